Context: an optimization exercise on an open-source flow, tuned for small area, a short achievable clock period and few clock cycles per item. The choices shown serve that exercise and are no tape-out recipe.
Where RTL was checked, it was by simulation tests only, not by an equivalence proof against the original.
Runs are listed by start time; runs that overlapped did not see each other's results, and the first one shown may already differ from the original design.
Not every run is shown, and edits may drop behaviour that the tests do not exercise.
Function not checked in runs 8, 9, 18 and 19: the RTL went through the layout flow alone.
Power and IR drop assume default switching activity.

[config.mk]
export PLATFORM = sky130hd
export DESIGN_NAME = rafter_sweep
export DESIGN_NICKNAME = rafter_sweep
export VERILOG_FILES = /design/flow/design.v
export SDC_FILE = /design/flow/constraint.sdc
export NUM_CORES = 4
export LEC_CHECK = 0
export CAP_MARGIN = 20
export CORE_MARGIN = 2
export CORE_UTILIZATION = 40
export SLEW_MARGIN = 20
[constraint.sdc]
create_clock -name core_clock -period 40.0 [get_ports {clk}]
set_input_delay 8.0000 -clock core_clock [delete_from_list [all_inputs] [get_ports {clk}]]
set_output_delay 8.0000 -clock core_clock [all_outputs]
set_load 0.01 [all_outputs]
[design.v]
module rafter_sweep (
    input  wire         clk,
    input  wire         rst,
    input  wire         in_valid,
    output wire         in_ready,
    input  wire         first_pass,    
    input  wire         present,       
    input  wire [9:0]   p_i,           
    input  wire [15:0]  p_a,           
    input  wire [2:0]   p_h,           
    input  wire [31:0]  p_t,           
    input  wire [9:0]   ipeak,
    input  wire [31:0]  hold,
    input  wire [9:0]   decay,
    input  wire [3:0]   edge_count,    
    input  wire [63:0]  e_d,           
    input  wire [63:0]  e_a,           
    input  wire [63:0]  e_mask,        
    input  wire [87:0]  e_speed,       
    input  wire [79:0]  s_i,           
    input  wire [127:0] s_a,           
    input  wire [23:0]  s_h,           
    output reg          out_valid,
    input  wire         out_ready,
    output reg  [9:0]   q_i,
    output reg  [15:0]  q_a,
    output reg  [2:0]   q_h,
    output reg  [31:0]  q_t,
    output reg          refreshed
);
    assign in_ready = !out_valid || out_ready;
    wire accept = in_valid && in_ready;
    reg [9:0]  n_i;
    reg [15:0] n_a;
    reg [2:0]  n_h;
    reg [31:0] n_t;
    reg        n_r;
    reg [7:0]  d, a, mask;
    reg [10:0] spd;
    reg [9:0]  si;
    reg [15:0] sa;
    reg [2:0]  sh;
    reg [18:0] d_prod;
    reg [10:0] d_eff;
    reg [9:0]  c;
    integer    j;
    always @(*) begin
        n_i = p_i;
        n_a = p_a;
        n_h = p_h;
        n_t = p_t;
        n_r = 1'b0;
        if (first_pass) begin
            if (present) begin
                if (p_i < ipeak) begin
                    n_i = ipeak;
                    n_a = 16'd0;
                    n_r = 1'b1;
                end
                n_t = hold;
            end else if (p_t != 32'd0) begin
                n_t = p_t - 32'd1;
            end else begin
                n_i = (p_i > decay) ? p_i - decay : 10'd0;
                if (n_i == 10'd0)
                    n_h = 3'd0;
            end
        end
        for (j = 0; j < 8; j = j + 1) begin
            d      = e_d[j*8 +: 8];
            a      = e_a[j*8 +: 8];
            mask   = e_mask[j*8 +: 8];
            spd    = e_speed[j*11 +: 11];
            si     = s_i[j*10 +: 10];
            sa     = s_a[j*16 +: 16];
            sh     = s_h[j*3 +: 3];
            d_prod = d * spd;
            d_eff  = d_prod[18:8];
            c      = si - {2'b00, a};
            if (!present && j < edge_count &&
                sa >= {5'd0, d_eff} && mask[sh] && si > {2'b00, a}) begin
                if (c > n_i) begin
                    n_i = c;
                    n_a = 16'd0;
                    n_h = sh;
                    n_t = hold;
                    n_r = 1'b1;
                end else if (c == n_i) begin
                    n_t = hold;              
                end
            end
        end
    end
    always @(posedge clk) begin
        if (rst) begin
            out_valid <= 1'b0;
        end else if (accept) begin
            out_valid <= 1'b1;
        end else if (out_ready) begin
            out_valid <= 1'b0;
        end
    end
    always @(posedge clk) begin
        if (accept) begin
            q_i       <= n_i;
            q_a       <= n_a;
            q_h       <= n_h;
            q_t       <= n_t;
            refreshed <= n_r;
        end
    end
endmodule
[run.sh]
#!/bin/bash
# synth_recipe.tcl (not shown) runs the flow's synth.tcl, then flattens the netlist and writes it again
# the make line also repeats each setting of config.mk as NAME=value (left out here)
make -C /OpenROAD-flow-scripts/flow DESIGN_CONFIG=/design/flow/config.mk WORK_HOME=/design/flow/orfs CLKGATE_MAP_FILE= SYNTH_SCRIPT=/design/flow/synth_recipe.tcl finish
==> results of run 1 <==
-- cell type report --
cell class,count,share of cell area (%)
clock inverter,6,0.205
clock buffer,10,0.553
tap,1070,3.23
inverter,607,5.50
timing repair buffer,707,17.0
multi-input combinational,3108,68.9
antenna,11,0.0665
sequential,63,4.54
-- metal layers --
layer	track usage (%)	wire length (µm)	share of wire [%]	vias up
met3	4.86	7560	6.8	120
met1	33.1	46300	42	14200
met2	45.2	54100	49	850
met5	0	154	0.14	-
li1	-	-	-	14200
met4	5.33	2350	2.1	24
-- final timing paths --
kind | from | to | slack [ps] | cells past startpoint
hold / removal | out_valid | out_valid | 530 | 2
setup / recovery | e_d[2] | q_t[31] | 7410 | 102
hold reg to reg | out_valid | out_valid | 530 | 2
setup reg to reg | out_valid | q_h[1] | 38360 | 3
-- critical path: cells and delay by family --
kind / cells / cell delay [ps]
multiplexers: 6 / 2070
AO/OA/AOI/OAI: 39 / 8710
buffers and inverters: 7 / 1460
AND/OR/NAND/NOR: 35 / 7610
adder cells (fa/ha/maj): 15 / 4730
-- per-stage QoR --
step	setup WS (ps)	hold WS, ps	area (µm²)
floorplan	10790	593	33200
global placement	7540	510	41100
detailed placement	6820	518	41100
CTS	7170	525	41400
global route	5220	545	41400
finish	7410	530	41400
-- cells by family after synthesis --
| family | Yosys count | share of synthesized area, % |
|---|---|---|
| AO/OA/AOI/OAI | 615 | 12.9 |
| XOR/XNOR | 112 | 2.96 |
| adder cells (fa/ha/maj) | 966 | 46.2 |
| buffers and inverters | 721 | 8.35 |
| flip-flops | 63 | 5.68 |
| multiplexers | 55 | 2.32 |
| AND/OR/NAND/NOR | 1360 | 21.6 |
-- power groups by stage --
stage / Sequential, mW / Clock (mW) / Combinational, mW
after detailed placement: 0.106 / 0 / 1.35
after global routing: 0.106 / 0.0890 / 1.55
final: 0.105 / 0.0846 / 1.34
after floorplan: 0.112 / 0 / 0.960
after CTS: 0.105 / 0.0861 / 1.36
after global placement: 0.106 / 0 / 1.33
-- sequential cells by signal, indices dropped and copies added, names as in the netlist --
register   count
out_valid      1
q_a           16
q_h            3
q_i           10
q_t           32
refreshed      1
-- Yosys cell counts, types with 29 or more instances --
cell type and count:
a21o_1 84, a21oi_1 123, and2_1 374, clkbuf_1 93, edfxtp_1 62, fa_1 433
ha_1 529, inv_1 606, nand2_1 406, nand2b_1 58, nand3_1 45, nand4_1 29
nor2_1 132, nor2b_1 62, nor3_1 89, o21a_1 87, o21ai_0 96, o22ai_1 38
or2_2 68, xnor2_1 60, xor2_1 52
==> results.cfg, run 1 <==
[run_status]
status = finished clean

[synth]
ys.flop_type = edfxtp_1
syn-cell-area_um2 = 33200
async_flop_share_pct = 0
syn_avg_cell_area_um2 = 8.52
synth_edf_count = 62
synth_cells = 3892
yosys_warnings = 1
yosys.cell_types.count = 102
synth_top_area_share_pct = 26.1
yosysSeqAreaShare_pct = 5.68
synth_seq_cells = 63
netlist_top_cells_area = fa_1 (26%), ha_1 (20%), and2_1 (7.1%)
yosys.area.top_type = fa_1

[worst_setup_path]
cp_slowest_stage_delay_ps = 770
crit_type = input port to flop
worstPathRequired_ps = 40060
critPathCaptureType = flop
start_kind = input port
cp.arrival_ps = 32650
cp_max_fo = 32
crit_slowest_cell = o211ai_1
crit_top_cell = ha_1

[pwr]
p_leak_nw = 19.4
p_sw_mw = 0.722
seqPwrFrac_pct = 6.9
powerDensity_nw_per_um2 = 36.9
pwr-share-comb_pct = 87.6
power.share.switching_pct = 47.2
p_int_mw = 0.807
p_clk_share_pct = 5.5
ir_drop_v = 0.0000208
total_power_mw = 1.53

[sta]
skew_ps = 5.19
setup_viol = 0
max_freq_mhz = 30.7
drv_slew = 0
rsz0062_at_grt = false
tightest_slew_ps = 923
finalSetupTns_ps = 0
finalCritPeriodShare_pct = 81.5
slew_headroom_pct = 36.9
fin_crit_ps = 32590
hold_viol = 0

[clock_network]
hold_buffers = 0
clk_pin_slew_ps = 60
cts-buffers-inserted = 9
htreeDepth = 3
cts_resized = 0
cts_root_buffer = clkbuf_16
cts_tree = built
cts_max_path_buffers = 2
clk_latency_ps = 340
clock-sinks = 63
cts_setup_buffers = 0

[floorplan]
fp-row-count = 105
die_w_um = 292
start_util_pct = 40.4
fp.dieH_um = 292
dieArea_um2 = 85200
io_pins = 699
coreArea_um2 = 82100

[routing]
vias_per_cell = 5.26
wl_per_cell_um = 19.8
drt-total-wl_um = 110000
dr_total_vias = 29300
drc = 0
first_pass_iters = 5
antenna_left = 0
drt_iter0_markers = 1608

[layout]
final_common_cell = clkdlybuf4s50_1
final_core_util_pct = 50.4
seq_area_um2 = 1880
area_growth_pct = 24.9
nets = 6093
multiInputGateArea_um2 = 28500
final_cells = 5582
drive_above_1_share_pct = 3.69
final_cell_mix = clkdlybuf4s50_1 (696), inv_1 (606), ha_1 (529)
fillerInstances = 7935

[grt]
gr-total-overflow = 0
grt_max_degree = 75
track_usage_pct = 25.9
grt_pass1_vias = 30100
grt_pass1_wl_um = 172000
antenna_found_initial = 28

[place]
dp.cells = 5554
place_congestion = 0.919
dp_hpwl_um = 97000
port_buffers = 698

[hold_path]
hold_path_class = flop to flop

[job]
cap_violations = 0
Testbench counts, summed over its fixed seeds: cycles 20,488, items 20,480.
==> run 2: changes to the inputs <==
==> design.v (replaced) <==
module rafter_sweep (
    input  wire         clk,
    input  wire         rst,
    input  wire         in_valid,
    output reg          in_ready,
    input  wire         first_pass,    
    input  wire         present,       
    input  wire [9:0]   p_i,           
    input  wire [15:0]  p_a,           
    input  wire [2:0]   p_h,           
    input  wire [31:0]  p_t,           
    input  wire [9:0]   ipeak,
    input  wire [31:0]  hold,
    input  wire [9:0]   decay,
    input  wire [3:0]   edge_count,    
    input  wire [63:0]  e_d,           
    input  wire [63:0]  e_a,           
    input  wire [63:0]  e_mask,        
    input  wire [87:0]  e_speed,       
    input  wire [79:0]  s_i,           
    input  wire [127:0] s_a,           
    input  wire [23:0]  s_h,           
    output reg          out_valid,
    input  wire         out_ready,
    output wire [9:0]   q_i,
    output wire [15:0]  q_a,
    output wire [2:0]   q_h,
    output wire [31:0]  q_t,
    output wire         refreshed
);
    function automatic gt10(input [9:0] a, input [9:0] b);
        integer i;
        reg     cy;
        begin
            cy = 1'b0;
            for (i = 0; i < 10; i = i + 1)
                cy = (a[i] & ~b[i]) | ((a[i] | ~b[i]) & cy);
            gt10 = cy;
        end
    endfunction
    wire accept  = in_valid && in_ready;
    wire deliver = out_valid && out_ready;
    reg         v0;
    reg         r_first_pass, r_present;
    reg [9:0]   r_p_i;
    reg [15:0]  r_p_a;
    reg [2:0]   r_p_h;
    reg [31:0]  r_p_t;
    reg [9:0]   r_ipeak;
    reg [31:0]  r_hold;
    reg [9:0]   r_decay;
    reg [3:0]   r_edge_count;
    reg [63:0]  r_e_d, r_e_a, r_e_mask;
    reg [87:0]  r_e_speed;
    reg [79:0]  r_s_i;
    reg [127:0] r_s_a;
    reg [23:0]  r_s_h;
    always @(posedge clk) begin
        v0           <= !rst && accept;
        r_first_pass <= first_pass;
        r_present    <= present;
        r_p_i        <= p_i;
        r_p_a        <= p_a;
        r_p_h        <= p_h;
        r_p_t        <= p_t;
        r_ipeak      <= ipeak;
        r_hold       <= hold;
        r_decay      <= decay;
        r_edge_count <= edge_count;
        r_e_d        <= e_d;
        r_e_a        <= e_a;
        r_e_mask     <= e_mask;
        r_e_speed    <= e_speed;
        r_s_i        <= s_i;
        r_s_a        <= s_a;
        r_s_h        <= s_h;
    end
    wire        inj     = r_first_pass && r_present && (r_p_i < r_ipeak);
    wire        t_zero  = (r_p_t == 32'd0);
    wire        do_dec  = r_first_pass && !r_present && !t_zero;
    wire        do_fade = r_first_pass && !r_present && t_zero;
    wire [9:0]  faded   = (r_p_i > r_decay) ? r_p_i - r_decay : 10'd0;
    wire [9:0]  i0      = inj ? r_ipeak : (do_fade ? faded : r_p_i);
    wire        h_clr   = do_fade && (faded == 10'd0);
    wire        t_hold0 = r_first_pass && r_present;
    wire [31:0] t0      = r_p_t - {31'd0, do_dec};
    wire [7:0]  v;
    wire [9:0]  c  [0:7];
    wire [2:0]  hh [0:7];
    genvar g;
    generate
        for (g = 0; g < 8; g = g + 1) begin : edge_q
            wire [7:0]  a    = r_e_a[g*8 +: 8];
            wire [7:0]  mask = r_e_mask[g*8 +: 8];
            wire [9:0]  si   = r_s_i[g*10 +: 10];
            wire [2:0]  sh   = r_s_h[g*3 +: 3];
            wire        d_ok;
            rs_dcmp u_dcmp (
                .d   (r_e_d[g*8 +: 8]),
                .spd (r_e_speed[g*11 +: 11]),
                .sa  (r_s_a[g*16 +: 16]),
                .ok  (d_ok)
            );
            assign v[g]  = !r_present && (r_edge_count > g) && d_ok &&
                           mask[sh] && (si > {2'b00, a});
            assign c[g]  = si - {2'b00, a};
            assign hh[g] = sh;
        end
    endgenerate
    wire [7:0] w;
    generate
        for (g = 0; g < 8; g = g + 1) begin : win
            wire [7:0] beat;
            genvar k;
            for (k = 0; k < 8; k = k + 1) begin : vs
                if (k < g)
                    assign beat[k] = !v[k] || gt10(c[g], c[k]);
                else if (k > g)
                    assign beat[k] = !v[k] || !gt10(c[k], c[g]);
                else
                    assign beat[k] = v[g];
            end
            assign w[g] = &beat;
        end
    endgenerate
    reg [9:0] mc;
    reg [2:0] mh;
    integer   j;
    always @(*) begin
        mc = 10'd0;
        mh = 3'd0;
        for (j = 0; j < 8; j = j + 1) begin
            mc = mc | ({10{w[j]}} & c[j]);
            mh = mh | ({3{w[j]}} & hh[j]);
        end
    end
    wire mv = |v;
    wire take = mv && gt10(mc, i0);
    wire sust = mv && !gt10(i0, mc);
    wire [61:0] res = {
        take ? mc : i0,
        (take || inj) ? 16'd0 : r_p_a,
        take ? mh : (h_clr ? 3'd0 : r_p_h),
        (sust || t_hold0) ? r_hold : t0,
        take || inj
    };
    reg [61:0] slot0, slot1, slot2;
    reg [2:0]  wp, rp;         
    reg [1:0]  cnt;            
    wire [2:0] base   = {1'b0, cnt} + {2'd0, v0};
    wire [1:0] cnt_d  = base[1:0] - 2'd1;                
    wire [1:0] cnt_n  = deliver ? cnt_d : base[1:0];
    wire       val_n  = deliver ? (base >= 3'd2) : (base != 3'd0);
    wire       rdy_d  = !accept || (base <= 3'd2);
    wire       rdy_k  = accept ? (base <= 3'd1) : (base <= 3'd2);
    wire       rdy_n  = deliver ? rdy_d : rdy_k;
    always @(posedge clk) begin
        if (v0 && wp[0]) slot0 <= res;
        if (v0 && wp[1]) slot1 <= res;
        if (v0 && wp[2]) slot2 <= res;
    end
    always @(posedge clk) begin
        if (rst) begin
            wp        <= 3'b001;
            rp        <= 3'b001;
            cnt       <= 2'd0;
            out_valid <= 1'b0;
            in_ready  <= 1'b1;
        end else begin
            if (v0)      wp <= {wp[1:0], wp[2]};
            if (deliver) rp <= {rp[1:0], rp[2]};
            cnt       <= cnt_n;
            out_valid <= val_n;
            in_ready  <= rdy_n;
        end
    end
    assign {q_i, q_a, q_h, q_t, refreshed} =
        ({62{rp[0]}} & slot0) | ({62{rp[1]}} & slot1) | ({62{rp[2]}} & slot2);
endmodule
module rs_dcmp (
    input  wire [7:0]  d,
    input  wire [10:0] spd,
    input  wire [15:0] sa,
    output wire        ok
);
    wire [87:0] pn;
    genvar i, j;
    generate
        for (i = 0; i < 8; i = i + 1) begin : pr
            for (j = 0; j < 11; j = j + 1) begin : pc
                assign pn[i*11+j] = ~(d[i] & spd[j]);
            end
        end
    endgenerate
    wire w1, w2;
    rs_fa  uw1 (.a(pn[6]), .b(pn[16]), .c(1'b1), .s(w1), .co(w2));
    wire w3, w4;
    rs_fa  uw3 (.a(pn[7]), .b(pn[17]), .c(pn[27]), .s(w3), .co(w4));
    wire w5, w6;
    rs_fa  uw5 (.a(pn[37]), .b(pn[47]), .c(1'b1), .s(w5), .co(w6));
    wire w7, w8;
    rs_fa  uw7 (.a(pn[8]), .b(pn[18]), .c(pn[28]), .s(w7), .co(w8));
    wire w9, w10;
    rs_fa  uw9 (.a(pn[38]), .b(pn[48]), .c(pn[58]), .s(w9), .co(w10));
    wire w11, w12;
    rs_fa  uw11 (.a(pn[68]), .b(pn[78]), .c(1'b1), .s(w11), .co(w12));
    wire w13, w14;
    rs_fa  uw13 (.a(pn[9]), .b(pn[19]), .c(pn[29]), .s(w13), .co(w14));
    wire w15, w16;
    rs_fa  uw15 (.a(pn[39]), .b(pn[49]), .c(pn[59]), .s(w15), .co(w16));
    wire w17, w18;
    rs_fa  uw17 (.a(pn[69]), .b(pn[79]), .c(sa[1]), .s(w17), .co(w18));
    wire w19, w20;
    rs_fa  uw19 (.a(pn[10]), .b(pn[20]), .c(pn[30]), .s(w19), .co(w20));
    wire w21, w22;
    rs_fa  uw21 (.a(pn[40]), .b(pn[50]), .c(pn[60]), .s(w21), .co(w22));
    wire w23, w24;
    rs_fa  uw23 (.a(pn[70]), .b(pn[80]), .c(sa[2]), .s(w23), .co(w24));
    wire w25, w26;
    rs_fa  uw25 (.a(pn[21]), .b(pn[31]), .c(pn[41]), .s(w25), .co(w26));
    wire w27, w28;
    rs_fa  uw27 (.a(pn[51]), .b(pn[61]), .c(pn[71]), .s(w27), .co(w28));
    wire w29, w30;
    rs_fa  uw29 (.a(pn[81]), .b(sa[3]), .c(1'b1), .s(w29), .co(w30));
    wire w31, w32;
    rs_fa  uw31 (.a(pn[32]), .b(pn[42]), .c(pn[52]), .s(w31), .co(w32));
    wire w33, w34;
    rs_fa  uw33 (.a(pn[62]), .b(pn[72]), .c(pn[82]), .s(w33), .co(w34));
    wire w35, w36;
    rs_fa  uw35 (.a(pn[43]), .b(pn[53]), .c(pn[63]), .s(w35), .co(w36));
    wire w37, w38;
    rs_fa  uw37 (.a(pn[4]), .b(pn[14]), .c(1'b1), .s(w37), .co(w38));
    wire w39, w40;
    rs_fa  uw39 (.a(pn[5]), .b(pn[15]), .c(pn[25]), .s(w39), .co(w40));
    wire w41, w42;
    rs_fa  uw41 (.a(pn[35]), .b(pn[45]), .c(1'b1), .s(w41), .co(w42));
    wire w43, w44;
    rs_fa  uw43 (.a(w1), .b(pn[26]), .c(pn[36]), .s(w43), .co(w44));
    wire w45, w46;
    rs_fa  uw45 (.a(pn[46]), .b(pn[56]), .c(pn[66]), .s(w45), .co(w46));
    wire w47, w48;
    rs_fa  uw47 (.a(w2), .b(w3), .c(w5), .s(w47), .co(w48));
    wire w49, w50;
    rs_fa  uw49 (.a(pn[57]), .b(pn[67]), .c(pn[77]), .s(w49), .co(w50));
    wire w51, w52;
    rs_fa  uw51 (.a(w4), .b(w6), .c(w7), .s(w51), .co(w52));
    wire w53, w54;
    rs_fa  uw53 (.a(w9), .b(w11), .c(sa[0]), .s(w53), .co(w54));
    wire w55, w56;
    rs_fa  uw55 (.a(w8), .b(w10), .c(w12), .s(w55), .co(w56));
    wire w57, w58;
    rs_fa  uw57 (.a(w13), .b(w15), .c(w17), .s(w57), .co(w58));
    wire w59, w60;
    rs_fa  uw59 (.a(w14), .b(w16), .c(w18), .s(w59), .co(w60));
    wire w61, w62;
    rs_fa  uw61 (.a(w19), .b(w21), .c(w23), .s(w61), .co(w62));
    wire w63, w64;
    rs_fa  uw63 (.a(w20), .b(w22), .c(w24), .s(w63), .co(w64));
    wire w65, w66;
    rs_fa  uw65 (.a(w25), .b(w27), .c(w29), .s(w65), .co(w66));
    wire w67, w68;
    rs_fa  uw67 (.a(w26), .b(w28), .c(w30), .s(w67), .co(w68));
    wire w69, w70;
    rs_fa  uw69 (.a(w31), .b(w33), .c(sa[4]), .s(w69), .co(w70));
    wire w71, w72;
    rs_fa  uw71 (.a(w32), .b(w34), .c(w35), .s(w71), .co(w72));
    wire w73, w74;
    rs_fa  uw73 (.a(pn[73]), .b(pn[83]), .c(sa[5]), .s(w73), .co(w74));
    wire w75, w76;
    rs_fa  uw75 (.a(w36), .b(pn[54]), .c(pn[64]), .s(w75), .co(w76));
    wire w77, w78;
    rs_fa  uw77 (.a(pn[74]), .b(pn[84]), .c(sa[6]), .s(w77), .co(w78));
    wire w79, w80;
    rs_fa  uw79 (.a(pn[65]), .b(pn[75]), .c(pn[85]), .s(w79), .co(w80));
    wire w81, w82;
    rs_fa  uw81 (.a(pn[3]), .b(pn[13]), .c(1'b1), .s(w81), .co(w82));
    wire w83, w84;
    rs_fa  uw83 (.a(w37), .b(pn[24]), .c(pn[34]), .s(w83), .co(w84));
    wire w85, w86;
    rs_fa  uw85 (.a(w38), .b(w39), .c(w41), .s(w85), .co(w86));
    wire w87, w88;
    rs_fa  uw87 (.a(w40), .b(w42), .c(w43), .s(w87), .co(w88));
    wire w89, w90;
    rs_fa  uw89 (.a(w44), .b(w46), .c(w47), .s(w89), .co(w90));
    wire w91, w92;
    rs_fa  uw91 (.a(w48), .b(w50), .c(w51), .s(w91), .co(w92));
    wire w93, w94;
    rs_fa  uw93 (.a(w52), .b(w54), .c(w55), .s(w93), .co(w94));
    wire w95, w96;
    rs_fa  uw95 (.a(w56), .b(w58), .c(w59), .s(w95), .co(w96));
    wire w97, w98;
    rs_fa  uw97 (.a(w60), .b(w62), .c(w63), .s(w97), .co(w98));
    wire w99, w100;
    rs_fa  uw99 (.a(w64), .b(w66), .c(w67), .s(w99), .co(w100));
    wire w101, w102;
    rs_fa  uw101 (.a(w68), .b(w70), .c(w71), .s(w101), .co(w102));
    wire w103, w104;
    rs_fa  uw103 (.a(w72), .b(w74), .c(w75), .s(w103), .co(w104));
    wire w105, w106;
    rs_fa  uw105 (.a(w76), .b(w78), .c(w79), .s(w105), .co(w106));
    wire w107, w108;
    rs_fa  uw107 (.a(w80), .b(pn[76]), .c(pn[86]), .s(w107), .co(w108));
    wire w109, w110;
    rs_fa  uw109 (.a(pn[2]), .b(pn[12]), .c(1'b1), .s(w109), .co(w110));
    wire w111, w112;
    rs_fa  uw111 (.a(w81), .b(pn[23]), .c(pn[33]), .s(w111), .co(w112));
    wire w113, w114;
    rs_fa  uw113 (.a(w82), .b(w83), .c(pn[44]), .s(w113), .co(w114));
    wire w115, w116;
    rs_fa  uw115 (.a(w84), .b(w85), .c(pn[55]), .s(w115), .co(w116));
    wire w117, w118;
    rs_fa  uw117 (.a(w86), .b(w87), .c(w45), .s(w117), .co(w118));
    wire w119, w120;
    rs_fa  uw119 (.a(w88), .b(w89), .c(w49), .s(w119), .co(w120));
    wire w121, w122;
    rs_fa  uw121 (.a(w90), .b(w91), .c(w53), .s(w121), .co(w122));
    wire w123, w124;
    rs_fa  uw123 (.a(w92), .b(w93), .c(w57), .s(w123), .co(w124));
    wire w125, w126;
    rs_fa  uw125 (.a(w94), .b(w95), .c(w61), .s(w125), .co(w126));
    wire w127, w128;
    rs_fa  uw127 (.a(w96), .b(w97), .c(w65), .s(w127), .co(w128));
    wire w129, w130;
    rs_fa  uw129 (.a(w98), .b(w99), .c(w69), .s(w129), .co(w130));
    wire w131, w132;
    rs_fa  uw131 (.a(w100), .b(w101), .c(w73), .s(w131), .co(w132));
    wire w133, w134;
    rs_fa  uw133 (.a(w102), .b(w103), .c(w77), .s(w133), .co(w134));
    wire w135, w136;
    rs_fa  uw135 (.a(w104), .b(w105), .c(sa[7]), .s(w135), .co(w136));
    wire w137, w138;
    rs_fa  uw137 (.a(w106), .b(w107), .c(sa[8]), .s(w137), .co(w138));
    wire w139, w140;
    rs_fa  uw139 (.a(w108), .b(pn[87]), .c(sa[9]), .s(w139), .co(w140));
    wire [19:0] r1n = {1'b1, w140, w138, w136, w134, w132, w130, w128, w126, w124, w122, w120, w118, w116, w114, w112, w110, w109, pn[1], pn[0]};
    wire [19:0] r2n = {1'b1, sa[10], w139, w137, w135, w133, w131, w129, w127, w125, w123, w121, w119, w117, w115, w113, w111, pn[22], pn[11], 1'b1};
    wire [19:0] u = r1n + r2n + 20'd1;
    assign ok = (|sa[15:11]) | u[19];
endmodule
module rs_fa (
    input  wire a, b, c,
    output wire s, co
);
    assign s  = a ^ b ^ c;
    assign co = (a & b) | (a & c) | (b & c);
endmodule
--- a/config.mk
+++ b/config.mk
@@ -10,2 +10,4 @@
 export CORE_UTILIZATION = 40
 export SLEW_MARGIN = 20
+export SYNTH_HIERARCHICAL = 1
+export SYNTH_MINIMUM_KEEP_SIZE = 0
==> run 2 against run 1 <==
Critical path depth fell by 98. Worst hold slack got worse by 65 ps. Synthesized cell count rose by 20%. Critical endpoint is now q_a[10]. Die area rose by 51%. Wire length rose by 55%. Critical path type is now flop to output pin. Largest power group unchanged. Still clean on timing, DRC and antenna. First-iteration DRC count rose by 140%. Highest routed layer unchanged. Utilization fell by 0.90 points.
==> results.cfg, run 2 <==
[place]
place_congestion = 1.02
port_buffers = 698
post_dp_cell_area_um2 = 59000
dp_hpwl_um = 136000
pre_cts_slack_ps = 30130

[layout]
largest_register_ffs = 128
drive_above_1_share_pct = 6.79
final_common_cell = nand2_1
final_cell_mix = nand2_1 (867), clkdlybuf4s50_1 (698), dfxtp_1 (639)
top_register = r_s_a
area_growth_pct = 23.2
final_core_util_pct = 49.5
largest_registers = r_s_a: 128 flops, r_e_speed: 88 flops, r_s_i: 80 flops
nets = 6733
final_area_um2 = 62100

[synth]
syn-cell-area_um2 = 50400
yosys.area.top_type = dfxtp_1
syn_avg_cell_area_um2 = 10.8
synth_edf_count = 186
yosys_warnings = 7
synth_top_area_share_pct = 25.5
netlist_top_cells_area = dfxtp_1 (25%), fa_1 (23%), edfxtp_1 (11%)
synth_cells = 4666
ys.flop_type = dfxtp_1
yosysSeqAreaShare_pct = 36.6
yosysMostFrequentCell = nand2_1
async_flop_share_pct = 0
synthTopCellsByCount = nand2_1 (867), dfxtp_1 (642), fa_1 (570), ha_1 (228), clkbuf_1 (212)
yosys.cell_types.count = 116
synth_seq_cells = 828

[pwr]
ir_drop_v = 0.0000348
powerDensity_nw_per_um2 = 49.6
p_leak_nw = 23.8

[grt]
gr-total-overflow = 0
track_usage_pct = 26.5
grt_pass1_wl_um = 258000
antenna_found_initial = 33
grt_pass1_vias = 40900
grt_max_degree = 54

[routing]
vias_per_cell = 5.60
first_pass_iters = 8
dr_wl_met2_um = 80000
dr_total_vias = 39500
route.met3.wl_um = 13200
drt_iter0_markers = 3926
routed.top_layer = met5
drt-total-wl_um = 171000
wl_met1_um = 67800
drc = 0
wl_per_cell_um = 24.3
antenna_left = 0

[clock_network]
hold_buffers = 0
cts_resized = 0
cts_tree = built
htreeDepth = 3
clk_pin_slew_ps = 60
cts-buffers-inserted = 87
cts_root_buffer = clkbuf_16
clk_latency_ps = 710
cts_setup_buffers = 0
cts_max_path_buffers = 3
clock-sinks = 828

[worst_setup_path]
worstPathRequired_ps = 32000
start_kind = flop
crit_type = flop to output pin
cp.arrival_ps = 2650
cp_max_fo = 53
critPathCaptureType = output pin

[sta]
finalSetupTns_ps = 0
finalCritPeriodShare_pct = 26.6
skew_ps = 69.3
slew_headroom_pct = 20.3
drv_slew = 0
setup_viol = 0
max_freq_mhz = 93.9
hold_viol = 0
tightest_slew_ps = 1190
fin_crit_ps = 10650
worst_slack_ps = 29350
rsz0062_at_grt = false

[run_status]
status = finished clean

[floorplan]
die_w_um = 359
io_pins = 699
fp.dieH_um = 359
coreArea_um2 = 125000
dieArea_um2 = 129000
fp-row-count = 130
start_util_pct = 40.2

[hold_path]
hold_path_class = flop to flop

[job]
cap_violations = 0
run 2: Yosys stat by module (local to each module, per instance):
module,area [µm²],cells
rafter_sweep,32900,2914
rs_dcmp,790,149
rs_fa,20.0,1
run 2: metal layers:
| layer | GRT usage (%) | up-vias |
|---|---|---|
| li1 | - | 17600 |
| met1 | 32.7 | 19500 |
| met2 | 43.1 | 1889 |
| met3 | 5.62 | 459 |
| met4 | 14.8 | 10 |
| met5 | 0 | - |
run 2: kinds of logic after synthesis:
group | Yosys count | share of synthesized area (%)
compound gates | 889 | 13.1
xor+xnor | 103 | 1.80
fa+ha+maj | 857 | 29.5
buf+inv | 480 | 3.86
flops | 828 | 36.6
mux | 65 | 1.95
other cells | 8 | 0.0596
simple gates | 1436 | 13.1
run 2: final cells by class:
type	instances	area (µm²)
antenna	25	62.6
clock buffer	119	2440
clock inverter	42	588
fill	11300	63300
inverter	209	785
multi-input combinational	3414	30300
sequential	828	18400
tap	1650	2060
timing repair buffer	760	7450
run 2: worst max-delay path, stage by stage (launching register included):
cell and delay [ps]:
dfxtp_2 470, buf_4 540, a222oi_1 240, inv_1 110, clkdlybuf4s50_1 560
run 2: final timing paths:
path / from / end / slack [ps] / depth (start not counted)
worst max-delay path: rp[0] / q_a[10] / 29350 / 4
worst min-delay path: wp[0] / wp[0] / 460 / 1
worst max register to register: r_e_d[28] / slot1[32] / 30270 / 26
worst min register to register: wp[0] / wp[0] / 460 / 1
run 2: report_power, final:
part / internal [mW] / switching (mW) / total, mW
logic: 0.556 / 0.704 / 1.26
registers: 0.924 / 0.0548 / 0.978
clock network: 0.487 / 0.356 / 0.843
total: 1.97 / 1.11 / 3.08
run 2: stage by stage:
stage | total power [mW] | instances | hold slack (ps)
6_report | 3.08 | 7047 | 465
4_1_cts | 3.10 | 7022 | 469
3_5_place_dp | 2.24 | 6861 | 455
5_1_grt | 3.28 | 7043 | 488
3_3_place_gp | 2.22 | 6861 | 448
2_1_floorplan | 1.84 | 4722 | 431
Testbench counts for the RTL of run 2, summed over its fixed seeds: cycles 20,496, items 20,480.
==> run 3: changes to the inputs <==
--- a/config.mk
+++ b/config.mk
@@ -8,5 +8,5 @@
 export CAP_MARGIN = 20
 export CORE_MARGIN = 2
-export CORE_UTILIZATION = 40
+export CORE_UTILIZATION = 60
 export SLEW_MARGIN = 20
 export SYNTH_HIERARCHICAL = 1
==> run 3 against run 2 <==
Setup slack worse by 33 ps. Via count increased by 1.3%. Utilization increased by 24 points. Combinational power is essentially flat. Clock skew fell by 23 ps. Critical path type unchanged. Largest cell class unchanged.
==> results.cfg, run 3 <==
[sta]
max_freq_mhz = 93.6
drv_slew = 0
hold_viol = 0
finalCritPeriodShare_pct = 26.7
skew_ps = 46.1
rsz0062_at_grt = false
slew_headroom_pct = 21.1
tightest_slew_ps = 1170
setup_viol = 0
finalSetupTns_ps = 0
fin_crit_ps = 10680

[layout]
nets = 6711
top_register = r_s_a
largest_register_ffs = 128
final_core_util_pct = 73.5
area_growth_pct = 21.6
largest_registers = r_s_a: 128 flops, r_e_speed: 88 flops, r_s_i: 80 flops
final_cell_mix = nand2_1 (867), clkdlybuf4s50_1 (698), dfxtp_1 (639)
final_common_cell = nand2_1
drive_above_1_share_pct = 6.45

[routing]
vias_per_cell = 6.17
drc = 0
dr_total_vias = 40000
drt_iter0_markers = 4448
drt-total-wl_um = 160000
first_pass_iters = 8
antenna_left = 0
wl_per_cell_um = 24.7

[pwr]
p_int_mw = 1.97
powerDensity_nw_per_um2 = 50.1
p_clk_share_pct = 27.2
ir_drop_v = 0.0000406
p_sw_mw = 1.10
pwr-share-comb_pct = 41.1
power.share.switching_pct = 35.9
p_leak_nw = 23.7
seqPwrFrac_pct = 31.7

[grt]
grt_util_met1_pct = 46.0
antenna_found_initial = 51
grt_pass1_wl_um = 242000
grt_pass1_vias = 40500
busiest_layer = met2
use_met3_pct = 9.22
track_usage_pct = 37.2
met2_usage_pct = 59.5
gr-total-overflow = 0
grt_max_degree = 63

[place]
dp_hpwl_um = 125000
place_congestion = 1.03
port_buffers = 698

[floorplan]
coreArea_um2 = 83400
io_pins = 699
dieArea_um2 = 86400
fp-row-count = 106
fp.dieH_um = 294
start_util_pct = 60.4
die_w_um = 294

[synth]
ys.flop_type = dfxtp_1
synthTopCellsByCount = nand2_1 (867), dfxtp_1 (642), fa_1 (570), ha_1 (228), clkbuf_1 (212)
yosysSeqAreaShare_pct = 36.6
yosys.area.top_type = dfxtp_1
syn_avg_cell_area_um2 = 10.8
yosysMostFrequentCell = nand2_1
yosys.cell_types.count = 116
netlist_top_cells_area = dfxtp_1 (25%), fa_1 (23%), edfxtp_1 (11%)
synth_top_area_share_pct = 25.5
async_flop_share_pct = 0
yosys_warnings = 7
synth_edf_count = 186
syn-cell-area_um2 = 50400
synth_seq_cells = 828
synth_cells = 4666

[worst_setup_path]
crit_chain = buf_4 -> a222oi_1 -> inv_1 -> clkdlybuf4s50_1
cp_slowest_stage_delay_ps = 590
critPathCaptureType = output pin
cp_max_fo = 58
cp.arrival_ps = 2680
crit_slowest_cell = buf_4
crit_type = flop to output pin
start_kind = flop
critical-path-top-delay-family = buffers and inverters
critPathBufInv = 3
worstPathRequired_ps = 32000

[clock_network]
hold_buffers = 0
cts_resized = 0
cts_max_path_buffers = 3
clock-sinks = 828
clk_pin_slew_ps = 60
cts_tree = built
htreeDepth = 3
cts-buffers-inserted = 84
cts_setup_buffers = 0
clk_latency_ps = 690
cts_root_buffer = clkbuf_16

[run_status]
status = finished clean

[hold_path]
hold_path_class = flop to flop

[job]
cap_violations = 0
## run 3: Yosys stat by module, one instance, submodules excluded
module	copies in the design	area, µm²	cells inside	flops+latches
rafter_sweep	1	32900	2914	828
rs_fa	560	20.0	1	0
rs_dcmp	8	790	149	0
## run 3: kinds of logic (layout without fill, tap and decap cells)
kind of cell	after synthesis	in the layout	share of synthesized area [%]
flip-flops	828	828	36.6
buffers and inverters	480	1108	3.86
other	8	113	0.0596
AND/OR/NAND/NOR	1436	1436	13.1
XOR/XNOR	103	103	1.80
adder cells (fa/ha/maj)	857	857	29.5
multiplexers	65	65	1.95
AO/OA/AOI/OAI	889	889	13.1
## run 3: worst paths after layout
kind | cells after the start | endpoint | slack [ps] | start
setup / recovery | 4 | q_i[6] | 29320 | rp[1]
hold / removal | 1 | wp[0] | 470 | wp[0]
setup reg to reg | 27 | slot1[3] | 30230 | r_e_d[57]
hold reg to reg | 1 | wp[0] | 470 | wp[0]
## run 3: final cells by class
type / count / area, µm²
multi-input cells: 3414 / 30300
diodes: 49 / 123
clock inverters: 45 / 612
repair buffers: 741 / 7310
clock buffers: 113 / 2380
flip-flops and latches: 828 / 18400
inverters: 209 / 785
well taps: 1080 / 1350
fillers: 5792 / 22100
## run 3: power by group through the flow
stage               Sequential (mW)  Combinational [mW]  Clock, mW
finish                        0.973                1.26      0.836
global route                  0.977                1.39      0.880
CTS                           0.971                1.25      0.848
detailed placement            0.989                1.23          0
global placement              0.988                1.19          0
floorplan                     0.955               0.881          0
## run 3: layer usage
layer	routed length (µm)	vias up
li1	-	17600
met1	58200	19600
met2	74500	2260
met3	16700	517
met4	10800	18
met5	115	-
## run 3: worst register-to-register path, cell delays in order, from the launching register on
cell and delay, ps:
dfxtp_1 630, nand2_1 160, fa_1 490, fa_1 580, fa_1 440, fa_1 470, ha_1 340, nand4_4 100
or4_1 540, a2bb2oi_1 160, o211ai_1 220, nand2_1 240, a2111oi_2 680, o21ai_0 520, a41oi_1 380, a41oi_1 80
o2111ai_1 260, nor4b_2 180, buf_4 210, and2_1 160, a2111oi_0 740, and3_1 310, a22oi_2 70, nor4_1 210
a311o_1 170, o2111ai_2 140, nand2_4 540, mux2_2 480
## run 3: stage by stage
stage	setup slack, ps	hold slack (ps)	power [mW]	instance area (µm²)	std cells
after floorplan	30930	431	1.84	50600	4722
after global placement	30070	444	2.18	58200	6272
after detailed placement	30060	451	2.22	58200	6272
after CTS	29310	466	3.06	61200	6430
after global routing	29210	500	3.25	61300	6469
final	29320	468	3.07	61300	6479
==> run 4: changes to the inputs <==
--- a/design.v
+++ b/design.v
@@ -39,6 +39,4 @@
         end
     endfunction
-    wire accept  = in_valid && in_ready;
-    wire deliver = out_valid && out_ready;
     reg         v0;
     reg         r_first_pass, r_present;
@@ -57,5 +55,5 @@
     reg [23:0]  r_s_h;
     always @(posedge clk) begin
-        v0           <= !rst && accept;
+        v0           <= !rst && acc;
         r_first_pass <= first_pass;
         r_present    <= present;
@@ -145,29 +143,28 @@
         take || inj
     };
-    reg [61:0] slot0, slot1, slot2;
-    reg [2:0]  wp, rp;         
-    reg [1:0]  cnt;            
+    reg [61:0] hd, s1, s2;
+    reg [1:0]  cnt;
+    wire       vq     = (cnt != 2'd0);                  
+    wire       rdy    = !((cnt == 2'd3) || (cnt == 2'd2 && v0));   
+    wire       deliver = vq && out_ready;
+    wire       acc    = in_valid && rdy;
     wire [2:0] base   = {1'b0, cnt} + {2'd0, v0};
-    wire [1:0] cnt_d  = base[1:0] - 2'd1;                
+    wire [1:0] cnt_d  = base[1:0] - 2'd1;
     wire [1:0] cnt_n  = deliver ? cnt_d : base[1:0];
     wire       val_n  = deliver ? (base >= 3'd2) : (base != 3'd0);
-    wire       rdy_d  = !accept || (base <= 3'd2);
-    wire       rdy_k  = accept ? (base <= 3'd1) : (base <= 3'd2);
+    wire       rdy_d  = !acc || (base <= 3'd2);
+    wire       rdy_k  = acc ? (base <= 3'd1) : (base <= 3'd2);
     wire       rdy_n  = deliver ? rdy_d : rdy_k;
     always @(posedge clk) begin
-        if (v0 && wp[0]) slot0 <= res;
-        if (v0 && wp[1]) slot1 <= res;
-        if (v0 && wp[2]) slot2 <= res;
+        if (!vq || out_ready)               hd <= (cnt >= 2'd2) ? s1 : res;
+        if (out_ready || cnt <= 2'd1)       s1 <= (cnt == 2'd3) ? s2 : res;
+        if (out_ready || cnt <= 2'd2)       s2 <= res;
     end
     always @(posedge clk) begin
         if (rst) begin
-            wp        <= 3'b001;
-            rp        <= 3'b001;
             cnt       <= 2'd0;
             out_valid <= 1'b0;
             in_ready  <= 1'b1;
         end else begin
-            if (v0)      wp <= {wp[1:0], wp[2]};
-            if (deliver) rp <= {rp[1:0], rp[2]};
             cnt       <= cnt_n;
             out_valid <= val_n;
@@ -175,6 +172,5 @@
         end
     end
-    assign {q_i, q_a, q_h, q_t, refreshed} =
-        ({62{rp[0]}} & slot0) | ({62{rp[1]}} & slot1) | ({62{rp[2]}} & slot2);
+    assign {q_i, q_a, q_h, q_t, refreshed} = hd;
 endmodule
 module rs_dcmp (
--- a/config.mk
+++ b/config.mk
@@ -8,5 +8,5 @@
 export CAP_MARGIN = 20
 export CORE_MARGIN = 2
-export CORE_UTILIZATION = 60
+export CORE_UTILIZATION = 40
 export SLEW_MARGIN = 20
 export SYNTH_HIERARCHICAL = 1
==> run 4 against run 3 <==
Still clean. Synthesized area is 2.5% higher. Total power is 15% higher. Clock-buffer cell count is 4 higher. Via count is 2.5% higher. Worst hold slack better by 54 ps. Critical path depth is 22 higher. Critical path type is now flop to flop. Largest power group unchanged.
==> results.cfg, run 4 <==
[layout]
largest_registers = r_s_a: 128 flops, r_e_speed: 88 flops, r_s_i: 80 flops
final_cell_mix = nand2_1 (923), clkdlybuf4s50_1 (698), dfxtp_1 (635)
final_cells = 7288
nets = 6967
largest_register_ffs = 128
top_register = r_s_a
fillerInstances = 11600
final_core_util_pct = 49.9
area_growth_pct = 23.5
final_common_cell = nand2_1
drive_above_1_share_pct = 6.72

[synth]
synth-xor-area-share_pct = 1.88
yosys_warnings = 7
syn-cell-area_um2 = 51700
netlist_top_cells_area = dfxtp_1 (25%), fa_1 (22%), edfxtp_1 (11%)
synth_top_area_share_pct = 24.6
synthTopCellsByCount = nand2_1 (924), dfxtp_1 (636), fa_1 (570), clkbuf_1 (261), ha_1 (228)
ys.flop_type = dfxtp_1
synth_cells = 4916
synth_comb_area_leader = adder cells
synthMuxAreaShare_pct = 3.39
synth_seq_cells = 822
yosysSeqAreaShare_pct = 35.4
synth-compound-area-share_pct = 13.1
async_flop_share_pct = 0
synthSimpleGateAreaFrac_pct = 13.9
yosys.area.top_type = dfxtp_1
synth_edf_count = 186
yosys.cell_types.count = 112
synthAdderAreaFrac_pct = 28.6
yosysMostFrequentCell = nand2_1
syn_avg_cell_area_um2 = 10.5

[routing]
wl_per_cell_um = 24.5
vias_per_cell = 5.62
drc = 0
drt-total-wl_um = 178000
antenna_left = 0
first_pass_iters = 6
drt_iter0_markers = 3473
dr_total_vias = 41000

[place]
dp.cells = 7102
dp_hpwl_um = 139000
port_buffers = 698
pre_cts_slack_ps = 28960
place_congestion = 0.992

[floorplan]
coreArea_um2 = 128000
fp.dieH_um = 364
start_util_pct = 40.4
dieArea_um2 = 132000
io_pins = 699
die_w_um = 364
fp-row-count = 131

[sta]
max_freq_mhz = 89.9
setup_viol = 0
worst_slack_ps = 28880
hold_viol = 0
rsz0062_at_grt = false
fin_crit_ps = 11120
finalSetupTns_ps = 0
finalCritPeriodShare_pct = 27.8
tightest_slew_ps = 1070
skew_ps = 72.7
drv_slew = 0
slew_headroom_pct = 26.5

[pwr]
ir_drop_v = 0.0000436
p_leak_nw = 24.7
powerDensity_nw_per_um2 = 55.4

[clock_network]
clock-sinks = 822
cts_resized = 0
cts_max_path_buffers = 3
clk_latency_ps = 730
cts-buffers-inserted = 92
clk_pin_slew_ps = 60
cts_tree = built
hold_buffers = 0
cts_setup_buffers = 0
htreeDepth = 3
cts_root_buffer = clkbuf_16

[worst_setup_path]
cp_max_fo = 32
start_kind = flop
cp.arrival_ps = 11590
worstPathRequired_ps = 40480
crit_type = flop to flop
critPathCaptureType = flop

[grt]
grt_pass1_vias = 42200
grt_pass1_wl_um = 268000
antenna_found_initial = 25
track_usage_pct = 26.9
gr-total-overflow = 0
grt_max_degree = 61

[job]
cap_violations = 0

[run_status]
status = finished clean

[hold_path]
hold_path_class = flop to flop
-- run 4: changes by cell type in the layout (fill, tap and decap cells not counted), sizes merged, moves of 16 or more --
| cell | change |
|---|---|
| mux2i | +111 |
| a222oi | -73 |
| o221ai | +58 |
| nand2 | +57 |
| o21ai | +39 |
| diode | -36 |
| inv | -33 |
| buf | +29 |
| mux2 | -21 |
| nand3 | +19 |
| nor3 | +17 |
| xnor2 | +17 |
| o311ai | +16 |
-- run 4: Yosys stat by module (local to each module, per instance) --
module        cell area (µm²)  cells  flip-flops and latches  copies in the design
rs_fa                    20.0      1                       0                   560
rs_dcmp                   790    149                       0                     8
rafter_sweep            34200   3164                     822                     1
-- run 4: worst max-delay path, cell delays in order (launching register included) --
cell and delay [ps]:
dfxtp_1 670, nand2_1 170, fa_1 590, fa_1 430, fa_1 520, fa_1 430, ha_1 350, nand4_4 90
or4_1 520, a2bb2oi_1 140, o211ai_1 140, nor3b_1 570, nand2_1 330, a311oi_1 530, nand2_1 340, o32a_1 420
a21oi_1 190, a2111oi_2 70, nand4_1 440, nor2_1 300, a221o_1 360, nor3_1 710, a22o_1 320, a2111oi_4 50
nor4_2 670, nand3_2 860, o221a_2 620
-- run 4: cell type report --
class / count / area (µm²) / area share (%)
diodes: 13 / 32.5 / 0.0509
clock buffers: 117 / 2580 / 4.04
clock inverters: 56 / 774 / 1.21
inverters: 173 / 649 / 1.02
multi-input cells: 3675 / 31900 / 49.9
flip-flops and latches: 822 / 18300 / 28.7
well taps: 1662 / 2080 / 3.26
repair buffers: 770 / 7530 / 11.8
-- run 4: stage by stage --
step / hold WS [ps] / cell area [µm²] / power (mW)
floorplan: 496 / 51900 / 2.09
global placement: 507 / 60500 / 2.60
detailed placement: 508 / 60500 / 2.62
CTS: 514 / 63800 / 3.56
global route: 547 / 63800 / 3.76
finish: 523 / 63900 / 3.54
-- run 4: logic make-up (layout without fill, tap and decap cells) --
logic type / after synthesis / count (layout)
AO/OA/AOI/OAI: 948 / 948
flip-flops: 822 / 822
AND/OR/NAND/NOR: 1546 / 1546
XOR/XNOR: 110 / 110
multiplexers: 155 / 155
buffers and inverters: 475 / 1116
adder cells (fa/ha/maj): 852 / 852
other: 8 / 77
-- run 4: path summary, 6_finish.rpt --
path              from     end  slack [ps]  cells after the start
max          r_e_d[27]   hd[2]       28880                     26
min             s2[37]  s1[37]         520                      2
max reg2reg  r_e_d[27]   hd[2]       28880                     26
min reg2reg     s2[37]  s1[37]         520                      2
-- run 4: power by group --
group          internal, mW  total, mW  switching [mW]
Combinational         0.641       1.51           0.871
Clock                 0.548      0.921           0.374
Sequential             1.02       1.10          0.0863
Total                  2.21       3.54            1.33
-- run 4: routing by layer --
metal  track usage (%)  up-vias  wire (µm)
li1                  -    18500          -
met1              34.5    20300      72600
met2              43.4     1724      82600
met3              6.29      362      14800
met4              11.6       14       8370
met5                 0        -         77
Testbench counts for the RTL of run 4, summed over its fixed seeds: cycles 20,496, items 20,480.
==> run 5: changes to the inputs <==
--- a/config.mk
+++ b/config.mk
@@ -9,4 +9,6 @@
 export CORE_MARGIN = 2
 export CORE_UTILIZATION = 40
+export CTS_BUF_LIST = sky130_fd_sc_hd__clkbuf_8
+export CTS_CLUSTER_SIZE = 30
 export SLEW_MARGIN = 20
 export SYNTH_HIERARCHICAL = 1
==> run 5 against run 4 <==
Non-clock buffer count unchanged. Critical endpoint is now hd[1]. Clock skew decreased by 24 ps. Synthesized area stayed put. Via count increased by 0.90%. Die area unchanged. First-iteration DRC count grew 1.2%. Critical path type unchanged. Utilization down 0.10 points. Clock-buffer cell count is 63 higher. Synthesized cell count stayed put.
==> results.cfg, run 5 <==
[pwr]
seqPwrFrac_pct = 31.8
power.share.switching_pct = 38.4
p_leak_nw = 24.9
p_int_mw = 2.14
pwr-share-comb_pct = 43.6
p_sw_mw = 1.33
powerDensity_nw_per_um2 = 54.4
ir_drop_v = 0.0000450
p_clk_share_pct = 24.5

[worst_setup_path]
cp.arrival_ps = 11930
cp_max_fo = 32
crit_path_start = r_e_d[27]
ff2ff_path_depth = 25
start_kind = flop
cp-endpoint = hd[1]
critPathCaptureType = flop
rrSetupSlack_ps = 28670
worstPathRequired_ps = 40600
rr_endpoint = hd[1]
reg2reg_from = r_e_d[27]
crit_type = flop to flop

[sta]
hold_viol = 0
drv_slew = 0
max_freq_mhz = 88.3
rsz0062_at_grt = false
finalCritPeriodShare_pct = 28.3
fin_crit_ps = 11330
finalSetupTns_ps = 0
tightest_slew_ps = 1150
slew_headroom_pct = 21.3
skew_ps = 49.1
holdWs_ps = 523
setup_viol = 0

[floorplan]
die_w_um = 364
fp.dieH_um = 364
io_pins = 699
start_util_pct = 40.4
fp-row-count = 131
dieArea_um2 = 132000
coreArea_um2 = 128000

[clock_network]
cts_setup_buffers = 0
cts_resized = 0
htreeDepth = 4
cts_root_buffer = clkbuf_8
cts_tree = built
clk_latency_ps = 880
hold_buffers = 0
clk_pin_slew_ps = 60
cts_max_path_buffers = 3
clock-sinks = 822
cts-buffers-inserted = 145

[grt]
grt_pass1_wl_um = 269000
gr-total-overflow = 0
grt_pass1_vias = 42500
track_usage_pct = 27.0
grt_max_degree = 61
antenna_found_initial = 28

[synth]
yosysMostFrequentCell = nand2_1
netlist_top_cells_area = dfxtp_1 (25%), fa_1 (22%), edfxtp_1 (11%)
yosys_warnings = 7
synth_edf_count = 186
synth_cells = 4916
synth_seq_cells = 822
syn-cell-area_um2 = 51700
yosys.cell_types.count = 112
synthTopCellsByCount = nand2_1 (924), dfxtp_1 (636), fa_1 (570), clkbuf_1 (261), ha_1 (228)
ys.flop_type = dfxtp_1
yosysSeqAreaShare_pct = 35.4
synth_top_area_share_pct = 24.6
syn_avg_cell_area_um2 = 10.5
async_flop_share_pct = 0
yosys.area.top_type = dfxtp_1

[routing]
drt_iter0_markers = 3513
wl_per_cell_um = 24.3
antenna_left = 0
drt-total-wl_um = 179000
vias_per_cell = 5.60
dr_total_vias = 41300
first_pass_iters = 7
drc = 0

[layout]
final_common_cell = nand2_1
largest_register_ffs = 128
nets = 7020
final_cell_mix = nand2_1 (923), clkdlybuf4s50_1 (698), dfxtp_1 (635)
largest_registers = r_s_a: 128 flops, r_e_speed: 88 flops, r_s_i: 80 flops
area_growth_pct = 23.3
fillerInstances = 11600
final_cells = 7379
final_core_util_pct = 49.8
top_register = r_s_a
drive_above_1_share_pct = 7.63

[place]
dp.cells = 7102
port_buffers = 698
dp_hpwl_um = 139000
place_congestion = 0.992

[hold_path]
hold_path_class = flop to flop

[run_status]
status = finished clean

[job]
cap_violations = 0
==> run 5: cell counts after synthesis <==
Identical to the previous run, type by type.
==> run 5: worst min-delay path by stage <==
stage	start	endpoint	depth (start not counted)
after floorplan	s2[36]	s1[36]	2
after global placement	s2[41]	s1[41]	2
after detailed placement	s2[37]	s1[37]	2
after CTS	s2[37]	s1[37]	2
after global routing	s2[25]	s1[25]	2
final	s2[37]	s1[37]	2
==> run 5: per-stage QoR <==
| step | cell area, µm² | setup WS (ps) | power (mW) |
|---|---|---|---|
| 2_1_floorplan | 51900 | 29720 | 2.09 |
| 3_3_place_gp | 60500 | 28990 | 2.60 |
| 3_5_place_dp | 60500 | 28960 | 2.62 |
| 4_1_cts | 63700 | 28930 | 3.49 |
| 5_1_grt | 63700 | 28380 | 3.70 |
| 6_report | 63700 | 28670 | 3.47 |
==> run 5: critical path: stages (launching register included) <==
cell and delay (ps):
dfxtp_1 670, nand2_1 160, fa_1 590, fa_1 430, fa_1 530, fa_1 430, ha_1 350, nand4_4 90
or4_1 520, a2bb2oi_1 140, o211ai_1 140, nor3b_1 590, nand2_1 340, a311oi_1 550, nand2_1 350, a2111oi_0 980
nor2_1 100, nor4b_2 220, nor3b_2 290, a2111oi_0 540, and3_1 440, maj3_2 280, a2111oi_4 70, nor4_2 700
nand3_2 900, o221a_2 630
==> run 5: metal layers <==
metal  part of all wire (%)  vias to the layer above  GRT usage, %
met5                  0.046                        -             0
met4                    4.6                       14          12.4
met3                    8.1                      385          6.44
met1                     41                    20500          34.5
met2                     46                     1761          43.4
li1                       -                    18700             -
==> run 5: kinds of logic (layout without fill, tap and decap cells) <==
group / after synthesis / after routing / share of synthesized area, %
AO/OA/AOI/OAI: 948 / 948 / 13.1
buffers and inverters: 475 / 1205 / 3.57
multiplexers: 155 / 155 / 3.39
AND/OR/NAND/NOR: 1546 / 1546 / 13.9
adder cells (fa/ha/maj): 852 / 852 / 28.6
XOR/XNOR: 110 / 110 / 1.88
flip-flops: 822 / 822 / 35.4
other: 8 / 79 / 0.0581
==> run 5: cell type report <==
class,instances,area [µm²],area share [%]
timing repair buffer,770,7530,11.8
clock inverter,82,739,1.16
sequential,822,18300,28.7
tap,1662,2080,3.26
antenna,15,37.5,0.0589
clock buffer,180,2480,3.89
inverter,173,649,1.02
multi-input combinational,3675,31900,50.1
==> run 5: modules after synthesis (local to each module, per instance) <==
| module | cell area, µm² | copies in the design | flops+latches | cells inside |
|---|---|---|---|---|
| rafter_sweep | 34200 | 1 | 822 | 3164 |
| rs_dcmp | 790 | 8 | 0 | 149 |
| rs_fa | 20.0 | 560 | 0 | 1 |
==> run 5: power groups by stage <==
| stage | Clock, mW | Sequential [mW] | Combinational (mW) |
|---|---|---|---|
| CTS | 0.878 | 1.11 | 1.51 |
| finish | 0.851 | 1.10 | 1.51 |
| global placement | 0 | 1.12 | 1.48 |
| floorplan | 0 | 1.09 | 1.00 |
| detailed placement | 0 | 1.12 | 1.50 |
| global route | 0.911 | 1.12 | 1.67 |
==> run 6: changes to the inputs <==
--- a/design.v
+++ b/design.v
@@ -94,4 +94,5 @@
             wire [2:0]  sh   = r_s_h[g*3 +: 3];
             wire        d_ok;
+            wire [10:0] df   = {1'b0, si} - {3'b000, a};    
             rs_dcmp u_dcmp (
                 .d   (r_e_d[g*8 +: 8]),
@@ -101,6 +102,6 @@
             );
             assign v[g]  = !r_present && (r_edge_count > g) && d_ok &&
-                           mask[sh] && (si > {2'b00, a});
-            assign c[g]  = si - {2'b00, a};
+                           mask[sh] && !df[10] && (df[9:0] != 10'd0);
+            assign c[g]  = df[9:0];
             assign hh[g] = sh;
         end
==> flow/run.sh (new file) <==
#!/bin/bash
# The standard layout, with the port buffers made of the platform's
# smallest buffer (buf_1) instead of the delay buffer buffer_ports picks.
set -euo pipefail
export BUFFER_PORTS_ARGS="-buffer_cell sky130_fd_sc_hd__buf_1"
bash standard.sh > standard.log 2>&1
==> standard.sh (new file) <==
#!/bin/bash
# synth_recipe.tcl (not shown) runs the flow's synth.tcl, then flattens the netlist and writes it again
# the make line also repeats each setting of config.mk as NAME=value (left out here)
make -C /OpenROAD-flow-scripts/flow DESIGN_CONFIG=/design/flow/config.mk WORK_HOME=/design/flow/orfs CLKGATE_MAP_FILE= SYNTH_SCRIPT=/design/flow/synth_recipe.tcl "${@:-finish}"
--- a/config.mk
+++ b/config.mk
@@ -9,6 +9,4 @@
 export CORE_MARGIN = 2
 export CORE_UTILIZATION = 40
-export CTS_BUF_LIST = sky130_fd_sc_hd__clkbuf_8
-export CTS_CLUSTER_SIZE = 30
 export SLEW_MARGIN = 20
 export SYNTH_HIERARCHICAL = 1
removed: run.sh
==> run 6 against run 5 <==
Still clean. Sequential power hardly changed. Die area is 0.75% lower. Combinational power is 13% lower. Sequential cell count stayed put. Total power is 6.8% lower. Wire length is 1.9% lower. Critical endpoint is now s1[3]. Largest cell class unchanged.
==> results.cfg, run 6 <==
[run_status]
status = finished clean

[clock_network]
cts_root_buffer = clkbuf_16
clk_pin_slew_ps = 60
cts-buffers-inserted = 89
cts_tree = built
cts_setup_buffers = 0
clock-sinks = 822
htreeDepth = 3
cts_resized = 0
hold_buffers = 0
clk_latency_ps = 730
cts_max_path_buffers = 3

[synth]
async_flop_share_pct = 0
syn_avg_cell_area_um2 = 10.3
yosys.cell_types.count = 105
yosysMostFrequentCell = nand2_1
netlist_top_cells_area = dfxtp_1 (25%), fa_1 (22%), edfxtp_1 (11%)
yosys_warnings = 7
synthTopCellsByCount = nand2_1 (996), dfxtp_1 (636), fa_1 (570), clkbuf_1 (232), ha_1 (228)
ys.flop_type = dfxtp_1
synth_edf_count = 186
synth_top_area_share_pct = 24.8
synth_cells = 4981
yosysSeqAreaShare_pct = 35.7
synth_seq_cells = 822
yosys.area.top_type = dfxtp_1
syn-cell-area_um2 = 51300

[routing]
antenna_left = 0
drt_iter0_markers = 3412
drc = 0
first_pass_iters = 6
drt-total-wl_um = 176000
wl_per_cell_um = 23.8
dr_total_vias = 41000
vias_per_cell = 5.56

[place]
dp.cells = 7197
dp_hpwl_um = 138000
port_buffers = 698
place_congestion = 1.03
pre_cts_slack_ps = 29860

[worst_setup_path]
cp_slowest_stage_delay_ps = 730
cp_max_fo = 32
crit_slowest_cell = nor4_2
rrSetupSlack_ps = 30110
rr_endpoint = s1[3]
reg2reg_from = r_e_d[12]
cp-endpoint = s1[3]
cp.arrival_ps = 10350
start_kind = flop
crit_path_start = r_e_d[12]
crit_top_cell = fa_1
crit_type = flop to flop
ff2ff_path_depth = 29
critPathCaptureType = flop
worstPathRequired_ps = 40460

[floorplan]
fp.dieH_um = 362
io_pins = 699
coreArea_um2 = 127000
fp-row-count = 131
dieArea_um2 = 131000
die_w_um = 362
start_util_pct = 40.3

[layout]
top_register = r_s_a
final_common_cell = nand2_1
fillerInstances = 12000
largest_register_ffs = 128
final_cells = 7378
area_growth_pct = 14.9
largest_registers = r_s_a: 128 flops, r_e_speed: 88 flops, r_s_i: 80 flops
final_cell_mix = nand2_1 (996), buf_1 (698), dfxtp_1 (635)
drive_above_1_share_pct = 6.90
nets = 7060
final_core_util_pct = 46.3

[pwr]
powerDensity_nw_per_um2 = 54.9
p_leak_nw = 22.3
ir_drop_v = 0.0000519
total_power_mw = 3.24

[hold_path]
hold_path_depth = 2
hp-start = s2[37]
hold_path_class = flop to flop

[sta]
rsz0062_at_grt = false
finalSetupTns_ps = 0
fin_crit_ps = 9890
max_freq_mhz = 101
drv_slew = 0
tightest_slew_ps = 1230
setup_viol = 0
worst_slack_ps = 30110
slew_headroom_pct = 17.9
finalCritPeriodShare_pct = 24.7
skew_ps = 48.0
hold_viol = 0

[grt]
track_usage_pct = 26.7
antenna_found_initial = 34
grt_pass1_wl_um = 262000
gr-total-overflow = 0
grt_pass1_vias = 41900
grt_max_degree = 63

[job]
cap_violations = 0
[run 6: worst max-delay path, delay by kind of cell (launching register included)]
| kind | cells | cell delay (ps) |
|---|---|---|
| AND/OR/NAND/NOR | 7 | 2260 |
| buffers and inverters | 2 | 790 |
| flip-flops | 1 | 650 |
| adder cells (fa/ha/maj) | 6 | 2610 |
| AO/OA/AOI/OAI | 13 | 2790 |
| multiplexers | 1 | 410 |
[run 6: power by group]
group | total, mW | internal (mW) | leakage [nW] | switching [mW]
clock | 0.840 | 0.477 | 1.49 | 0.363
sequential | 1.08 | 1.00 | 7.36 | 0.0775
combinational | 1.31 | 0.516 | 13.5 | 0.797
[run 6: cell type report]
| class | instances | area [µm²] | share of cell area, % |
|---|---|---|---|
| clock inverters | 42 | 510 | 0.866 |
| repair buffers | 777 | 3220 | 5.47 |
| diodes | 18 | 45.0 | 0.0764 |
| multi-input cells | 3727 | 31400 | 53.3 |
| inverters | 210 | 788 | 1.34 |
| flip-flops and latches | 822 | 18300 | 31.1 |
| clock buffers | 120 | 2560 | 4.33 |
| well taps | 1662 | 2080 | 3.53 |
[run 6: per-stage QoR]
stage	hold WS, ps	area (µm²)
after floorplan	495	51500
after global placement	498	55800
after detailed placement	510	55800
after CTS	516	58900
after global routing	543	58900
final	514	59000
[run 6: routing by layer]
| metal | global-route usage (%) | share of wire [%] |
|---|---|---|
| met5 | 0 | 0.11 |
| met4 | 11.1 | 4.3 |
| met3 | 5.89 | 8.0 |
| met2 | 43.5 | 47 |
| met1 | 34.3 | 41 |
[run 6: logic make-up after synthesis]
group           after synthesis  share of synthesized area, %
compound gates              978                          13.0
xor+xnor                    116                          1.99
other cells                   8                        0.0585
flops                       822                          35.7
mux                          96                          2.29
simple gates               1613                          14.2
fa+ha+maj                   860                          29.0
buf+inv                     488                          3.74
[run 6: how the worst min path moves through the flow]
stage / to
floorplan: s1[36]
global placement: s1[49]
detailed placement: s1[49]
CTS: s1[37]
global route: s1[50]
finish: s1[37]
[run 6: per-module statistics from Yosys, one instance, submodules excluded]
| module | area [µm²] | cells | flops+latches |
|---|---|---|---|
| rafter_sweep | 33800 | 3229 | 822 |
| rs_dcmp | 790 | 149 | 0 |
| rs_fa | 20.0 | 1 | 0 |
Testbench counts for the RTL of run 6, summed over its fixed seeds: cycles 20,496, items 20,480.
==> run 7: changes to the inputs <==
==> flow/run.sh (replaced) <==
#!/bin/bash
# The standard layout, with the port buffers made of the platform's
# smallest buffer (buf_1), and timing repair asked to leave 30.5 ns of setup
# slack at the design's 40 ns clock.
set -euo pipefail
export BUFFER_PORTS_ARGS="-buffer_cell sky130_fd_sc_hd__buf_1"
export SETUP_SLACK_MARGIN=30.5
export TNS_END_PERCENT=100
bash standard.sh > standard.log 2>&1
==> run 7 against run 6 <==
Via count is 0.45% higher. First-iteration DRC count grew 7.5%. Critical endpoint is now q_i[8]. Register-to-register slack improved by 710 ps. Still clean. Synthesized area unchanged.
==> results.cfg, run 7 <==
[run_status]
status = finished clean

[hold_path]
hold_path_class = flop to flop

[place]
dp_hpwl_um = 137000
port_buffers = 698
place_congestion = 1.02

[clock_network]
clk_pin_slew_ps = 60
cts_root_buffer = clkbuf_16
clock-sinks = 822
htreeDepth = 3
cts_max_path_buffers = 3
clk_latency_ps = 730
cts_tree = built
cts-buffers-inserted = 90

[worst_setup_path]
cp.arrival_ps = 1320
crit_chain = buf_1
crit_slowest_cell = edfxtp_1
worstPathRequired_ps = 32000
cp_slowest_stage_delay_ps = 320
crit_type = flop to output pin
start_kind = flop
cp_max_fo = 1
critical-path-top-delay-family = flip-flops
critPathBufInv = 1
critPathCaptureType = output pin

[routing]
vias_per_cell = 5.58
drt_iter0_markers = 3669
antenna_left = 0
dr_total_vias = 41200
wl_per_cell_um = 23.8
drt-total-wl_um = 176000
drc = 0
first_pass_iters = 6

[sta]
skew_ps = 57.6
finalSetupTns_ps = 0
holdWs_ps = 515
drv_slew = 0
hold_viol = 0
rsz0062_at_grt = false
finalCritPeriodShare_pct = 23.3
slew_headroom_pct = 22.1
tightest_slew_ps = 1140
fin_crit_ps = 9320
max_freq_mhz = 107
setup_viol = 0

[grt]
grt_pass1_vias = 42500
track_usage_pct = 26.6
grt_pass1_wl_um = 262000
gr-total-overflow = 0
grt_max_degree = 110
antenna_found_initial = 34

[floorplan]
io_pins = 699
dieArea_um2 = 131000
fp-row-count = 131
coreArea_um2 = 127000
start_util_pct = 40.3
die_w_um = 362
fp.dieH_um = 362

[layout]
nets = 7058
largest_registers = r_s_a: 128 flops, r_e_speed: 88 flops, r_s_i: 80 flops
area_growth_pct = 15.6
fillerInstances = 12100
final_cell_mix = nand2_1 (996), buf_1 (698), dfxtp_1 (616)
final_common_cell = nand2_1
largest_register_ffs = 128
drive_above_1_share_pct = 7.51
top_register = r_s_a

[synth]
yosys.cell_types.count = 105
syn_avg_cell_area_um2 = 10.3
yosys_warnings = 7
syn-cell-area_um2 = 51300
synth_cells = 4981
synth_edf_count = 186
synth_seq_cells = 822
netlist_top_cells_area = dfxtp_1 (25%), fa_1 (22%), edfxtp_1 (11%)
yosysMostFrequentCell = nand2_1
async_flop_share_pct = 0
yosysSeqAreaShare_pct = 35.7
yosys.area.top_type = dfxtp_1
synth_top_area_share_pct = 24.8
ys.flop_type = dfxtp_1
synthTopCellsByCount = nand2_1 (996), dfxtp_1 (636), fa_1 (570), clkbuf_1 (232), ha_1 (228)

[job]
cap_violations = 0

[pwr]
p_leak_nw = 22.4
ir_drop_v = 0.0000519
powerDensity_nw_per_um2 = 55.5
-- run 7: cell counts after synthesis --
Identical to the previous run, type by type.
-- run 7: final timing paths --
path / startpoint / slack (ps) / cells past startpoint / end
worst max-delay path: hd[60] / 30680 / 1 / q_i[8]
worst min register to register: s1[37] / 510 / 2 / hd[37]
worst max register to register: r_e_d[56] / 30820 / 27 / hd[12]
worst min-delay path: s1[37] / 510 / 2 / hd[37]
-- run 7: modules after synthesis, one instance, submodules excluded --
| module | flops+latches | copies in the design | cells | cell area (µm²) |
|---|---|---|---|---|
| rs_fa | 0 | 560 | 1 | 20.0 |
| rs_dcmp | 0 | 8 | 149 | 790 |
| rafter_sweep | 822 | 1 | 3229 | 33800 |
-- run 7: cell families (layout without fill, tap and decap cells) --
family                   Yosys count  count (layout)  synth area share [%]
AO/OA/AOI/OAI                    978             978                  13.0
XOR/XNOR                         116             116                  1.99
flip-flops                       822             822                  35.7
buffers and inverters            488            1150                  3.74
AND/OR/NAND/NOR                 1613            1614                  14.2
adder cells (fa/ha/maj)          860             860                  29.0
other                              8              88                0.0585
multiplexers                      96              96                  2.29
-- run 7: final cells by class --
| class | instances | area (µm²) | area share, % |
|---|---|---|---|
| Sequential cell | 822 | 18300 | 30.9 |
| Multi-Input combinational cell | 3728 | 31500 | 53.2 |
| Tap cell | 1662 | 2080 | 3.51 |
| Timing Repair Buffer | 773 | 3210 | 5.41 |
| Clock buffer | 124 | 2670 | 4.50 |
| Antenna cell | 24 | 60.1 | 0.101 |
| Clock inverter | 43 | 592 | 0.998 |
| Inverter | 210 | 788 | 1.33 |
-- run 7: power breakdown --
group	leakage, nW	internal (mW)	switching, mW
combinational	13.5	0.518	0.802
sequential	7.36	1.00	0.0752
clock	1.58	0.526	0.364
-- run 7: metrics by stage --
step	total power, mW	area (µm²)	instances	utilization [%]	worst slack [ps]
2_1_floorplan	1.99	51500	5037	-	29720
3_3_place_gp	2.37	55800	7192	43.8	30080
3_5_place_dp	2.40	55800	7192	43.8	30030
4_1_cts	3.30	59100	7360	46.4	30550
5_1_grt	3.51	59300	7374	46.5	30520
6_report	3.29	59300	7386	46.6	30680
-- run 7: worst register-to-register path, cell delays in order (launching register included) --
cell       delay (ps)
dfxtp_1           570
nand2_1           140
fa_1              460
fa_1              490
fa_1              580
fa_1              430
ha_1              350
nand4_4           120
or4_1             540
a2bb2oi_1         150
o211ai_1          370
nand2_1           200
a2111oi_4         340
buf_4             300
o21ai_0           130
nor4_1            450
o211ai_1          210
nor4_2            280
and3_2            380
a222oi_1          170
and3b_1           220
a221o_1           370
nor4_2            320
o31ai_2           120
a311oi_4          320
buf_8             350
mux2i_1           450
o21ai_1            90
-- run 7: what timing repair did --
action / CTS / global route
endpoints found under the setup margin: 145 / 169
hold buffers: 0 / 0
cloned: 0 / 1
pin swaps: 1 / 1
setup buffers: 1 / 0
resized for setup: 4 / 36
-- run 7: layer usage --
metal / vias to the layer above / share of wire [%] / global-route usage (%)
met5: - / 0.12 / 0
met4: 32 / 4.5 / 11.5
met3: 420 / 8.4 / 5.95
met2: 1827 / 47 / 43.2
met1: 20400 / 40 / 34.0
li1: 18600 / - / -
==> run 8: changes to the inputs <==
--- a/design.v
+++ b/design.v
@@ -107,32 +107,30 @@
         end
     endgenerate
-    wire [7:0] w;
+    wire [9:0] m1c [0:3];
+    wire [2:0] m1h [0:3];
+    wire [3:0] m1v;
     generate
-        for (g = 0; g < 8; g = g + 1) begin : win
-            wire [7:0] beat;
-            genvar k;
-            for (k = 0; k < 8; k = k + 1) begin : vs
-                if (k < g)
-                    assign beat[k] = !v[k] || gt10(c[g], c[k]);
-                else if (k > g)
-                    assign beat[k] = !v[k] || !gt10(c[k], c[g]);
-                else
-                    assign beat[k] = v[g];
-            end
-            assign w[g] = &beat;
+        for (g = 0; g < 4; g = g + 1) begin : lvl1
+            wire r = v[2*g+1] && (!v[2*g] || gt10(c[2*g+1], c[2*g]));
+            assign m1c[g] = r ? c[2*g+1]  : c[2*g];
+            assign m1h[g] = r ? hh[2*g+1] : hh[2*g];
+            assign m1v[g] = v[2*g] || v[2*g+1];
         end
     endgenerate
-    reg [9:0] mc;
-    reg [2:0] mh;
-    integer   j;
-    always @(*) begin
-        mc = 10'd0;
-        mh = 3'd0;
-        for (j = 0; j < 8; j = j + 1) begin
-            mc = mc | ({10{w[j]}} & c[j]);
-            mh = mh | ({3{w[j]}} & hh[j]);
+    wire [9:0] m2c [0:1];
+    wire [2:0] m2h [0:1];
+    wire [1:0] m2v;
+    generate
+        for (g = 0; g < 2; g = g + 1) begin : lvl2
+            wire r = m1v[2*g+1] && (!m1v[2*g] || gt10(m1c[2*g+1], m1c[2*g]));
+            assign m2c[g] = r ? m1c[2*g+1] : m1c[2*g];
+            assign m2h[g] = r ? m1h[2*g+1] : m1h[2*g];
+            assign m2v[g] = m1v[2*g] || m1v[2*g+1];
         end
-    end
-    wire mv = |v;
+    endgenerate
+    wire       r3  = m2v[1] && (!m2v[0] || gt10(m2c[1], m2c[0]));
+    wire [9:0] mc  = r3 ? m2c[1] : m2c[0];
+    wire [2:0] mh  = r3 ? m2h[1] : m2h[0];
+    wire       mv  = m2v[0] || m2v[1];
     wire take = mv && gt10(mc, i0);
     wire sust = mv && !gt10(i0, mc);
==> run 8 against run 7 <==
Still clean. Clock-buffer cell count shrank 2. Sequential power hardly changed. Critical path depth increased by 33. Die area shrank 4.3%. Worst hold slack better by 5.6 ps. Non-clock buffer count grew 151. Setup slack got worse by 800 ps. Highest routed layer unchanged.
==> results.cfg, run 8 <==
[grt]
gr-total-overflow = 0
track_usage_pct = 24.3
antenna_found_initial = 28
grt_pass1_wl_um = 234000
grt_max_degree = 85
grt_pass1_vias = 39200

[worst_setup_path]
rr_endpoint = hd[0]
crit_path_start = r_e_d[57]
cp_max_fo = 9
cp-endpoint = hd[0]
ff2ff_path_depth = 34
reg2reg_from = r_e_d[57]
start_kind = flop
cp_slowest_stage_delay_ps = 580
crit_type = flop to flop
worstPathRequired_ps = 40450
rrSetupSlack_ps = 29880
crit_top_cell = fa_1
crit_slowest_cell = or4_4
critPathCaptureType = flop
cp.arrival_ps = 10570

[floorplan]
dieArea_um2 = 126000
die_w_um = 354
start_util_pct = 40.3
coreArea_um2 = 122000
io_pins = 699
fp.dieH_um = 354
fp-row-count = 128

[pwr]
ir_drop_v = 0.0000450
powerDensity_nw_per_um2 = 61.3
p_leak_nw = 23.3
total_power_mw = 3.73

[clock_network]
cts-buffers-inserted = 88
cts_root_buffer = clkbuf_16
clk_latency_ps = 730
clock-sinks = 822
cts_max_path_buffers = 3
hold_buffers = 0
cts_tree = built
htreeDepth = 3
clk_pin_slew_ps = 70

[layout]
top_register = r_s_a
largest_registers = r_s_a: 128 flops, r_e_speed: 88 flops, r_s_i: 80 flops
final_cell_mix = nand2_1 (913), buf_1 (698), fa_1 (521)
drive_above_1_share_pct = 16.6
final_cells = 7054
final_core_util_pct = 50.0
final_area_um2 = 60800
area_growth_pct = 23.9
final_common_cell = nand2_1
nets = 6766
largest_register_ffs = 128

[synth]
syn-cell-area_um2 = 49100
async_flop_share_pct = 0
synth_edf_count = 186
synth_top_area_share_pct = 25.9
netlist_top_cells_area = dfxtp_1 (26%), fa_1 (23%), edfxtp_1 (11%)
ys.flop_type = dfxtp_1
yosys_warnings = 7
synthTopCellsByCount = nand2_1 (923), dfxtp_1 (636), fa_1 (570), ha_1 (228), clkbuf_1 (204)
synth_cells = 4501
yosys.cell_types.count = 107
yosys.area.top_type = dfxtp_1
yosysSeqAreaShare_pct = 37.3
syn_avg_cell_area_um2 = 10.9
synth_seq_cells = 822
yosysMostFrequentCell = nand2_1

[sta]
rsz0062_at_grt = true
tightest_slew_ps = 1030
finalCritPeriodShare_pct = 25.3
setup_viol = 0
skew_ps = 44.9
fin_crit_ps = 10120
finalSetupTns_ps = 0
drv_slew = 0
worst_slack_ps = 29880
holdWs_ps = 521
hold_viol = 0
max_freq_mhz = 98.8
slew_headroom_pct = 31.3

[run_status]
status = finished clean

[place]
dp.cells = 6654
dp_hpwl_um = 114000
pre_cts_slack_ps = 27140
port_buffers = 698
place_congestion = 0.905
post_dp_cell_area_um2 = 53100

[hold_path]
hold_path_class = flop to flop

[routing]
wl_per_cell_um = 21.9
drt_iter0_markers = 2635
drt-total-wl_um = 154000
drc = 0
first_pass_iters = 6
antenna_left = 0
vias_per_cell = 5.41
dr_total_vias = 38200

[job]
cap_violations = 0
[run 8: power breakdown]
part,internal [mW],switching [mW]
Combinational,0.838,0.936
Sequential,1.02,0.0873
Clock,0.487,0.361
Total,2.35,1.38
[run 8: what timing repair did]
action,in CTS,in global routing
pin swaps,127,73
cloned,22,5
setup buffers,128,59
gates resized for setup,484,172
setup endpoints to repair,183,183
[run 8: logic make-up after synthesis]
logic type                 Yosys count  synth area share, %
and+or+nand+nor                   1475                 13.9
xor gates and xnor gates            73                 1.32
AOI/OAI and AO/OA                  794                 11.7
adders and majority gates          814                 29.4
other                                8               0.0612
buffers and inverters              391                 3.20
DFF                                822                 37.3
muxes                              124                 3.09
[run 8: area by class of cell]
type,count,area [µm²]
Antenna cell,22,55.1
Clock buffer,122,2560
Clock inverter,42,482
Fill cell,10900,60900
Inverter,147,568
Multi-Input combinational cell,3347,31200
Sequential cell,822,18700
Tap cell,1625,2030
Timing Repair Buffer,924,5140
Timing Repair inverter,3,38.8
[run 8: per-module statistics from Yosys, one instance, submodules excluded]
module        copies in the design  area [µm²]  flops+latches
rafter_sweep                     1       31600            822
rs_dcmp                          8         790              0
rs_fa                          560        20.0              0
[run 8: worst min path at each step]
stage	startpoint	end	slack [ps]	depth (start not counted)
6_report	s2[56]	s1[56]	520	2
5_1_grt	s2[37]	s1[37]	540	2
4_1_cts	s2[40]	s1[40]	520	2
3_5_place_dp	s2[56]	s1[56]	510	2
3_3_place_gp	s2[53]	s1[53]	500	2
2_1_floorplan	s2[53]	s1[53]	490	2
[run 8: critical path: cells and delay by family, from the launching register on]
kind / cells / cell delay [ps]
compound gates: 15 / 3790
fa+ha+maj: 5 / 2300
simple gates: 7 / 1920
mux: 3 / 890
buf+inv: 4 / 530
flops: 1 / 420
[run 8: metal layers]
metal	vias up	GRT usage (%)	part of all wire, %
met5	-	0	0.017
met4	4	9.79	4.1
met3	303	4.63	6.9
met2	1506	39.9	48
met1	19000	31.7	41
li1	17300	-	-
==> run 9: changes to the inputs <==
--- a/design.v
+++ b/design.v
@@ -39,98 +39,110 @@
         end
     endfunction
+    wire [7:0]  pv_d;
+    wire [79:0] c_d;
+    wire [87:0] sa_lo_d;
+    wire [7:0]  sa_hi_d;
+    genvar g;
+    generate
+        for (g = 0; g < 8; g = g + 1) begin : edge_p
+            wire [7:0]  a    = e_a[g*8 +: 8];
+            wire [7:0]  mask = e_mask[g*8 +: 8];
+            wire [9:0]  si   = s_i[g*10 +: 10];
+            wire [2:0]  sh   = s_h[g*3 +: 3];
+            wire [10:0] df   = {1'b0, si} - {3'b000, a};    
+            assign pv_d[g]          = !present && (edge_count > g) && mask[sh] && !df[10];
+            assign c_d[g*10 +: 10]  = df[9:0];
+            assign sa_lo_d[g*11 +: 11] = s_a[g*16 +: 11];
+            assign sa_hi_d[g]       = |s_a[g*16+11 +: 5];
+        end
+    endgenerate
+    wire        inj_d   = first_pass && present && (p_i < ipeak);
+    wire        t_zero  = (p_t == 32'd0);
+    wire        do_dec  = first_pass && !present && !t_zero;
+    wire        do_fade = first_pass && !present && t_zero;
+    wire [9:0]  faded   = (p_i > decay) ? p_i - decay : 10'd0;
+    wire [9:0]  i0_d    = inj_d ? ipeak : (do_fade ? faded : p_i);
+    wire [2:0]  h0_d    = (do_fade && faded == 10'd0) ? 3'd0 : p_h;
+    wire [31:0] t0_d    = p_t - {31'd0, do_dec};
     reg         v0;
-    reg         r_first_pass, r_present;
-    reg [9:0]   r_p_i;
+    reg         r_inj, r_t_hold0;
+    reg [9:0]   r_i0;
     reg [15:0]  r_p_a;
-    reg [2:0]   r_p_h;
-    reg [31:0]  r_p_t;
-    reg [9:0]   r_ipeak;
+    reg [2:0]   r_h0;
+    reg [31:0]  r_t0;
     reg [31:0]  r_hold;
-    reg [9:0]   r_decay;
-    reg [3:0]   r_edge_count;
-    reg [63:0]  r_e_d, r_e_a, r_e_mask;
+    reg [7:0]   r_pv;
+    reg [79:0]  r_c;
+    reg [63:0]  r_e_d;
     reg [87:0]  r_e_speed;
-    reg [79:0]  r_s_i;
-    reg [127:0] r_s_a;
+    reg [87:0]  r_s_a;         
+    reg [7:0]   r_s_a_hi;      
     reg [23:0]  r_s_h;
     always @(posedge clk) begin
         v0           <= !rst && acc;
-        r_first_pass <= first_pass;
-        r_present    <= present;
-        r_p_i        <= p_i;
+        r_inj        <= inj_d;
+        r_t_hold0    <= first_pass && present;
+        r_i0         <= i0_d;
         r_p_a        <= p_a;
-        r_p_h        <= p_h;
-        r_p_t        <= p_t;
-        r_ipeak      <= ipeak;
+        r_h0         <= h0_d;
+        r_t0         <= t0_d;
         r_hold       <= hold;
-        r_decay      <= decay;
-        r_edge_count <= edge_count;
+        r_pv         <= pv_d;
+        r_c          <= c_d;
         r_e_d        <= e_d;
-        r_e_a        <= e_a;
-        r_e_mask     <= e_mask;
         r_e_speed    <= e_speed;
-        r_s_i        <= s_i;
-        r_s_a        <= s_a;
+        r_s_a        <= sa_lo_d;
+        r_s_a_hi     <= sa_hi_d;
         r_s_h        <= s_h;
     end
-    wire        inj     = r_first_pass && r_present && (r_p_i < r_ipeak);
-    wire        t_zero  = (r_p_t == 32'd0);
-    wire        do_dec  = r_first_pass && !r_present && !t_zero;
-    wire        do_fade = r_first_pass && !r_present && t_zero;
-    wire [9:0]  faded   = (r_p_i > r_decay) ? r_p_i - r_decay : 10'd0;
-    wire [9:0]  i0      = inj ? r_ipeak : (do_fade ? faded : r_p_i);
-    wire        h_clr   = do_fade && (faded == 10'd0);
-    wire        t_hold0 = r_first_pass && r_present;
-    wire [31:0] t0      = r_p_t - {31'd0, do_dec};
+    wire        inj     = r_inj;
+    wire [9:0]  i0      = r_i0;
+    wire        t_hold0 = r_t_hold0;
     wire [7:0]  v;
     wire [9:0]  c  [0:7];
     wire [2:0]  hh [0:7];
-    genvar g;
     generate
         for (g = 0; g < 8; g = g + 1) begin : edge_q
-            wire [7:0]  a    = r_e_a[g*8 +: 8];
-            wire [7:0]  mask = r_e_mask[g*8 +: 8];
-            wire [9:0]  si   = r_s_i[g*10 +: 10];
-            wire [2:0]  sh   = r_s_h[g*3 +: 3];
             wire        d_ok;
-            wire [10:0] df   = {1'b0, si} - {3'b000, a};    
             rs_dcmp u_dcmp (
                 .d   (r_e_d[g*8 +: 8]),
                 .spd (r_e_speed[g*11 +: 11]),
-                .sa  (r_s_a[g*16 +: 16]),
+                .sa  (r_s_a[g*11 +: 11]),
+                .sa_hi (r_s_a_hi[g]),
                 .ok  (d_ok)
             );
-            assign v[g]  = !r_present && (r_edge_count > g) && d_ok &&
-                           mask[sh] && !df[10] && (df[9:0] != 10'd0);
-            assign c[g]  = df[9:0];
-            assign hh[g] = sh;
+            assign v[g]  = r_pv[g] && d_ok && (r_c[g*10 +: 10] != 10'd0);
+            assign c[g]  = r_c[g*10 +: 10];
+            assign hh[g] = r_s_h[g*3 +: 3];
         end
     endgenerate
-    wire [9:0] m1c [0:3];
-    wire [2:0] m1h [0:3];
-    wire [3:0] m1v;
+    wire [7:0] w;
     generate
-        for (g = 0; g < 4; g = g + 1) begin : lvl1
-            wire r = v[2*g+1] && (!v[2*g] || gt10(c[2*g+1], c[2*g]));
-            assign m1c[g] = r ? c[2*g+1]  : c[2*g];
-            assign m1h[g] = r ? hh[2*g+1] : hh[2*g];
-            assign m1v[g] = v[2*g] || v[2*g+1];
+        for (g = 0; g < 8; g = g + 1) begin : win
+            wire [7:0] beat;
+            genvar k;
+            for (k = 0; k < 8; k = k + 1) begin : vs
+                if (k < g)
+                    assign beat[k] = !v[k] || gt10(c[g], c[k]);
+                else if (k > g)
+                    assign beat[k] = !v[k] || !gt10(c[k], c[g]);
+                else
+                    assign beat[k] = v[g];
+            end
+            assign w[g] = &beat;
         end
     endgenerate
-    wire [9:0] m2c [0:1];
-    wire [2:0] m2h [0:1];
-    wire [1:0] m2v;
-    generate
-        for (g = 0; g < 2; g = g + 1) begin : lvl2
-            wire r = m1v[2*g+1] && (!m1v[2*g] || gt10(m1c[2*g+1], m1c[2*g]));
-            assign m2c[g] = r ? m1c[2*g+1] : m1c[2*g];
-            assign m2h[g] = r ? m1h[2*g+1] : m1h[2*g];
-            assign m2v[g] = m1v[2*g] || m1v[2*g+1];
+    reg [9:0] mc;
+    reg [2:0] mh;
+    integer   j;
+    always @(*) begin
+        mc = 10'd0;
+        mh = 3'd0;
+        for (j = 0; j < 8; j = j + 1) begin
+            mc = mc | ({10{w[j]}} & c[j]);
+            mh = mh | ({3{w[j]}} & hh[j]);
         end
-    endgenerate
-    wire       r3  = m2v[1] && (!m2v[0] || gt10(m2c[1], m2c[0]));
-    wire [9:0] mc  = r3 ? m2c[1] : m2c[0];
-    wire [2:0] mh  = r3 ? m2h[1] : m2h[0];
-    wire       mv  = m2v[0] || m2v[1];
+    end
+    wire mv = |v;
     wire take = mv && gt10(mc, i0);
     wire sust = mv && !gt10(i0, mc);
@@ -138,6 +150,6 @@
         take ? mc : i0,
         (take || inj) ? 16'd0 : r_p_a,
-        take ? mh : (h_clr ? 3'd0 : r_p_h),
-        (sust || t_hold0) ? r_hold : t0,
+        take ? mh : r_h0,
+        (sust || t_hold0) ? r_hold : r_t0,
         take || inj
     };
@@ -176,5 +188,6 @@
     input  wire [7:0]  d,
     input  wire [10:0] spd,
-    input  wire [15:0] sa,
+    input  wire [10:0] sa,       
+    input  wire        sa_hi,    
     output wire        ok
 );
@@ -330,6 +343,40 @@
     wire [19:0] r1n = {1'b1, w140, w138, w136, w134, w132, w130, w128, w126, w124, w122, w120, w118, w116, w114, w112, w110, w109, pn[1], pn[0]};
     wire [19:0] r2n = {1'b1, sa[10], w139, w137, w135, w133, w131, w129, w127, w125, w123, w121, w119, w117, w115, w113, w111, pn[22], pn[11], 1'b1};
-    wire [19:0] u = r1n + r2n + 20'd1;
-    assign ok = (|sa[15:11]) | u[19];
+    wire [18:0] gg = r1n[18:0] & r2n[18:0];
+    wire [18:0] pp = r1n[18:0] | r2n[18:0];
+    wire cg1 = gg[1] | (pp[1] & pp[0]);
+    wire cg2 = gg[3] | (pp[3] & gg[2]);
+    wire cp2 = pp[3] & pp[2];
+    wire cg3 = cg2 | (cp2 & cg1);
+    wire cg4 = gg[5] | (pp[5] & gg[4]);
+    wire cp4 = pp[5] & pp[4];
+    wire cg5 = gg[8] | (pp[8] & gg[7]);
+    wire cp5 = pp[8] & pp[7];
+    wire cg6 = cg5 | (cp5 & gg[6]);
+    wire cp6 = cp5 & pp[6];
+    wire cg7 = cg6 | (cp6 & cg4);
+    wire cp7 = cp6 & cp4;
+    wire cg8 = cg7 | (cp7 & cg3);
+    wire cg9 = gg[10] | (pp[10] & gg[9]);
+    wire cp9 = pp[10] & pp[9];
+    wire cg10 = gg[13] | (pp[13] & gg[12]);
+    wire cp10 = pp[13] & pp[12];
+    wire cg11 = cg10 | (cp10 & gg[11]);
+    wire cp11 = cp10 & pp[11];
+    wire cg12 = cg11 | (cp11 & cg9);
+    wire cp12 = cp11 & cp9;
+    wire cg13 = gg[15] | (pp[15] & gg[14]);
+    wire cp13 = pp[15] & pp[14];
+    wire cg14 = gg[18] | (pp[18] & gg[17]);
+    wire cp14 = pp[18] & pp[17];
+    wire cg15 = cg14 | (cp14 & gg[16]);
+    wire cp15 = cp14 & pp[16];
+    wire cg16 = cg15 | (cp15 & cg13);
+    wire cp16 = cp15 & cp13;
+    wire cg17 = cg16 | (cp16 & cg12);
+    wire cp17 = cp16 & cp12;
+    wire cg18 = cg17 | (cp17 & cg8);
+    wire u19 = r1n[19] ^ r2n[19] ^ cg18;
+    assign ok = sa_hi | u19;
 endmodule
 module rs_fa (
==> run 9 against run 8 <==
Highest routed layer is now met4. Register-to-register slack better by 1100 ps. Combinational power down 38%. Via count down 5.1%. Total power down 25%. Sequential power down 13%. Maximum frequency up 1.1%. Critical path depth down 19. Largest cell class unchanged. Sequential cell count down 176. Worst hold slack worse by 23 ps. Setup slack better by 110 ps. Global-route usage up 1.1 points.
==> results.cfg, run 9 <==
[clock_network]
cts-buffers-inserted = 74
htreeDepth = 3
cts_tree = built
clk_latency_ps = 670
cts_root_buffer = clkbuf_16
cts_max_path_buffers = 3
clk_pin_slew_ps = 60
clock-sinks = 646

[layout]
area_growth_pct = 17.7
multiInputGateArea_um2 = 28700
final_common_cell = nand2_1
seq_area_um2 = 14800
final_cell_mix = nand2_1 (930), buf_1 (669), fa_1 (561)
largest_registers = r_e_speed: 88 flops, r_s_a: 88 flops, r_c: 80 flops
nets = 6390
fillerInstances = 10400
drive_above_1_share_pct = 8.19

[synth]
yosys_warnings = 7
syn_avg_cell_area_um2 = 9.93
synth_cells = 4480
synth_top_area_share_pct = 25.6
syn-cell-area_um2 = 44500
yosysSeqAreaShare_pct = 33.3
synthTopCellsByCount = nand2_1 (940), fa_1 (570), dfxtp_1 (460), inv_1 (250), nor2_1 (229)
yosysMostFrequentCell = nand2_1
synth_seq_cells = 646
yosys.area.top_type = fa_1
netlist_top_cells_area = fa_1 (26%), dfxtp_1 (21%), edfxtp_1 (13%)
async_flop_share_pct = 0
synth_edf_count = 186
yosys.cell_types.count = 92
ys.flop_type = dfxtp_1

[routing]
drt_iter0_markers = 2930
antenna_left = 0
vias_per_cell = 5.44
drt-total-wl_um = 146000
drc = 0
first_pass_iters = 6
dr_total_vias = 36200
wl_per_cell_um = 21.9

[worst_setup_path]
cp.arrival_ps = 10540
critPathCaptureType = flop
crit_chain = buf_12 -> inv_12 -> ha_4 -> inv_4 -> fa_2 -> a21o_1 -> a21oi_2 -> o21bai_1 -> a21oi_2 -> buf_4 -> xnor2_1 -> or4_1 -> or4_4 -> a21oi_4 -> nor2b_1
crit_top_cell = a21oi_2
start_kind = input port
ff2ff_path_depth = 25
critPathBufInv = 4
cp_slowest_stage_delay_ps = 440
cp_max_fo = 3
worstPathRequired_ps = 40520
crit_slowest_cell = or4_4
cp.depth = 15
crit_type = input port to flop
critical-path-top-delay-family = simple AND/OR/NAND/NOR gates

[sta]
finalCritPeriodShare_pct = 25.0
drv_slew = 0
hold_viol = 0
fin_crit_ps = 10020
rsz0062_at_grt = true
tightest_slew_ps = 1150
skew_ps = 39.2
finalSetupTns_ps = 0
setup_viol = 0
max_freq_mhz = 99.8
slew_headroom_pct = 22.2

[pwr]
total_power_mw = 2.79
p_leak_nw = 19.9
powerDensity_nw_per_um2 = 53.3
ir_drop_v = 0.0000376

[grt]
antenna_found_initial = 21
grt_pass1_vias = 37000
grt_max_degree = 67
track_usage_pct = 25.4
grt_pass1_wl_um = 220000
gr-total-overflow = 0

[hold_path]
hold_path_depth = 2
hold_path_class = flop to flop

[place]
port_buffers = 698
dp_hpwl_um = 113000
place_congestion = 0.999

[floorplan]
dieArea_um2 = 114000
fp-row-count = 122
io_pins = 699
start_util_pct = 40.3
die_w_um = 338
fp.dieH_um = 338
coreArea_um2 = 111000

[run_status]
status = finished clean

[job]
cap_violations = 0
==> run 9: changes by cell type after synthesis, sizes merged, moves of 58 or more <==
cell / change
a31oi: +84
and2: -58
dfxtp: -176
ha: -136
inv: +106
nand2b: +86
nor2: +104
o22ai: +73
==> run 9: layout make-up <==
| cell class | instances | share of cell area [%] |
|---|---|---|
| inverters | 253 | 2.12 |
| repair buffers | 756 | 6.04 |
| clock inverters | 40 | 1.11 |
| diodes | 21 | 0.100 |
| well taps | 1488 | 3.56 |
| multi-input cells | 3362 | 54.9 |
| flip-flops and latches | 646 | 28.3 |
| clock buffers | 97 | 3.96 |
==> run 9: through the flow <==
step | hold WS [ps] | setup WS (ps) | utilization, % | area [µm²] | std cells
2_1_floorplan | 495 | 29620 | - | 45400 | 4536
3_3_place_gp | 497 | 29050 | 44.2 | 48900 | 6470
3_5_place_dp | 507 | 29080 | 44.2 | 48900 | 6470
4_1_cts | 486 | 30020 | 47.0 | 51900 | 6627
5_1_grt | 510 | 29930 | 47.4 | 52400 | 6663
6_report | 497 | 29980 | 47.4 | 52400 | 6663
==> run 9: per-module statistics from Yosys, one instance, submodules excluded <==
module / cells / flip-flops and latches / copies in the design
rs_fa: 1 / 0 / 560
rafter_sweep: 2752 / 646 / 1
rs_dcmp: 146 / 0 / 8
==> run 9: where the power goes <==
part           total (mW)  internal (mW)  switching, mW
Combinational        1.10          0.454          0.650
Clock               0.724          0.427          0.297
Sequential          0.963          0.838          0.126
Total                2.79           1.72           1.07
==> run 9: cells by family (layout without fill, tap and decap cells) <==
kind of cell,count (synthesis),in the layout,share of synthesized area (%)
other,8,85,0.0675
flip-flops,646,646,33.3
adder cells (fa/ha/maj),701,701,29.1
AND/OR/NAND/NOR,1593,1595,15.8
XOR/XNOR,104,104,2.05
AO/OA/AOI/OAI,857,858,13.6
multiplexers,40,40,1.36
buffers and inverters,531,1146,4.71
==> run 9: what timing repair did <==
item                       CTS  global route
setup buffers               19            13
hold buffers                 0             0
cloned                       1             2
pin swaps                   31            35
setup endpoints to repair   95           226
resized for setup           62            79
==> run 9: tightest hold or removal path, stage by stage (launching register included) <==
cell	delay, ps
edfxtp_1	320
nand2_1	40
o21ai_0	60
==> run 9: final timing paths <==
| path | from | end | slack, ps |
|---|---|---|---|
| setup / recovery | p_i[0] | r_h0[1] | 29980 |
| hold / removal | s2[59] | s1[59] | 500 |
| setup reg to reg | r_e_d[9] | s1[42] | 30940 |
| hold reg to reg | s2[59] | s1[59] | 500 |
==> run 9: layer usage <==
metal / GRT usage (%) / wire length (µm) / vias up
met4: 15.2 / 8970 / 0
met3: 4.14 / 8910 / 376
met5: 0 / 0 / -
met2: 42.1 / 70700 / 1465
li1: - / - / 16500
met1: 31.2 / 57300 / 17900
==> run 10: changes to the inputs <==
--- a/design.v
+++ b/design.v
@@ -57,19 +57,13 @@
         end
     endgenerate
-    wire        inj_d   = first_pass && present && (p_i < ipeak);
-    wire        t_zero  = (p_t == 32'd0);
-    wire        do_dec  = first_pass && !present && !t_zero;
-    wire        do_fade = first_pass && !present && t_zero;
-    wire [9:0]  faded   = (p_i > decay) ? p_i - decay : 10'd0;
-    wire [9:0]  i0_d    = inj_d ? ipeak : (do_fade ? faded : p_i);
-    wire [2:0]  h0_d    = (do_fade && faded == 10'd0) ? 3'd0 : p_h;
-    wire [31:0] t0_d    = p_t - {31'd0, do_dec};
     reg         v0;
-    reg         r_inj, r_t_hold0;
-    reg [9:0]   r_i0;
+    reg         r_first_pass, r_present;
+    reg [9:0]   r_p_i;
     reg [15:0]  r_p_a;
-    reg [2:0]   r_h0;
-    reg [31:0]  r_t0;
+    reg [2:0]   r_p_h;
+    reg [31:0]  r_p_t;
+    reg [9:0]   r_ipeak;
     reg [31:0]  r_hold;
+    reg [9:0]   r_decay;
     reg [7:0]   r_pv;
     reg [79:0]  r_c;
@@ -81,11 +75,13 @@
     always @(posedge clk) begin
         v0           <= !rst && acc;
-        r_inj        <= inj_d;
-        r_t_hold0    <= first_pass && present;
-        r_i0         <= i0_d;
+        r_first_pass <= first_pass;
+        r_present    <= present;
+        r_p_i        <= p_i;
         r_p_a        <= p_a;
-        r_h0         <= h0_d;
-        r_t0         <= t0_d;
+        r_p_h        <= p_h;
+        r_p_t        <= p_t;
+        r_ipeak      <= ipeak;
         r_hold       <= hold;
+        r_decay      <= decay;
         r_pv         <= pv_d;
         r_c          <= c_d;
@@ -96,7 +92,13 @@
         r_s_h        <= s_h;
     end
-    wire        inj     = r_inj;
-    wire [9:0]  i0      = r_i0;
-    wire        t_hold0 = r_t_hold0;
+    wire        inj     = r_first_pass && r_present && (r_p_i < r_ipeak);
+    wire        t_zero  = (r_p_t == 32'd0);
+    wire        do_dec  = r_first_pass && !r_present && !t_zero;
+    wire        do_fade = r_first_pass && !r_present && t_zero;
+    wire [9:0]  faded   = (r_p_i > r_decay) ? r_p_i - r_decay : 10'd0;
+    wire [9:0]  i0      = inj ? r_ipeak : (do_fade ? faded : r_p_i);
+    wire        h_clr   = do_fade && (faded == 10'd0);
+    wire        t_hold0 = r_first_pass && r_present;
+    wire [31:0] t0      = r_p_t - {31'd0, do_dec};
     wire [7:0]  v;
     wire [9:0]  c  [0:7];
@@ -150,6 +152,6 @@
         take ? mc : i0,
         (take || inj) ? 16'd0 : r_p_a,
-        take ? mh : r_h0,
-        (sust || t_hold0) ? r_hold : r_t0,
+        take ? mh : (h_clr ? 3'd0 : r_p_h),
+        (sust || t_hold0) ? r_hold : t0,
         take || inj
     };
==> run 10 against run 9 <==
Worst hold slack improved by 13 ps. Die area rose by 1.4%. Non-clock buffer count down 18. Setup slack better by 590 ps. Clock-buffer cell count rose by 6. Combinational power hardly changed. Maximum frequency is 6.3% higher. Total power increased by 1.8%. Synthesized cell count rose by 0.36%. Highest routed layer is now met5.
==> results.cfg, run 10 <==
[run_status]
status = finished clean

[place]
dp_hpwl_um = 120000
port_buffers = 698
post_dp_cell_area_um2 = 49400
place_congestion = 0.991

[floorplan]
fp.dieH_um = 340
coreArea_um2 = 112000
dieArea_um2 = 116000
fp-row-count = 123
start_util_pct = 40.2
io_pins = 699
die_w_um = 340

[synth]
syn-cell-area_um2 = 45100
syn_avg_cell_area_um2 = 10.0
yosys.area.top_type = fa_1
synth_cells = 4496
yosysMostFrequentCell = nand2_1
synthTopCellsByCount = nand2_1 (923), fa_1 (570), dfxtp_1 (480), inv_1 (219), clkbuf_1 (205)
ys.flop_type = dfxtp_1
yosysSeqAreaShare_pct = 33.7
synth_top_area_share_pct = 25.3
netlist_top_cells_area = fa_1 (25%), dfxtp_1 (21%), edfxtp_1 (12%)
yosys_warnings = 7
yosys.cell_types.count = 93
synth_edf_count = 186
synth_seq_cells = 666
async_flop_share_pct = 0

[worst_setup_path]
crit_type = input port to flop
cp_max_fo = 2
critPathCaptureType = flop
worstPathRequired_ps = 40540
cp.arrival_ps = 9970
start_kind = input port

[routing]
dr_total_vias = 37000
wl_met1_um = 62200
drc = 0
drt-total-wl_um = 155000
vias_per_cell = 5.55
route.met3.wl_um = 12800
dr_wl_met2_um = 72100
first_pass_iters = 7
wl_per_cell_um = 23.2
drt_iter0_markers = 2984
routed.top_layer = met5
antenna_left = 0

[sta]
hold_viol = 0
skew_ps = 57.3
max_freq_mhz = 106
finalCritPeriodShare_pct = 23.6
setup_viol = 0
fin_crit_ps = 9430
drv_slew = 0
rsz0062_at_grt = true
finalSetupTns_ps = 0
tightest_slew_ps = 1050
slew_headroom_pct = 30.0

[clock_network]
cts_max_path_buffers = 3
cts-buffers-inserted = 79
clk_pin_slew_ps = 60
clk_latency_ps = 720
clock-sinks = 666
cts_tree = built
cts_root_buffer = clkbuf_16
hold_buffers = 0
htreeDepth = 3

[layout]
final_area_um2 = 52300
drive_above_1_share_pct = 7.06
final_common_cell = nand2_1
final_cell_mix = nand2_1 (923), buf_1 (691), fa_1 (562)
largest_registers = r_e_speed: 88 flops, r_s_a: 88 flops, r_c: 80 flops
nets = 6386
fillerInstances = 10700
area_growth_pct = 15.9

[grt]
grt_pass1_vias = 37900
grt_pass1_wl_um = 232000
gr-total-overflow = 0
antenna_found_initial = 20
track_usage_pct = 26.5
grt_max_degree = 87

[job]
cap_violations = 0

[pwr]
ir_drop_v = 0.0000378
powerDensity_nw_per_um2 = 54.3
p_leak_nw = 19.7

[hold_path]
hold_path_class = flop to flop
-- run 10: changes by cell type after synthesis, moves of 18 or more --
cell      delta
a21oi_1     +23
a31oi_1     -59
nor2_1      -38
inv_1       -31
nor3_2      +29
o31ai_1     +33
o21ai_0     +18
dfxtp_1     +20
nand2b_1    -30
-- run 10: metrics by stage --
step	hold WS, ps	utilization [%]	power, mW	cells	setup slack, ps
after floorplan	488	-	1.72	4552	29720
after global placement	497	44.0	2.06	6503	29810
after detailed placement	508	44.0	2.08	6504	29780
after CTS	508	46.5	2.84	6650	30520
after global routing	532	46.6	3.02	6660	30480
final	510	46.6	2.84	6663	30570
-- run 10: timing repair --
item / CTS / global route
pin swaps: 0 / 2
gates cloned: 0 / 1
hold endpoints to repair: 0 / 0
setup buffers: 0 / 3
endpoints found under the setup margin: 58 / 174
gates resized for setup: 2 / 42
-- run 10: final cells by class --
cell class / count / area [µm²] / area share [%]
diodes: 9 / 22.5 / 0.0431
clock buffers: 103 / 2170 / 4.15
well taps: 1500 / 1880 / 3.59
multi-input cells: 3371 / 28500 / 54.4
flip-flops and latches: 666 / 15200 / 29.1
inverters: 233 / 1010 / 1.94
repair buffers: 738 / 2930 / 5.60
clock inverters: 43 / 597 / 1.14
-- run 10: metal layers --
layer | global-route usage (%) | vias up
li1 | - | 16600
met2 | 43.4 | 1645
met4 | 11.5 | 10
met3 | 5.99 | 367
met1 | 33.7 | 18300
met5 | 0 | -
-- run 10: path summary, 6_finish.rpt --
kind / cells after the start / to / slack, ps / startpoint
setup / recovery: 12 / r_pv[1] / 30570 / s_i[10]
setup reg to reg: 29 / hd[19] / 30930 / r_e_d[13]
hold reg to reg: 1 / hd[61] / 510 / s1[61]
hold / removal: 1 / hd[61] / 510 / s1[61]
-- run 10: cells by family after synthesis --
kind of cell	Yosys count	share of synthesized area, %
simple gates	1573	15.8
compound gates	890	13.8
fa+ha+maj	698	28.7
flops	666	33.7
buf+inv	516	4.60
xor+xnor	103	2.00
mux	42	1.40
other cells	8	0.0665
-- run 10: critical path: stages --
cell	delay, ps
clkbuf_2	170
inv_12	30
ha_4	160
fa_2	390
nor2b_1	110
o21ai_1	70
nand2b_1	110
a21o_1	120
a21o_1	170
a21o_1	130
nand2_1	60
a2111oi_0	450
-- run 10: Yosys stat by module (local to each module, per instance) --
| module | cells | copies in the design | area [µm²] | flops+latches |
|---|---|---|---|---|
| rs_dcmp | 146 | 8 | 644 | 0 |
| rafter_sweep | 2768 | 1 | 28800 | 666 |
| rs_fa | 1 | 560 | 20.0 | 0 |
-- run 10: power by group --
part | total [mW] | internal, mW | switching (mW)
sequential | 0.992 | 0.853 | 0.138
clock | 0.756 | 0.439 | 0.317
combinational | 1.09 | 0.448 | 0.645
Testbench counts for the RTL of run 10, summed over its fixed seeds: cycles 20,496, items 20,480.
==> run 11: changes to the inputs <==
==> flow/run.sh (replaced) <==
#!/bin/bash
# The standard layout, with the port buffers made of the platform's
# smallest buffer (buf_1), and timing repair asked to leave 31 ns of setup
# slack at the design's 40 ns clock.
set -euo pipefail
export BUFFER_PORTS_ARGS="-buffer_cell sky130_fd_sc_hd__buf_1"
export SETUP_SLACK_MARGIN=31.0
export TNS_END_PERCENT=100
bash standard.sh > standard.log 2>&1
==> run 11 against run 10 <==
Wire length shrank 1.1%. First-iteration DRC count grew 4.6%. Combinational power grew 4%. Total power grew 1.3%. Final cell count grew 0.95%. Critical path depth grew 4. Clock-buffer cell count grew 7. Clock power is essentially flat. Die area is the same. Sequential cell count is the same. Global-route usage shrank 0.31 points. Clock skew grew 7.1 ps. Critical endpoint is now r_c[4]. Largest cell class unchanged. Highest routed layer unchanged.
==> results.cfg, run 11 <==
[pwr]
p_leak_nw = 20.4
powerDensity_nw_per_um2 = 53.5
ir_drop_v = 0.0000437

[synth]
yosysSeqAreaShare_pct = 33.7
netlist_top_cells_area = fa_1 (25%), dfxtp_1 (21%), edfxtp_1 (12%)
yosys.area.top_type = fa_1
synthTopCellsByCount = nand2_1 (923), fa_1 (570), dfxtp_1 (480), inv_1 (219), clkbuf_1 (205)
synth_seq_cells = 666
synth_top_area_share_pct = 25.3
syn_avg_cell_area_um2 = 10.0
synthAdderAreaFrac_pct = 28.7
synthMuxAreaShare_pct = 1.40
async_flop_share_pct = 0
ys.flop_type = dfxtp_1
synth_cells = 4496
syn-cell-area_um2 = 45100
synthSimpleGateAreaFrac_pct = 15.8
synth-xor-area-share_pct = 2.00
yosys_warnings = 7
synth_edf_count = 186
synth-compound-area-share_pct = 13.8
synth_comb_area_leader = adder cells
yosysMostFrequentCell = nand2_1
yosys.cell_types.count = 93

[grt]
use_met3_pct = 4.46
track_usage_pct = 26.2
grt_pass1_wl_um = 230000
antenna_found_initial = 17
met2_usage_pct = 43.4
grt_max_degree = 77
gr-total-overflow = 0
grt_pass1_vias = 38000
busiest_layer = met2
grt_util_met1_pct = 33.9

[sta]
slew_headroom_pct = 18.4
rsz0062_at_grt = true
drv_slew = 0
max_freq_mhz = 108
fin_crit_ps = 9300
finalCritPeriodShare_pct = 23.2
tightest_slew_ps = 1210
hold_viol = 0
finalSetupTns_ps = 0
setup_viol = 0
skew_ps = 64.4

[routing]
dr_total_vias = 37100
antenna_left = 0
drc = 0
drt_iter0_markers = 3120
first_pass_iters = 6
drt-total-wl_um = 153000
vias_per_cell = 5.51
wl_per_cell_um = 22.7

[worst_setup_path]
start_kind = input port
worstPathRequired_ps = 40570
crit_type = input port to flop
ff2ff_path_depth = 28
critPathCaptureType = flop
cp_max_fo = 2
cp.arrival_ps = 9860

[floorplan]
start_util_pct = 40.2
dieArea_um2 = 116000
fp-row-count = 123
io_pins = 699
fp.dieH_um = 340
die_w_um = 340
coreArea_um2 = 112000

[layout]
final_cell_mix = nand2_1 (912), buf_1 (616), fa_1 (562)
largest_registers = r_e_speed: 88 flops, r_s_a: 88 flops, r_c: 80 flops
nets = 6443
final_area_um2 = 53800
final_common_cell = nand2_1
area_growth_pct = 19.1
drive_above_1_share_pct = 12.3
fillerInstances = 10600
final_core_util_pct = 47.9

[clock_network]
clk_pin_slew_ps = 60
cts_tree = built
htreeDepth = 3
cts_max_path_buffers = 3
cts_root_buffer = clkbuf_16
cts-buffers-inserted = 80
clk_latency_ps = 700
clock-sinks = 666

[place]
place_congestion = 1.00
post_dp_cell_area_um2 = 49300
port_buffers = 698
dp_hpwl_um = 118000

[job]
cap_violations = 0

[run_status]
status = finished clean

[hold_path]
hold_path_class = flop to flop
hold_path_depth = 2
run 11: area by class of cell:
type                            instances  area (µm²)  share of cell area (%)
Sequential cell                       666       15300                    28.5
Clock inverter                         39         488                   0.908
Timing Repair Buffer                  793        3760                    6.99
Inverter                              233        1010                    1.89
Clock buffer                          110        2290                    4.25
Tap cell                             1500        1880                    3.49
Multi-Input combinational cell       3372       29000                    53.9
Antenna cell                           13        32.5                  0.0605
run 11: timing repair:
action,CTS,global route
hold buffers,0,0
setup buffers,46,32
resized for setup,152,218
endpoints found under the hold margin,0,0
gates cloned,1,1
endpoints found under the setup margin,270,275
pin swaps,57,40
run 11: worst paths after layout:
| path | start | end | slack [ps] |
|---|---|---|---|
| setup reg to reg | r_e_speed[84] | hd[29] | 31310 |
| hold / removal | s2[22] | s1[22] | 520 |
| setup / recovery | s_i[0] | r_c[4] | 30700 |
| hold reg to reg | s2[22] | s1[22] | 520 |
run 11: stage by stage:
step | hold WS, ps | instances | power (mW) | worst slack, ps
floorplan | 488 | 4552 | 1.73 | 29720
global placement | 496 | 6484 | 2.04 | 29750
detailed placement | 500 | 6484 | 2.06 | 29680
CTS | 520 | 6680 | 2.86 | 30650
global route | 544 | 6719 | 3.06 | 30670
finish | 517 | 6726 | 2.88 | 30700
run 11: routing by layer:
| metal | part of all wire, % | up-vias |
|---|---|---|
| met3 | 8.0 | 340 |
| met2 | 48 | 1665 |
| met4 | 4.5 | 2 |
| li1 | - | 16700 |
| met5 | 0.0085 | - |
| met1 | 40 | 18300 |
run 11: power by group:
part           leakage [nW]  switching [mW]  internal [mW]
combinational          13.0           0.645          0.481
clock                  1.35           0.327          0.427
sequential             6.02           0.143          0.855
run 11: kinds of logic after synthesis:
group / count (synthesis)
xor+xnor: 103
simple gates: 1573
other cells: 8
compound gates: 890
fa+ha+maj: 698
buf+inv: 516
flops: 666
mux: 42
run 11: Yosys stat by module (local to each module, per instance):
| module | area [µm²] | flops+latches | cells |
|---|---|---|---|
| rs_dcmp | 644 | 0 | 146 |
| rafter_sweep | 28800 | 666 | 2768 |
| rs_fa | 20.0 | 0 | 1 |
run 11: worst max-delay path, stage by stage:
cell and delay, ps:
buf_8 110, inv_12 40, ha_4 150, fa_2 210, nor2b_1 40, o21ai_1 130, nand2b_1 90, buf_4 140
buf_4 120, buf_4 120, buf_4 120, buf_4 120, buf_6 100, buf_6 100, buf_6 110, xor2_2 170
==> run 12: changes to the inputs <==
==> flow/run.sh (replaced) <==
#!/bin/bash
# The standard layout, with the port buffers made of the platform's
# smallest buffer (buf_1), and timing repair asked to leave 30.5 ns of setup
# slack at the design's 40 ns clock.
set -euo pipefail
export BUFFER_PORTS_ARGS="-buffer_cell sky130_fd_sc_hd__buf_1"
export SETUP_SLACK_MARGIN=30.5
export TNS_END_PERCENT=100
bash standard.sh > standard.log 2>&1
--- a/config.mk
+++ b/config.mk
@@ -9,4 +9,6 @@
 export CORE_MARGIN = 2
 export CORE_UTILIZATION = 40
+export CTS_CLUSTER_DIAMETER = 200
+export CTS_CLUSTER_SIZE = 20
 export SLEW_MARGIN = 20
 export SYNTH_HIERARCHICAL = 1
==> run 12 against run 11 <==
Die area unchanged. Critical path depth decreased by 4. Sequential power down 0.7%. Global-route usage about the same. Still clean. Critical endpoint is now r_pv[3]. Clock power is 43% lower. Via count down 1.7%. Critical path type unchanged. Non-clock buffer count decreased by 54.
==> results.cfg, run 12 <==
[pwr]
ir_drop_v = 0.0000332
p_leak_nw = 18.9
powerDensity_nw_per_um2 = 49.4

[place]
dp.cells = 6504
port_buffers = 698
dp_hpwl_um = 120000
place_congestion = 0.991

[hold_path]
hold_path_class = flop to flop

[clock_network]
hold_buffers = 0
cts-buffers-inserted = 39
cts_max_path_buffers = 3
clock-sinks = 666
cts_root_buffer = clkbuf_16
htreeDepth = 2
clk_pin_slew_ps = 110
clk_latency_ps = 650
cts_tree = built

[layout]
final_cell_mix = nand2_1 (923), buf_1 (691), fa_1 (562)
largest_registers = r_e_speed: 88 flops, r_s_a: 88 flops, r_c: 80 flops
multiInputGateArea_um2 = 28500
drive_above_1_share_pct = 5.68
area_growth_pct = 12.3
nets = 6347
fillerInstances = 10900
final_core_util_pct = 45.2
final_common_cell = nand2_1
seq_area_um2 = 15200
final_cells = 6576

[worst_setup_path]
critPathCaptureType = flop
worstPathRequired_ps = 40520
crit_type = input port to flop
rrSetupSlack_ps = 30940
cp.arrival_ps = 9970
cp_max_fo = 2
start_kind = input port

[sta]
tightest_slew_ps = 1060
drv_slew = 0
fin_crit_ps = 9450
finalSetupTns_ps = 0
skew_ps = 44.7
rsz0062_at_grt = true
finalCritPeriodShare_pct = 23.6
hold_viol = 0
max_freq_mhz = 106
setup_viol = 0
slew_headroom_pct = 29.2

[grt]
track_usage_pct = 26.2
grt_pass1_vias = 37500
grt_pass1_wl_um = 231000
gr-total-overflow = 0
antenna_found_initial = 19
grt_max_degree = 87

[synth]
synth_cells = 4496
yosysSeqAreaShare_pct = 33.7
yosys.cell_types.count = 93
synth_edf_count = 186
syn_avg_cell_area_um2 = 10.0
synthTopCellsByCount = nand2_1 (923), fa_1 (570), dfxtp_1 (480), inv_1 (219), clkbuf_1 (205)
async_flop_share_pct = 0
synth_seq_cells = 666
synth_top_area_share_pct = 25.3
syn-cell-area_um2 = 45100
yosysMostFrequentCell = nand2_1
ys.flop_type = dfxtp_1
yosys.area.top_type = fa_1
yosys_warnings = 7
netlist_top_cells_area = fa_1 (25%), dfxtp_1 (21%), edfxtp_1 (12%)

[floorplan]
start_util_pct = 40.2
dieArea_um2 = 116000
fp-row-count = 123
coreArea_um2 = 112000
io_pins = 699
die_w_um = 340
fp.dieH_um = 340

[routing]
drt_iter0_markers = 2757
first_pass_iters = 8
drt-total-wl_um = 153000
drc = 0
dr_total_vias = 36400
vias_per_cell = 5.54
antenna_left = 0
wl_per_cell_um = 23.3

[run_status]
status = finished clean

[job]
cap_violations = 0
run 12: cell types whose count changed in the layout (fill, tap and decap cells not counted), moves of 13 or more:
cell / change
buf_1: +75
dfxtp_1: +62
dfxtp_2: -61
clkbuf_16: -43
buf_4: -37
buf_6: -36
clkbuf_2: -29
a21oi_1: +19
a21oi_2: -19
buf_2: -16
clkbuf_8: -13
run 12: what timing repair did:
item / in CTS / in global routing
setup endpoints to repair: 95 / 170
gates resized for setup: 4 / 54
gates cloned: 0 / 1
pin swaps: 0 / 5
setup buffers: 0 / 4
run 12: worst max-delay path: stages:
cell and delay [ps]:
buf_1 260, inv_12 30, ha_4 160, fa_2 400, nor2b_1 110, o21ai_1 70
nand2b_1 100, a21o_1 120, a21o_1 130, a21o_1 110, nand2_1 80, a2111oi_0 380
run 12: path summary, 6_finish.rpt:
| kind | endpoint | startpoint | depth (start not counted) |
|---|---|---|---|
| setup / recovery | r_pv[3] | s_i[30] | 12 |
| hold / removal | s1[52] | s2[52] | 2 |
| setup reg to reg | hd[19] | r_e_d[41] | 29 |
| hold reg to reg | s1[52] | s2[52] | 2 |
run 12: Yosys stat by module (local to each module, per instance):
module	cells	copies in the design	cell area (µm²)
rafter_sweep	2768	1	28800
rs_dcmp	146	8	644
rs_fa	1	560	20.0
run 12: stage by stage:
step	hold WS, ps	total power [mW]	cell area [µm²]	setup slack, ps
after detailed placement	508	2.08	49400	29780
after global routing	535	2.69	50700	30490
after CTS	498	2.51	50500	30530
after global placement	497	2.06	49400	29810
final	520	2.51	50700	30550
after floorplan	488	1.72	45700	29720
run 12: routing by layer:
| metal | track usage, % | part of all wire (%) | vias to the layer above |
|---|---|---|---|
| met1 | 33.8 | 41 | 18100 |
| met2 | 43.3 | 47 | 1539 |
| met4 | 10.4 | 4.4 | 12 |
| li1 | - | - | 16500 |
| met5 | 0 | 0.044 | - |
| met3 | 5.32 | 7.8 | 314 |
run 12: cell families after synthesis:
kind of cell               Yosys count  share of synthesized area, %
xor gates and xnor gates           103                          2.00
buffers and inverters              516                          4.60
DFF                                666                          33.7
and+or+nand+nor                   1573                          15.8
other                                8                        0.0665
adders and majority gates          698                          28.7
AOI/OAI and AO/OA                  890                          13.8
muxes                               42                          1.40
run 12: report_power, final:
part	switching [mW]	leakage (nW)	internal [mW]
sequential	0.138	6.02	0.852
clock	0.241	0.537	0.185
combinational	0.643	12.3	0.447
total	1.02	18.9	1.48
run 12: area by class of cell:
| cell class | count | area share (%) |
|---|---|---|
| clock inverters | 4 | 0.170 |
| repair buffers | 739 | 5.81 |
| clock buffers | 54 | 2.04 |
| flip-flops and latches | 666 | 30.1 |
| well taps | 1500 | 3.70 |
| inverters | 233 | 2.00 |
| multi-input cells | 3371 | 56.2 |
| diodes | 9 | 0.0444 |
==> run 13: changes to the inputs <==
--- a/design.v
+++ b/design.v
@@ -119,32 +119,39 @@
         end
     endgenerate
-    wire [7:0] w;
+    wire [3:0] r1, m1v;
     generate
-        for (g = 0; g < 8; g = g + 1) begin : win
-            wire [7:0] beat;
-            genvar k;
-            for (k = 0; k < 8; k = k + 1) begin : vs
-                if (k < g)
-                    assign beat[k] = !v[k] || gt10(c[g], c[k]);
-                else if (k > g)
-                    assign beat[k] = !v[k] || !gt10(c[k], c[g]);
-                else
-                    assign beat[k] = v[g];
-            end
-            assign w[g] = &beat;
+        for (g = 0; g < 4; g = g + 1) begin : lvl1
+            assign r1[g]  = v[2*g+1] && (!v[2*g] || gt10(c[2*g+1], c[2*g]));
+            assign m1v[g] = v[2*g] || v[2*g+1];
         end
     endgenerate
-    reg [9:0] mc;
-    reg [2:0] mh;
-    integer   j;
-    always @(*) begin
-        mc = 10'd0;
-        mh = 3'd0;
-        for (j = 0; j < 8; j = j + 1) begin
-            mc = mc | ({10{w[j]}} & c[j]);
-            mh = mh | ({3{w[j]}} & hh[j]);
+    wire [9:0] m2c [0:1];
+    wire [2:0] m2h [0:1];
+    wire [1:0] m2v;
+    generate
+        for (g = 0; g < 2; g = g + 1) begin : lvl2
+            wire [3:0] x;
+            assign x[0] = gt10(c[4*g+2], c[4*g]);
+            assign x[1] = gt10(c[4*g+2], c[4*g+1]);
+            assign x[2] = gt10(c[4*g+3], c[4*g]);
+            assign x[3] = gt10(c[4*g+3], c[4*g+1]);
+            wire       gtr = x[{r1[2*g+1], r1[2*g]}];
+            wire       r2  = m1v[2*g+1] && (!m1v[2*g] || gtr);
+            wire [3:0] pk;
+            assign pk[0] = !r2 && !r1[2*g];
+            assign pk[1] = !r2 &&  r1[2*g];
+            assign pk[2] =  r2 && !r1[2*g+1];
+            assign pk[3] =  r2 &&  r1[2*g+1];
+            assign m2c[g] = ({10{pk[0]}} & c[4*g])   | ({10{pk[1]}} & c[4*g+1]) |
+                            ({10{pk[2]}} & c[4*g+2]) | ({10{pk[3]}} & c[4*g+3]);
+            assign m2h[g] = ({3{pk[0]}} & hh[4*g])   | ({3{pk[1]}} & hh[4*g+1]) |
+                            ({3{pk[2]}} & hh[4*g+2]) | ({3{pk[3]}} & hh[4*g+3]);
+            assign m2v[g] = m1v[2*g] || m1v[2*g+1];
         end
-    end
-    wire mv = |v;
+    endgenerate
+    wire       r3  = m2v[1] && (!m2v[0] || gt10(m2c[1], m2c[0]));
+    wire [9:0] mc  = r3 ? m2c[1] : m2c[0];
+    wire [2:0] mh  = r3 ? m2h[1] : m2h[0];
+    wire       mv  = m2v[0] || m2v[1];
     wire take = mv && gt10(mc, i0);
     wire sust = mv && !gt10(i0, mc);
==> run 13 against run 12 <==
Global-route usage fell by 2.4 points. Worst hold slack improved by 4.5 ps. Critical path depth fell by 1. Clock-buffer cell count did not move. First-iteration DRC count fell by 9.7%. Final area fell by 2.0%. Non-clock buffer count rose by 9. Utilization rose by 1.1 points. Die area fell by 3.8%. Combinational power rose by 16%. Via count fell by 7.8%. Clock skew rose by 2.7 ps.
==> results.cfg, run 13 <==
[worst_setup_path]
critPathCaptureType = flop
cp_max_fo = 2
ff2ff_path_depth = 29
cp.arrival_ps = 9930
reg2reg_from = r_e_speed[2]
worstPathRequired_ps = 40510
crit_type = input port to flop
crit_path_start = s_i[61]
cp-endpoint = r_c[69]
start_kind = input port
rr_endpoint = s1[52]
rrSetupSlack_ps = 30760

[place]
pre_cts_slack_ps = 28760
dp.cells = 6138
dp_hpwl_um = 105000
port_buffers = 698
place_congestion = 0.942

[synth]
synthMuxAreaShare_pct = 3.16
syn_avg_cell_area_um2 = 10.4
ys.flop_type = dfxtp_1
async_flop_share_pct = 0
synth-compound-area-share_pct = 11.5
synth_comb_area_leader = adder cells
synthAdderAreaFrac_pct = 29.6
yosys.area.top_type = fa_1
yosys.cell_types.count = 87
synth-xor-area-share_pct = 2.04
syn-cell-area_um2 = 43400
synth_seq_cells = 666
synthSimpleGateAreaFrac_pct = 14.4
netlist_top_cells_area = fa_1 (26%), dfxtp_1 (22%), edfxtp_1 (13%)
synthTopCellsByCount = nand2_1 (917), fa_1 (570), dfxtp_1 (480), inv_1 (237), edfxtp_1 (186)
yosysSeqAreaShare_pct = 35.0
yosysMostFrequentCell = nand2_1
synth_top_area_share_pct = 26.3
synth_edf_count = 186
yosys_warnings = 7
synth_cells = 4175

[clock_network]
htreeDepth = 2
cts_max_path_buffers = 3
clock-sinks = 666
cts_tree = built
cts_root_buffer = clkbuf_16
cts-buffers-inserted = 39
clk_latency_ps = 660
clk_pin_slew_ps = 80

[grt]
antenna_found_initial = 20
grt_pass1_wl_um = 204000
track_usage_pct = 23.8
grt_max_degree = 83
grt_pass1_vias = 34700
gr-total-overflow = 0

[floorplan]
start_util_pct = 40.4
die_w_um = 333
fp-row-count = 120
io_pins = 699
dieArea_um2 = 111000
fp.dieH_um = 333
coreArea_um2 = 107000

[layout]
final_cell_mix = nand2_1 (913), buf_1 (688), fa_1 (562)
nets = 6112
final_core_util_pct = 46.3
area_growth_pct = 14.5
drive_above_1_share_pct = 7.45
final_common_cell = nand2_1
final_cells = 6251
largest_registers = r_e_speed: 88 flops, r_s_a: 88 flops, r_c: 80 flops

[sta]
finalSetupTns_ps = 0
worst_slack_ps = 30580
tightest_slew_ps = 1010
skew_ps = 47.4
setup_viol = 0
max_freq_mhz = 106
fin_crit_ps = 9420
drv_slew = 0
rsz0062_at_grt = false
slew_headroom_pct = 32.4
hold_viol = 0
finalCritPeriodShare_pct = 23.6

[pwr]
p_leak_nw = 18.9
powerDensity_nw_per_um2 = 53.8
total_power_mw = 2.67
ir_drop_v = 0.0000429

[routing]
vias_per_cell = 5.37
wl_per_cell_um = 21.4
dr_total_vias = 33600
drt-total-wl_um = 134000
antenna_left = 0
drt_iter0_markers = 2489
drc = 0
first_pass_iters = 7

[run_status]
status = finished clean

[hold_path]
hold_path_depth = 2
hold_path_class = flop to flop

[job]
cap_violations = 0
==> run 13: cell types whose count changed after synthesis, sizes merged, moves of 31 or more <==
cell / before / now
a22oi: 68 / 18
o31ai: 78 / 5
a21oi: 142 / 81
nor2: 191 / 142
nor3: 107 / 63
mux2i: 17 / 79
o21ai: 141 / 183
o22ai: 77 / 46
buf: 78 / 29
==> run 13: stage by stage <==
step                      hold WS (ps)  area, µm²
after floorplan                    496      44000
after global placement             498      47600
after detailed placement           507      47600
after CTS                          527      49000
after global routing               551      49700
final                              525      49700
==> run 13: modules after synthesis (local to each module, per instance) <==
module	flops+latches	cell area [µm²]
rafter_sweep	666	26800
rs_dcmp	0	673
rs_fa	0	20.0
==> run 13: worst max-delay path, stage by stage <==
cell      delay [ps]
buf_1            160
ha_4             220
nor2b_1          120
o21ai_1          140
nand2b_1         100
a21o_1           180
a21o_1           170
a21o_1           160
a21o_1           180
a211oi_2         210
xor2_1           300
==> run 13: logic make-up (layout without fill, tap and decap cells) <==
logic type / count (synthesis) / after routing
and+or+nand+nor: 1426 / 1430
AOI/OAI and AO/OA: 720 / 722
adders and majority gates: 691 / 691
DFF: 666 / 666
buffers and inverters: 449 / 1044
muxes: 114 / 114
xor gates and xnor gates: 101 / 101
other: 8 / 80
==> run 13: repair_timing <==
action	CTS	global route
hold buffers	0	0
gates cloned	2	5
resized for setup	65	131
setup buffers	16	16
endpoints found under the setup margin	193	195
pin swaps	9	21
==> run 13: worst min path at each step <==
| stage | from | to | slack (ps) |
|---|---|---|---|
| 2_1_floorplan | s2[10] | s1[10] | 500 |
| 3_3_place_gp | s2[31] | s1[31] | 500 |
| 3_5_place_dp | s2[21] | s1[21] | 510 |
| 4_1_cts | s2[23] | s1[23] | 530 |
| 5_1_grt | s2[28] | s1[28] | 550 |
| 6_report | s1[9] | hd[9] | 520 |
==> run 13: report_power, final <==
group | switching, mW | internal [mW] | leakage [nW]
Combinational | 0.722 | 0.534 | 12.3
Sequential | 0.105 | 0.879 | 6.05
Clock | 0.247 | 0.185 | 0.538
Total | 1.07 | 1.60 | 18.9
==> run 13: layout make-up <==
type                            instances  area [µm²]
Timing Repair Buffer                  748        3070
Antenna cell                           16        40.0
Inverter                              238        1020
Clock inverter                          4        96.3
Clock buffer                           54        1030
Fill cell                           10100       57700
Multi-Input combinational cell       3122       27300
Sequential cell                       666       15300
Tap cell                             1403        1760
==> run 13: routing by layer <==
layer  track usage, %  up-vias  wire length, µm
met1             30.7    16700            55800
met5                0        -               49
li1                 -    15400                -
met3             3.46      246             7840
met2             40.4     1271            64500
met4             9.48        8             5630
Testbench counts for the RTL of run 13, summed over its fixed seeds: cycles 20,496, items 20,480.
==> run 14: changes to the inputs <==
--- a/config.mk
+++ b/config.mk
@@ -8,5 +8,5 @@
 export CAP_MARGIN = 20
 export CORE_MARGIN = 2
-export CORE_UTILIZATION = 40
+export CORE_UTILIZATION = 55
 export CTS_CLUSTER_DIAMETER = 200
 export CTS_CLUSTER_SIZE = 20
==> run 14 against run 13 <==
Combinational power is essentially flat. Critical path depth increased by 1. Global-route usage grew 7.2 points. Sequential power is essentially flat. Still clean. Final area fell by 1.2%. Non-clock buffer count decreased by 8. Total power decreased by 0.87%.
==> results.cfg, run 14 <==
[pwr]
p_leak_nw = 18.8
pwr-share-comb_pct = 47.2
p_sw_mw = 1.05
seqPwrFrac_pct = 37.0
p_clk_share_pct = 15.8
total_power_mw = 2.65
power.share.switching_pct = 39.5
p_int_mw = 1.60
powerDensity_nw_per_um2 = 54.0
ir_drop_v = 0.0000403

[worst_setup_path]
cp_max_fo = 2
crit_chain = buf_2 -> inv_12 -> ha_4 -> fa_2 -> nor2b_1 -> o21ai_1 -> nand2b_1 -> a21o_1 -> a21o_1 -> a21o_1 -> nand2_1 -> a2111oi_2
cp_slowest_stage_delay_ps = 390
worstPathRequired_ps = 40490
critPathCaptureType = flop
rr_endpoint = hd[13]
ff2ff_path_depth = 29
start_kind = input port
crit_type = input port to flop
crit_top_cell = a21o_1
reg2reg_from = r_e_speed[30]
cp.arrival_ps = 10040
crit_slowest_cell = fa_2
rrSetupSlack_ps = 30860

[routing]
drt-total-wl_um = 126000
antenna_left = 0
drc = 0
dr_total_vias = 33700
drt_iter0_markers = 2552
wl_per_cell_um = 21.4
first_pass_iters = 6
vias_per_cell = 5.72

[floorplan]
dieArea_um2 = 81200
die_w_um = 285
start_util_pct = 55.3
fp-row-count = 103
coreArea_um2 = 78500
fp.dieH_um = 285
io_pins = 699

[synth]
yosys.cell_types.count = 87
synthTopCellsByCount = nand2_1 (917), fa_1 (570), dfxtp_1 (480), inv_1 (237), edfxtp_1 (186)
yosysSeqAreaShare_pct = 35.0
syn-cell-area_um2 = 43400
synth_seq_cells = 666
synth_edf_count = 186
async_flop_share_pct = 0
netlist_top_cells_area = fa_1 (26%), dfxtp_1 (22%), edfxtp_1 (13%)
ys.flop_type = dfxtp_1
synth_top_area_share_pct = 26.3
syn_avg_cell_area_um2 = 10.4
yosys.area.top_type = fa_1
yosysMostFrequentCell = nand2_1
yosys_warnings = 7
synth_cells = 4175

[sta]
slew_headroom_pct = 30.7
fin_crit_ps = 9540
setup_viol = 0
worst_slack_ps = 30460
rsz0062_at_grt = true
max_freq_mhz = 105
finalSetupTns_ps = 0
tightest_slew_ps = 1040
finalCritPeriodShare_pct = 23.9
hold_viol = 0
skew_ps = 34.0
drv_slew = 0

[job]
cap_violations = 0

[layout]
nets = 6105
area_growth_pct = 13.1
final_cells = 5897
final_common_cell = nand2_1
final_core_util_pct = 62.5
drive_above_1_share_pct = 7.03
final_cell_mix = nand2_1 (917), buf_1 (689), fa_1 (562)
largest_registers = r_e_speed: 88 flops, r_s_a: 88 flops, r_c: 80 flops

[hold_path]
hold_path_class = flop to flop
hp-start = s2[29]
hold_path_depth = 2
whs_endpoint = s1[29]

[clock_network]
cts_root_buffer = clkbuf_16
clk_pin_slew_ps = 90
cts_max_path_buffers = 3
clk_latency_ps = 620
cts-buffers-inserted = 39
htreeDepth = 2
hold_buffers = 0
clock-sinks = 666
cts_tree = built

[grt]
grt_pass1_wl_um = 195000
track_usage_pct = 31.0
grt_pass1_vias = 34700
gr-total-overflow = 0
antenna_found_initial = 24
grt_max_degree = 79

[place]
port_buffers = 698
dp.cells = 5782
pre_cts_slack_ps = 28380
place_congestion = 0.964
dp_hpwl_um = 99000

[run_status]
status = finished clean
[run 14: cell type report]
| cell class | count | area (µm²) |
|---|---|---|
| Sequential cell | 666 | 15300 |
| Fill cell | 6726 | 29400 |
| Clock buffer | 54 | 1030 |
| Inverter | 238 | 1020 |
| Multi-Input combinational cell | 3123 | 27200 |
| Timing Repair Buffer | 740 | 3050 |
| Clock inverter | 4 | 96.3 |
| Antenna cell | 22 | 55.1 |
| Tap cell | 1050 | 1310 |
[run 14: per-stage QoR]
step,hold slack (ps),cell area (µm²)
after CTS,528,48500
after global routing,547,49000
final,525,49100
after detailed placement,507,47100
after global placement,498,47100
after floorplan,496,44000
[run 14: timing repair]
action	CTS	global route
pin swaps	9	13
gates cloned	2	7
resized for setup	39	120
endpoints found under the setup margin	193	195
setup buffers	14	12
[run 14: cells by family after synthesis]
logic type,count (synthesis),share of synthesized area (%)
simple gates,1426,14.4
compound gates,720,11.5
fa+ha+maj,691,29.6
flops,666,35.0
buf+inv,449,4.19
mux,114,3.16
xor+xnor,101,2.04
other cells,8,0.0692
[run 14: per-module statistics from Yosys, one instance, submodules excluded]
| module | cells inside | times used | area [µm²] | flip-flops and latches |
|---|---|---|---|---|
| rafter_sweep | 2447 | 1 | 26800 | 666 |
| rs_dcmp | 146 | 8 | 673 | 0 |
| rs_fa | 1 | 560 | 20.0 | 0 |
[run 14: power by group through the flow]
stage / clock, mW / combinational [mW] / sequential, mW
2_1_floorplan: 0 / 0.878 / 0.958
3_3_place_gp: 0 / 1.14 / 0.990
3_5_place_dp: 0 / 1.16 / 0.993
4_1_cts: 0.430 / 1.19 / 0.978
5_1_grt: 0.453 / 1.39 / 0.994
6_report: 0.419 / 1.25 / 0.981
[run 14: metal layers]
layer | part of all wire, % | GRT usage [%] | wire, µm | vias to the layer above
met4 | 4.9 | 13.4 | 6130 | 6
met5 | 0.033 | 0 | 42 | -
li1 | - | - | - | 15400
met1 | 40 | 40.5 | 50100 | 16700
met3 | 6.8 | 4.28 | 8560 | 276
met2 | 49 | 52.0 | 61400 | 1388
[run 14: worst max-delay path, delay by kind of cell]
family	cells	cell delay, ps
AO/OA/AOI/OAI	5	940
adder cells (fa/ha/maj)	2	560
AND/OR/NAND/NOR	3	310
buffers and inverters	2	210
[run 14: worst max-delay path by stage]
stage / to / depth (start not counted) / startpoint
2_1_floorplan: s2[0] / 1 / out_ready
3_3_place_gp: s2[53] / 28 / r_e_d[11]
3_5_place_dp: s2[53] / 28 / r_e_d[10]
4_1_cts: s2[53] / 30 / r_e_speed[10]
5_1_grt: r_pv[0] / 12 / s_i[0]
6_report: r_pv[1] / 12 / s_i[10]
==> run 15: changes to the inputs <==
--- a/config.mk
+++ b/config.mk
@@ -8,7 +8,7 @@
 export CAP_MARGIN = 20
 export CORE_MARGIN = 2
-export CORE_UTILIZATION = 55
+export CORE_UTILIZATION = 40
 export CTS_CLUSTER_DIAMETER = 200
-export CTS_CLUSTER_SIZE = 20
+export CTS_CLUSTER_SIZE = 24
 export SLEW_MARGIN = 20
 export SYNTH_HIERARCHICAL = 1
==> run 15 against run 14 <==
Worst hold slack about the same. Clock power decreased by 11%. Total power decreased by 2.0%. Synthesized cell count unchanged. Synthesized area unchanged. Final area increased by 0.35%. Critical path type unchanged.
==> results.cfg, run 15 <==
[run_status]
status = finished clean

[layout]
final_core_util_pct = 45.9
final_area_um2 = 49200
largest_registers = r_e_speed: 88 flops, r_s_a: 88 flops, r_c: 80 flops
area_growth_pct = 13.5
drive_above_1_share_pct = 6.90
nets = 6097
final_common_cell = nand2_1
final_cell_mix = nand2_1 (915), buf_1 (690), fa_1 (562)
fillerInstances = 10100

[routing]
dr_total_vias = 33600
drt_iter0_markers = 2564
drt-total-wl_um = 133000
drc = 0
first_pass_iters = 7
vias_per_cell = 5.40
wl_per_cell_um = 21.3
antenna_left = 0

[worst_setup_path]
critPathCaptureType = flop
start_kind = input port
cp_max_fo = 2
critical-path-top-delay-family = compound AO/OA/AOI/OAI gates
worstPathRequired_ps = 40580
critPathBufInv = 2
crit_chain = clkbuf_2 -> inv_12 -> ha_4 -> fa_2 -> nor2b_1 -> o21ai_1 -> nand2b_1 -> a21o_1 -> a21o_1 -> a21o_1 -> nand2_1 -> a2111oi_1
cp.arrival_ps = 9990
crit_type = input port to flop
crit_slowest_cell = a2111oi_1
cp_slowest_stage_delay_ps = 440
crit_top_cell = a21o_1

[clock_network]
htreeDepth = 1
cts_root_buffer = clkbuf_16
clock-sinks = 666
hold_buffers = 0
cts_max_path_buffers = 3
cts-buffers-inserted = 31
clk_latency_ps = 710
clk_pin_slew_ps = 100
cts_tree = built

[pwr]
ir_drop_v = 0.0000432
p_sw_mw = 1.05
power.share.switching_pct = 40.4
pwr-share-comb_pct = 47.7
p_int_mw = 1.55
seqPwrFrac_pct = 37.9
total_power_mw = 2.60
p_clk_share_pct = 14.4
powerDensity_nw_per_um2 = 52.7
p_leak_nw = 18.7

[synth]
yosysMostFrequentCell = nand2_1
yosys.area.top_type = fa_1
synth_top_area_share_pct = 26.3
syn-cell-area_um2 = 43400
synthSimpleGateAreaFrac_pct = 14.4
synthTopCellsByCount = nand2_1 (917), fa_1 (570), dfxtp_1 (480), inv_1 (237), edfxtp_1 (186)
synthMuxAreaShare_pct = 3.16
yosys_warnings = 7
synthAdderAreaFrac_pct = 29.6
synth_seq_cells = 666
synth-xor-area-share_pct = 2.04
ys.flop_type = dfxtp_1
synth-compound-area-share_pct = 11.5
yosysSeqAreaShare_pct = 35.0
synth_cells = 4175
netlist_top_cells_area = fa_1 (26%), dfxtp_1 (22%), edfxtp_1 (13%)
yosys.cell_types.count = 87
synth_edf_count = 186
syn_avg_cell_area_um2 = 10.4
synth_comb_area_leader = adder cells
async_flop_share_pct = 0

[sta]
rsz0062_at_grt = false
setup_viol = 0
slew_headroom_pct = 32.5
drv_slew = 0
hold_viol = 0
skew_ps = 29.9
finalSetupTns_ps = 0
finalCritPeriodShare_pct = 23.5
fin_crit_ps = 9410
holdWs_ps = 525
max_freq_mhz = 106
tightest_slew_ps = 1010

[grt]
gr-total-overflow = 0
grt_pass1_vias = 34500
track_usage_pct = 23.6
grt_pass1_wl_um = 203000
antenna_found_initial = 22
grt_max_degree = 83

[floorplan]
coreArea_um2 = 107000
dieArea_um2 = 111000
die_w_um = 333
fp.dieH_um = 333
io_pins = 699
start_util_pct = 40.4
fp-row-count = 120

[place]
dp_hpwl_um = 105000
port_buffers = 698
post_dp_cell_area_um2 = 47600
place_congestion = 0.942

[job]
cap_violations = 0

[hold_path]
hold_path_class = flop to flop
## run 15: cell types whose count changed in the layout (fill, tap and decap cells not counted), moves of 5 or more
cell and change:
mux2i_2 -5, buf_4 +6, diode_2 -7, clkbuf_16 -10, mux2i_1 +5, dfxtp_2 -5
## run 15: power by group through the flow
stage | sequential, mW | clock, mW | combinational, mW
detailed placement | 0.997 | 0 | 1.18
CTS | 0.982 | 0.390 | 1.21
finish | 0.984 | 0.374 | 1.24
global route | 0.998 | 0.407 | 1.38
global placement | 0.995 | 0 | 1.16
floorplan | 0.958 | 0 | 0.878
## run 15: per-stage QoR
stage / setup WS (ps) / std cells
after CTS: 30500 / 6201
after floorplan: 29720 / 4231
after detailed placement: 28760 / 6138
after global routing: 30410 / 6228
final: 30590 / 6231
after global placement: 29030 / 6138
## run 15: kinds of logic after synthesis
group                      Yosys count
other                                8
xor gates and xnor gates           101
adders and majority gates          691
AOI/OAI and AO/OA                  720
DFF                                666
and+or+nand+nor                   1426
buffers and inverters              449
muxes                              114
## run 15: per-module statistics from Yosys (local to each module, per instance)
module        flip-flops and latches  copies in the design  cell area (µm²)  cells
rafter_sweep                     666                     1            26800   2447
rs_dcmp                            0                     8              673    146
rs_fa                              0                   560             20.0      1
## run 15: routing by layer
layer / vias up / GRT usage (%) / share of wire [%]
li1: 15400 / - / -
met1: 16700 / 30.6 / 42
met2: 1296 / 40.4 / 49
met3: 247 / 3.27 / 5.9
met4: 10 / 8.29 / 3.9
met5: - / 0 / 0.052
## run 15: timing repair
item,in CTS,in global routing
resized for setup,58,115
setup buffers,15,12
endpoints found under the hold margin,0,0
gates cloned,2,3
setup endpoints to repair,190,195
pin swaps,9,17
## run 15: tightest hold or removal path: cells and delay by family (launching register included)
family           cells  cell delay (ps)
flip-flops           1              330
AO/OA/AOI/OAI        1               60
AND/OR/NAND/NOR      1               50
## run 15: cell type report
type,count,area (µm²),area share (%)
multi-input combinational,3121,27300,55.4
inverter,238,1020,2.06
tap,1403,1760,3.57
sequential,666,15300,31.1
clock buffer,44,825,1.67
timing repair buffer,742,3000,6.09
clock inverter,2,28.8,0.0585
antenna,15,37.5,0.0762
## run 15: path summary, 6_finish.rpt
path	slack [ps]	to	start	cells after the start
worst max register to register	30820	hd[57]	r_e_speed[3]	30
worst min register to register	520	hd[10]	s1[10]	2
worst max-delay path	30590	r_pv[2]	s_i[20]	12
worst min-delay path	520	hd[10]	s1[10]	2
==> run 16: changes to the inputs <==
--- a/flow/run.sh
+++ b/flow/run.sh
@@ -5,5 +5,5 @@
 set -euo pipefail
 export BUFFER_PORTS_ARGS="-buffer_cell sky130_fd_sc_hd__buf_1"
-export SETUP_SLACK_MARGIN=30.5
+export SETUP_SLACK_MARGIN=30.7
 export TNS_END_PERCENT=100
 bash standard.sh > standard.log 2>&1
--- a/config.mk
+++ b/config.mk
@@ -10,5 +10,5 @@
 export CORE_UTILIZATION = 40
 export CTS_CLUSTER_DIAMETER = 200
-export CTS_CLUSTER_SIZE = 24
+export CTS_CLUSTER_SIZE = 20
 export SLEW_MARGIN = 20
 export SYNTH_HIERARCHICAL = 1
==> run 16 against run 15 <==
Register-to-register slack better by 130 ps. Sequential share of layout area is 0.71 points lower. First-iteration DRC count is 6.4% lower. Synthesized cell count stayed put. Via count is 1.1% higher. Total power is 3.7% higher. Critical path type unchanged. Largest power group unchanged. Highest routed layer unchanged.
==> results.cfg, run 16 <==
[worst_setup_path]
crit_slowest_cell = a211oi_2
cp.arrival_ps = 9970
cp-endpoint = r_c[59]
crit_top_cell = a21o_1
reg2reg_from = r_e_d[11]
start_kind = input port
worstPathRequired_ps = 40550
crit_chain = buf_8 -> inv_6 -> ha_4 -> nor2b_4 -> o21ai_2 -> nand2b_1 -> a21o_1 -> a21o_1 -> a21o_1 -> a21o_1 -> a211oi_2 -> xor2_2
ff2ff_path_depth = 28
cp.depth = 12
crit_path_start = e_a[41]
critPathCaptureType = flop
critical-path-top-delay-family = compound AO/OA/AOI/OAI gates
cp_max_fo = 2
crit_type = input port to flop
rrSetupSlack_ps = 30950
rr_endpoint = s2[54]
critPathBufInv = 2
cp_slowest_stage_delay_ps = 310

[layout]
seq_area_um2 = 15400
nets = 6183
multiInputGateArea_um2 = 27500
final_common_cell = nand2_1
final_core_util_pct = 47.3
area_growth_pct = 16.9
final_cell_mix = nand2_1 (907), buf_1 (659), fa_1 (560)
fillerInstances = 10000
drive_above_1_share_pct = 10.6
largest_registers = r_e_speed: 88 flops, r_s_a: 88 flops, r_c: 80 flops

[pwr]
ir_drop_v = 0.0000431
power.share.switching_pct = 40.0
p_clk_share_pct = 15.9
p_leak_nw = 19.5
seqPwrFrac_pct = 36.6
total_power_mw = 2.69
pwr-share-comb_pct = 47.5
p_sw_mw = 1.08
p_int_mw = 1.61
powerDensity_nw_per_um2 = 53.1

[sta]
drv_slew = 0
fin_crit_ps = 9420
max_freq_mhz = 106
setup_viol = 0
rsz0062_at_grt = true
hold_viol = 0
finalSetupTns_ps = 0
tightest_slew_ps = 1130
slew_headroom_pct = 24.9
finalCritPeriodShare_pct = 23.5
skew_ps = 27.7

[place]
port_buffers = 698
place_congestion = 0.943
dp_hpwl_um = 106000

[grt]
grt_pass1_vias = 34900
grt_pass1_wl_um = 207000
track_usage_pct = 24.2
grt_max_degree = 76
gr-total-overflow = 0
antenna_found_initial = 14

[run_status]
status = finished clean

[synth]
async_flop_share_pct = 0
synth_edf_count = 186
yosys_warnings = 7
yosysSeqAreaShare_pct = 35.0
synthTopCellsByCount = nand2_1 (917), fa_1 (570), dfxtp_1 (480), inv_1 (237), edfxtp_1 (186)
yosys.area.top_type = fa_1
synth_top_area_share_pct = 26.3
yosys.cell_types.count = 87
synth_seq_cells = 666
ys.flop_type = dfxtp_1
netlist_top_cells_area = fa_1 (26%), dfxtp_1 (22%), edfxtp_1 (13%)
yosysMostFrequentCell = nand2_1
synth_cells = 4175
syn-cell-area_um2 = 43400
syn_avg_cell_area_um2 = 10.4

[clock_network]
clk_pin_slew_ps = 90
clk_latency_ps = 650
cts_tree = built
cts-buffers-inserted = 39
cts_max_path_buffers = 3
htreeDepth = 2
hold_buffers = 0
cts_root_buffer = clkbuf_16
clock-sinks = 666

[routing]
antenna_left = 0
dr_total_vias = 34000
drt-total-wl_um = 135000
drc = 0
first_pass_iters = 9
drt_iter0_markers = 2400
vias_per_cell = 5.39
wl_per_cell_um = 21.4

[floorplan]
fp-row-count = 120
coreArea_um2 = 107000
io_pins = 699
die_w_um = 333
fp.dieH_um = 333
dieArea_um2 = 111000
start_util_pct = 40.4

[hold_path]
hold_path_class = flop to flop
hold_path_depth = 2

[job]
cap_violations = 0
==> run 16: routing by layer <==
metal	routed length (µm)	up-vias	global-route usage [%]
met5	44	-	0
met1	55600	17000	31.2
met3	8360	235	3.50
met2	66500	1278	41.6
li1	-	15500	-
met4	4670	8	8.00
==> run 16: Yosys stat by module, one instance, submodules excluded <==
module	cells	cell area, µm²	flops+latches	copies in the design
rafter_sweep	2447	26800	666	1
rs_dcmp	146	673	0	8
rs_fa	1	20.0	0	560
==> run 16: per-stage QoR <==
stage	worst slack [ps]	hold slack, ps	std cells	cell area, µm²
floorplan	29720	496	4231	44100
global placement	29050	499	6140	47700
detailed placement	28830	510	6140	47700
CTS	30620	526	6231	49500
global route	30540	550	6310	50700
finish	30580	528	6311	50700
==> run 16: repair_timing <==
| action | in CTS | in global routing |
|---|---|---|
| cloned | 3 | 3 |
| pin swaps | 33 | 88 |
| setup endpoints to repair | 259 | 209 |
| setup buffers | 32 | 70 |
| resized for setup | 155 | 201 |
==> run 16: cell type report <==
type	count	share of cell area [%]
multi-input combinational	3121	54.3
sequential	666	30.4
timing repair buffer	820	7.57
tap	1403	3.46
inverter	238	2.03
clock buffer	52	2.02
clock inverter	4	0.190
antenna	7	0.0345
==> run 16: worst min-delay path by stage <==
stage	slack, ps	from	to
after floorplan	500	s2[10]	s1[10]
final	530	s2[20]	s1[20]
after detailed placement	510	s2[29]	s1[29]
after CTS	530	s2[1]	s1[1]
after global routing	550	s1[47]	hd[47]
after global placement	500	s2[9]	s1[9]
==> run 16: logic make-up after synthesis <==
| kind of cell | synth area share [%] |
|---|---|
| compound gates | 11.5 |
| simple gates | 14.4 |
| fa+ha+maj | 29.6 |
| buf+inv | 4.19 |
| flops | 35.0 |
| xor+xnor | 2.04 |
| mux | 3.16 |
| other cells | 0.0692 |
==> run 16: worst register-to-register path: cells and delay by family, from the launching register on <==
kind / cells / cell delay, ps
muxes: 3 / 770
adders and majority gates: 5 / 2350
and+or+nand+nor: 8 / 2080
buffers and inverters: 2 / 330
DFF: 1 / 400
AOI/OAI and AO/OA: 10 / 2850
==> run 16: power by group through the flow <==
stage	logic, mW	registers (mW)	clock network (mW)
floorplan	0.878	0.958	0
global placement	1.16	0.999	0
detailed placement	1.18	1.00	0
CTS	1.22	0.984	0.445
global route	1.42	0.999	0.466
finish	1.28	0.984	0.428
==> run 17: changes to the inputs <==
--- a/flow/run.sh
+++ b/flow/run.sh
@@ -5,5 +5,5 @@
 set -euo pipefail
 export BUFFER_PORTS_ARGS="-buffer_cell sky130_fd_sc_hd__buf_1"
-export SETUP_SLACK_MARGIN=30.7
+export SETUP_SLACK_MARGIN=30.2
 export TNS_END_PERCENT=100
 bash standard.sh > standard.log 2>&1
==> run 17 against run 16 <==
Still clean on timing, DRC and antenna. Maximum frequency down 3.8%. Final area down 3.9%. Non-clock buffer count shrank 87. Final cell count is 1.4% lower. Clock skew rose by 3.8 ps. Critical path type unchanged.
==> results.cfg, run 17 <==
[synth]
synthTopCellsByCount = nand2_1 (917), fa_1 (570), dfxtp_1 (480), inv_1 (237), edfxtp_1 (186)
ys.flop_type = dfxtp_1
yosys_warnings = 7
synth_cells = 4175
yosys.area.top_type = fa_1
syn_avg_cell_area_um2 = 10.4
yosysMostFrequentCell = nand2_1
async_flop_share_pct = 0
synth_edf_count = 186
yosys.cell_types.count = 87
syn-cell-area_um2 = 43400
synth_seq_cells = 666
netlist_top_cells_area = fa_1 (26%), dfxtp_1 (22%), edfxtp_1 (13%)
yosysSeqAreaShare_pct = 35.0
synth_top_area_share_pct = 26.3

[floorplan]
fp.dieH_um = 333
start_util_pct = 40.4
io_pins = 699
dieArea_um2 = 111000
coreArea_um2 = 107000
die_w_um = 333
fp-row-count = 120

[worst_setup_path]
rrSetupSlack_ps = 30590
crit_type = input port to flop
cp_max_fo = 2
cp.arrival_ps = 10320
worstPathRequired_ps = 40530
start_kind = input port
critPathCaptureType = flop

[job]
cap_violations = 0

[clock_network]
clk_pin_slew_ps = 100
clock-sinks = 666
clk_latency_ps = 640
htreeDepth = 2
cts-buffers-inserted = 39
cts_root_buffer = clkbuf_16
cts_tree = built
cts_max_path_buffers = 3

[place]
port_buffers = 698
place_congestion = 0.930
dp_hpwl_um = 106000

[routing]
drc = 0
vias_per_cell = 5.36
first_pass_iters = 10
dr_total_vias = 33400
drt-total-wl_um = 133000
drt_iter0_markers = 2337
antenna_left = 0
wl_per_cell_um = 21.4

[sta]
finalCritPeriodShare_pct = 24.5
hold_viol = 0
max_freq_mhz = 102
tightest_slew_ps = 1130
finalSetupTns_ps = 0
drv_slew = 0
rsz0062_at_grt = true
skew_ps = 31.5
setup_viol = 0
fin_crit_ps = 9790
slew_headroom_pct = 24.5

[pwr]
p_int_mw = 1.57
ir_drop_v = 0.0000433
p_leak_nw = 18.7
power.share.switching_pct = 39.8
powerDensity_nw_per_um2 = 53.5
p_sw_mw = 1.04
seqPwrFrac_pct = 37.8
pwr-share-comb_pct = 45.9
p_clk_share_pct = 16.3

[layout]
area_growth_pct = 12.3
drive_above_1_share_pct = 4.74
final_common_cell = nand2_1
final_cell_mix = nand2_1 (916), buf_1 (697), fa_1 (569)
final_core_util_pct = 45.4
fillerInstances = 10300
largest_registers = r_e_speed: 88 flops, r_s_a: 88 flops, r_c: 80 flops
nets = 6094

[hold_path]
hold_path_class = flop to flop

[grt]
track_usage_pct = 23.9
antenna_found_initial = 15
gr-total-overflow = 0
grt_pass1_wl_um = 203000
grt_pass1_vias = 34300
grt_max_degree = 72

[run_status]
status = finished clean
run 17: metal layers:
metal | vias up | GRT usage, % | wire [µm]
met1 | 16600 | 30.9 | 55100
li1 | 15300 | - | -
met2 | 1206 | 40.7 | 65700
met4 | 16 | 7.92 | 4020
met3 | 189 | 3.87 | 8220
met5 | - | 0 | 96
run 17: layout make-up:
type / instances / area, µm² / area share, %
inverters: 238 / 893 / 1.83
well taps: 1403 / 1760 / 3.60
diodes: 8 / 20.0 / 0.0411
clock inverters: 4 / 65.1 / 0.134
multi-input cells: 3119 / 26800 / 55.0
clock buffers: 54 / 1030 / 2.12
flip-flops and latches: 666 / 15300 / 31.3
repair buffers: 733 / 2910 / 5.98
run 17: per-stage QoR:
| step | hold slack, ps | power (mW) | area, µm² | setup slack, ps | cells |
|---|---|---|---|---|---|
| finish | 529 | 2.61 | 48700 | 30210 | 6225 |
| global route | 546 | 2.81 | 48700 | 30140 | 6223 |
| CTS | 531 | 2.62 | 48500 | 30210 | 6212 |
| detailed placement | 508 | 2.17 | 47200 | 28610 | 6138 |
| global placement | 497 | 2.15 | 47200 | 28940 | 6138 |
| floorplan | 496 | 1.83 | 43600 | 29720 | 4231 |
run 17: cells by family after synthesis:
kind of cell    count (synthesis)  synth area share [%]
flops                         666                  35.0
xor+xnor                      101                  2.04
fa+ha+maj                     691                  29.6
mux                           114                  3.16
compound gates                720                  11.5
buf+inv                       449                  4.19
simple gates                 1426                  14.4
other cells                     8                0.0692
run 17: repair_timing:
action / CTS / global route
cloned: 2 / 1
hold buffers: 0 / 0
setup buffers: 14 / 4
endpoints found under the setup margin: 187 / 191
gates resized for setup: 19 / 62
pin swaps: 7 / 5
run 17: power by group through the flow:
stage / logic (mW) / registers [mW] / clock network [mW]
finish: 1.20 / 0.986 / 0.424
global route: 1.34 / 1.00 / 0.465
CTS: 1.19 / 0.985 / 0.443
detailed placement: 1.17 / 1.00 / 0
global placement: 1.15 / 0.998 / 0
floorplan: 0.875 / 0.958 / 0
run 17: worst paths after layout:
check	to	startpoint	cells after the start
min	s1[20]	s2[20]	2
max	r_c[9]	e_a[1]	12
min reg2reg	s1[20]	s2[20]	2
max reg2reg	s2[61]	r_e_d[47]	31
run 17: Yosys stat by module (local to each module, per instance):
module,cells,copies in the design,flip-flops and latches
rafter_sweep,2447,1,666
rs_dcmp,146,8,0
rs_fa,1,560,0
run 17: worst max-delay path, stage by stage:
cell      delay [ps]
buf_1            150
inv_1             60
ha_1             270
nor2b_1          130
o21ai_0          150
nand2b_1         100
a21o_1           180
a21o_2           300
a21o_1           210
a21o_1           200
a211oi_2         230
xor2_1           310
==> run 18: changes to the inputs <==
--- a/design.v
+++ b/design.v
@@ -41,6 +41,4 @@
     wire [7:0]  pv_d;
     wire [79:0] c_d;
-    wire [87:0] sa_lo_d;
-    wire [7:0]  sa_hi_d;
     genvar g;
     generate
@@ -51,8 +49,14 @@
             wire [2:0]  sh   = s_h[g*3 +: 3];
             wire [10:0] df   = {1'b0, si} - {3'b000, a};    
-            assign pv_d[g]          = !present && (edge_count > g) && mask[sh] && !df[10];
+            wire        d_ok;
+            rs_dcmp u_dcmp (
+                .d     (e_d[g*8 +: 8]),
+                .spd   (e_speed[g*11 +: 11]),
+                .sa    (s_a[g*16 +: 11]),
+                .sa_hi (|s_a[g*16+11 +: 5]),
+                .ok    (d_ok)
+            );
+            assign pv_d[g]          = !present && (edge_count > g) && mask[sh] && !df[10] && d_ok;
             assign c_d[g*10 +: 10]  = df[9:0];
-            assign sa_lo_d[g*11 +: 11] = s_a[g*16 +: 11];
-            assign sa_hi_d[g]       = |s_a[g*16+11 +: 5];
         end
     endgenerate
@@ -68,8 +72,4 @@
     reg [7:0]   r_pv;
     reg [79:0]  r_c;
-    reg [63:0]  r_e_d;
-    reg [87:0]  r_e_speed;
-    reg [87:0]  r_s_a;         
-    reg [7:0]   r_s_a_hi;      
     reg [23:0]  r_s_h;
     always @(posedge clk) begin
@@ -86,8 +86,4 @@
         r_pv         <= pv_d;
         r_c          <= c_d;
-        r_e_d        <= e_d;
-        r_e_speed    <= e_speed;
-        r_s_a        <= sa_lo_d;
-        r_s_a_hi     <= sa_hi_d;
         r_s_h        <= s_h;
     end
@@ -106,13 +102,5 @@
     generate
         for (g = 0; g < 8; g = g + 1) begin : edge_q
-            wire        d_ok;
-            rs_dcmp u_dcmp (
-                .d   (r_e_d[g*8 +: 8]),
-                .spd (r_e_speed[g*11 +: 11]),
-                .sa  (r_s_a[g*11 +: 11]),
-                .sa_hi (r_s_a_hi[g]),
-                .ok  (d_ok)
-            );
-            assign v[g]  = r_pv[g] && d_ok && (r_c[g*10 +: 10] != 10'd0);
+            assign v[g]  = r_pv[g] && (r_c[g*10 +: 10] != 10'd0);
             assign c[g]  = r_c[g*10 +: 10];
             assign hh[g] = r_s_h[g*3 +: 3];
==> flow/run.sh (replaced) <==
#!/bin/bash
# The standard layout, with the port buffers made of the platform's
# smallest buffer (buf_1), and timing repair asked to leave 29 ns of setup
# slack at the design's 40 ns clock.
set -euo pipefail
export BUFFER_PORTS_ARGS="-buffer_cell sky130_fd_sc_hd__buf_1"
export SETUP_SLACK_MARGIN=29.0
export TNS_END_PERCENT=100
bash standard.sh > standard.log 2>&1
==> run 18 against run 17 <==
Die area down 12%. First-iteration DRC count down 7.5%. Non-clock buffer count up 47. Critical path depth unchanged. Worst hold slack better by 5.0 ps. Final area down 7.3%. Utilization up 2.4 points. Largest cell class unchanged.
==> results.cfg, run 18 <==
[sta]
slew_headroom_pct = 24.4
drv_slew = 0
holdWs_ps = 534
worst_slack_ps = 28550
hold_viol = 0
rsz0062_at_grt = true
max_freq_mhz = 87.4
skew_ps = 33.1
tightest_slew_ps = 1130
fin_crit_ps = 11450
finalSetupTns_ps = 0
setup_viol = 0
finalCritPeriodShare_pct = 28.6

[layout]
fillerInstances = 8963
final_core_util_pct = 47.8
nets = 5842
largest_register_ffs = 80
drive_above_1_share_pct = 12.8
top_register = r_c
final_common_cell = nand2_1
area_growth_pct = 18.8
final_cell_mix = nand2_1 (872), buf_1 (554), fa_1 (407)

[pwr]
p_sw_mw = 0.859
total_power_mw = 2.08
ir_drop_v = 0.0000300
seqPwrFrac_pct = 32.3
p_clk_share_pct = 12.8
pwr-share-comb_pct = 55.0
p_leak_nw = 17.5
power.share.switching_pct = 41.2
powerDensity_nw_per_um2 = 46.1
p_int_mw = 1.22

[clock_network]
clk_latency_ps = 590
cts-buffers-inserted = 24
cts_max_path_buffers = 3
clock-sinks = 418
cts_root_buffer = clkbuf_16
cts_tree = built
htreeDepth = 1
clk_pin_slew_ps = 100

[synth]
netlist_top_cells_area = fa_1 (30%), edfxtp_1 (15%), dfxtp_1 (12%)
yosys_warnings = 7
yosysSeqAreaShare_pct = 26.9
ys.flop_type = dfxtp_1
yosysMostFrequentCell = nand2_1
async_flop_share_pct = 0
synth_top_area_share_pct = 30.0
synth_edf_count = 186
yosys.cell_types.count = 85
synth_cells = 3878
synthTopCellsByCount = nand2_1 (928), fa_1 (570), inv_1 (233), dfxtp_1 (232), edfxtp_1 (186)
synth_seq_cells = 418
syn_avg_cell_area_um2 = 9.80
syn-cell-area_um2 = 38000
yosys.area.top_type = fa_1

[floorplan]
dieArea_um2 = 97500
fp.dieH_um = 312
io_pins = 699
coreArea_um2 = 94600
start_util_pct = 40.2
die_w_um = 312
fp-row-count = 113

[worst_setup_path]
cp_max_fo = 11
start_kind = input port
crit_type = input port to flop
critPathCaptureType = flop
worstPathRequired_ps = 40530
cp.arrival_ps = 11980

[place]
pre_cts_slack_ps = 27430
place_congestion = 0.920
port_buffers = 698
dp_hpwl_um = 96000

[routing]
vias_per_cell = 5.39
antenna_left = 0
drt_iter0_markers = 2161
first_pass_iters = 7
drc = 0
wl_per_cell_um = 20.2
dr_total_vias = 31500
drt-total-wl_um = 118000

[grt]
grt_pass1_wl_um = 183000
antenna_found_initial = 31
gr-total-overflow = 0
grt_max_degree = 88
grt_pass1_vias = 31700
track_usage_pct = 23.9

[run_status]
status = finished clean

[job]
cap_violations = 0

[hold_path]
hold_path_class = flop to flop
==> run 18: repair_timing <==
| action | CTS | global route |
|---|---|---|
| pin swaps | 81 | 86 |
| hold buffers | 0 | 0 |
| gates cloned | 0 | 1 |
| endpoints found under the setup margin | 8 | 8 |
| setup buffers | 48 | 18 |
| gates resized for setup | 465 | 126 |
==> run 18: final timing paths <==
check | from | end | slack, ps | cells past startpoint
worst min register to register | s2[16] | s1[16] | 530 | 2
worst max register to register | r_c[59] | hd[36] | 31840 | 21
worst max-delay path | e_d[12] | r_pv[1] | 28550 | 12
worst min-delay path | s2[16] | s1[16] | 530 | 2
==> run 18: cell families after synthesis <==
group	Yosys count	share of synthesized area, %
xor gates and xnor gates	102	2.35
DFF	418	26.9
buffers and inverters	431	4.54
muxes	92	3.03
AOI/OAI and AO/OA	718	12.9
adders and majority gates	690	33.8
and+or+nand+nor	1419	16.4
other	8	0.0790
==> run 18: cell type report <==
class | instances | area, µm² | area share, %
Sequential cell | 418 | 10200 | 22.7
Clock buffer | 42 | 699 | 1.55
Multi-Input combinational cell | 3085 | 27100 | 60.0
Tap cell | 1265 | 1580 | 3.50
Inverter | 236 | 886 | 1.96
Timing Repair Buffer | 780 | 4610 | 10.2
Antenna cell | 16 | 40.0 | 0.0886
==> run 18: per-stage QoR <==
stage / std cells / instance area, µm²
6_report: 5842 / 45200
5_1_grt: 5837 / 45200
4_1_cts: 5806 / 44500
3_5_place_dp: 5716 / 42200
3_3_place_gp: 5716 / 42200
2_1_floorplan: 3934 / 39700
==> run 18: power groups by stage <==
stage	registers (mW)	logic, mW	clock network (mW)
finish	0.672	1.14	0.266
global route	0.685	1.28	0.290
CTS	0.672	1.11	0.276
detailed placement	0.682	1.06	0
global placement	0.679	1.05	0
floorplan	0.678	0.788	0
==> run 18: critical path, cell delays in order <==
cell and delay [ps]:
buf_12 110, nand2_2 60, fa_1 490, fa_1 590, fa_1 440, fa_1 540
o22ai_1 70, or3_1 400, or4_4 430, o211ai_1 220, or4b_4 510, a21oi_2 110
==> run 18: metal layers <==
layer,vias up,routed length [µm],GRT usage [%]
met5,-,176,0
met4,26,4270,7.59
met3,207,7310,3.27
met2,1190,57200,40.0
met1,15600,49300,32.2
li1,14500,-,-
==> run 18: modules after synthesis (local to each module, per instance) <==
| module | times used | cells | area [µm²] | flip-flops and latches |
|---|---|---|---|---|
| rs_dcmp | 8 | 146 | 673 | 0 |
| rs_fa | 560 | 1 | 20.0 | 0 |
| rafter_sweep | 1 | 2150 | 21400 | 418 |
==> run 19: changes to the inputs <==
==> flow/run.sh (replaced) <==
#!/bin/bash
# The standard layout, with the port buffers made of the platform's
# smallest buffer (buf_1), and timing repair asked to leave 29.6 ns of setup
# slack at the design's 40 ns clock.
set -euo pipefail
export BUFFER_PORTS_ARGS="-buffer_cell sky130_fd_sc_hd__buf_1"
export SETUP_SLACK_MARGIN=29.6
export TNS_END_PERCENT=100
bash standard.sh > standard.log 2>&1
==> run 19 against run 18 <==
Still clean. Combinational power is essentially flat. Via count is the same. Synthesized area did not move. Total power unchanged. Utilization unchanged. Global-route usage stayed put. Clock-buffer cell count unchanged. Worst hold slack unchanged. Highest routed layer unchanged. Sequential share of layout area is the same.
==> results.cfg, run 19 <==
[sta]
rsz0062_at_grt = true
skew_ps = 33.1
fin_crit_ps = 11450
worst_slack_ps = 28550
drv_slew = 0
tightest_slew_ps = 1130
finalSetupTns_ps = 0
finalCritPeriodShare_pct = 28.6
slew_headroom_pct = 24.4
setup_viol = 0
max_freq_mhz = 87.4
hold_viol = 0

[grt]
antenna_found_initial = 31
track_usage_pct = 23.9
grt_pass1_vias = 31700
grt_pass1_wl_um = 183000
gr-total-overflow = 0
grt_max_degree = 88

[layout]
area_growth_pct = 18.8
fillerInstances = 8963
drive_above_1_share_pct = 12.8
multiInputGateArea_um2 = 27100
seq_area_um2 = 10200
top_register = r_c
final_common_cell = nand2_1
final_cell_mix = nand2_1 (872), buf_1 (554), fa_1 (407)
largest_register_ffs = 80
nets = 5842

[clock_network]
cts_max_path_buffers = 3
cts_root_buffer = clkbuf_16
clk_pin_slew_ps = 100
htreeDepth = 1
clock-sinks = 418
hold_buffers = 0
clk_latency_ps = 590
cts_tree = built
cts-buffers-inserted = 24

[synth]
synth_edf_count = 186
async_flop_share_pct = 0
synthTopCellsByCount = nand2_1 (928), fa_1 (570), inv_1 (233), dfxtp_1 (232), edfxtp_1 (186)
yosys.area.top_type = fa_1
yosysMostFrequentCell = nand2_1
ys.flop_type = dfxtp_1
synth_cells = 3878
yosys_warnings = 7
synth_top_area_share_pct = 30.0
yosysSeqAreaShare_pct = 26.9
yosys.cell_types.count = 85
syn-cell-area_um2 = 38000
synth_seq_cells = 418
syn_avg_cell_area_um2 = 9.80
netlist_top_cells_area = fa_1 (30%), edfxtp_1 (15%), dfxtp_1 (12%)

[worst_setup_path]
cp_slowest_stage_delay_ps = 590
rr_endpoint = hd[36]
rrSetupSlack_ps = 31840
reg2reg_from = r_c[59]
crit_type = input port to flop
cp.arrival_ps = 11980
worstPathRequired_ps = 40530
critical-path-top-delay-family = adder cells
crit_chain = buf_12 -> nand2_2 -> fa_1 -> fa_1 -> fa_1 -> fa_1 -> o22ai_1 -> or3_1 -> or4_4 -> o211ai_1 -> or4b_4 -> a21oi_2
critPathBufInv = 1
critPathCaptureType = flop
crit_top_cell = fa_1
start_kind = input port
cp_max_fo = 11
ff2ff_path_depth = 21
crit_slowest_cell = fa_1

[floorplan]
fp-row-count = 113
die_w_um = 312
io_pins = 699
start_util_pct = 40.2
dieArea_um2 = 97500
coreArea_um2 = 94600
fp.dieH_um = 312

[place]
place_congestion = 0.920
pre_cts_slack_ps = 27430
port_buffers = 698
dp_hpwl_um = 96000

[job]
cap_violations = 0

[routing]
vias_per_cell = 5.39
drt-total-wl_um = 118000
drc = 0
dr_total_vias = 31500
first_pass_iters = 7
antenna_left = 0
wl_per_cell_um = 20.2
drt_iter0_markers = 2161

[run_status]
status = finished clean

[hold_path]
hold_path_class = flop to flop
hp-start = s2[16]
hold_path_depth = 2
whs_endpoint = s1[16]

[pwr]
p_leak_nw = 17.5
powerDensity_nw_per_um2 = 46.1
ir_drop_v = 0.0000300
-- run 19: cell counts after synthesis --
No cell type changed its count.
-- run 19: final cells by class --
type	count	area share (%)
well taps	1265	3.50
inverters	236	1.96
multi-input cells	3085	60.0
diodes	16	0.0886
clock buffers	42	1.55
repair buffers	780	10.2
flip-flops and latches	418	22.7
-- run 19: worst max-delay path by stage --
stage | from | end | slack [ps] | depth (start not counted)
floorplan | e_d[2] | r_pv[0] | 28250 | 12
global placement | e_d[60] | r_pv[7] | 27420 | 13
detailed placement | e_d[20] | r_pv[2] | 27430 | 13
CTS | e_d[22] | r_pv[2] | 28490 | 13
global route | e_speed[32] | r_pv[2] | 28410 | 13
finish | e_d[12] | r_pv[1] | 28550 | 12
-- run 19: what timing repair did --
item	4_1_cts	5_1_grt
pin swaps	81	86
resized for setup	465	126
cloned	0	1
endpoints found under the setup margin	8	8
setup buffers	48	18
-- run 19: per-module statistics from Yosys (local to each module, per instance) --
| module | flops+latches | cells | area, µm² |
|---|---|---|---|
| rs_fa | 0 | 1 | 20.0 |
| rafter_sweep | 418 | 2150 | 21400 |
| rs_dcmp | 0 | 146 | 673 |
-- run 19: power by group --
part           internal [mW]  leakage, nW  switching [mW]  total, mW
clock network          0.119        0.334           0.147      0.266
logic                  0.496         13.2           0.649       1.14
registers              0.609         3.95          0.0628      0.672
-- run 19: cell families (layout without fill, tap and decap cells) --
group / after synthesis / in the layout / synth area share, %
compound gates: 718 / 718 / 12.9
mux: 92 / 92 / 3.03
fa+ha+maj: 690 / 690 / 33.8
buf+inv: 431 / 1058 / 4.54
flops: 418 / 418 / 26.9
xor+xnor: 102 / 102 / 2.35
simple gates: 1419 / 1419 / 16.4
other cells: 8 / 80 / 0.0790
-- run 19: through the flow --
step | util (%) | area, µm² | std cells | total power [mW] | hold slack (ps)
detailed placement | 44.6 | 42200 | 5716 | 1.75 | 513
finish | 47.8 | 45200 | 5842 | 2.08 | 534
floorplan | - | 39700 | 3934 | 1.47 | 496
global placement | 44.6 | 42200 | 5716 | 1.73 | 501
CTS | 47.1 | 44500 | 5806 | 2.06 | 535
global route | 47.7 | 45200 | 5837 | 2.26 | 552
-- run 19: worst register-to-register path, delay by kind of cell (launching register included) --
kind            cells  cell delay [ps]
buf+inv             3              910
simple gates        6             2600
flops               1              550
compound gates     11             3350
mux                 1              490
-- run 19: layer usage --
metal | global-route usage, % | vias to the layer above | part of all wire [%]
met2 | 40.0 | 1190 | 48
met1 | 32.2 | 15600 | 42
met3 | 3.27 | 207 | 6.2
li1 | - | 14500 | -
met4 | 7.59 | 26 | 3.6
met5 | 0 | - | 0.15
==> run 20: changes to the inputs <==
--- a/design.v
+++ b/design.v
@@ -41,4 +41,6 @@
     wire [7:0]  pv_d;
     wire [79:0] c_d;
+    wire [87:0] sa_lo_d;
+    wire [7:0]  sa_hi_d;
     genvar g;
     generate
@@ -49,14 +51,8 @@
             wire [2:0]  sh   = s_h[g*3 +: 3];
             wire [10:0] df   = {1'b0, si} - {3'b000, a};    
-            wire        d_ok;
-            rs_dcmp u_dcmp (
-                .d     (e_d[g*8 +: 8]),
-                .spd   (e_speed[g*11 +: 11]),
-                .sa    (s_a[g*16 +: 11]),
-                .sa_hi (|s_a[g*16+11 +: 5]),
-                .ok    (d_ok)
-            );
-            assign pv_d[g]          = !present && (edge_count > g) && mask[sh] && !df[10] && d_ok;
+            assign pv_d[g]          = !present && (edge_count > g) && mask[sh] && !df[10];
             assign c_d[g*10 +: 10]  = df[9:0];
+            assign sa_lo_d[g*11 +: 11] = s_a[g*16 +: 11];
+            assign sa_hi_d[g]       = |s_a[g*16+11 +: 5];
         end
     endgenerate
@@ -72,4 +68,8 @@
     reg [7:0]   r_pv;
     reg [79:0]  r_c;
+    reg [63:0]  r_e_d;
+    reg [87:0]  r_e_speed;
+    reg [87:0]  r_s_a;         
+    reg [7:0]   r_s_a_hi;      
     reg [23:0]  r_s_h;
     always @(posedge clk) begin
@@ -86,4 +86,8 @@
         r_pv         <= pv_d;
         r_c          <= c_d;
+        r_e_d        <= e_d;
+        r_e_speed    <= e_speed;
+        r_s_a        <= sa_lo_d;
+        r_s_a_hi     <= sa_hi_d;
         r_s_h        <= s_h;
     end
@@ -102,5 +106,13 @@
     generate
         for (g = 0; g < 8; g = g + 1) begin : edge_q
-            assign v[g]  = r_pv[g] && (r_c[g*10 +: 10] != 10'd0);
+            wire        d_ok;
+            rs_dcmp u_dcmp (
+                .d   (r_e_d[g*8 +: 8]),
+                .spd (r_e_speed[g*11 +: 11]),
+                .sa  (r_s_a[g*11 +: 11]),
+                .sa_hi (r_s_a_hi[g]),
+                .ok  (d_ok)
+            );
+            assign v[g]  = r_pv[g] && d_ok && (r_c[g*10 +: 10] != 10'd0);
             assign c[g]  = r_c[g*10 +: 10];
             assign hh[g] = r_s_h[g*3 +: 3];
==> run.sh (new file) <==
#!/bin/bash
# synth_recipe.tcl (not shown) runs the flow's synth.tcl, then flattens the netlist and writes it again
# the make line also repeats each setting of config.mk as NAME=value (left out here)
make -C /OpenROAD-flow-scripts/flow DESIGN_CONFIG=/design/flow/config.mk WORK_HOME=/design/flow/orfs CLKGATE_MAP_FILE= SYNTH_SCRIPT=/design/flow/synth_recipe.tcl finish
removed: flow/run.sh
removed: standard.sh
==> run 20 against run 19 <==
Wire length is 14% higher. Synthesized cell count is 7.7% higher. Worst hold slack worse by 14 ps. Still clean. Non-clock buffer count is 62 lower. Final cell count is 6.3% higher.
==> results.cfg, run 20 <==
[layout]
fillerInstances = 9947
final_core_util_pct = 49.1
final_common_cell = nand2_1
nets = 6076
drive_above_1_share_pct = 2.94
seq_area_um2 = 15200
final_area_um2 = 52800
final_cell_mix = nand2_1 (917), clkdlybuf4s50_1 (698), fa_1 (570)
area_growth_pct = 21.6
final_cells = 6209
multiInputGateArea_um2 = 26600
largest_registers = r_e_speed: 88 flops, r_s_a: 88 flops, r_c: 80 flops

[synth]
synth_comb_area_leader = adder cells
netlist_top_cells_area = fa_1 (26%), dfxtp_1 (22%), edfxtp_1 (13%)
synthMuxAreaShare_pct = 3.16
yosys.cell_types.count = 87
yosysMostFrequentCell = nand2_1
synth_top_area_share_pct = 26.3
synth-xor-area-share_pct = 2.04
synth_seq_cells = 666
synth-compound-area-share_pct = 11.5
yosysSeqAreaShare_pct = 35.0
synthAdderAreaFrac_pct = 29.6
synth_edf_count = 186
syn-cell-area_um2 = 43400
async_flop_share_pct = 0
yosys_warnings = 7
ys.flop_type = dfxtp_1
syn_avg_cell_area_um2 = 10.4
yosys.area.top_type = fa_1
synthSimpleGateAreaFrac_pct = 14.4
synthTopCellsByCount = nand2_1 (917), fa_1 (570), dfxtp_1 (480), inv_1 (237), edfxtp_1 (186)
synth_cells = 4175

[worst_setup_path]
critPathCaptureType = flop
critical-path-top-delay-family = compound AO/OA/AOI/OAI gates
crit_type = flop to flop
rr_endpoint = hd[47]
critPathBufInv = 2
start_kind = flop
cp_max_fo = 47
rrSetupSlack_ps = 28380
ff2ff_path_depth = 29
cp_slowest_stage_delay_ps = 790
crit_slowest_cell = or2_1
reg2reg_from = r_e_d[10]
cp.arrival_ps = 11990
worstPathRequired_ps = 40370
crit_top_cell = fa_1

[place]
post_dp_cell_area_um2 = 51600
place_congestion = 0.922
port_buffers = 698
pre_cts_slack_ps = 28520
dp.cells = 6139
dp_hpwl_um = 107000

[clock_network]
clk_latency_ps = 650
htreeDepth = 2
cts_tree = built
cts_setup_buffers = 0
clk_pin_slew_ps = 90
cts_resized = 0
cts-buffers-inserted = 39
hold_buffers = 0
clock-sinks = 666
cts_root_buffer = clkbuf_16
cts_max_path_buffers = 3

[grt]
grt_pass1_vias = 34400
grt_max_degree = 96
grt_pass1_wl_um = 206000
track_usage_pct = 24.2
antenna_found_initial = 31
gr-total-overflow = 0

[sta]
tightest_slew_ps = 983
slew_headroom_pct = 34.5
worst_slack_ps = 28380
holdWs_ps = 520
max_freq_mhz = 86.0
skew_ps = 32.8
rsz0062_at_grt = false
fin_crit_ps = 11620
finalCritPeriodShare_pct = 29.1
hold_viol = 0
setup_viol = 0
finalSetupTns_ps = 0
drv_slew = 0

[routing]
first_pass_iters = 9
dr_total_vias = 33000
antenna_left = 0
drt_iter0_markers = 2306
wl_per_cell_um = 21.6
drc = 0
drt-total-wl_um = 134000
vias_per_cell = 5.31

[floorplan]
dieArea_um2 = 111000
coreArea_um2 = 107000
die_w_um = 333
start_util_pct = 40.4
io_pins = 699
fp.dieH_um = 333
fp-row-count = 120

[hold_path]
hold_path_class = flop to flop
hp-start = s2[21]
hold_path_depth = 2
whs_endpoint = s1[21]

[job]
cap_violations = 0

[pwr]
ir_drop_v = 0.0000325
p_leak_nw = 20.5
total_power_mw = 2.66
powerDensity_nw_per_um2 = 50.4

[run_status]
status = finished clean
[run 20: changes by cell type in the layout (fill, tap and decap cells not counted), moves of 26 or more]
cell	delta
buf_12	-45
o21ai_1	-64
buf_1	-554
fa_1	+163
clkdlybuf4s50_1	+698
nand2_1	+45
a31oi_1	-26
dfxtp_1	+248
buf_6	-38
fa_2	-163
buf_4	-82
o21ai_0	+55
nand2_2	-41
[run 20: final cells by class]
class,instances,area share [%]
diodes,9,0.0427
clock buffers,55,1.96
clock inverters,4,0.183
inverters,238,1.69
multi-input cells,3116,50.5
flip-flops and latches,666,28.8
well taps,1403,3.33
repair buffers,718,13.5
[run 20: per-layer routing]
layer / vias to the layer above / track usage (%) / part of all wire [%]
met5: - / 0 / 0.15
met4: 32 / 8.45 / 3.5
met3: 216 / 4.63 / 6.6
met2: 1120 / 41.7 / 50
met1: 16300 / 30.3 / 40
li1: 15300 / - / -
[run 20: where the power goes]
group	switching (mW)	total, mW	internal [mW]
Clock	0.242	0.427	0.185
Combinational	0.684	1.25	0.567
Sequential	0.102	0.980	0.879
Total	1.03	2.66	1.63
[run 20: worst max path at each step]
stage	endpoint	start	slack, ps	cells after the start
after floorplan	s2[0]	out_ready	29720	1
after detailed placement	hd[47]	r_e_d[11]	28520	29
after CTS	hd[47]	r_e_d[10]	28460	29
final	hd[47]	r_e_d[10]	28380	29
after global routing	hd[36]	r_e_d[9]	27440	29
after global placement	hd[46]	r_e_d[10]	28810	29
[run 20: per-module statistics from Yosys, one instance, submodules excluded]
module        flip-flops and latches  cells
rafter_sweep                     666   2447
rs_dcmp                            0    146
rs_fa                              0      1
[run 20: kinds of logic (layout without fill, tap and decap cells)]
family          after synthesis  after routing
fa+ha+maj                   691            691
compound gates              720            720
simple gates               1426           1426
flops                       666            666
mux                         114            114
other cells                   8             73
buf+inv                     449           1015
xor+xnor                    101            101
[run 20: tightest hold or removal path: cells and delay by family (launching register included)]
kind | cells | cell delay (ps)
and+or+nand+nor | 1 | 40
DFF | 1 | 330
AOI/OAI and AO/OA | 1 | 50
Testbench counts for the RTL of run 20, summed over its fixed seeds: cycles 20,496, items 20,480.

-- static timing again, ports no longer ideal --
The flow's constraints put no driver on any port. The routed layouts listed below were extracted and timed again, unchanged, in two steps.
Step 1 (the two cells are an assumption about what drives the block):
set clk [get_ports {clk}]
set_driving_cell -lib_cell sky130_fd_sc_hd__clkbuf_16 $clk
set_driving_cell -lib_cell sky130_fd_sc_hd__buf_2 [delete_from_list [all_inputs] $clk]
Step 2, shift: input delay + t, output delay - t, t = (earliest + latest rising clock arrival at the registers) / 2. This alone moves slack from input paths to output paths.
a / b / c = ideal ports / drivers / drivers and shift; a / b = the first two.
run	t (ns)	slack for setup (ns)	hold slack, ns	worst setup path at the end	clock arrival spread, ns
run 1	0.386	7.408 / 7.436 / 7.050	0.530 / 0.530 / 0.530	input to register	0.008 / 0.008
run 2	0.760	29.353 / 29.277 / 30.037	0.465 / 0.465 / 0.465	register to output	0.087 / 0.087
run 3	0.743	29.319 / 29.243 / 29.986	0.468 / 0.468 / 0.468	register to output	0.046 / 0.046
run 4	0.776	28.883 / 28.883 / 28.883	0.523 / 0.523 / 0.523	register to register	0.075 / 0.075
run 5	0.936	28.670 / 28.670 / 28.670	0.523 / 0.523 / 0.523	register to register	0.049 / 0.050
run 6	0.791	30.105 / 30.105 / 30.105	0.514 / 0.514 / 0.514	register to register	0.048 / 0.048
run 7	0.783	30.681 / 30.601 / 30.047	0.515 / 0.515 / 0.515	input to register	0.060 / 0.060
run 8	0.778	29.876 / 29.876 / 29.876	0.521 / 0.521 / 0.521	register to register	0.045 / 0.045
run 9	0.723	29.983 / 30.003 / 29.280	0.497 / 0.497 / 0.497	input to register	0.041 / 0.040
run 10	0.768	30.575 / 30.618 / 29.860	0.510 / 0.510 / 0.510	input to register	0.059 / 0.059
run 11	0.748	30.703 / 30.639 / 29.990	0.517 / 0.517 / 0.517	input to register	0.071 / 0.071
run 12	0.707	30.545 / 30.602 / 29.895	0.520 / 0.520 / 0.520	input to register	0.052 / 0.052
run 13	0.710	30.575 / 30.555 / 29.845	0.525 / 0.525 / 0.525	input to register	0.048 / 0.047
run 14	0.671	30.458 / 30.487 / 29.816	0.525 / 0.525 / 0.525	input to register	0.035 / 0.035
run 15	0.772	30.590 / 30.516 / 29.871	0.525 / 0.525 / 0.525	input to register	0.031 / 0.031
run 16	0.721	30.584 / 30.576 / 29.855	0.528 / 0.528 / 0.528	input to register	0.031 / 0.030
run 17	0.703	30.208 / 30.257 / 29.555	0.529 / 0.529 / 0.529	input to register	0.035 / 0.035
run 18	0.640	28.552 / 28.542 / 27.902	0.534 / 0.534 / 0.534	input to register	0.034 / 0.034
run 19	0.640	28.552 / 28.542 / 27.902	0.534 / 0.534 / 0.534	input to register	0.034 / 0.034
run 20	0.704	28.378 / 28.378 / 28.378	0.520 / 0.520 / 0.520	register to register	0.034 / 0.033
After both steps setup and hold are still met in every run listed. For run 13, which loses most, drivers alone change the setup slack by -0.020 ns; drivers and shift together by -0.730 ns.
